This design comes from an exercise in tuning for small area on the open sky130 flow, not from production work. Where RTL was checked, it was by simulation tests only, not by an equivalence proof against the original. Runs are listed by start time; runs that overlapped did not see each other's results, and the first one shown may already differ from the original design. Not every run is shown, and edits may drop behaviour that the tests do not exercise. Function not checked in runs 1, 2 and 10: the RTL went through the layout flow alone. No activity file was given, so power comes from the tool's default toggle rates.

**design/flow/run.sh**
```bash
#!/bin/bash
# synth_recipe.tcl (not shown) runs the flow's synth.tcl, then flattens the netlist and writes it again
# the make line also repeats each setting of config.mk as NAME=value (left out here)
make -C /OpenROAD-flow-scripts/flow DESIGN_CONFIG=/design/flow/config.mk WORK_HOME=/design/flow/orfs CLKGATE_MAP_FILE= SYNTH_SCRIPT=/design/flow/synth_recipe.tcl finish
```
**design/flow/config.mk**
```make
export PLATFORM = sky130hd
export DESIGN_NAME = ring_rx
export DESIGN_NICKNAME = ring_rx
export VERILOG_FILES = /design/flow/design.v
export SDC_FILE = /design/flow/constraint.sdc
export NUM_CORES = 4
export LEC_CHECK = 0
export CAP_MARGIN = 20
export CORE_MARGIN = 2
export CORE_UTILIZATION = 40
export PLACE_DENSITY = 0.6
export SLEW_MARGIN = 20
```
**design/flow/constraint.sdc**
```tcl
create_clock -name core_clock -period 20.0 [get_ports {clk}]
set_input_delay 4.0000 -clock core_clock [delete_from_list [all_inputs] [get_ports {clk}]]
set_output_delay 4.0000 -clock core_clock [all_outputs]
set_load 0.01 [all_outputs]
```
**design/flow/design.v**
```verilog
module ring_rx (
    input  wire         clk,
    input  wire         rst,
    input  wire         cg_valid,
    input  wire [9:0]   cg,
    output reg          hdr_valid,
    output reg  [127:0] hdr_data,
    output reg          dat_valid,
    output reg  [7:0]   dat_byte,
    output reg          blk_valid,
    output reg  [7:0]   blk_node,
    output reg  [7:0]   blk_kind,
    output reg  [15:0]  blk_len,
    output reg  [1:0]   blk_status,
    output reg          end_valid,
    output reg  [1:0]   end_kind,
    output reg  [1:0]   end_hdr,
    output reg  [31:0]  hdr_crc_errors,
    output reg  [31:0]  blk_crc_errors,
    output reg  [31:0]  batons_aborted,
    output reg  [31:0]  code_violations
);
    localparam [7:0] K28_5 = 8'hBC;
    localparam [7:0] K27_7 = 8'hFB;    
    localparam [7:0] K29_7 = 8'hFD;    
    localparam [7:0] K30_7 = 8'hFE;    
    function [5:0] code6_neg(input [4:0] x);
        case (x)
            5'd0:  code6_neg = 6'b100111;
            5'd1:  code6_neg = 6'b011101;
            5'd2:  code6_neg = 6'b101101;
            5'd3:  code6_neg = 6'b110001;
            5'd4:  code6_neg = 6'b110101;
            5'd5:  code6_neg = 6'b101001;
            5'd6:  code6_neg = 6'b011001;
            5'd7:  code6_neg = 6'b111000;
            5'd8:  code6_neg = 6'b111001;
            5'd9:  code6_neg = 6'b100101;
            5'd10: code6_neg = 6'b010101;
            5'd11: code6_neg = 6'b110100;
            5'd12: code6_neg = 6'b001101;
            5'd13: code6_neg = 6'b101100;
            5'd14: code6_neg = 6'b011100;
            5'd15: code6_neg = 6'b010111;
            5'd16: code6_neg = 6'b011011;
            5'd17: code6_neg = 6'b100011;
            5'd18: code6_neg = 6'b010011;
            5'd19: code6_neg = 6'b110010;
            5'd20: code6_neg = 6'b001011;
            5'd21: code6_neg = 6'b101010;
            5'd22: code6_neg = 6'b011010;
            5'd23: code6_neg = 6'b111010;
            5'd24: code6_neg = 6'b110011;
            5'd25: code6_neg = 6'b100110;
            5'd26: code6_neg = 6'b010110;
            5'd27: code6_neg = 6'b110110;
            5'd28: code6_neg = 6'b001110;
            5'd29: code6_neg = 6'b101110;
            5'd30: code6_neg = 6'b011110;
            default: code6_neg = 6'b101011;
        endcase
    endfunction
    function [2:0] ones6(input [5:0] s);
        ones6 = {2'd0, s[0]} + {2'd0, s[1]} + {2'd0, s[2]} + {2'd0, s[3]} + {2'd0, s[4]} + {2'd0, s[5]};
    endfunction
    function [2:0] ones4(input [3:0] s);
        ones4 = {2'd0, s[0]} + {2'd0, s[1]} + {2'd0, s[2]} + {2'd0, s[3]};
    endfunction
    function rd_after6(input rd, input [5:0] s);
        if (ones6(s) > 3'd3 || s == 6'b000111)
            rd_after6 = 1'b1;
        else if (ones6(s) < 3'd3 || s == 6'b111000)
            rd_after6 = 1'b0;
        else
            rd_after6 = rd;
    endfunction
    function rd_after4(input rd, input [3:0] s);
        if (ones4(s) > 3'd2 || s == 4'b0011)
            rd_after4 = 1'b1;
        else if (ones4(s) < 3'd2 || s == 4'b1100)
            rd_after4 = 1'b0;
        else
            rd_after4 = rd;
    endfunction
    function [9:0] encode(input [7:0] d, input k, input rd);
        reg [5:0] s6;
        reg [3:0] s4;
        reg       rd6;
        reg [4:0] x;
        reg [2:0] y;
        begin
            x = d[4:0];
            y = d[7:5];
            if (k && x == 5'd28)
                s6 = 6'b001111;
            else
                s6 = code6_neg(x);
            if (rd && (ones6(s6) != 3'd3 || x == 5'd7))
                s6 = ~s6;
            rd6 = rd_after6(rd, s6);
            if (k) begin
                if (y == 3'd5)
                    s4 = rd6 ? 4'b1010 : 4'b0101;
                else
                    s4 = rd6 ? 4'b1000 : 4'b0111;
            end else begin
                case (y)
                    3'd0: s4 = 4'b1011;
                    3'd1: s4 = 4'b1001;
                    3'd2: s4 = 4'b0101;
                    3'd3: s4 = 4'b1100;
                    3'd4: s4 = 4'b1101;
                    3'd5: s4 = 4'b1010;
                    3'd6: s4 = 4'b0110;
                    default: begin
                        if ((!rd6 && (x == 5'd17 || x == 5'd18 || x == 5'd20)) ||
                            ( rd6 && (x == 5'd11 || x == 5'd13 || x == 5'd14)))
                            s4 = 4'b0111;
                        else
                            s4 = 4'b1110;
                    end
                endcase
                if (rd6 && (ones4(s4) != 3'd2 || y == 3'd3))
                    s4 = ~s4;
            end
            encode = {s6, s4};
        end
    endfunction
    wire [5:0] rx6 = {cg[0], cg[1], cg[2], cg[3], cg[4], cg[5]};
    wire [3:0] rx4 = {cg[6], cg[7], cg[8], cg[9]};
    reg [4:0] dec_x;
    reg [2:0] dec_y;
    integer   i;
    always @(*) begin
        dec_x = 5'd0;
        for (i = 0; i < 32; i = i + 1) begin
            if (rx6 == code6_neg(i[4:0]) ||
                ((ones6(code6_neg(i[4:0])) != 3'd3 || i == 7) && rx6 == ~code6_neg(i[4:0]))) begin
                dec_x = i[4:0];
            end
        end
        case (rx4)
            4'b1011, 4'b0100:                   dec_y = 3'd0;
            4'b1001:                            dec_y = 3'd1;
            4'b0101:                            dec_y = 3'd2;
            4'b1100, 4'b0011:                   dec_y = 3'd3;
            4'b1101, 4'b0010:                   dec_y = 3'd4;
            4'b1010:                            dec_y = 3'd5;
            4'b0110:                            dec_y = 3'd6;
            4'b1110, 4'b0001, 4'b0111, 4'b1000: dec_y = 3'd7;
            default:                            dec_y = 3'd0;
        endcase
    end
    reg rd;    
    wire [7:0] dec_byte = {dec_y, dec_x};
    wire       is_d     = encode(dec_byte, 1'b0, rd) == {rx6, rx4};
    wire       is_k285  = encode(K28_5, 1'b1, rd) == {rx6, rx4};
    wire       is_sob   = encode(K27_7, 1'b1, rd) == {rx6, rx4};
    wire       is_eob   = encode(K29_7, 1'b1, rd) == {rx6, rx4};
    wire       is_abort = encode(K30_7, 1'b1, rd) == {rx6, rx4};
    wire       rd_next  = rd_after4(rd_after6(rd, rx6), rx4);
    localparam [2:0] SYM_DATA  = 3'd0;
    localparam [2:0] SYM_BAD   = 3'd1;
    localparam [2:0] SYM_COMMA = 3'd2;
    localparam [2:0] SYM_SOB   = 3'd3;
    localparam [2:0] SYM_EOB   = 3'd4;
    localparam [2:0] SYM_ABORT = 3'd5;
    reg       s1_valid;
    reg [2:0] s1_sym;
    reg [7:0] s1_byte;
    always @(posedge clk) begin
        if (rst) begin
            rd       <= 1'b0;
            s1_valid <= 1'b0;
            s1_sym   <= SYM_DATA;
            s1_byte  <= 8'd0;
        end else begin
            s1_valid <= cg_valid;
            if (cg_valid) begin
                rd <= rd_next;
                if (is_d) begin
                    s1_sym  <= SYM_DATA;
                    s1_byte <= dec_byte;
                end else begin
                    s1_byte <= 8'd0;
                    if (is_k285)       s1_sym <= SYM_COMMA;
                    else if (is_sob)   s1_sym <= SYM_SOB;
                    else if (is_eob)   s1_sym <= SYM_EOB;
                    else if (is_abort) s1_sym <= SYM_ABORT;
                    else               s1_sym <= SYM_BAD;
                end
            end
        end
    end
    function [31:0] crc32_byte(input [31:0] c, input [7:0] b);
        integer j;
        reg [31:0] r;
        begin
            r = c ^ {24'd0, b};
            for (j = 0; j < 8; j = j + 1)
                r = r[0] ? ((r >> 1) ^ 32'hEDB88320) : (r >> 1);
            crc32_byte = r;
        end
    endfunction
    localparam [2:0] ST_OUT  = 3'd0;    
    localparam [2:0] ST_HDR  = 3'd1;    
    localparam [2:0] ST_BHDR = 3'd2;    
    localparam [2:0] ST_BDAT = 3'd3;    
    localparam [2:0] ST_BCRC = 3'd4;    
    localparam [2:0] ST_SKIP = 3'd5;    
    localparam [1:0] END_EOB    = 2'd0;
    localparam [1:0] END_ABORT  = 2'd1;
    localparam [1:0] END_FRAME  = 2'd2;
    localparam [1:0] END_LONG   = 2'd3;
    localparam [1:0] HDR_OK    = 2'd0;
    localparam [1:0] HDR_CRC   = 2'd1;
    localparam [1:0] HDR_SHORT = 2'd2;
    localparam [1:0] BLK_OK    = 2'd0;
    localparam [1:0] BLK_CRC   = 2'd1;
    localparam [1:0] BLK_SHORT = 2'd2;
    localparam [1:0] BLK_LEN   = 2'd3;
    reg [2:0]   state;
    reg [12:0]  bcount;       
    reg [4:0]   pos;          
    reg [15:0]  dlen;         
    reg [31:0]  crc;          
    reg [31:0]  rx_crc;       
    reg         poison;       
    reg         hdr_err;      
    reg [127:0] hbuf;         
    reg [7:0]   b_node;
    reg [7:0]   b_kind;
    reg [15:0]  b_len;
    wire       s1_poison  = s1_sym == SYM_BAD;
    wire [31:0] crc_next  = crc32_byte(crc, s1_byte);
    wire [31:0] rx_crc_next = {s1_byte, rx_crc[31:8]};
    wire [15:0] len_next  = {s1_byte, b_len[7:0]};
    wire        len_ok    = len_next[1:0] == 2'b00 && len_next >= 16'd4 && len_next <= 16'd1020;
    function [31:0] sat_inc(input [31:0] v);
        sat_inc = (v == 32'hFFFFFFFF) ? v : v + 32'd1;
    endfunction
    task end_baton(input [1:0] kind);
        begin
            if (state == ST_BHDR && pos != 5'd0 || state == ST_BDAT || state == ST_BCRC) begin
                blk_valid  <= 1'b1;
                blk_node   <= b_node;
                blk_kind   <= b_kind;
                blk_len    <= b_len;
                blk_status <= BLK_SHORT;
            end
            end_valid <= 1'b1;
            end_kind  <= kind;
            if (state == ST_HDR)
                end_hdr <= HDR_SHORT;
            else if (state == ST_SKIP && hdr_err)
                end_hdr <= HDR_CRC;
            else
                end_hdr <= HDR_OK;
            if (kind == END_ABORT)
                batons_aborted <= sat_inc(batons_aborted);
        end
    endtask
    task start_baton;
        begin
            state   <= ST_HDR;
            bcount  <= 13'd0;
            pos     <= 5'd0;
            crc     <= 32'hFFFFFFFF;
            poison  <= 1'b0;
            hdr_err <= 1'b0;
        end
    endtask
    always @(posedge clk) begin
        if (rst) begin
            state           <= ST_OUT;
            bcount          <= 13'd0;
            pos             <= 5'd0;
            dlen            <= 16'd0;
            crc             <= 32'hFFFFFFFF;
            poison          <= 1'b0;
            hdr_err         <= 1'b0;
            hdr_valid       <= 1'b0;
            dat_valid       <= 1'b0;
            dat_byte        <= 8'd0;
            blk_valid       <= 1'b0;
            blk_node        <= 8'd0;
            blk_kind        <= 8'd0;
            blk_len         <= 16'd0;
            blk_status      <= 2'd0;
            end_valid       <= 1'b0;
            end_kind        <= 2'd0;
            end_hdr         <= 2'd0;
            hdr_data        <= 128'd0;
            hdr_crc_errors  <= 32'd0;
            blk_crc_errors  <= 32'd0;
            batons_aborted  <= 32'd0;
            code_violations <= 32'd0;
        end else begin
            hdr_valid  <= 1'b0;
            dat_valid  <= 1'b0;
            dat_byte   <= 8'd0;
            blk_valid  <= 1'b0;
            blk_node   <= 8'd0;
            blk_kind   <= 8'd0;
            blk_len    <= 16'd0;
            blk_status <= 2'd0;
            end_valid  <= 1'b0;
            end_kind   <= 2'd0;
            end_hdr    <= 2'd0;
            hdr_data   <= 128'd0;
            if (s1_valid && s1_sym == SYM_BAD)
                code_violations <= sat_inc(code_violations);
            if (s1_valid) begin
                if (state == ST_OUT) begin
                    if (s1_sym == SYM_SOB)
                        start_baton;
                end else if (s1_sym == SYM_SOB) begin
                    end_baton(END_FRAME);
                    start_baton;
                end else if (s1_sym == SYM_COMMA) begin
                    end_baton(END_FRAME);
                    state <= ST_OUT;
                end else if (s1_sym == SYM_EOB) begin
                    end_baton(END_EOB);
                    state <= ST_OUT;
                end else if (s1_sym == SYM_ABORT) begin
                    end_baton(END_ABORT);
                    state <= ST_OUT;
                end else if (bcount == 13'd4095 + 13'd1) begin
                    end_baton(END_LONG);
                    state <= ST_OUT;
                end else begin
                    bcount <= bcount + 13'd1;
                    case (state)
                        ST_HDR: begin
                            if (pos < 5'd16) begin
                                hbuf <= {s1_byte, hbuf[127:8]};
                                crc  <= crc_next;
                            end else begin
                                rx_crc <= rx_crc_next;
                            end
                            poison <= poison | s1_poison;
                            if (pos == 5'd19) begin
                                pos <= 5'd0;
                                if (!poison && !s1_poison && rx_crc_next == ~crc) begin
                                    hdr_valid <= 1'b1;
                                    hdr_data  <= hbuf;
                                    state     <= ST_BHDR;
                                    crc       <= 32'hFFFFFFFF;
                                    poison    <= 1'b0;
                                end else begin
                                    hdr_crc_errors <= sat_inc(hdr_crc_errors);
                                    hdr_err        <= 1'b1;
                                    state          <= ST_SKIP;
                                end
                            end else begin
                                pos <= pos + 5'd1;
                            end
                        end
                        ST_BHDR: begin
                            crc    <= crc_next;
                            poison <= poison | s1_poison;
                            case (pos[1:0])
                                2'd0: begin
                                    b_node <= s1_byte;
                                    b_kind <= 8'd0;
                                    b_len  <= 16'd0;
                                end
                                2'd1: b_kind <= s1_byte;
                                2'd2: b_len[7:0] <= s1_byte;
                                default: b_len <= len_next;
                            endcase
                            if (pos == 5'd3) begin
                                pos <= 5'd0;
                                if (len_ok) begin
                                    dlen  <= len_next;
                                    state <= ST_BDAT;
                                end else begin
                                    blk_valid  <= 1'b1;
                                    blk_node   <= b_node;
                                    blk_kind   <= b_kind;
                                    blk_len    <= len_next;
                                    blk_status <= BLK_LEN;
                                    state      <= ST_SKIP;
                                end
                            end else begin
                                pos <= pos + 5'd1;
                            end
                        end
                        ST_BDAT: begin
                            crc       <= crc_next;
                            poison    <= poison | s1_poison;
                            dat_valid <= 1'b1;
                            dat_byte  <= s1_byte;
                            dlen      <= dlen - 16'd1;
                            if (dlen == 16'd1)
                                state <= ST_BCRC;
                        end
                        ST_BCRC: begin
                            rx_crc <= rx_crc_next;
                            poison <= poison | s1_poison;
                            if (pos == 5'd3) begin
                                pos        <= 5'd0;
                                blk_valid  <= 1'b1;
                                blk_node   <= b_node;
                                blk_kind   <= b_kind;
                                blk_len    <= b_len;
                                if (!poison && !s1_poison && rx_crc_next == ~crc) begin
                                    blk_status <= BLK_OK;
                                end else begin
                                    blk_status     <= BLK_CRC;
                                    blk_crc_errors <= sat_inc(blk_crc_errors);
                                end
                                crc    <= 32'hFFFFFFFF;
                                poison <= 1'b0;
                                state  <= ST_BHDR;
                            end else begin
                                pos <= pos + 5'd1;
                            end
                        end
                        default: ;    
                    endcase
                end
            end
        end
    end
endmodule
```
==> impl_results.md, run 1 <==
* Status: timing/DRC/antenna clean
* Vias at roughly 18k
* Post-synthesis xor/xnor area fraction at 0.0873
* RSZ-0062 raised after global routing: no
* Largest family of logic cells by synthesized area: simple AND/OR/NAND/NOR gates
* H-tree Lvls at 2
* Worst-path maximum fanout at 20
* Final-report setup violation count at 0
* Seq/Total Area, Yosys at 0.549
* Hold Fails Final Rpt at 0
* Critical path endpoint category: register
* Worst rel slew slack at 0.263
* Ys flop type: dfxtp_1
* HPWL after DPL at approximately 43 mm
* Resized cells post-CTS at 0
* Diodes inserted at 0
* GRT overflow at 0
* Hold WC Path Type: register to register
* Post-CTS setup repair buffer count at 0
* Post-layout minimum cycle time at ~15 ns
* Clk slew on worst S/H paths at about 0.060 ns
* DRC Markers at 0
* Final GP Congestion at around 0.9
* Setup TNS at 0 ns
* Crit Path Class: input pin to register
* Async S/R FF share, synth at 0
* Largest net degree at the start of global routing at 130
* First-pass GRT wire length at around 96 mm
* Post-synthesis cell type count at 90
* Critical path's most frequent cell: inv_1
* Post-synthesis compound-gate area fraction at 0.0969
* DIE WIDTH at roughly 250 um
* Number of flops mapped to enable cells by yosys at 184
* Top cell type's share of synthesized area at 0.322
* Worst hold path stage count at 0
* CP startpoint kind: input pin
* PortBufs at 318
* Tcrit/Tclk final at 0.769
* Final WL at about 60 mm
* Io pins at 319
* Adder-Cell Fraction of Synth Area at 0.0283
* Clock Tree Buf Depth at 3
* Worst-Margin Slew at 1.10 ns
* Highest clock rate at roughly 0.065 GHz
* Syn Area/Cell at just over 10 um^2
* Cell taking the most area after synthesis: dfxtp_1
* Routed wire per std cell at around 18 um
* Synthesis Warnings at 1
* Worst path arrival time at 15.87 ns
* Post-CTS Hold Buffers at 0
* Synth Instances at 2367
* Syn_nets at around 2.4k
* Fin nets at approximately 2.7k
* First DRT Iteration DRCs at approximately 1.3k
* Root buf cell: clkbuf_16
* Pwr dens at between 80 and 90 nW/um^2
* Die ar. at about 63000 um^2
* CTS tree: built
* Die height at around 250 um
* Worst IR Drop VDD at 0.0620 mV
* Mux contribution to synthesized area at 0.00886
* Pre-antenna DRT Iters at 5
* Flops & latches, synth at 574
* Critical Path RT at 20.50 ns
* Vias in the first global route at 17.0k
* Total Power at 2.52 mW
* FF-to-FF path depth at 25
* Share of cells above drive strength 1 at 0.0573
* Most common cell after layout, fill and taps aside: dfxtp_1
* # clock sinks at around 570
* Synthesized area at about 24000 um^2
* Worst Clk Skew at a little under 0.05 ns
* Initial Util at 0.404
* ANT nets after route at 0
* Core Rows at 90
* LEAKAGE at 10.7 nW
* Skew-Pair Late Insertion Delay at around 0.62 ns
* Commonest non-fill, non-tap cells in the layout: dfxtp_1, clkdlybuf4s50_1, nor2_1
* Layout area overhead at 24.1%
* Initial antenna violation count at 0
* Top cells by area, synth: dfxtp_1, edfxtp_1, xor2_1
* Fin. max-slew vios at 0
* MaxCap Viol Count at 0
* Total GRT Usage at 0.189
* Post-synthesis simple-gate area fraction at 0.200
* Critical Path Slowest Stage Cell: ha_1
* Core region area at around 60000 um^2
* Max incr delay on CP at 0.65 ns
* Total CTS buffers at 58
* Vias per cell at 5.18
layout make-up:
cell class                      instances  area (um^2)
Timing Repair Buffer                  341         3360
Sequential cell                       574        13300
Fill cell                            5440        30000
Multi-Input combinational cell       1622        10300
Clock buffer                           92         1740
Clock inverter                         18          224
Inverter                               56          210
Tap cell                              782          978
metal layers:
| metal | wire length [um] | GRT usage |
|---|---|---|
| met4 | 1430 | 0.0520 |
| met5 | 0 | 0 |
| met3 | 2630 | 0.0265 |
| met2 | 30400 | 0.325 |
| met1 | 27100 | 0.249 |
worst max-delay path, delay by kind of cell:
kind | cells | cell delay, ns
adder cells (fa/ha/maj) | 13 | 5.00
AO/OA/AOI/OAI | 13 | 2.62
AND/OR/NAND/NOR | 10 | 2.17
buffers and inverters | 11 | 1.58
multiplexers | 1 | 0.33
XOR/XNOR | 1 | 0.17
path summary, 6_finish.rpt:
check	from	slack, ns	endpoint
worst min-delay path	hbuf[65]	0.42	hbuf[57]
worst min register to register	hbuf[65]	0.42	hbuf[57]
worst max-delay path	cg[1]	4.63	s1_byte[2]
worst max register to register	rd	13.84	s1_byte[2]
synthesized netlist by cell type, types with 7 or more instances:
library cell / instances
dfxtp_1: 390
xor2_1: 148
nor3_1: 38
or3_1: 21
a211oi_1: 16
a41oi_1: 8
nand4_1: 36
and2_1: 165
nor4b_1: 7
clkbuf_1: 94
o22ai_1: 11
buf_2: 7
nand3_1: 85
o21ai_0: 75
nor4_1: 18
mux2i_1: 17
a31oi_1: 12
edfxtp_1: 184
and3_1: 31
nor2_1: 259
nand2_1: 169
ha_1: 39
a21oi_1: 104
nor2b_1: 44
a22oi_1: 13
and4_1: 8
inv_1: 55
xnor2_1: 94
nand2b_1: 21
nand3b_1: 15
o211ai_1: 38
fa_1: 10
o21a_1: 8
cell families after synthesis:
group	Yosys count
adders and majority gates	49
xor gates and xnor gates	242
buffers and inverters	171
DFF	574
and+or+nand+nor	951
AOI/OAI and AO/OA	359
muxes	21
where the power goes:
group / internal [mW] / switching, mW / total (mW)
Clock: 0.637 / 0.454 / 1.09
Combinational: 0.0946 / 0.137 / 0.232
Sequential: 1.20 / 0.00152 / 1.20
registers in the layout (all words and copies together), names as in the netlist, 13 cells and up:
register / count
rx_crc: 24
b_len: 16
code_violations: 32
crc: 32
blk_crc_errors: 32
bcount: 13
blk_len: 16
dlen: 16
hbuf: 128
hdr_crc_errors: 32
batons_aborted: 32
hdr_data: 128
through the flow:
step                area (um^2)  utilization  std cells  hold slack, ns  worst slack (ns)
floorplan                 24300            -       2367           0.417              6.07
global placement          28200        0.468       3375           0.421              4.41
detailed placement        28200        0.468       3375           0.424              4.15
CTS                       30100        0.501       3485           0.436              4.75
global route              30100        0.501       3485           0.444              3.68
finish                    30100        0.501       3485           0.425              4.63
==> run 2, diff against run 1 <==
==> design/flow/design.v (replaced) <==
module ring_rx (
    input  wire         clk,
    input  wire         rst,
    input  wire         cg_valid,
    input  wire [9:0]   cg,
    output wire         hdr_valid,
    output wire [127:0] hdr_data,
    output wire         dat_valid,
    output wire [7:0]   dat_byte,
    output wire         blk_valid,
    output wire [7:0]   blk_node,
    output wire [7:0]   blk_kind,
    output wire [15:0]  blk_len,
    output wire [1:0]   blk_status,
    output wire         end_valid,
    output wire [1:0]   end_kind,
    output wire [1:0]   end_hdr,
    output reg  [31:0]  hdr_crc_errors,
    output reg  [31:0]  blk_crc_errors,
    output reg  [31:0]  batons_aborted,
    output reg  [31:0]  code_violations
);
    reg       v_q;
    reg [9:0] c_q;
    always @(posedge clk) begin
        v_q <= cg_valid & ~rst;
        c_q <= cg;
    end
    reg rd;    
    wire [5:0] rx6 = {c_q[0], c_q[1], c_q[2], c_q[3], c_q[4], c_q[5]};
    wire [3:0] rx4 = {c_q[6], c_q[7], c_q[8], c_q[9]};
    reg [4:0] x6;
    reg       bal6;     
    reg       hit6;     
    reg       hitp6;    
    always @(*) begin
        hit6 = 1'b1;
        case (rx6)
            6'b100111: x6 = 5'd0;
            6'b011101: x6 = 5'd1;
            6'b101101: x6 = 5'd2;
            6'b110001: x6 = 5'd3;
            6'b110101: x6 = 5'd4;
            6'b101001: x6 = 5'd5;
            6'b011001: x6 = 5'd6;
            6'b111000: x6 = 5'd7;
            6'b111001: x6 = 5'd8;
            6'b100101: x6 = 5'd9;
            6'b010101: x6 = 5'd10;
            6'b110100: x6 = 5'd11;
            6'b001101: x6 = 5'd12;
            6'b101100: x6 = 5'd13;
            6'b011100: x6 = 5'd14;
            6'b010111: x6 = 5'd15;
            6'b011011: x6 = 5'd16;
            6'b100011: x6 = 5'd17;
            6'b010011: x6 = 5'd18;
            6'b110010: x6 = 5'd19;
            6'b001011: x6 = 5'd20;
            6'b101010: x6 = 5'd21;
            6'b011010: x6 = 5'd22;
            6'b111010: x6 = 5'd23;
            6'b110011: x6 = 5'd24;
            6'b100110: x6 = 5'd25;
            6'b010110: x6 = 5'd26;
            6'b110110: x6 = 5'd27;
            6'b001110: x6 = 5'd28;
            6'b101110: x6 = 5'd29;
            6'b011110: x6 = 5'd30;
            6'b101011: x6 = 5'd31;
            6'b011000: x6 = 5'd0;
            6'b100010: x6 = 5'd1;
            6'b010010: x6 = 5'd2;
            6'b001010: x6 = 5'd4;
            6'b000111: x6 = 5'd7;
            6'b000110: x6 = 5'd8;
            6'b101000: x6 = 5'd15;
            6'b100100: x6 = 5'd16;
            6'b000101: x6 = 5'd23;
            6'b001100: x6 = 5'd24;
            6'b001001: x6 = 5'd27;
            6'b010001: x6 = 5'd29;
            6'b100001: x6 = 5'd30;
            6'b010100: x6 = 5'd31;
            default: begin x6 = 5'd0; hit6 = 1'b0; end
        endcase
    end
    wire [2:0] ones6 = {2'd0, rx6[0]} + {2'd0, rx6[1]} + {2'd0, rx6[2]} +
                       {2'd0, rx6[3]} + {2'd0, rx6[4]} + {2'd0, rx6[5]};
    wire [2:0] ones4 = {2'd0, rx4[0]} + {2'd0, rx4[1]} + {2'd0, rx4[2]} + {2'd0, rx4[3]};
    wire more6 = ones6 > 3'd3;
    wire less6 = ones6 < 3'd3;
    wire six_pos = more6 || rx6 == 6'b000111;
    wire six_neg = less6 || rx6 == 6'b111000;
    wire v6  = hit6 & (rd ? ~more6 & rx6 != 6'b111000 : ~less6 & rx6 != 6'b000111);
    wire rd6 = six_pos ? 1'b1 : six_neg ? 1'b0 : rd;
    wire four_pos = ones4 > 3'd2 || rx4 == 4'b0011;
    wire four_neg = ones4 < 3'd2 || rx4 == 4'b1100;
    wire rd_next  = four_pos ? 1'b1 : four_neg ? 1'b0 : rd6;
    wire a7n = x6 == 5'd17 || x6 == 5'd18 || x6 == 5'd20;
    wire a7p = x6 == 5'd11 || x6 == 5'd13 || x6 == 5'd14;
    reg [2:0] y4;
    reg       v4;
    always @(*) begin
        v4 = 1'b0;
        y4 = 3'd0;
        case (rx4)
            4'b1011: begin y4 = 3'd0; v4 = ~rd6; end
            4'b0100: begin y4 = 3'd0; v4 =  rd6; end
            4'b1001: begin y4 = 3'd1; v4 = 1'b1; end
            4'b0101: begin y4 = 3'd2; v4 = 1'b1; end
            4'b1100: begin y4 = 3'd3; v4 = ~rd6; end
            4'b0011: begin y4 = 3'd3; v4 =  rd6; end
            4'b1101: begin y4 = 3'd4; v4 = ~rd6; end
            4'b0010: begin y4 = 3'd4; v4 =  rd6; end
            4'b1010: begin y4 = 3'd5; v4 = 1'b1; end
            4'b0110: begin y4 = 3'd6; v4 = 1'b1; end
            4'b1110: begin y4 = 3'd7; v4 = ~rd6 & ~a7n; end
            4'b0111: begin y4 = 3'd7; v4 = ~rd6 &  a7n; end
            4'b0001: begin y4 = 3'd7; v4 =  rd6 & ~a7p; end
            4'b1000: begin y4 = 3'd7; v4 =  rd6 &  a7p; end
            default: ;
        endcase
    end
    wire [7:0] dbyte  = {y4, x6};
    wire       is_d   = v6 & v4;
    wire       kx7    = v6 & (rx4 == (rd6 ? 4'b1000 : 4'b0111));
    wire       is_sob = kx7 & x6 == 5'd27;
    wire       is_eob = kx7 & x6 == 5'd29;
    wire       is_abt = kx7 & x6 == 5'd30;
    wire       is_com = rd ? (rx6 == 6'b110000 && rx4 == 4'b0101)
                           : (rx6 == 6'b001111 && rx4 == 4'b1010);
    wire       is_ctl = is_sob | is_eob | is_abt | is_com;
    wire       is_bad = ~is_d & ~is_ctl;
    wire [7:0] mbyte  = is_d ? dbyte : 8'd0;
    localparam [2:0] ST_OUT  = 3'd0;
    localparam [2:0] ST_HDR  = 3'd1;
    localparam [2:0] ST_BHDR = 3'd2;
    localparam [2:0] ST_BDAT = 3'd3;
    localparam [2:0] ST_BCRC = 3'd4;
    localparam [2:0] ST_SKIP = 3'd5;    
    localparam [2:0] ST_HERR = 3'd6;    
    reg [2:0]   state;
    reg [12:0]  bcount;    
    reg [31:0]  crc;
    reg         poison;
    reg [127:0] hbuf;
    reg [7:0]   b_node;
    reg [7:0]   b_kind;
    reg [9:0]   b_len;
    reg [7:0]   wcnt;      
    function [31:0] crc32_byte(input [31:0] c, input [7:0] b);
        integer j;
        reg [31:0] r;
        begin
            r = c ^ {24'd0, b};
            for (j = 0; j < 8; j = j + 1)
                r = r[0] ? ((r >> 1) ^ 32'hEDB88320) : (r >> 1);
            crc32_byte = r;
        end
    endfunction
    wire [31:0] crc_next = crc32_byte(crc, dbyte);
    wire        crc_ok   = crc_next == 32'hDEBB20E3 && !poison && is_d;
    wire [1:0] pos    = bcount[1:0];
    wire       inb    = state != ST_OUT;
    wire       isbyte = v_q & ~is_ctl;
    wire       ctl    = v_q & is_ctl;
    wire       toolong = bcount[12];
    wire       nbyte  = isbyte & inb & ~toolong;    
    wire       eb     = (ctl & inb) | (isbyte & inb & toolong);    
    wire [15:0] len_next = {mbyte, b_len[7:0]};
    wire        len_ok   = len_next[1:0] == 2'b00 && len_next[15:10] == 6'd0 && len_next[9:2] != 8'd0;
    wire h_last  = state == ST_HDR  && bcount[4:0] == 5'd19;
    wire bh_last = state == ST_BHDR && pos == 2'd3;
    wire bc_last = state == ST_BCRC && pos == 2'd3;
    wire open_blk = (state == ST_BHDR && pos != 2'd0) || state == ST_BDAT || state == ST_BCRC;
    wire ev_hdr_ok  = nbyte & h_last & crc_ok;
    wire ev_hdr_bad = nbyte & h_last & ~crc_ok;
    wire ev_len_bad = nbyte & bh_last & ~len_ok;
    wire ev_blk_end = nbyte & bc_last;
    wire ev_blk_bad = ev_blk_end & ~crc_ok;
    wire ev_short   = eb & open_blk;
    assign hdr_valid = ev_hdr_ok;
    assign hdr_data  = hbuf & {128{ev_hdr_ok}};
    assign dat_valid = nbyte & state == ST_BDAT;
    assign dat_byte  = mbyte & {8{dat_valid}};
    assign blk_valid = ev_len_bad | ev_blk_end | ev_short;
    wire   kind_in   = ~(ev_short && state == ST_BHDR && pos == 2'd1);
    wire   lenl_in   = ~(ev_short && state == ST_BHDR && pos != 2'd3);
    wire   lenh_in   = ~(ev_short && state == ST_BHDR);
    assign blk_node  = b_node & {8{blk_valid}};
    assign blk_kind  = b_kind & {8{blk_valid & kind_in}};
    assign blk_len   = (ev_len_bad ? len_next : {6'd0, b_len & {{2{lenh_in}}, {8{lenl_in}}}}) & {16{blk_valid}};
    assign blk_status = ev_short ? 2'd2 : ev_len_bad ? 2'd3 : {1'b0, ev_blk_bad};
    assign end_valid = eb;
    assign end_kind  = ~eb ? 2'd0 : ~v_q | ~is_ctl ? 2'd3 : is_eob ? 2'd0 : is_abt ? 2'd1 : 2'd2;
    assign end_hdr   = ~eb ? 2'd0 : state == ST_HDR ? 2'd2 : state == ST_HERR ? 2'd1 : 2'd0;
    wire unit_start = (ctl & is_sob) | (nbyte & (h_last | bc_last));
    always @(posedge clk) begin
        if (rst) begin
            rd    <= 1'b0;
            state <= ST_OUT;
        end else if (v_q) begin
            rd <= rd_next;
            if (is_sob)
                state <= ST_HDR;
            else if (eb)
                state <= ST_OUT;
            else if (nbyte) begin
                case (state)
                    ST_HDR:  if (h_last) state <= crc_ok ? ST_BHDR : ST_HERR;
                    ST_BHDR: if (bh_last) state <= len_ok ? ST_BDAT : ST_SKIP;
                    ST_BDAT: if (pos == 2'd3 && wcnt == 8'd1) state <= ST_BCRC;
                    ST_BCRC: if (bc_last) state <= ST_BHDR;
                    default: ;
                endcase
            end
        end
    end
    always @(posedge clk) begin
        if (v_q) begin
            if (unit_start) begin
                crc    <= 32'hFFFFFFFF;
                poison <= 1'b0;
            end else begin
                crc    <= crc_next;
                poison <= poison | is_bad;
            end
            if (is_sob)
                bcount <= 13'd0;
            else if (~is_ctl)
                bcount <= bcount + 13'd1;
        end
        if (nbyte && state == ST_HDR && !bcount[4])
            hbuf <= {dbyte, hbuf[127:8]};
        if (nbyte && state == ST_BHDR) begin
            case (pos)
                2'd0: b_node <= mbyte;
                2'd1: b_kind <= mbyte;
                2'd2: b_len[7:0] <= mbyte;
                default: begin
                    b_len[9:8] <= mbyte[1:0];
                    wcnt <= len_next[9:2];
                end
            endcase
        end
        if (nbyte && state == ST_BDAT && pos == 2'd3)
            wcnt <= wcnt - 8'd1;
    end
    function [31:0] sat_inc(input [31:0] v);
        sat_inc = (v == 32'hFFFFFFFF) ? v : v + 32'd1;
    endfunction
    always @(posedge clk) begin
        if (rst) begin
            hdr_crc_errors  <= 32'd0;
            blk_crc_errors  <= 32'd0;
            batons_aborted  <= 32'd0;
            code_violations <= 32'd0;
        end else begin
            if (ev_hdr_bad) hdr_crc_errors <= sat_inc(hdr_crc_errors);
            if (ev_blk_bad) blk_crc_errors <= sat_inc(blk_crc_errors);
            if (ctl & inb & is_abt) batons_aborted <= sat_inc(batons_aborted);
            if (v_q & is_bad) code_violations <= sat_inc(code_violations);
        end
    end
endmodule
==> impl_results.md, run 2 <==
* Layout Utilization at 0.520 (was 0.501)
* Most common cell after layout, fill and taps aside: clkdlybuf4s50_1 (was dfxtp_1)
* Hold WC Path Type: register to register (unchanged)
* Synthesized area at 18100 um^2 (was 24300 um^2)
* Max reg flops at around 130
* RSZ-0062 raised after global routing: no (unchanged)
* Total CTS buffers at 41 (was 58)
* Resized cells post-CTS at 0 (unchanged)
* MaxCap Viol Count at 0 (unchanged)
* Hold slack at 0.436 ns (was 0.425 ns)
* FF-to-FF path depth at 17 (was 25)
* Core Rows at 77 (was 90)
* Vias at 14.1k (was 18.0k)
* Core region area at 44400 um^2 (was 60100 um^2)
* Setup ws final at 9.25 ns (was 4.63 ns)
* Diodes inserted at 0 (unchanged)
* Die ar. at 46900 um^2 (was 62700 um^2)
* Number of flops mapped to enable cells by yosys at 208 (was 184)
* PortBufs at 318 (unchanged)
* Fin. max-slew vios at 0 (unchanged)
* Worst hold path stage count at 0 (unchanged)
* Tcrit/Tclk final at 0.538 (was 0.769)
* DRC Markers at 0 (unchanged)
* Crit Path Class: register to output port (was input pin to register)
* Top cells by area, synth: edfxtp_1, dfxtp_1, and2_1 (was dfxtp_1, edfxtp_1, xor2_1)
* CTS tree: built (unchanged)
* Reg2reg setup slack at 14.18 ns (was 13.84 ns)
* Worst Clk Skew at 0.0170 ns (was 0.0487 ns)
* Post-layout minimum cycle time at 10.75 ns (was 15.37 ns)
* Syn_nets at 1816 (was 2429)
* LEAKAGE at 8.11 nW (was 10.7 nW)
* Layout fillers at 4048 (was 5440)
* Dpl ws at 9.87 ns (was 4.15 ns)
* Ys flop type: edfxtp_1 (was dfxtp_1)
* GRT overflow at 0 (unchanged)
* Critical path endpoint category: output port (was register)
* Setup TNS at 0 ns (unchanged)
* CP startpoint kind: register (was input pin)
* Worst-Margin Slew at 0.975 ns (was 1.10 ns)
* Die height at 217 um (was 250 um)
* Synthesis Warnings at 1 (unchanged)
* Critical Path RT at 16.00 ns (was 20.50 ns)
* Commonest non-fill, non-tap cells in the layout: clkdlybuf4s50_1, edfxtp_1, nor2_1 (was dfxtp_1, clkdlybuf4s50_1, nor2_1)
* Worst reg2reg path startpoint: c_q[0] (was rd)
* Pre-antenna DRT Iters at 5 (unchanged)
* H-tree Lvls at 2 (unchanged)
* Async S/R FF share, synth at 0 (unchanged)
* Share of cells above drive strength 1 at 0.0641 (was 0.0573)
* # clock sinks at 357 (was 574)
* First DRT Iteration DRCs at 1180 (was 1266)
* Worst IR Drop VDD at 0.0683 mV (was 0.0620 mV)
* Top reg by flops: hbuf
* DIE WIDTH at 217 um (was 250 um)
* Routed wire per std cell at 18.4 um (was 17.6 um)
* Clock Tree Buf Depth at 3 (unchanged)
* Worst rel slew slack at 0.350 (was 0.263)
* Hold Fails Final Rpt at 0 (unchanged)
* Clk slew on worst S/H paths at 0.06 ns (about the same)
* Final-report setup violation count at 0 (unchanged)
* HPWL after DPL at 35.3 mm (was 43.0 mm)
* Layout area overhead at 27.8% (was 24.1%)
* Total GRT Usage at 0.205 (was 0.189)
* Synth Instances at 1773 (was 2367)
* Root buf cell: clkbuf_16 (unchanged)
* Syn Area/Cell at 10.2 um^2 (was 10.3 um^2)
* Skew-Pair Late Insertion Delay at 0.57 ns (was 0.62 ns)
* Post-CTS setup repair buffer count at 0 (unchanged)
* Sink of the worst hold path: hbuf[89] (was hbuf[57])
* Post-synthesis cell type count at 78 (was 90)
* First-pass GRT wire length at 76.7 mm (was 95.7 mm)
* Status: timing/DRC/antenna clean (unchanged)
* Initial antenna violation count at 0 (unchanged)
* Worst Hold Launch: hbuf[97] (was hbuf[65])
* Most frequent cells after synthesis: edfxtp_1, nor2_1, dfxtp_1 (was dfxtp_1, nor2_1, edfxtp_1)
* Vias in the first global route at 13.3k (was 17.0k)
* Seq/Total Area, Yosys at 0.511 (was 0.549)
* FF-to-FF End: blk_crc_errors[29] (was s1_byte[2])
* Largest net degree at the start of global routing at 130 (unchanged)
* ANT nets after route at 0 (unchanged)
* Highest clock rate at 0.0930 GHz (was 0.0651 GHz)
* Final GP Congestion at 0.868 (was 0.885)
* Worst-path maximum fanout at 129 (was 20)
* Flops & latches, synth at 357 (was 574)
* Worst path arrival time at 6.75 ns (was 15.87 ns)
* Cell taking the most area after synthesis: edfxtp_1 (was dfxtp_1)
* Initial Util at 0.407 (was 0.404)
* Most frequent cell after synthesis: edfxtp_1 (was dfxtp_1)
* Post-CTS Hold Buffers at 0 (unchanged)
* Vias per cell at 5.25 (was 5.18)
* Top cell type's share of synthesized area at 0.346 (was 0.322)
* Fin nets at 2103 (was 2715)
* Io pins at 319 (unchanged)
* Final WL at 49.4 mm (was 61.5 mm)
* Pwr dens at 97.5 nW/um^2 (was 83.6 nW/um^2)
-- run 2: routing by layer --
metal	track usage	wire [um]	up-vias	part of all wire
met5	0	0	-	0
met4	0.0715	1430	0	0.029
met3	0.0401	2700	79	0.055
met2	0.325	23000	381	0.46
met1	0.280	22300	6770	0.45
li1	-	-	6856	-
-- run 2: worst max path at each step --
stage,end,slack (ns),startpoint
floorplan,hbuf[0],3.99,c_q[0]
global placement,hdr_data[24],9.98,c_q[0]
detailed placement,hdr_data[24],9.87,c_q[0]
CTS,hdr_data[24],9.27,c_q[0]
global route,hdr_data[24],8.88,c_q[0]
finish,hdr_data[75],9.25,c_q[0]
-- run 2: layout make-up --
cell class | instances | area [um^2] | share of cell area
flip-flops and latches | 357 | 9230 | 0.400
clock inverters | 16 | 120 | 0.00520
inverters | 61 | 229 | 0.00991
multi-input cells | 1265 | 8270 | 0.358
clock buffers | 58 | 1200 | 0.0522
well taps | 592 | 741 | 0.0321
repair buffers | 334 | 3300 | 0.143
-- run 2: kinds of logic after synthesis --
family / Yosys count / synth area share
fa+ha+maj: 32 / 0.0235
compound gates: 209 / 0.0738
buf+inv: 151 / 0.0331
simple gates: 828 / 0.245
xor+xnor: 152 / 0.0868
mux: 44 / 0.0269
flops: 357 / 0.511
-- run 2: report_power, final --
| part | internal (mW) | switching (mW) | total (mW) |
|---|---|---|---|
| Sequential | 0.856 | 0.0372 | 0.893 |
| Combinational | 0.282 | 0.337 | 0.620 |
| Clock | 0.434 | 0.305 | 0.739 |
-- run 2: metrics by stage --
step | instance area, um^2 | power, mW | cells
4_1_cts | 23100 | 2.27 | 2683
6_report | 23100 | 2.25 | 2683
5_1_grt | 23100 | 2.38 | 2683
2_1_floorplan | 18100 | 1.38 | 1773
3_5_place_dp | 21800 | 1.52 | 2609
3_3_place_gp | 21800 | 1.51 | 2609
-- run 2: worst max-delay path: stages, from the launching register on --
cell             delay [ns]
dfxtp_1                0.34
fa_1                   0.55
inv_1                  0.05
fa_1                   0.47
inv_1                  0.04
ha_1                   0.16
inv_1                  0.06
fa_1                   0.41
nor2b_1                0.13
o221a_2                0.19
o21ai_0                0.19
a311o_1                0.41
nor2_1                 0.59
nand4_1                0.18
or4_4                  0.51
nor4b_4                0.22
buf_4                  0.70
and2_1                 0.30
clkdlybuf4s50_1        0.56
==> run 3, diff against run 2 <==
--- a/design/flow/design.v
+++ b/design/flow/design.v
@@ -145,8 +145,5 @@
     reg [31:0]  crc;
     reg         poison;
-    reg [127:0] hbuf;
-    reg [7:0]   b_node;
-    reg [7:0]   b_kind;
-    reg [9:0]   b_len;
+    reg [127:0] hbuf_n;
     reg [7:0]   wcnt;      
     function [31:0] crc32_byte(input [31:0] c, input [7:0] b);
@@ -169,9 +166,14 @@
     wire       nbyte  = isbyte & inb & ~toolong;    
     wire       eb     = (ctl & inb) | (isbyte & inb & toolong);    
-    wire [15:0] len_next = {mbyte, b_len[7:0]};
+    wire [7:0] b_node  = ~hbuf_n[7:0];
+    wire [7:0] b_kind  = ~hbuf_n[15:8];
+    wire [7:0] b_lenlo = ~hbuf_n[23:16];
+    wire [7:0] b_lenhi = ~hbuf_n[31:24];
+    wire [15:0] len_next = {mbyte, b_lenlo};
     wire        len_ok   = len_next[1:0] == 2'b00 && len_next[15:10] == 6'd0 && len_next[9:2] != 8'd0;
     wire h_last  = state == ST_HDR  && bcount[4:0] == 5'd19;
     wire bh_last = state == ST_BHDR && pos == 2'd3;
     wire bc_last = state == ST_BCRC && pos == 2'd3;
+    wire bd_last = state == ST_BDAT && pos == 2'd3 && wcnt == {b_lenhi[1:0], b_lenlo[7:2]};
     wire open_blk = (state == ST_BHDR && pos != 2'd0) || state == ST_BDAT || state == ST_BCRC;
     wire ev_hdr_ok  = nbyte & h_last & crc_ok;
@@ -182,5 +184,5 @@
     wire ev_short   = eb & open_blk;
     assign hdr_valid = ev_hdr_ok;
-    assign hdr_data  = hbuf & {128{ev_hdr_ok}};
+    assign hdr_data  = ~hbuf_n & {128{ev_hdr_ok}};
     assign dat_valid = nbyte & state == ST_BDAT;
     assign dat_byte  = mbyte & {8{dat_valid}};
@@ -191,5 +193,7 @@
     assign blk_node  = b_node & {8{blk_valid}};
     assign blk_kind  = b_kind & {8{blk_valid & kind_in}};
-    assign blk_len   = (ev_len_bad ? len_next : {6'd0, b_len & {{2{lenh_in}}, {8{lenl_in}}}}) & {16{blk_valid}};
+    assign blk_len[15:10] = mbyte[7:2] & {6{ev_len_bad}};
+    assign blk_len[9:8]   = (ev_len_bad ? mbyte[1:0] : b_lenhi[1:0] & {2{lenh_in}}) & {2{blk_valid}};
+    assign blk_len[7:0]   = b_lenlo & {8{blk_valid & lenl_in}};
     assign blk_status = ev_short ? 2'd2 : ev_len_bad ? 2'd3 : {1'b0, ev_blk_bad};
     assign end_valid = eb;
@@ -211,5 +215,5 @@
                     ST_HDR:  if (h_last) state <= crc_ok ? ST_BHDR : ST_HERR;
                     ST_BHDR: if (bh_last) state <= len_ok ? ST_BDAT : ST_SKIP;
-                    ST_BDAT: if (pos == 2'd3 && wcnt == 8'd1) state <= ST_BCRC;
+                    ST_BDAT: if (bd_last) state <= ST_BCRC;
                     ST_BCRC: if (bc_last) state <= ST_BHDR;
                     default: ;
@@ -218,4 +222,28 @@
         end
     end
+    wire        bc_clr = v_q & is_sob;
+    wire [13:0] bc_cy;
+    assign bc_cy[0] = v_q & ~is_ctl;
+    genvar gi;
+    generate
+        for (gi = 0; gi < 13; gi = gi + 1) begin : g_bc
+            assign bc_cy[gi+1] = bc_cy[gi] & bcount[gi];
+        end
+    endgenerate
+    wire       w_clr = state != ST_BDAT;
+    wire [8:0] w_cy;
+    assign w_cy[0] = nbyte & pos == 2'd0;
+    generate
+        for (gi = 0; gi < 8; gi = gi + 1) begin : g_w
+            assign w_cy[gi+1] = w_cy[gi] & wcnt[gi];
+        end
+    endgenerate
+    always @(posedge clk) begin
+        bcount <= (bcount ^ bc_cy[12:0]) & {13{~bc_clr}};
+        wcnt   <= (wcnt ^ w_cy[7:0]) & {8{~w_clr}};
+    end
+    wire hslot_hdr = nbyte && state == ST_HDR && !bcount[4];
+    wire hslot_blk = nbyte && state == ST_BHDR;
+    integer k;
     always @(posedge clk) begin
         if (v_q) begin
@@ -227,40 +255,32 @@
                 poison <= poison | is_bad;
             end
-            if (is_sob)
-                bcount <= 13'd0;
-            else if (~is_ctl)
-                bcount <= bcount + 13'd1;
-        end
-        if (nbyte && state == ST_HDR && !bcount[4])
-            hbuf <= {dbyte, hbuf[127:8]};
-        if (nbyte && state == ST_BHDR) begin
-            case (pos)
-                2'd0: b_node <= mbyte;
-                2'd1: b_kind <= mbyte;
-                2'd2: b_len[7:0] <= mbyte;
-                default: begin
-                    b_len[9:8] <= mbyte[1:0];
-                    wcnt <= len_next[9:2];
-                end
-            endcase
-        end
-        if (nbyte && state == ST_BDAT && pos == 2'd3)
-            wcnt <= wcnt - 8'd1;
-    end
-    function [31:0] sat_inc(input [31:0] v);
-        sat_inc = (v == 32'hFFFFFFFF) ? v : v + 32'd1;
-    endfunction
-    always @(posedge clk) begin
-        if (rst) begin
-            hdr_crc_errors  <= 32'd0;
-            blk_crc_errors  <= 32'd0;
-            batons_aborted  <= 32'd0;
-            code_violations <= 32'd0;
-        end else begin
-            if (ev_hdr_bad) hdr_crc_errors <= sat_inc(hdr_crc_errors);
-            if (ev_blk_bad) blk_crc_errors <= sat_inc(blk_crc_errors);
-            if (ctl & inb & is_abt) batons_aborted <= sat_inc(batons_aborted);
-            if (v_q & is_bad) code_violations <= sat_inc(code_violations);
-        end
+        end
+        for (k = 0; k < 16; k = k + 1) begin
+            if ((hslot_hdr && bcount[3:0] == k) || (k < 4 && hslot_blk && pos == k))
+                hbuf_n[8*k +: 8] <= ~mbyte;
+        end
+    end
+    wire inc_hce = ev_hdr_bad;
+    wire inc_bce = ev_blk_bad;
+    wire inc_ab  = ctl & inb & is_abt;
+    wire inc_cv  = v_q & is_bad;
+    wire [32:0] cy_hce, cy_bce, cy_ab, cy_cv;
+    assign cy_hce[0] = inc_hce & ~&hdr_crc_errors;
+    assign cy_bce[0] = inc_bce & ~&blk_crc_errors;
+    assign cy_ab[0]  = inc_ab  & ~&batons_aborted;
+    assign cy_cv[0]  = inc_cv  & ~&code_violations;
+    generate
+        for (gi = 0; gi < 32; gi = gi + 1) begin : g_cnt
+            assign cy_hce[gi+1] = cy_hce[gi] & hdr_crc_errors[gi];
+            assign cy_bce[gi+1] = cy_bce[gi] & blk_crc_errors[gi];
+            assign cy_ab[gi+1]  = cy_ab[gi]  & batons_aborted[gi];
+            assign cy_cv[gi+1]  = cy_cv[gi]  & code_violations[gi];
+        end
+    endgenerate
+    always @(posedge clk) begin
+        hdr_crc_errors  <= (hdr_crc_errors  ^ cy_hce[31:0]) & {32{~rst}};
+        blk_crc_errors  <= (blk_crc_errors  ^ cy_bce[31:0]) & {32{~rst}};
+        batons_aborted  <= (batons_aborted  ^ cy_ab[31:0])  & {32{~rst}};
+        code_violations <= (code_violations ^ cy_cv[31:0])  & {32{~rst}};
     end
 endmodule
==> design/flow/flow/run.sh (new file) <==
#!/bin/bash
# Standard ORFS layout with two changes:
#  - after the standard synthesis, the combinational logic is re-mapped for
#    area with ABC (registers and their names are kept exactly);
#  - buffer_ports puts the smallest plain buffer on every input and output.
set -euo pipefail
W=$(pwd)
R=$W/orfs/results/$FLOW_PLATFORM/ring_rx/base
export BUFFER_PORTS_ARGS="-buffer_cell sky130_fd_sc_hd__buf_1"

bash standard.sh synth > $W/log_1_standard_synth.log 2>&1

# Flip-flop and tie cell types in the standard netlist are kept.
KEEP=$(grep -oE '^ *sky130_fd_sc_hd__(dfxtp|edfxtp|dfrtp|dfstp|dfxbp|sdfxtp|conb)_[0-9]+' $R/1_2_yosys.v | sort -u | tr -d ' ' | tr '\n' ' ')
DU=$(make -s -C $FLOW_HOME DESIGN_CONFIG=$W/config.mk WORK_HOME=$W/orfs print-DONT_USE_CELLS 2>/dev/null | sed 's/^DONT_USE_CELLS: *//' || true)
cp $R/1_2_yosys.v $W/standard_1_2_yosys.v
LIB_FILE=$FLOW_HOME/platforms/$FLOW_PLATFORM/lib/sky130_fd_sc_hd__tt_025C_1v80.lib \
IN_NETLIST=$W/standard_1_2_yosys.v OUT_NETLIST=$W/resyn.v OUT_STAT=$W/resyn_stat.txt \
DESIGN_NAME=$FLOW_TOP KEEP_CELLS="$KEEP" DONT_USE_LIST="$DU" ABC_SCRIPT_FILE=$W/flow/area.abc \
  yosys -c $W/flow/resyn.tcl > $W/log_2_resyn.log 2>&1
cp $W/resyn.v $R/1_2_yosys.v
touch $R/1_2_yosys.v

bash standard.sh finish > $W/log_3_standard_finish.log 2>&1
==> design/flow/flow/area.abc (new file) <==
strash
balance; rewrite; refactor; balance; rewrite; rewrite -z; balance; refactor -z; rewrite -z; balance
dch
amap
topo
==> design/flow/flow/resyn.tcl (new file) <==
# Re-maps the combinational logic of the standard synthesis netlist for
# area. Registers (and tie cells) are kept as they are, with their names.
yosys -import
set lib $::env(LIB_FILE)
read_liberty -ignore_miss_func $lib
read_verilog $::env(IN_NETLIST)
hierarchy -top $::env(DESIGN_NAME)
set keep {}
foreach c [split $::env(KEEP_CELLS)] {
  if { $c ne "" } { setattr -mod -set keep_hierarchy 1 $c }
}
flatten
yosys rename -hide w:*.*
opt_clean -purge
opt_clean -purge
set dont_use {}
foreach c $::env(DONT_USE_LIST) { lappend dont_use -dont_use $c }
abc -liberty $lib {*}$dont_use -script $::env(ABC_SCRIPT_FILE)
splitnets
opt_clean -purge
hilomap -singleton -hicell sky130_fd_sc_hd__conb_1 HI -locell sky130_fd_sc_hd__conb_1 LO
insbuf -buf sky130_fd_sc_hd__buf_4 A X
opt_clean -purge
tee -o $::env(OUT_STAT) stat -liberty $lib
select -module $::env(DESIGN_NAME)
write_verilog -noattr -nohex -nodec -selected $::env(OUT_NETLIST)
==> design/flow/standard.sh (new file) <==
#!/bin/bash
# synth_recipe.tcl (not shown) runs the flow's synth.tcl, then flattens the netlist and writes it again
# the make line also repeats each setting of config.mk as NAME=value (left out here)
make -C /OpenROAD-flow-scripts/flow DESIGN_CONFIG=/design/flow/config.mk WORK_HOME=/design/flow/orfs CLKGATE_MAP_FILE= SYNTH_SCRIPT=/design/flow/synth_recipe.tcl "${@:-finish}"
removed: design/flow/run.sh
==> impl_results.md, run 3 <==
* Pre-antenna DRT Iters at 5 (unchanged)
* DIE WIDTH at 194 um (was 217 um)
* Vias per cell at 5.28 (was 5.25)
* Worst-Margin Slew at 1.01 ns (was 0.975 ns)
* Fin. max-slew vios at 0 (unchanged)
* Resized cells post-CTS at 0 (unchanged)
* Critical path's most frequent cell: nor2_1
* Final-report setup violation count at 0 (unchanged)
* Most common cell after layout, fill and taps aside: nor2_1 (was clkdlybuf4s50_1)
* Total CTS buffers at 37 (was 41)
* MaxCap Viol Count at 0 (unchanged)
* Critical Path Slowest Stage Cell: dfxtp_1 (was buf_4)
* H-tree Lvls at 2 (unchanged)
* Cell Chain, Critical Path: clkinv_1 -> nor2_1 -> nor2_1 -> a211oi_1 -> nor2_1 -> a21oi_1 -> clkinv_1 -> o22ai_1 -> clkinv_1 -> nor2_1 -> nand4_1 -> or4_1 -> or4_1 -> or3_1 -> nor2_1 -> clkinv_2 -> buf_4 -> nor2_1 -> buf_1 (was fa_1 -> inv_1 -> fa_1 -> inv_1 -> ha_1 -> inv_1 -> fa_1 -> nor2b_1 -> o221a_2 -> o21ai_0 -> a311o_1 -> nor2_1 -> nand4_1 -> or4_4 -> nor4b_4 -> buf_4 -> and2_1 -> clkdlybuf4s50_1)
* Clk slew on worst S/H paths at 0.06 ns (about the same)
* Pwr dens at 90.4 nW/um^2 (was 97.5 nW/um^2)
* Tcrit/Tclk final at 0.536 (was 0.538)
* Clock Tree Buf Depth at 3 (unchanged)
* Placed cell areas at 16300 um^2 (was 21800 um^2)
* Io pins at 319 (unchanged)
* Root buf cell: clkbuf_16 (unchanged)
* Post-layout minimum cycle time at 10.72 ns (was 10.75 ns)
* Worst path arrival time at 6.72 ns (was 6.75 ns)
* Diodes inserted at 0 (unchanged)
* Syn_nets at 1622 (was 1816)
* Die height at 194 um (was 217 um)
* CP startpoint kind: register (unchanged)
* Final WL at 40.5 mm (was 49.4 mm)
* Highest clock rate at 0.0933 GHz (was 0.0930 GHz)
* Die ar. at 37600 um^2 (was 46900 um^2)
* Final GP Congestion at 0.933 (was 0.868)
* Critical path endpoint category: output port (unchanged)
* Worst reg2reg path startpoint: c_q[9] (was c_q[0])
* Dpl cells at 2404 (was 2609)
* Core region area at 35600 um^2 (was 44400 um^2)
* Synth Instances at 1609 (was 1773)
* Top reg by flops: hbuf_n (was hbuf)
* Final instance area at 17600 um^2 (was 23100 um^2)
* Max reg flops at 128 (unchanged)
* Finished Layout Cells at 2471 (was 2683)
* Top sig layer: met5 (was met4)
* Initial antenna violation count at 1 (was 0)
* Commonest non-fill, non-tap cells in the layout: nor2_1, buf_1, dfxtp_1 (was clkdlybuf4s50_1, edfxtp_1, nor2_1)
* ANT nets after route at 0 (unchanged)
* Routed wire per std cell at 16.4 um (was 18.4 um)
* Core Rows at 69 (was 77)
* # clock sinks at 331 (was 357)
* Critical Path RT at 16.00 ns (about the same)
* Layout fillers at 3405 (was 4048)
* Hold WC Path Type: register to register (unchanged)
* M1 wire length at 17.5 mm (was 22.3 mm)
* Total GRT Usage at 0.209 (was 0.205)
* Metal2 WL at 18.3 mm (was 23.0 mm)
* Layout area overhead at 21.6% (was 27.8%)
* DRC Markers at 0 (unchanged)
* CP Launch Point: c_q[9] (was c_q[0])
* RSZ-0062 raised after global routing: no (unchanged)
* First DRT Iteration DRCs at 920 (was 1180)
* Vias at 13.0k (was 14.1k)
* Hold Fails Final Rpt at 0 (unchanged)
* Largest net degree at the start of global routing at 117 (was 130)
* CTS tree: built (unchanged)
* Worst Clk Skew at 0.0311 ns (was 0.0170 ns)
* Worst Hold Launch: bcount[12] (was hbuf[97])
* Skew-Pair Late Insertion Delay at 0.52 ns (was 0.57 ns)
* Synthesis Warnings at 1 (unchanged)
* Post-CTS setup repair buffer count at 0 (unchanged)
* Fin nets at 1995 (was 2103)
* Total Power at 1.59 mW (was 2.25 mW)
* Initial Util at 0.406 (was 0.407)
* Setup TNS at 0 ns (unchanged)
* Synthesized area at 14400 um^2 (was 18100 um^2)
* PortBufs at 318 (unchanged)
* Worst-path maximum fanout at 116 (was 129)
* Status: timing/DRC/antenna clean (unchanged)
* First-pass GRT wire length at 64.2 mm (was 76.7 mm)
* Met3 wire len at 3.28 mm (was 2.70 mm)
* LEAKAGE at 5.49 nW (was 8.11 nW)
* Vias in the first global route at 12.0k (was 13.3k)
* HPWL after DPL at 29.7 mm (was 35.3 mm)
* Syn Area/Cell at 8.97 um^2 (was 10.2 um^2)
* Share of cells above drive strength 1 at 0.0393 (was 0.0641)
* Post-CTS Hold Buffers at 0 (unchanged)
* Worst rel slew slack at 0.327 (was 0.350)
* Worst IR Drop VDD at 0.0589 mV (was 0.0683 mV)
* Max incr delay on CP at 0.48 ns (was 0.70 ns)
* GRT overflow at 0 (unchanged)
* Crit Path Class: register to output port (unchanged)
run 3: layout make-up:
type                            instances  area, um^2  share of cell area
Tap cell                              461         577              0.0328
Clock buffer                           48        1050              0.0598
Sequential cell                       331        8240               0.469
Multi-Input combinational cell       1133        5660               0.322
Timing Repair Buffer                  334        1320              0.0749
Clock inverter                         19         179              0.0102
Inverter                              145         546              0.0311
run 3: worst max-delay path, delay by kind of cell, from the launching register on:
family	cells	cell delay [ns]
DFF	1	0.48
and+or+nand+nor	10	2.57
AOI/OAI and AO/OA	3	1.25
buffers and inverters	6	1.83
run 3: layer usage:
metal | global-route usage | up-vias
li1 | - | 6502
met1 | 0.273 | 5935
met2 | 0.343 | 507
met3 | 0.0466 | 92
met4 | 0.0738 | 2
met5 | 0 | -
run 3: report_power, final:
group / switching, mW / leakage (nW) / total [mW] / internal (mW)
Combinational: 0.113 / 2.08 / 0.160 / 0.0469
Clock: 0.273 / 0.593 / 0.673 / 0.400
Sequential: 0.0138 / 2.81 / 0.754 / 0.740
Total: 0.400 / 5.49 / 1.59 / 1.19
run 3: worst paths after layout:
kind,end,slack (ns),cells past startpoint
hold / removal,bcount[12],0.48,1
setup / recovery,hdr_data[1],9.28,19
setup reg to reg,hdr_crc_errors[30],12.06,31
hold reg to reg,bcount[12],0.48,1
run 3: metrics by stage:
stage | hold WS (ns) | worst slack (ns) | utilization
6_report | 0.477 | 9.28 | 0.494
5_1_grt | 0.515 | 8.89 | 0.494
4_1_cts | 0.484 | 9.50 | 0.494
3_5_place_dp | 0.475 | 10.07 | 0.459
3_3_place_gp | 0.454 | 10.12 | 0.459
2_1_floorplan | 0.437 | 9.52 | -
==> run 4, diff against run 3 <==
--- a/design/flow/config.mk
+++ b/design/flow/config.mk
@@ -9,4 +9,7 @@
 export CORE_MARGIN = 2
 export CORE_UTILIZATION = 40
+export CTS_BUF_LIST = sky130_fd_sc_hd__clkbuf_8
+export CTS_CLUSTER_DIAMETER = 100
+export CTS_CLUSTER_SIZE = 15
 export PLACE_DENSITY = 0.6
 export SLEW_MARGIN = 20
==> impl_results.md, run 4 <==
* Max incr delay on CP at 0.49 ns (was 0.48 ns)
* Final-report setup violation count at 0 (unchanged)
* Synth Instances at 1609 (unchanged)
* Most common cell after layout, fill and taps aside: nor2_1 (unchanged)
* Worst rel slew slack at 0.326 (was 0.327)
* Post-CTS Hold Buffers at 0 (unchanged)
* Setup TNS at 0 ns (unchanged)
* Core region area at 35600 um^2 (unchanged)
* RSZ-0062 raised after global routing: no (unchanged)
* Total GRT Usage at 0.207 (was 0.209)
* Final WL at 40.2 mm (was 40.5 mm)
* Core Rows at 69 (unchanged)
* Worst Clk Skew at 0.0388 ns (was 0.0311 ns)
* Final GP Congestion at 0.933 (unchanged)
* Highest clock rate at 0.0932 GHz (was 0.0933 GHz)
* Worst path arrival time at 6.73 ns (was 6.72 ns)
* Layout fillers at 3484 (was 3405)
* Initial antenna violation count at 1 (unchanged)
* Worst IR Drop VDD at 0.0433 mV (was 0.0589 mV)
* GRT overflow at 0 (unchanged)
* Layout Utilization at 0.472 (was 0.494)
* Tcrit/Tclk final at 0.537 (was 0.536)
* H-tree Lvls at 1 (was 2)
* Synthesis Warnings at 1 (unchanged)
* Largest net degree at the start of global routing at 117 (unchanged)
* Worst-Margin Slew at 1.01 ns (about the same)
* HPWL after DPL at 29.7 mm (unchanged)
* Clock Tree Buf Depth at 3 (unchanged)
* Routed wire per std cell at 16.4 um (about the same)
* Die ar. at 37600 um^2 (unchanged)
* Cell Chain, Critical Path: clkinv_1 -> nor2_1 -> nor2_1 -> a211oi_1 -> nor2_1 -> a21oi_1 -> clkinv_1 -> o22ai_1 -> clkinv_1 -> nor2_1 -> nand4_1 -> or4_1 -> or4_1 -> or3_1 -> nor2_1 -> clkinv_2 -> buf_4 -> nor2_1 -> buf_1 (unchanged)
* Hold slack at 0.483 ns (was 0.477 ns)
* Vias per cell at 5.28 (about the same)
* First-pass GRT wire length at 63.6 mm (was 64.2 mm)
* CP startpoint kind: register (unchanged)
* ANT nets after route at 0 (unchanged)
* FF-to-FF path depth at 31 (unchanged)
* Root buf cell: clkbuf_8 (was clkbuf_16)
* Levels on crit path at 19 (unchanged)
* PortBufs at 318 (unchanged)
* Layout area overhead at 16.2% (was 21.6%)
* Worst hold path stage count at 1 (unchanged)
* Dpl ws at 10.07 ns (unchanged)
* Critical Path RT at 16.00 ns (about the same)
* Crit Path Class: register to output port (unchanged)
* Critical Path Slowest Stage Cell: dfxtp_1 (unchanged)
* CTS tree: built (unchanged)
* Share of cells above drive strength 1 at 0.0237 (was 0.0393)
* First DRT Iteration DRCs at 839 (was 920)
* Vias at 12.9k (was 13.0k)
* Total CTS buffers at 26 (was 37)
* Hold Fails Final Rpt at 0 (unchanged)
* WP buf/inv at 6 (unchanged)
* Clk slew on worst S/H paths at 0.11 ns (was 0.06 ns)
* MaxCap Viol Count at 0 (unchanged)
* Pwr dens at 74.9 nW/um^2 (was 90.4 nW/um^2)
* Syn Area/Cell at 8.97 um^2 (unchanged)
* CP delay by family, top: simple AND/OR/NAND/NOR gates (unchanged)
* Multi-input gate area at 5660 um^2 (unchanged)
* Die height at 194 um (unchanged)
* Pre-antenna DRT Iters at 6 (was 5)
* Hold WC Path Type: register to register (unchanged)
* Status: timing/DRC/antenna clean (unchanged)
* Diodes inserted at 0 (unchanged)
* Initial Util at 0.406 (unchanged)
* Resized cells post-CTS at 0 (unchanged)
* FF/Latch Area at 8240 um^2 (unchanged)
* Worst-path maximum fanout at 116 (unchanged)
* Post-layout minimum cycle time at 10.73 ns (was 10.72 ns)
* Vias in the first global route at 11.9k (was 12.0k)
* Skew-Pair Late Insertion Delay at 0.60 ns (was 0.52 ns)
* Syn_nets at 1622 (unchanged)
* LEAKAGE at 5.18 nW (was 5.49 nW)
* Setup ws final at 9.27 ns (was 9.28 ns)
* Top reg by flops: hbuf_n (unchanged)
* Critical path's most frequent cell: nor2_1 (unchanged)
* Io pins at 319 (unchanged)
* # clock sinks at 331 (unchanged)
* Synthesized area at 14400 um^2 (unchanged)
* Max reg flops at 128 (unchanged)
* Fin. max-slew vios at 0 (unchanged)
* Fin nets at 1984 (was 1995)
* DIE WIDTH at 194 um (unchanged)
* Critical path endpoint category: output port (unchanged)
* DRC Markers at 0 (unchanged)
* Commonest non-fill, non-tap cells in the layout: nor2_1, buf_1, dfxtp_1 (unchanged)
* Post-CTS setup repair buffer count at 0 (unchanged)
-- run 4: cell types whose count changed in the layout (fill, tap and decap cells not counted), moves of 2 or more --
| cell | previous run | this run |
|---|---|---|
| clkinv_2 | 8 | 2 |
| clkinvlp_4 | 5 | 0 |
| clkinv_4 | 2 | 0 |
| inv_1 | 0 | 15 |
| clkbuf_16 | 39 | 0 |
| clkbuf_1 | 5 | 0 |
| bufinv_16 | 2 | 0 |
| clkbuf_8 | 4 | 26 |
-- run 4: cell type report --
class                   instances  share of cell area
inverters                     145              0.0325
multi-input cells            1133               0.337
flip-flops and latches        331               0.491
well taps                     461              0.0344
clock inverters                18             0.00515
clock buffers                  26              0.0213
repair buffers                334              0.0784
-- run 4: per-stage QoR --
step,area [um^2],power (mW),instances
after global placement,16300,0.924,2403
after CTS,16800,1.27,2448
final,16800,1.26,2448
after global routing,16800,1.32,2448
after floorplan,14400,0.873,1609
after detailed placement,16300,0.926,2404
-- run 4: power by group --
group          switching, mW  internal, mW
combinational          0.113        0.0469
sequential            0.0138         0.739
clock                  0.220         0.123
-- run 4: worst paths after layout --
kind                                      endpoint       start  slack, ns
worst max-delay path                   hdr_data[1]      c_q[9]       9.27
worst min-delay path                    bcount[12]  bcount[12]       0.48
worst max register to register  hdr_crc_errors[30]      c_q[9]      12.14
worst min register to register          bcount[12]  bcount[12]       0.48
-- run 4: metal layers --
layer / up-vias / part of all wire / GRT usage
li1: 6458 / - / -
met3: 89 / 0.073 / 0.0419
met1: 5884 / 0.44 / 0.273
met2: 481 / 0.45 / 0.341
met4: 2 / 0.035 / 0.0676
met5: - / 0.00032 / 0
==> run 5, diff against run 4 <==
--- a/design/flow/design.v
+++ b/design/flow/design.v
@@ -31,57 +31,31 @@
     wire [3:0] rx4 = {c_q[6], c_q[7], c_q[8], c_q[9]};
     reg [4:0] x6;
-    reg       bal6;     
-    reg       hit6;     
-    reg       hitp6;    
     always @(*) begin
-        hit6 = 1'b1;
+        x6 = {rx6[1], rx6[2], rx6[3], rx6[4], rx6[5]};
         case (rx6)
             6'b100111: x6 = 5'd0;
+            6'b011000: x6 = 5'd0;
             6'b011101: x6 = 5'd1;
+            6'b100010: x6 = 5'd1;
             6'b101101: x6 = 5'd2;
-            6'b110001: x6 = 5'd3;
+            6'b010010: x6 = 5'd2;
             6'b110101: x6 = 5'd4;
-            6'b101001: x6 = 5'd5;
-            6'b011001: x6 = 5'd6;
-            6'b111000: x6 = 5'd7;
-            6'b111001: x6 = 5'd8;
-            6'b100101: x6 = 5'd9;
-            6'b010101: x6 = 5'd10;
-            6'b110100: x6 = 5'd11;
-            6'b001101: x6 = 5'd12;
-            6'b101100: x6 = 5'd13;
-            6'b011100: x6 = 5'd14;
-            6'b010111: x6 = 5'd15;
-            6'b011011: x6 = 5'd16;
-            6'b100011: x6 = 5'd17;
-            6'b010011: x6 = 5'd18;
-            6'b110010: x6 = 5'd19;
-            6'b001011: x6 = 5'd20;
-            6'b101010: x6 = 5'd21;
-            6'b011010: x6 = 5'd22;
-            6'b111010: x6 = 5'd23;
-            6'b110011: x6 = 5'd24;
-            6'b100110: x6 = 5'd25;
-            6'b010110: x6 = 5'd26;
-            6'b110110: x6 = 5'd27;
-            6'b001110: x6 = 5'd28;
-            6'b101110: x6 = 5'd29;
-            6'b011110: x6 = 5'd30;
-            6'b101011: x6 = 5'd31;
-            6'b011000: x6 = 5'd0;
-            6'b100010: x6 = 5'd1;
-            6'b010010: x6 = 5'd2;
             6'b001010: x6 = 5'd4;
             6'b000111: x6 = 5'd7;
+            6'b111001: x6 = 5'd8;
             6'b000110: x6 = 5'd8;
+            6'b010111: x6 = 5'd15;
             6'b101000: x6 = 5'd15;
+            6'b011011: x6 = 5'd16;
             6'b100100: x6 = 5'd16;
             6'b000101: x6 = 5'd23;
+            6'b110011: x6 = 5'd24;
             6'b001100: x6 = 5'd24;
             6'b001001: x6 = 5'd27;
             6'b010001: x6 = 5'd29;
             6'b100001: x6 = 5'd30;
+            6'b101011: x6 = 5'd31;
             6'b010100: x6 = 5'd31;
-            default: begin x6 = 5'd0; hit6 = 1'b0; end
+            default: ;
         endcase
     end
@@ -93,5 +67,6 @@
     wire six_pos = more6 || rx6 == 6'b000111;
     wire six_neg = less6 || rx6 == 6'b111000;
-    wire v6  = hit6 & (rd ? ~more6 & rx6 != 6'b111000 : ~less6 & rx6 != 6'b000111);
+    wire v6  = rd ? (ones6 == 3'd2 && rx6 != 6'b110000 && rx6 != 6'b000011) || (ones6 == 3'd3 && rx6 != 6'b111000)
+                  : (ones6 == 3'd4 && rx6 != 6'b001111 && rx6 != 6'b111100) || (ones6 == 3'd3 && rx6 != 6'b000111);
     wire rd6 = six_pos ? 1'b1 : six_neg ? 1'b0 : rd;
     wire four_pos = ones4 > 3'd2 || rx4 == 4'b0011;
==> design/flow/flow/run.sh (replaced) <==
#!/bin/bash
# Standard ORFS layout with two changes:
#  - after the standard synthesis, the combinational logic is re-mapped for
#    area with ABC (registers and their names are kept exactly); several ABC
#    scripts are tried and the smallest netlist is used;
#  - buffer_ports puts the smallest plain buffer on every input and output.
set -euo pipefail
W=$(pwd)
R=$W/orfs/results/$FLOW_PLATFORM/ring_rx/base
export BUFFER_PORTS_ARGS="-buffer_cell sky130_fd_sc_hd__buf_1"

bash standard.sh synth > $W/log_1_standard_synth.log 2>&1

# Flip-flop and tie cell types in the standard netlist are kept.
KEEP=$(grep -oE '^ *sky130_fd_sc_hd__(dfxtp|edfxtp|dfrtp|dfstp|dfxbp|sdfxtp|conb)_[0-9]+' $R/1_2_yosys.v | sort -u | tr -d ' ' | tr '\n' ' ')
DU=$(make -s -C $FLOW_HOME DESIGN_CONFIG=$W/config.mk WORK_HOME=$W/orfs print-DONT_USE_CELLS 2>/dev/null | sed 's/^DONT_USE_CELLS: *//' || true)
cp $R/1_2_yosys.v $W/standard_1_2_yosys.v
best=""; best_area=""
for s in a1 a2 a3 a4; do
  LIB_FILE=$FLOW_HOME/platforms/$FLOW_PLATFORM/lib/sky130_fd_sc_hd__tt_025C_1v80.lib \
  IN_NETLIST=$W/standard_1_2_yosys.v OUT_NETLIST=$W/resyn_$s.v OUT_STAT=$W/resyn_stat_$s.txt \
  DESIGN_NAME=$FLOW_TOP KEEP_CELLS="$KEEP" DONT_USE_LIST="$DU" ABC_SCRIPT_FILE=$W/flow/$s.abc \
    yosys -c $W/flow/resyn.tcl > $W/log_2_resyn_$s.log 2>&1 &
done
wait
for s in a1 a2 a3 a4; do
  a=$(grep "Chip area for module '.$FLOW_TOP'" $W/resyn_stat_$s.txt | awk '{print $NF}' || true)
  echo "$s $a" >> $W/resyn_choice.txt
  if [[ -n "$a" && -s $W/resyn_$s.v ]]; then
    if [[ -z "$best" ]] || awk -v a="$a" -v b="$best_area" 'BEGIN{exit !(a<b)}'; then best=$s; best_area=$a; fi
  fi
done
echo "chosen $best $best_area" >> $W/resyn_choice.txt
if [[ -n "$best" ]]; then
  cp $W/resyn_$best.v $R/1_2_yosys.v
  touch $R/1_2_yosys.v
fi

bash standard.sh finish > $W/log_3_standard_finish.log 2>&1
==> design/flow/flow/a1.abc (new file) <==
strash
balance -l; resub -K 6 -l; rewrite -l; resub -K 6 -N 2 -l; refactor -l; resub -K 8 -l; balance -l; resub -K 8 -N 2 -l; rewrite -l; resub -K 10 -l; rewrite -z -l; resub -K 10 -N 2 -l; balance -l; resub -K 12 -l; refactor -z -l; resub -K 12 -N 2 -l; rewrite -z -l; balance -l
balance -l; resub -K 6 -l; rewrite -l; resub -K 6 -N 2 -l; refactor -l; resub -K 8 -l; balance -l; resub -K 8 -N 2 -l; rewrite -l; resub -K 10 -l; rewrite -z -l; resub -K 10 -N 2 -l; balance -l; resub -K 12 -l; refactor -z -l; resub -K 12 -N 2 -l; rewrite -z -l; balance -l
dch -f
amap
topo
==> design/flow/flow/a2.abc (new file) <==
strash
balance; rewrite; refactor; balance; rewrite; rewrite -z; balance; refactor -z; rewrite -z; balance
dch
amap
topo
==> design/flow/flow/a3.abc (new file) <==
strash
&get -n
&st
&syn2
&synch2
&dch -f
&nf -a -p -R 1000
&put
topo
==> design/flow/flow/a4.abc (new file) <==
strash
balance; rewrite; refactor; balance; rewrite; rewrite -z; balance; refactor -z; rewrite -z; balance
balance; rewrite; refactor; balance; rewrite; rewrite -z; balance; refactor -z; rewrite -z; balance
dch -f
amap -m
topo
removed: design/flow/flow/area.abc
==> impl_results.md, run 5 <==
* Status: timing/DRC/antenna clean (unchanged)
* Synth Instances at 1623 (was 1609)
* Highest clock rate at 0.0743 GHz (was 0.0932 GHz)
* Syn Area/Cell at 8.98 um^2 (was 8.97 um^2)
* Post-CTS setup repair buffer count at 0 (unchanged)
* Critical Path Slowest Stage Cell: a21oi_1 (was dfxtp_1)
* First DRT Iteration DRCs at 692 (was 839)
* Die ar. at 38000 um^2 (was 37600 um^2)
* Critical path's most frequent cell: nor2_1 (unchanged)
* Routed wire per std cell at 17.5 um (was 16.4 um)
* Vias at 13.3k (was 12.9k)
* Layout area overhead at 16.2% (about the same)
* PortBufs at 318 (unchanged)
* Vias in the first global route at 12.2k (was 11.9k)
* Fin nets at 2000 (was 1984)
* Final GP Congestion at 0.919 (was 0.933)
* Largest net degree at the start of global routing at 125 (was 117)
* Dpl cells at 2421 (was 2404)
* Most common cell after layout, fill and taps aside: nor2_1 (unchanged)
* Levels on crit path at 35 (was 19)
* Vias per cell at 5.39 (was 5.28)
* Worst path arrival time at 9.46 ns (was 6.73 ns)
* Post-CTS Hold Buffers at 0 (unchanged)
* Placed cell areas at 16500 um^2 (was 16300 um^2)
* LEAKAGE at 5.16 nW (was 5.18 nW)
* Worst reg2reg path startpoint: c_q[1] (was c_q[9])
* Worst-path maximum fanout at 124 (was 116)
* CP Launch Point: c_q[1] (was c_q[9])
* Reg2reg setup slack at 7.64 ns (was 12.14 ns)
* HPWL after DPL at 32.2 mm (was 29.7 mm)
* # clock sinks at 325 (was 331)
* Crit Path Class: register to output port (unchanged)
* Top reg by flops: hbuf_n (unchanged)
* Total GRT Usage at 0.222 (was 0.207)
* H-tree Lvls at 1 (unchanged)
* CP startpoint kind: register (unchanged)
* Setup TNS at 0 ns (unchanged)
* GRT overflow at 0 (unchanged)
* CP Capture Point: hdr_data[88] (was hdr_data[1])
* Max incr delay on CP at 0.64 ns (was 0.49 ns)
* Initial Util at 0.408 (was 0.406)
* Worst Clk Skew at 0.0314 ns (was 0.0388 ns)
* Critical Path RT at 16.00 ns (about the same)
* Share of cells above drive strength 1 at 0.0254 (was 0.0237)
* Skew-Pair Late Insertion Delay at 0.60 ns (about the same)
* Final instance area at 16900 um^2 (was 16800 um^2)
* Post-layout minimum cycle time at 13.46 ns (was 10.73 ns)
* Layout Utilization at 0.474 (was 0.472)
* Core region area at 35700 um^2 (was 35600 um^2)
* Commonest non-fill, non-tap cells in the layout: nor2_1, buf_1, clkinv_1 (was nor2_1, buf_1, dfxtp_1)
* Worst IR Drop VDD at 0.0452 mV (was 0.0433 mV)
* Final WL at 43.2 mm (was 40.2 mm)
* Root buf cell: clkbuf_8 (unchanged)
* Clock Tree Buf Depth at 3 (unchanged)
* FF-to-FF End: blk_crc_errors[30] (was hdr_crc_errors[30])
* Max reg flops at 128 (unchanged)
* Finished Layout Cells at 2465 (was 2448)
* CP delay by family, top: compound AO/OA/AOI/OAI gates (was simple AND/OR/NAND/NOR gates)
* MaxCap Viol Count at 0 (unchanged)
* Worst rel slew slack at 0.350 (was 0.326)
* Synthesized area at 14600 um^2 (was 14400 um^2)
* Critical path endpoint category: output port (unchanged)
* Die height at 195 um (was 194 um)
* Core Rows at 69 (unchanged)
* Initial antenna violation count at 1 (unchanged)
* Pre-antenna DRT Iters at 5 (was 6)
* Worst-Margin Slew at 0.965 ns (was 1.01 ns)
* Total CTS buffers at 25 (was 26)
* CTS tree: built (unchanged)
* Resized cells post-CTS at 0 (unchanged)
* DRC Markers at 0 (unchanged)
* Fin. max-slew vios at 0 (unchanged)
* Clk slew on worst S/H paths at 0.11 ns (about the same)
* DIE WIDTH at 195 um (was 194 um)
* Io pins at 319 (unchanged)
* Hold Fails Final Rpt at 0 (unchanged)
* RSZ-0062 raised after global routing: no (unchanged)
* Final-report setup violation count at 0 (unchanged)
* WP buf/inv at 10 (was 6)
* Diodes inserted at 0 (unchanged)
* FF-to-FF path depth at 48 (was 31)
* ANT nets after route at 0 (unchanged)
* First-pass GRT wire length at 68.6 mm (was 63.6 mm)
* Synthesis Warnings at 1 (unchanged)
* Syn_nets at 1636 (was 1622)
* Tcrit/Tclk final at 0.673 (was 0.537)
* Hold WC Path Type: register to register (unchanged)
* Pwr dens at 76.5 nW/um^2 (was 74.9 nW/um^2)
==> run 5: worst min-delay path by stage <==
| stage | from | to | slack, ns | cells after the start |
|---|---|---|---|---|
| 3_5_place_dp | bcount[12] | bcount[12] | 0.47 | 1 |
| 2_1_floorplan | bcount[12] | bcount[12] | 0.44 | 1 |
| 4_1_cts | bcount[12] | bcount[12] | 0.48 | 1 |
| 3_3_place_gp | bcount[12] | bcount[12] | 0.45 | 1 |
| 6_report | bcount[12] | bcount[12] | 0.49 | 1 |
| 5_1_grt | bcount[12] | bcount[12] | 0.50 | 1 |
==> run 5: per-stage QoR <==
step / setup WS [ns] / total power, mW / hold WS (ns)
6_report: 6.54 / 1.30 / 0.489
4_1_cts: 6.51 / 1.31 / 0.484
3_5_place_dp: 7.18 / 0.973 / 0.467
5_1_grt: 5.71 / 1.36 / 0.504
2_1_floorplan: 7.55 / 0.898 / 0.440
3_3_place_gp: 7.06 / 0.972 / 0.454
==> run 5: layout make-up <==
type | count | area [um^2]
clock buffers | 26 | 358
clock inverters | 18 | 72.6
fillers | 3502 | 18800
inverters | 171 | 643
multi-input cells | 1127 | 5820
flip-flops and latches | 325 | 8120
well taps | 461 | 577
repair buffers | 337 | 1340
==> run 5: power by group <==
group          total, mW  switching, mW  internal (mW)
logic              0.216          0.151         0.0649
registers          0.744         0.0144          0.730
clock network      0.335          0.214          0.121
==> run 5: layer usage <==
metal | routed length [um] | track usage | up-vias
met3 | 3060 | 0.0344 | 37
met1 | 19400 | 0.305 | 6187
li1 | - | - | 6596
met5 | 0 | 0 | -
met2 | 20200 | 0.377 | 464
met4 | 522 | 0.0385 | 0
==> run 6, diff against run 5 <==
--- a/design/flow/config.mk
+++ b/design/flow/config.mk
@@ -8,8 +8,8 @@
 export CAP_MARGIN = 20
 export CORE_MARGIN = 2
-export CORE_UTILIZATION = 40
+export CORE_UTILIZATION = 55
 export CTS_BUF_LIST = sky130_fd_sc_hd__clkbuf_8
 export CTS_CLUSTER_DIAMETER = 100
 export CTS_CLUSTER_SIZE = 15
-export PLACE_DENSITY = 0.6
+export PLACE_DENSITY = 0.7
 export SLEW_MARGIN = 20
==> impl_results.md, run 6 <==
* # clock sinks at 325 (unchanged)
* Crit Path Class: register to output port (unchanged)
* Top reg by flops: hbuf_n (unchanged)
* Resized cells post-CTS at 0 (unchanged)
* Part of the power in registers at 0.578 (was 0.574)
* HPWL after DPL at 30.2 mm (was 32.2 mm)
* Io pins at 319 (unchanged)
* LEAKAGE at 5.14 nW (was 5.16 nW)
* Layout area overhead at 15.0% (was 16.2%)
* Hold Fails Final Rpt at 0 (unchanged)
* Synthesis Warnings at 1 (unchanged)
* Critical path endpoint category: output port (unchanged)
* Total Power at 1.29 mW (was 1.30 mW)
* Largest net degree at the start of global routing at 129 (was 125)
* CTS tree: built (unchanged)
* Hold WC Path Type: register to register (unchanged)
* Core Rows at 59 (was 69)
* NetSw at 371 uW (was 380 uW)
* Most common cell after layout, fill and taps aside: nor2_1 (unchanged)
* First-pass GRT wire length at 65.2 mm (was 68.6 mm)
* Worst-path maximum fanout at 128 (was 124)
* DRC Markers at 0 (unchanged)
* Die ar. at 27800 um^2 (was 38000 um^2)
* Final GP Congestion at 0.937 (was 0.919)
* Max reg flops at 128 (unchanged)
* Vias at 13.4k (was 13.3k)
* Die height at 167 um (was 195 um)
* Syn Area/Cell at 8.98 um^2 (unchanged)
* Clock Tree Buf Depth at 3 (unchanged)
* Switching share of power at 0.289 (was 0.293)
* Synth Instances at 1623 (unchanged)
* Clk slew on worst S/H paths at 0.10 ns (was 0.11 ns)
* First DRT Iteration DRCs at 1125 (was 692)
* Worst path arrival time at 9.64 ns (was 9.46 ns)
* Initial antenna violation count at 1 (unchanged)
* Highest clock rate at 0.0733 GHz (was 0.0743 GHz)
* Vias in the first global route at 12.5k (was 12.2k)
* Worst rel slew slack at 0.253 (was 0.350)
* RSZ-0062 raised after global routing: no (unchanged)
* Routed wire per std cell at 17.5 um (about the same)
* Post-CTS Hold Buffers at 0 (unchanged)
* Skew-Pair Late Insertion Delay at 0.59 ns (was 0.60 ns)
* Post-layout minimum cycle time at 13.64 ns (was 13.46 ns)
* Pre-antenna DRT Iters at 7 (was 5)
* PortBufs at 318 (unchanged)
* Root buf cell: clkbuf_8 (unchanged)
* Internal power at 915 uW (about the same)
* Setup TNS at 0 ns (unchanged)
* ANT nets after route at 0 (unchanged)
* Core region area at 26100 um^2 (was 35700 um^2)
* Pwr dens at 76.8 nW/um^2 (was 76.5 nW/um^2)
* Commonest non-fill, non-tap cells in the layout: nor2_1, buf_1, clkinv_1 (unchanged)
* Worst IR Drop VDD at 0.0629 mV (was 0.0452 mV)
* Combinational Power Share at 0.165 (was 0.167)
* Final-report setup violation count at 0 (unchanged)
* Worst Clk Skew at 0.0201 ns (was 0.0314 ns)
* Clk pwr share at 0.257 (was 0.259)
* Fin. max-slew vios at 0 (unchanged)
* MaxCap Viol Count at 0 (unchanged)
* Synthesized area at 14600 um^2 (unchanged)
* Max incr delay on CP at 0.71 ns (was 0.64 ns)
* Fin nets at 1997 (was 2000)
* Syn_nets at 1636 (unchanged)
* DIE WIDTH at 167 um (was 195 um)
* Initial Util at 0.559 (was 0.408)
* Final WL at 40.8 mm (was 43.2 mm)
* Share of cells above drive strength 1 at 0.0240 (was 0.0254)
* Critical path's most frequent cell: nor2_1 (unchanged)
* Total GRT Usage at 0.287 (was 0.222)
* Vias per cell at 5.74 (was 5.39)
* Post-CTS setup repair buffer count at 0 (unchanged)
* CP startpoint kind: register (unchanged)
* GRT overflow at 0 (unchanged)
* Status: timing/DRC/antenna clean (unchanged)
* Critical Path RT at 16.00 ns (about the same)
* Worst-Margin Slew at 1.11 ns (was 0.965 ns)
* Critical Path Slowest Stage Cell: a21oi_1 (unchanged)
* Tcrit/Tclk final at 0.682 (was 0.673)
* H-tree Lvls at 1 (unchanged)
* Total CTS buffers at 25 (unchanged)
## run 6: layout make-up
type                    count  area, um^2
fillers                  2318        9300
flip-flops and latches    325        8120
multi-input cells        1127        5820
repair buffers            334        1320
inverters                 171         643
well taps                 335         419
clock buffers              26         358
clock inverters            16        68.8
diodes                      1        2.50
## run 6: critical path: cells and delay by family, from the launching register on
kind,cells,cell delay (ns)
simple gates,13,2.93
flops,1,0.53
compound gates,11,3.27
buf+inv,11,2.21
## run 6: worst paths after layout
| check | slack [ns] | start | to | cells after the start |
|---|---|---|---|---|
| setup / recovery | 6.36 | c_q[0] | hdr_data[24] | 35 |
| setup reg to reg | 7.73 | c_q[0] | blk_crc_errors[30] | 48 |
| hold / removal | 0.48 | wcnt[5] | wcnt[5] | 2 |
| hold reg to reg | 0.48 | wcnt[5] | wcnt[5] | 2 |
## run 6: metrics by stage
step | cells | setup WS [ns] | instance area (um^2) | hold WS (ns) | utilization
2_1_floorplan | 1623 | 7.55 | 14600 | 0.440 | -
3_3_place_gp | 2292 | 7.21 | 16300 | 0.460 | 0.626
3_5_place_dp | 2292 | 7.24 | 16300 | 0.464 | 0.626
4_1_cts | 2334 | 6.53 | 16700 | 0.483 | 0.643
5_1_grt | 2334 | 5.48 | 16800 | 0.519 | 0.643
6_report | 2335 | 6.36 | 16800 | 0.484 | 0.643
## run 6: per-layer routing
| metal | vias to the layer above | GRT usage | share of wire |
|---|---|---|---|
| met1 | 6178 | 0.389 | 0.44 |
| met5 | - | 0 | 0 |
| met2 | 579 | 0.462 | 0.45 |
| met3 | 87 | 0.0604 | 0.083 |
| met4 | 0 | 0.0997 | 0.031 |
| li1 | 6570 | - | - |
## run 6: power groups by stage
stage	clock, mW	sequential [mW]	combinational [mW]
after floorplan	0	0.755	0.143
after global placement	0	0.758	0.207
after detailed placement	0	0.758	0.208
after CTS	0.339	0.743	0.209
after global routing	0.365	0.746	0.239
final	0.330	0.743	0.213
==> run 7, diff against run 6 <==
==> design/flow/flow/run.sh (replaced) <==
#!/bin/bash
# Standard ORFS layout with two changes:
#  - after the standard synthesis, the combinational logic is re-mapped for
#    area with ABC (registers and their names are kept exactly). Several ABC
#    scripts are tried; the smallest netlist that yosys proves equivalent to
#    the standard netlist is used (the standard netlist if none is).
#  - buffer_ports puts the smallest plain buffer on every input and output.
set -euo pipefail
W=$(pwd)
R=$W/orfs/results/$FLOW_PLATFORM/ring_rx/base
LIB=$FLOW_HOME/platforms/$FLOW_PLATFORM/lib/sky130_fd_sc_hd__tt_025C_1v80.lib
export BUFFER_PORTS_ARGS="-buffer_cell sky130_fd_sc_hd__buf_1"

bash standard.sh synth > $W/log_1_standard_synth.log 2>&1

# Flip-flop and tie cell types in the standard netlist are kept.
KEEP=$(grep -oE '^ *sky130_fd_sc_hd__(dfxtp|edfxtp|dfrtp|dfstp|dfxbp|sdfxtp|conb)_[0-9]+' $R/1_2_yosys.v | sort -u | tr -d ' ' | tr '\n' ' ')
DU=$(make -s -C $FLOW_HOME DESIGN_CONFIG=$W/config.mk WORK_HOME=$W/orfs print-DONT_USE_CELLS 2>/dev/null | sed 's/^DONT_USE_CELLS: *//' || true)
cp $R/1_2_yosys.v $W/standard_1_2_yosys.v
SCRIPTS="g2 g3 g4 g5 a1"
for s in $SCRIPTS; do
  LIB_FILE=$LIB IN_NETLIST=$W/standard_1_2_yosys.v OUT_NETLIST=$W/resyn_$s.v OUT_STAT=$W/resyn_stat_$s.txt \
  DESIGN_NAME=$FLOW_TOP KEEP_CELLS="$KEEP" DONT_USE_LIST="$DU" ABC_SCRIPT_FILE=$W/flow/$s.abc \
    timeout 900 yosys -c $W/flow/resyn.tcl > $W/log_2_resyn_$s.log 2>&1 &
done
wait || true
: > $W/resyn_choice.txt
for s in $SCRIPTS; do
  a=$(grep "Chip area for module '.$FLOW_TOP'" $W/resyn_stat_$s.txt 2>/dev/null | awk '{print $NF}' || true)
  if [[ -n "$a" && -s $W/resyn_$s.v ]]; then echo "$a $s" >> $W/resyn_choice.txt; fi
done
sort -g $W/resyn_choice.txt -o $W/resyn_choice.txt
chosen=""
while read -r a s; do
  if LIB_FILE=$LIB GOLD=$W/standard_1_2_yosys.v GATE=$W/resyn_$s.v DESIGN_NAME=$FLOW_TOP \
       timeout 900 yosys -c $W/flow/eq.tcl > $W/log_3_equiv_$s.log 2>&1; then
    chosen=$s; break
  fi
done < $W/resyn_choice.txt
echo "chosen: ${chosen:-standard}" >> $W/resyn_choice.txt
if [[ -n "$chosen" ]]; then
  cp $W/resyn_$chosen.v $R/1_2_yosys.v
  touch $R/1_2_yosys.v
fi

bash standard.sh finish > $W/log_4_standard_finish.log 2>&1
==> design/flow/flow/eq.tcl (new file) <==
# Proves the re-mapped netlist equivalent to the standard synthesis netlist
# (same registers, paired by instance name).
yosys -import
read_liberty -ignore_miss_func $::env(LIB_FILE)
read_verilog $::env(GOLD)
yosys rename $::env(DESIGN_NAME) gold
read_verilog $::env(GATE)
yosys rename $::env(DESIGN_NAME) gate
hierarchy -check
flatten gold gate
yosys rename -hide w:_*
opt_clean
equiv_make gold gate eq
hierarchy -top eq
equiv_simple -seq 2
equiv_induct -seq 2
equiv_status -assert
==> design/flow/flow/g2.abc (new file) <==
strash
&get -n
&dch -f; &if -a -K 3; &mfs -e -W 20 -L 20; &fx; &st; &put; balance -l; resub -K 6 -l; rewrite -l; resub -K 6 -N 2 -l; refactor -l; resub -K 8 -l; balance -l; resub -K 8 -N 2 -l; rewrite -l; resub -K 10 -l; rewrite -z -l; resub -K 10 -N 2 -l; balance -l; resub -K 12 -l; refactor -z -l; resub -K 12 -N 2 -l; rewrite -z -l; balance -l; &get -n
&dch -f; &if -a -K 4; &mfs -e -W 20 -L 20; &fx; &st; &put; balance -l; resub -K 6 -l; rewrite -l; resub -K 6 -N 2 -l; refactor -l; resub -K 8 -l; balance -l; resub -K 8 -N 2 -l; rewrite -l; resub -K 10 -l; rewrite -z -l; resub -K 10 -N 2 -l; balance -l; resub -K 12 -l; refactor -z -l; resub -K 12 -N 2 -l; rewrite -z -l; balance -l; &get -n
&dch -f; &if -a -K 5; &mfs -e -W 20 -L 20; &fx; &st; &put; balance -l; resub -K 6 -l; rewrite -l; resub -K 6 -N 2 -l; refactor -l; resub -K 8 -l; balance -l; resub -K 8 -N 2 -l; rewrite -l; resub -K 10 -l; rewrite -z -l; resub -K 10 -N 2 -l; balance -l; resub -K 12 -l; refactor -z -l; resub -K 12 -N 2 -l; rewrite -z -l; balance -l; &get -n
&dch -f; &if -a -K 3; &mfs -e -W 20 -L 20; &fx; &st; &put; balance -l; resub -K 6 -l; rewrite -l; resub -K 6 -N 2 -l; refactor -l; resub -K 8 -l; balance -l; resub -K 8 -N 2 -l; rewrite -l; resub -K 10 -l; rewrite -z -l; resub -K 10 -N 2 -l; balance -l; resub -K 12 -l; refactor -z -l; resub -K 12 -N 2 -l; rewrite -z -l; balance -l; &get -n
&dch -f; &if -a -K 4; &mfs -e -W 20 -L 20; &fx; &st; &put; balance -l; resub -K 6 -l; rewrite -l; resub -K 6 -N 2 -l; refactor -l; resub -K 8 -l; balance -l; resub -K 8 -N 2 -l; rewrite -l; resub -K 10 -l; rewrite -z -l; resub -K 10 -N 2 -l; balance -l; resub -K 12 -l; refactor -z -l; resub -K 12 -N 2 -l; rewrite -z -l; balance -l; &get -n
&dch -f; &if -a -K 5; &mfs -e -W 20 -L 20; &fx; &st; &put; balance -l; resub -K 6 -l; rewrite -l; resub -K 6 -N 2 -l; refactor -l; resub -K 8 -l; balance -l; resub -K 8 -N 2 -l; rewrite -l; resub -K 10 -l; rewrite -z -l; resub -K 10 -N 2 -l; balance -l; resub -K 12 -l; refactor -z -l; resub -K 12 -N 2 -l; rewrite -z -l; balance -l; &get -n
&put
dch -f
amap
topo
==> design/flow/flow/g3.abc (new file) <==
strash
&get -n
&dch -f; &if -a -K 4; &mfs -e -W 20 -L 20; &fx; &st; &put; balance -l; resub -K 6 -l; rewrite -l; resub -K 6 -N 2 -l; refactor -l; resub -K 8 -l; balance -l; resub -K 8 -N 2 -l; rewrite -l; resub -K 10 -l; rewrite -z -l; resub -K 10 -N 2 -l; balance -l; resub -K 12 -l; refactor -z -l; resub -K 12 -N 2 -l; rewrite -z -l; balance -l; &get -n
&dch -f; &if -a -K 6; &mfs -e -W 20 -L 20; &fx; &st; &put; balance -l; resub -K 6 -l; rewrite -l; resub -K 6 -N 2 -l; refactor -l; resub -K 8 -l; balance -l; resub -K 8 -N 2 -l; rewrite -l; resub -K 10 -l; rewrite -z -l; resub -K 10 -N 2 -l; balance -l; resub -K 12 -l; refactor -z -l; resub -K 12 -N 2 -l; rewrite -z -l; balance -l; &get -n
&dch -f; &if -a -K 4; &mfs -e -W 20 -L 20; &fx; &st; &put; balance -l; resub -K 6 -l; rewrite -l; resub -K 6 -N 2 -l; refactor -l; resub -K 8 -l; balance -l; resub -K 8 -N 2 -l; rewrite -l; resub -K 10 -l; rewrite -z -l; resub -K 10 -N 2 -l; balance -l; resub -K 12 -l; refactor -z -l; resub -K 12 -N 2 -l; rewrite -z -l; balance -l; &get -n
&dch -f; &if -a -K 6; &mfs -e -W 20 -L 20; &fx; &st; &put; balance -l; resub -K 6 -l; rewrite -l; resub -K 6 -N 2 -l; refactor -l; resub -K 8 -l; balance -l; resub -K 8 -N 2 -l; rewrite -l; resub -K 10 -l; rewrite -z -l; resub -K 10 -N 2 -l; balance -l; resub -K 12 -l; refactor -z -l; resub -K 12 -N 2 -l; rewrite -z -l; balance -l; &get -n
&dch -f; &if -a -K 4; &mfs -e -W 20 -L 20; &fx; &st; &put; balance -l; resub -K 6 -l; rewrite -l; resub -K 6 -N 2 -l; refactor -l; resub -K 8 -l; balance -l; resub -K 8 -N 2 -l; rewrite -l; resub -K 10 -l; rewrite -z -l; resub -K 10 -N 2 -l; balance -l; resub -K 12 -l; refactor -z -l; resub -K 12 -N 2 -l; rewrite -z -l; balance -l; &get -n
&dch -f; &if -a -K 6; &mfs -e -W 20 -L 20; &fx; &st; &put; balance -l; resub -K 6 -l; rewrite -l; resub -K 6 -N 2 -l; refactor -l; resub -K 8 -l; balance -l; resub -K 8 -N 2 -l; rewrite -l; resub -K 10 -l; rewrite -z -l; resub -K 10 -N 2 -l; balance -l; resub -K 12 -l; refactor -z -l; resub -K 12 -N 2 -l; rewrite -z -l; balance -l; &get -n
&dch -f; &if -a -K 4; &mfs -e -W 20 -L 20; &fx; &st; &put; balance -l; resub -K 6 -l; rewrite -l; resub -K 6 -N 2 -l; refactor -l; resub -K 8 -l; balance -l; resub -K 8 -N 2 -l; rewrite -l; resub -K 10 -l; rewrite -z -l; resub -K 10 -N 2 -l; balance -l; resub -K 12 -l; refactor -z -l; resub -K 12 -N 2 -l; rewrite -z -l; balance -l; &get -n
&dch -f; &if -a -K 6; &mfs -e -W 20 -L 20; &fx; &st; &put; balance -l; resub -K 6 -l; rewrite -l; resub -K 6 -N 2 -l; refactor -l; resub -K 8 -l; balance -l; resub -K 8 -N 2 -l; rewrite -l; resub -K 10 -l; rewrite -z -l; resub -K 10 -N 2 -l; balance -l; resub -K 12 -l; refactor -z -l; resub -K 12 -N 2 -l; rewrite -z -l; balance -l; &get -n
&put
dch -f
amap
topo
==> design/flow/flow/g4.abc (new file) <==
strash
&get -n
&dch -f; &if -a -K 3; &mfs -e -W 20 -L 20; &fx; &st; &put; balance -l; resub -K 6 -l; rewrite -l; resub -K 6 -N 2 -l; refactor -l; resub -K 8 -l; balance -l; resub -K 8 -N 2 -l; rewrite -l; resub -K 10 -l; rewrite -z -l; resub -K 10 -N 2 -l; balance -l; resub -K 12 -l; refactor -z -l; resub -K 12 -N 2 -l; rewrite -z -l; balance -l; &get -n
&dch -f; &if -a -K 4; &mfs -e -W 20 -L 20; &fx; &st; &put; balance -l; resub -K 6 -l; rewrite -l; resub -K 6 -N 2 -l; refactor -l; resub -K 8 -l; balance -l; resub -K 8 -N 2 -l; rewrite -l; resub -K 10 -l; rewrite -z -l; resub -K 10 -N 2 -l; balance -l; resub -K 12 -l; refactor -z -l; resub -K 12 -N 2 -l; rewrite -z -l; balance -l; &get -n
&dch -f; &if -a -K 5; &mfs -e -W 20 -L 20; &fx; &st; &put; balance -l; resub -K 6 -l; rewrite -l; resub -K 6 -N 2 -l; refactor -l; resub -K 8 -l; balance -l; resub -K 8 -N 2 -l; rewrite -l; resub -K 10 -l; rewrite -z -l; resub -K 10 -N 2 -l; balance -l; resub -K 12 -l; refactor -z -l; resub -K 12 -N 2 -l; rewrite -z -l; balance -l; &get -n
&dch -f; &if -a -K 6; &mfs -e -W 20 -L 20; &fx; &st; &put; balance -l; resub -K 6 -l; rewrite -l; resub -K 6 -N 2 -l; refactor -l; resub -K 8 -l; balance -l; resub -K 8 -N 2 -l; rewrite -l; resub -K 10 -l; rewrite -z -l; resub -K 10 -N 2 -l; balance -l; resub -K 12 -l; refactor -z -l; resub -K 12 -N 2 -l; rewrite -z -l; balance -l; &get -n
&dch -f; &if -a -K 3; &mfs -e -W 20 -L 20; &fx; &st; &put; balance -l; resub -K 6 -l; rewrite -l; resub -K 6 -N 2 -l; refactor -l; resub -K 8 -l; balance -l; resub -K 8 -N 2 -l; rewrite -l; resub -K 10 -l; rewrite -z -l; resub -K 10 -N 2 -l; balance -l; resub -K 12 -l; refactor -z -l; resub -K 12 -N 2 -l; rewrite -z -l; balance -l; &get -n
&dch -f; &if -a -K 4; &mfs -e -W 20 -L 20; &fx; &st; &put; balance -l; resub -K 6 -l; rewrite -l; resub -K 6 -N 2 -l; refactor -l; resub -K 8 -l; balance -l; resub -K 8 -N 2 -l; rewrite -l; resub -K 10 -l; rewrite -z -l; resub -K 10 -N 2 -l; balance -l; resub -K 12 -l; refactor -z -l; resub -K 12 -N 2 -l; rewrite -z -l; balance -l; &get -n
&dch -f; &if -a -K 5; &mfs -e -W 20 -L 20; &fx; &st; &put; balance -l; resub -K 6 -l; rewrite -l; resub -K 6 -N 2 -l; refactor -l; resub -K 8 -l; balance -l; resub -K 8 -N 2 -l; rewrite -l; resub -K 10 -l; rewrite -z -l; resub -K 10 -N 2 -l; balance -l; resub -K 12 -l; refactor -z -l; resub -K 12 -N 2 -l; rewrite -z -l; balance -l; &get -n
&dch -f; &if -a -K 6; &mfs -e -W 20 -L 20; &fx; &st; &put; balance -l; resub -K 6 -l; rewrite -l; resub -K 6 -N 2 -l; refactor -l; resub -K 8 -l; balance -l; resub -K 8 -N 2 -l; rewrite -l; resub -K 10 -l; rewrite -z -l; resub -K 10 -N 2 -l; balance -l; resub -K 12 -l; refactor -z -l; resub -K 12 -N 2 -l; rewrite -z -l; balance -l; &get -n
&dch -f; &if -a -K 3; &mfs -e -W 20 -L 20; &fx; &st; &put; balance -l; resub -K 6 -l; rewrite -l; resub -K 6 -N 2 -l; refactor -l; resub -K 8 -l; balance -l; resub -K 8 -N 2 -l; rewrite -l; resub -K 10 -l; rewrite -z -l; resub -K 10 -N 2 -l; balance -l; resub -K 12 -l; refactor -z -l; resub -K 12 -N 2 -l; rewrite -z -l; balance -l; &get -n
&dch -f; &if -a -K 4; &mfs -e -W 20 -L 20; &fx; &st; &put; balance -l; resub -K 6 -l; rewrite -l; resub -K 6 -N 2 -l; refactor -l; resub -K 8 -l; balance -l; resub -K 8 -N 2 -l; rewrite -l; resub -K 10 -l; rewrite -z -l; resub -K 10 -N 2 -l; balance -l; resub -K 12 -l; refactor -z -l; resub -K 12 -N 2 -l; rewrite -z -l; balance -l; &get -n
&dch -f; &if -a -K 5; &mfs -e -W 20 -L 20; &fx; &st; &put; balance -l; resub -K 6 -l; rewrite -l; resub -K 6 -N 2 -l; refactor -l; resub -K 8 -l; balance -l; resub -K 8 -N 2 -l; rewrite -l; resub -K 10 -l; rewrite -z -l; resub -K 10 -N 2 -l; balance -l; resub -K 12 -l; refactor -z -l; resub -K 12 -N 2 -l; rewrite -z -l; balance -l; &get -n
&dch -f; &if -a -K 6; &mfs -e -W 20 -L 20; &fx; &st; &put; balance -l; resub -K 6 -l; rewrite -l; resub -K 6 -N 2 -l; refactor -l; resub -K 8 -l; balance -l; resub -K 8 -N 2 -l; rewrite -l; resub -K 10 -l; rewrite -z -l; resub -K 10 -N 2 -l; balance -l; resub -K 12 -l; refactor -z -l; resub -K 12 -N 2 -l; rewrite -z -l; balance -l; &get -n
&dch -f; &if -a -K 3; &mfs -e -W 20 -L 20; &fx; &st; &put; balance -l; resub -K 6 -l; rewrite -l; resub -K 6 -N 2 -l; refactor -l; resub -K 8 -l; balance -l; resub -K 8 -N 2 -l; rewrite -l; resub -K 10 -l; rewrite -z -l; resub -K 10 -N 2 -l; balance -l; resub -K 12 -l; refactor -z -l; resub -K 12 -N 2 -l; rewrite -z -l; balance -l; &get -n
&dch -f; &if -a -K 4; &mfs -e -W 20 -L 20; &fx; &st; &put; balance -l; resub -K 6 -l; rewrite -l; resub -K 6 -N 2 -l; refactor -l; resub -K 8 -l; balance -l; resub -K 8 -N 2 -l; rewrite -l; resub -K 10 -l; rewrite -z -l; resub -K 10 -N 2 -l; balance -l; resub -K 12 -l; refactor -z -l; resub -K 12 -N 2 -l; rewrite -z -l; balance -l; &get -n
&dch -f; &if -a -K 5; &mfs -e -W 20 -L 20; &fx; &st; &put; balance -l; resub -K 6 -l; rewrite -l; resub -K 6 -N 2 -l; refactor -l; resub -K 8 -l; balance -l; resub -K 8 -N 2 -l; rewrite -l; resub -K 10 -l; rewrite -z -l; resub -K 10 -N 2 -l; balance -l; resub -K 12 -l; refactor -z -l; resub -K 12 -N 2 -l; rewrite -z -l; balance -l; &get -n
&dch -f; &if -a -K 6; &mfs -e -W 20 -L 20; &fx; &st; &put; balance -l; resub -K 6 -l; rewrite -l; resub -K 6 -N 2 -l; refactor -l; resub -K 8 -l; balance -l; resub -K 8 -N 2 -l; rewrite -l; resub -K 10 -l; rewrite -z -l; resub -K 10 -N 2 -l; balance -l; resub -K 12 -l; refactor -z -l; resub -K 12 -N 2 -l; rewrite -z -l; balance -l; &get -n
&put
dch -f
amap
topo
==> design/flow/flow/g5.abc (new file) <==
strash
&get -n
&dch -f; &if -a -K 4; &mfs -e -W 20 -L 20; &fx; &st; &put; balance -l; resub -K 6 -l; rewrite -l; resub -K 6 -N 2 -l; refactor -l; resub -K 8 -l; balance -l; resub -K 8 -N 2 -l; rewrite -l; resub -K 10 -l; rewrite -z -l; resub -K 10 -N 2 -l; balance -l; resub -K 12 -l; refactor -z -l; resub -K 12 -N 2 -l; rewrite -z -l; balance -l; &get -n
&dch -f; &if -a -K 6; &mfs -e -W 20 -L 20; &fx; &st; &put; balance -l; resub -K 6 -l; rewrite -l; resub -K 6 -N 2 -l; refactor -l; resub -K 8 -l; balance -l; resub -K 8 -N 2 -l; rewrite -l; resub -K 10 -l; rewrite -z -l; resub -K 10 -N 2 -l; balance -l; resub -K 12 -l; refactor -z -l; resub -K 12 -N 2 -l; rewrite -z -l; balance -l; &get -n
&dch -f; &if -a -K 4; &mfs -e -W 20 -L 20; &fx; &st; &put; balance -l; resub -K 6 -l; rewrite -l; resub -K 6 -N 2 -l; refactor -l; resub -K 8 -l; balance -l; resub -K 8 -N 2 -l; rewrite -l; resub -K 10 -l; rewrite -z -l; resub -K 10 -N 2 -l; balance -l; resub -K 12 -l; refactor -z -l; resub -K 12 -N 2 -l; rewrite -z -l; balance -l; &get -n
&dch -f; &if -a -K 6; &mfs -e -W 20 -L 20; &fx; &st; &put; balance -l; resub -K 6 -l; rewrite -l; resub -K 6 -N 2 -l; refactor -l; resub -K 8 -l; balance -l; resub -K 8 -N 2 -l; rewrite -l; resub -K 10 -l; rewrite -z -l; resub -K 10 -N 2 -l; balance -l; resub -K 12 -l; refactor -z -l; resub -K 12 -N 2 -l; rewrite -z -l; balance -l; &get -n
&dch -f; &if -a -K 4; &mfs -e -W 20 -L 20; &fx; &st; &put; balance -l; resub -K 6 -l; rewrite -l; resub -K 6 -N 2 -l; refactor -l; resub -K 8 -l; balance -l; resub -K 8 -N 2 -l; rewrite -l; resub -K 10 -l; rewrite -z -l; resub -K 10 -N 2 -l; balance -l; resub -K 12 -l; refactor -z -l; resub -K 12 -N 2 -l; rewrite -z -l; balance -l; &get -n
&dch -f; &if -a -K 6; &mfs -e -W 20 -L 20; &fx; &st; &put; balance -l; resub -K 6 -l; rewrite -l; resub -K 6 -N 2 -l; refactor -l; resub -K 8 -l; balance -l; resub -K 8 -N 2 -l; rewrite -l; resub -K 10 -l; rewrite -z -l; resub -K 10 -N 2 -l; balance -l; resub -K 12 -l; refactor -z -l; resub -K 12 -N 2 -l; rewrite -z -l; balance -l; &get -n
&dch -f; &if -a -K 4; &mfs -e -W 20 -L 20; &fx; &st; &put; balance -l; resub -K 6 -l; rewrite -l; resub -K 6 -N 2 -l; refactor -l; resub -K 8 -l; balance -l; resub -K 8 -N 2 -l; rewrite -l; resub -K 10 -l; rewrite -z -l; resub -K 10 -N 2 -l; balance -l; resub -K 12 -l; refactor -z -l; resub -K 12 -N 2 -l; rewrite -z -l; balance -l; &get -n
&dch -f; &if -a -K 6; &mfs -e -W 20 -L 20; &fx; &st; &put; balance -l; resub -K 6 -l; rewrite -l; resub -K 6 -N 2 -l; refactor -l; resub -K 8 -l; balance -l; resub -K 8 -N 2 -l; rewrite -l; resub -K 10 -l; rewrite -z -l; resub -K 10 -N 2 -l; balance -l; resub -K 12 -l; refactor -z -l; resub -K 12 -N 2 -l; rewrite -z -l; balance -l; &get -n
&put
&get -n
&dch -f
&nf -a -p
&put
topo
--- a/design/flow/flow/resyn.tcl
+++ b/design/flow/flow/resyn.tcl
@@ -6,5 +6,4 @@
 read_verilog $::env(IN_NETLIST)
 hierarchy -top $::env(DESIGN_NAME)
-set keep {}
 foreach c [split $::env(KEEP_CELLS)] {
   if { $c ne "" } { setattr -mod -set keep_hierarchy 1 $c }
@@ -12,5 +11,4 @@
 flatten
 yosys rename -hide w:*.*
-opt_clean -purge
 opt_clean -purge
 set dont_use {}
@@ -22,4 +20,6 @@
 insbuf -buf sky130_fd_sc_hd__buf_4 A X
 opt_clean -purge
+# Only library cells may be left in the top module.
+select -assert-none $::env(DESIGN_NAME)/t:\$*
 tee -o $::env(OUT_STAT) stat -liberty $lib
 select -module $::env(DESIGN_NAME)
--- a/design/flow/config.mk
+++ b/design/flow/config.mk
@@ -8,8 +8,8 @@
 export CAP_MARGIN = 20
 export CORE_MARGIN = 2
-export CORE_UTILIZATION = 55
+export CORE_UTILIZATION = 40
 export CTS_BUF_LIST = sky130_fd_sc_hd__clkbuf_8
 export CTS_CLUSTER_DIAMETER = 100
 export CTS_CLUSTER_SIZE = 15
-export PLACE_DENSITY = 0.7
+export PLACE_DENSITY = 0.6
 export SLEW_MARGIN = 20
removed: design/flow/flow/a2.abc
removed: design/flow/flow/a3.abc
removed: design/flow/flow/a4.abc
==> impl_results.md, run 7 <==
* Fin nets at 1851 (was 1997)
* Syn_nets at 1489 (was 1636)
* Routed wire per std cell at 17.0 um (was 17.5 um)
* Final GP Congestion at 0.872 (was 0.937)
* Clock Tree Buf Depth at 3 (unchanged)
* Worst IR Drop VDD at 0.0588 mV (was 0.0629 mV)
* Layout fillers at 3368 (was 2318)
* Levels on crit path at 22 (was 35)
* Die ar. at 35600 um^2 (was 27800 um^2)
* Post-CTS setup repair buffer count at 0 (unchanged)
* Finished Layout Cells at 2301 (was 2335)
* Max reg flops at 128 (unchanged)
* Total CTS buffers at 25 (unchanged)
* # clock sinks at 325 (unchanged)
* Core Rows at 67 (was 59)
* Synthesized area at 13600 um^2 (was 14600 um^2)
* Dpl ws at 9.28 ns (was 7.24 ns)
* WP buf/inv at 6 (was 11)
* HPWL after DPL at 28.7 mm (was 30.2 mm)
* Vias per cell at 5.25 (was 5.74)
* Initial antenna violation count at 0 (was 1)
* Synth Instances at 1476 (was 1623)
* DRC Markers at 0 (unchanged)
* Final-report setup violation count at 0 (unchanged)
* Max incr delay on CP at 0.60 ns (was 0.71 ns)
* MaxCap Viol Count at 0 (unchanged)
* Total GRT Usage at 0.213 (was 0.287)
* Hold WC Path Type: register to register (unchanged)
* Share of cells above drive strength 1 at 0.0254 (was 0.0240)
* Worst-Margin Slew at 1.08 ns (was 1.11 ns)
* First DRT Iteration DRCs at 832 (was 1125)
* LEAKAGE at 5.29 nW (was 5.14 nW)
* Most common cell after layout, fill and taps aside: nor2_1 (unchanged)
* Crit Path Class: register to output port (unchanged)
* Layout area overhead at 17.1% (was 15.0%)
* Critical path's most frequent cell: clkinv_1 (was nor2_1)
* Status: timing/DRC/antenna clean (unchanged)
* Worst path arrival time at 7.37 ns (was 9.64 ns)
* Critical Path RT at 16.00 ns (about the same)
* Critical path endpoint category: output port (unchanged)
* Skew-Pair Late Insertion Delay at 0.60 ns (was 0.59 ns)
* ANT nets after route at 0 (unchanged)
* Critical Path Slowest Stage Cell: nor2_1 (was a21oi_1)
* Io pins at 319 (unchanged)
* Clk slew on worst S/H paths at 0.11 ns (was 0.10 ns)
* Post-CTS Hold Buffers at 0 (unchanged)
* Dpl cells at 2259 (was 2292)
* CP delay by family, top: compound AO/OA/AOI/OAI gates (unchanged)
* Setup ws final at 8.63 ns (was 6.36 ns)
* Fin. max-slew vios at 0 (unchanged)
* Worst rel slew slack at 0.271 (was 0.253)
* Largest net degree at the start of global routing at 98 (was 129)
* CTS tree: built (unchanged)
* Worst-path maximum fanout at 12 (was 128)
* Vias at 12.1k (was 13.4k)
* Root buf cell: clkbuf_8 (unchanged)
* DIE WIDTH at 189 um (was 167 um)
* Vias in the first global route at 11.1k (was 12.5k)
* Top reg by flops: hbuf_n (unchanged)
* Syn Area/Cell at 9.24 um^2 (was 8.98 um^2)
* Worst Clk Skew at 0.0289 ns (was 0.0201 ns)
* Placed cell areas at 15500 um^2 (was 16300 um^2)
* Initial Util at 0.407 (was 0.559)
* Diodes inserted at 0 (was 1)
* Worst hold path stage count at 1 (was 2)
* Layout Utilization at 0.476 (was 0.643)
* CP startpoint kind: register (unchanged)
* Pre-antenna DRT Iters at 5 (was 7)
* First-pass GRT wire length at 60.8 mm (was 65.2 mm)
* Pwr dens at 78.7 nW/um^2 (was 76.8 nW/um^2)
* H-tree Lvls at 1 (unchanged)
* Post-layout minimum cycle time at 11.37 ns (was 13.64 ns)
* Commonest non-fill, non-tap cells in the layout: nor2_1, buf_1, dfxtp_1 (was nor2_1, buf_1, clkinv_1)
* Cell Chain, Critical Path: clkinv_1 -> a21oi_1 -> clkinv_1 -> o221ai_1 -> a31oi_1 -> nand2_1 -> o221ai_1 -> o211ai_1 -> clkinv_1 -> a21oi_1 -> a31oi_1 -> nor2_1 -> clkinv_1 -> o31ai_1 -> o2111ai_1 -> nand3_1 -> nand2_1 -> nor2_1 -> clkinv_1 -> o21ai_0 -> nor2_1 -> buf_1
* Total Power at 1.26 mW (was 1.29 mW)
* Setup TNS at 0 ns (unchanged)
* Die height at 189 um (was 167 um)
* Tcrit/Tclk final at 0.568 (was 0.682)
* Hold slack at 0.473 ns (was 0.484 ns)
* Hold Fails Final Rpt at 0 (unchanged)
* GRT overflow at 0 (unchanged)
* FF-to-FF path depth at 30 (was 48)
* Highest clock rate at 0.0880 GHz (was 0.0733 GHz)
* RSZ-0062 raised after global routing: no (unchanged)
* Synthesis Warnings at 1 (unchanged)
* Final instance area at 16000 um^2 (was 16800 um^2)
* Final WL at 39.2 mm (was 40.8 mm)
* Core region area at 33500 um^2 (was 26100 um^2)
* Resized cells post-CTS at 0 (unchanged)
* PortBufs at 318 (unchanged)
==> run 7: area by class of cell <==
cell class,count,area [um^2],area share
inverter,123,462,0.0289
sequential,325,8120,0.508
clock buffer,25,344,0.0215
clock inverter,17,93.8,0.00587
timing repair buffer,335,1330,0.0830
tap,448,561,0.0351
multi-input combinational,1028,5070,0.317
==> run 7: layer usage <==
metal | up-vias | GRT usage | routed length (um)
li1 | 5974 | - | -
met1 | 5581 | 0.284 | 17500
met2 | 470 | 0.350 | 17600
met3 | 54 | 0.0482 | 3170
met4 | 0 | 0.0580 | 935
met5 | - | 0 | 0
==> run 7: worst paths after layout <==
check,slack (ns),start,to
worst max-delay path,8.63,c_q[0],blk_kind[6]
worst min register to register,0.47,bcount[12],bcount[12]
worst min-delay path,0.47,bcount[12],bcount[12]
worst max register to register,12.37,c_q[0],blk_crc_errors[30]
==> run 7: worst reg2reg max path, delay by kind of cell (launching register included) <==
kind                   cells  cell delay, ns
AO/OA/AOI/OAI              7            2.31
buffers and inverters      6            1.29
flip-flops                 1            0.59
AND/OR/NAND/NOR           17            3.27
==> run 7: power breakdown <==
group | internal (mW) | total [mW] | switching [mW] | leakage (nW)
sequential | 0.732 | 0.750 | 0.0183 | 2.76
clock | 0.130 | 0.342 | 0.212 | 0.274
combinational | 0.0487 | 0.166 | 0.117 | 2.26
total | 0.910 | 1.26 | 0.348 | 5.29
==> run 8, diff against run 7 <==
==> design/flow/design.v: back to that of run 3 <==
==> impl_results.md, run 8 <==
* Initial antenna violation count at 1 (was 0)
* Die ar. at 36300 um^2 (was 35600 um^2)
* Die height at 190 um (was 189 um)
* First DRT Iteration DRCs at 885 (was 832)
* Status: timing/DRC/antenna clean (unchanged)
* Worst-Margin Slew at 1.08 ns (about the same)
* DIE WIDTH at 190 um (was 189 um)
* Layout area overhead at 17.0% (was 17.1%)
* Share of cells above drive strength 1 at 0.0274 (was 0.0254)
* Critical Path Slowest Stage Cell: nor2_1 (unchanged)
* Hold slack at 0.500 ns (was 0.473 ns)
* Resized cells post-CTS at 0 (unchanged)
* Largest net degree at the start of global routing at 91 (was 98)
* Layout fillers at 3378 (was 3368)
* Fin. max-slew vios at 0 (unchanged)
* Total CTS buffers at 26 (was 25)
* Clk slew on worst S/H paths at 0.10 ns (was 0.11 ns)
* Hold Fails Final Rpt at 0 (unchanged)
* Syn_nets at 1389 (was 1489)
* WP buf/inv at 2 (was 6)
* Synth Instances at 1376 (was 1476)
* Critical path's most frequent cell: nor2_1 (was clkinv_1)
* Dpl cells at 2164 (was 2259)
* Worst rel slew slack at 0.275 (was 0.271)
* Tcrit/Tclk final at 0.502 (was 0.568)
* ANT nets after route at 0 (unchanged)
* Post-CTS setup repair buffer count at 0 (unchanged)
* Critical path endpoint category: output port (unchanged)
* Worst Clk Skew at 0.0451 ns (was 0.0289 ns)
* Synthesis Warnings at 1 (unchanged)
* Critical Path RT at 16.00 ns (about the same)
* DRC Markers at 0 (unchanged)
* Worst path arrival time at 6.03 ns (was 7.37 ns)
* Fin nets at 1750 (was 1851)
* Max incr delay on CP at 0.84 ns (was 0.60 ns)
* Root buf cell: clkbuf_8 (unchanged)
* H-tree Lvls at 1 (unchanged)
* # clock sinks at 331 (was 325)
* Highest clock rate at 0.0997 GHz (was 0.0880 GHz)
* Routed wire per std cell at 18.1 um (was 17.0 um)
* Clock Tree Buf Depth at 3 (unchanged)
* Worst-path maximum fanout at 11 (was 12)
* Commonest non-fill, non-tap cells in the layout: buf_1, nor2_1, dfxtp_1 (was nor2_1, buf_1, dfxtp_1)
* CP startpoint kind: register (unchanged)
* Skew-Pair Late Insertion Delay at 0.60 ns (about the same)
* Final WL at 40.0 mm (was 39.2 mm)
* Total Power at 1.57 mW (was 1.26 mW)
* Io pins at 319 (unchanged)
* Diodes inserted at 0 (unchanged)
* Worst IR Drop VDD at 0.0550 mV (was 0.0588 mV)
* First-pass GRT wire length at 60.6 mm (was 60.8 mm)
* Setup ws final at 9.97 ns (was 8.63 ns)
* Pre-antenna DRT Iters at 5 (unchanged)
* Top reg by flops: hbuf_n (unchanged)
* Finished Layout Cells at 2207 (was 2301)
* FF/Latch Area at 8240 um^2 (was 8120 um^2)
* Vias at 11.8k (was 12.1k)
* Multi-input gate area at 5630 um^2 (was 5070 um^2)
* LEAKAGE at 5.41 nW (was 5.29 nW)
* Syn Area/Cell at 10.1 um^2 (was 9.24 um^2)
* Crit Path Class: register to output port (unchanged)
* Initial Util at 0.404 (was 0.407)
* Final GP Congestion at 0.859 (was 0.872)
* Hold WC Path Type: register to register (unchanged)
* Vias in the first global route at 10.5k (was 11.1k)
* Synthesized area at 13900 um^2 (was 13600 um^2)
* Vias per cell at 5.36 (was 5.25)
* Pwr dens at 96.4 nW/um^2 (was 78.7 nW/um^2)
* HPWL after DPL at 28.5 mm (was 28.7 mm)
* Post-layout minimum cycle time at 10.03 ns (was 11.37 ns)
* Most common cell after layout, fill and taps aside: buf_1 (was nor2_1)
* Max reg flops at 128 (unchanged)
* Core Rows at 68 (was 67)
* Core region area at 34400 um^2 (was 33500 um^2)
* CTS tree: built (unchanged)
* RSZ-0062 raised after global routing: no (unchanged)
* Setup TNS at 0 ns (unchanged)
* Final-report setup violation count at 0 (unchanged)
* GRT overflow at 0 (unchanged)
* CP delay by family, top: simple AND/OR/NAND/NOR gates (was compound AO/OA/AOI/OAI gates)
* Cell Chain, Critical Path: a22oi_1 -> a21oi_1 -> nor3_1 -> a21oi_1 -> o32a_1 -> nor2_1 -> o21ai_0 -> nand4_1 -> nand4_1 -> nand2_1 -> or3_1 -> o31ai_1 -> nor2_1 -> clkinv_1 -> nand2_1 -> nor2_1 -> buf_1 (was clkinv_1 -> a21oi_1 -> clkinv_1 -> o221ai_1 -> a31oi_1 -> nand2_1 -> o221ai_1 -> o211ai_1 -> clkinv_1 -> a21oi_1 -> a31oi_1 -> nor2_1 -> clkinv_1 -> o31ai_1 -> o2111ai_1 -> nand3_1 -> nand2_1 -> nor2_1 -> clkinv_1 -> o21ai_0 -> nor2_1 -> buf_1)
* Dpl ws at 10.57 ns (was 9.28 ns)
* PortBufs at 318 (unchanged)
* MaxCap Viol Count at 0 (unchanged)
* Post-CTS Hold Buffers at 0 (unchanged)
* Total GRT Usage at 0.211 (was 0.213)
## run 8: changes by cell type in the layout (fill, tap and decap cells not counted), moves of 14 or more
| cell | delta |
|---|---|
| a211o_1 | -18 |
| o21a_1 | +14 |
| o22ai_1 | -14 |
| a211oi_1 | -33 |
| nor2_1 | -139 |
| xor2_1 | +22 |
| and2_0 | +16 |
| a21oi_1 | +55 |
| xnor2_1 | +40 |
| nand4_1 | +19 |
| clkinv_1 | -109 |
| nor3_1 | -25 |
| or4_1 | -17 |
## run 8: power by group
part / total [mW] / internal [mW] / switching [mW]
combinational: 0.388 / 0.166 / 0.222
clock: 0.349 / 0.130 / 0.219
sequential: 0.831 / 0.793 / 0.0374
total: 1.57 / 1.09 / 0.479
## run 8: stage by stage
step,cell area [um^2],utilization
6_report,16300,0.473
3_5_place_dp,15800,0.460
4_1_cts,16300,0.473
3_3_place_gp,15800,0.460
5_1_grt,16300,0.473
2_1_floorplan,13900,-
## run 8: cell type report
cell class,instances,share of cell area
well taps,455,0.0350
flip-flops and latches,331,0.507
clock inverters,15,0.00423
inverters,14,0.00323
repair buffers,333,0.0806
multi-input cells,1031,0.346
clock buffers,28,0.0237
## run 8: final timing paths
check / start / to / slack, ns / cells past startpoint
worst max-delay path: c_q[2] / blk_len[4] / 9.97 / 17
worst min-delay path: bcount[5] / bcount[5] / 0.50 / 2
worst max register to register: c_q[2] / code_violations[30] / 14.27 / 17
worst min register to register: bcount[5] / bcount[5] / 0.50 / 2
## run 8: routing by layer
| metal | routed length, um | GRT usage | up-vias |
|---|---|---|---|
| li1 | - | - | 5766 |
| met1 | 18100 | 0.290 | 5568 |
| met2 | 18000 | 0.342 | 457 |
| met3 | 3130 | 0.0451 | 47 |
| met4 | 780 | 0.0456 | 0 |
| met5 | 0 | 0 | - |
## run 8: worst register-to-register path: cells and delay by family (launching register included)
family          cells  cell delay [ns]
compound gates      4             1.29
flops               1             0.46
simple gates       13             3.82
==> run 9, diff against run 8 <==
==> design/flow/design.v: back to that of run 5 <==
--- a/design/flow/flow/run.sh
+++ b/design/flow/flow/run.sh
@@ -6,4 +6,5 @@
 #    the standard netlist is used (the standard netlist if none is).
 #  - buffer_ports puts the smallest plain buffer on every input and output.
+#  - the clock tree is built without dummy load cells.
 set -euo pipefail
 W=$(pwd)
@@ -11,4 +12,6 @@
 LIB=$FLOW_HOME/platforms/$FLOW_PLATFORM/lib/sky130_fd_sc_hd__tt_025C_1v80.lib
 export BUFFER_PORTS_ARGS="-buffer_cell sky130_fd_sc_hd__buf_1"
+# Clock tree: same clustering as config.mk, without dummy load cells.
+export CTS_ARGS="-sink_clustering_enable -repair_clock_nets -sink_clustering_size 15 -sink_clustering_max_diameter 100 -buf_list sky130_fd_sc_hd__clkbuf_8 -dont_use_dummy_load"
 
 bash standard.sh synth > $W/log_1_standard_synth.log 2>&1
@@ -18,5 +21,5 @@
 DU=$(make -s -C $FLOW_HOME DESIGN_CONFIG=$W/config.mk WORK_HOME=$W/orfs print-DONT_USE_CELLS 2>/dev/null | sed 's/^DONT_USE_CELLS: *//' || true)
 cp $R/1_2_yosys.v $W/standard_1_2_yosys.v
-SCRIPTS="g2 g3 g4 g5 a1"
+SCRIPTS="g2 g3 g4 g5 h1 h3"
 for s in $SCRIPTS; do
   LIB_FILE=$LIB IN_NETLIST=$W/standard_1_2_yosys.v OUT_NETLIST=$W/resyn_$s.v OUT_STAT=$W/resyn_stat_$s.txt \
==> design/flow/flow/h1.abc (new file) <==
strash
&get -n
&dch -f; &if -a -K 4; &mfs -e -W 20 -L 20; &fx; &st; &put; balance -l; resub -K 6 -l; rewrite -l; resub -K 6 -N 2 -l; refactor -l; resub -K 8 -l; balance -l; resub -K 8 -N 2 -l; rewrite -l; resub -K 10 -l; rewrite -z -l; resub -K 10 -N 2 -l; balance -l; resub -K 12 -l; refactor -z -l; resub -K 12 -N 2 -l; rewrite -z -l; balance -l; &get -n
&dch -f; &if -a -K 6; &mfs -e -W 20 -L 20; &fx; &st; &put; balance -l; resub -K 6 -l; rewrite -l; resub -K 6 -N 2 -l; refactor -l; resub -K 8 -l; balance -l; resub -K 8 -N 2 -l; rewrite -l; resub -K 10 -l; rewrite -z -l; resub -K 10 -N 2 -l; balance -l; resub -K 12 -l; refactor -z -l; resub -K 12 -N 2 -l; rewrite -z -l; balance -l; &get -n
&dch -f; &if -a -K 4; &mfs -e -W 20 -L 20; &fx; &st; &put; balance -l; resub -K 6 -l; rewrite -l; resub -K 6 -N 2 -l; refactor -l; resub -K 8 -l; balance -l; resub -K 8 -N 2 -l; rewrite -l; resub -K 10 -l; rewrite -z -l; resub -K 10 -N 2 -l; balance -l; resub -K 12 -l; refactor -z -l; resub -K 12 -N 2 -l; rewrite -z -l; balance -l; &get -n
&dch -f; &if -a -K 6; &mfs -e -W 20 -L 20; &fx; &st; &put; balance -l; resub -K 6 -l; rewrite -l; resub -K 6 -N 2 -l; refactor -l; resub -K 8 -l; balance -l; resub -K 8 -N 2 -l; rewrite -l; resub -K 10 -l; rewrite -z -l; resub -K 10 -N 2 -l; balance -l; resub -K 12 -l; refactor -z -l; resub -K 12 -N 2 -l; rewrite -z -l; balance -l; &get -n
&dch -f; &if -a -K 4; &mfs -e -W 20 -L 20; &fx; &st; &put; balance -l; resub -K 6 -l; rewrite -l; resub -K 6 -N 2 -l; refactor -l; resub -K 8 -l; balance -l; resub -K 8 -N 2 -l; rewrite -l; resub -K 10 -l; rewrite -z -l; resub -K 10 -N 2 -l; balance -l; resub -K 12 -l; refactor -z -l; resub -K 12 -N 2 -l; rewrite -z -l; balance -l; &get -n
&dch -f; &if -a -K 6; &mfs -e -W 20 -L 20; &fx; &st; &put; balance -l; resub -K 6 -l; rewrite -l; resub -K 6 -N 2 -l; refactor -l; resub -K 8 -l; balance -l; resub -K 8 -N 2 -l; rewrite -l; resub -K 10 -l; rewrite -z -l; resub -K 10 -N 2 -l; balance -l; resub -K 12 -l; refactor -z -l; resub -K 12 -N 2 -l; rewrite -z -l; balance -l; &get -n
&dch -f; &if -a -K 4; &mfs -e -W 20 -L 20; &fx; &st; &put; balance -l; resub -K 6 -l; rewrite -l; resub -K 6 -N 2 -l; refactor -l; resub -K 8 -l; balance -l; resub -K 8 -N 2 -l; rewrite -l; resub -K 10 -l; rewrite -z -l; resub -K 10 -N 2 -l; balance -l; resub -K 12 -l; refactor -z -l; resub -K 12 -N 2 -l; rewrite -z -l; balance -l; &get -n
&dch -f; &if -a -K 6; &mfs -e -W 20 -L 20; &fx; &st; &put; balance -l; resub -K 6 -l; rewrite -l; resub -K 6 -N 2 -l; refactor -l; resub -K 8 -l; balance -l; resub -K 8 -N 2 -l; rewrite -l; resub -K 10 -l; rewrite -z -l; resub -K 10 -N 2 -l; balance -l; resub -K 12 -l; refactor -z -l; resub -K 12 -N 2 -l; rewrite -z -l; balance -l; &get -n
&dch -f; &if -a -K 4; &mfs -e -W 20 -L 20; &fx; &st; &put; balance -l; resub -K 6 -l; rewrite -l; resub -K 6 -N 2 -l; refactor -l; resub -K 8 -l; balance -l; resub -K 8 -N 2 -l; rewrite -l; resub -K 10 -l; rewrite -z -l; resub -K 10 -N 2 -l; balance -l; resub -K 12 -l; refactor -z -l; resub -K 12 -N 2 -l; rewrite -z -l; balance -l; &get -n
&dch -f; &if -a -K 6; &mfs -e -W 20 -L 20; &fx; &st; &put; balance -l; resub -K 6 -l; rewrite -l; resub -K 6 -N 2 -l; refactor -l; resub -K 8 -l; balance -l; resub -K 8 -N 2 -l; rewrite -l; resub -K 10 -l; rewrite -z -l; resub -K 10 -N 2 -l; balance -l; resub -K 12 -l; refactor -z -l; resub -K 12 -N 2 -l; rewrite -z -l; balance -l; &get -n
&dch -f; &if -a -K 4; &mfs -e -W 20 -L 20; &fx; &st; &put; balance -l; resub -K 6 -l; rewrite -l; resub -K 6 -N 2 -l; refactor -l; resub -K 8 -l; balance -l; resub -K 8 -N 2 -l; rewrite -l; resub -K 10 -l; rewrite -z -l; resub -K 10 -N 2 -l; balance -l; resub -K 12 -l; refactor -z -l; resub -K 12 -N 2 -l; rewrite -z -l; balance -l; &get -n
&dch -f; &if -a -K 6; &mfs -e -W 20 -L 20; &fx; &st; &put; balance -l; resub -K 6 -l; rewrite -l; resub -K 6 -N 2 -l; refactor -l; resub -K 8 -l; balance -l; resub -K 8 -N 2 -l; rewrite -l; resub -K 10 -l; rewrite -z -l; resub -K 10 -N 2 -l; balance -l; resub -K 12 -l; refactor -z -l; resub -K 12 -N 2 -l; rewrite -z -l; balance -l; &get -n
&dch -f; &if -a -K 4; &mfs -e -W 20 -L 20; &fx; &st; &put; balance -l; resub -K 6 -l; rewrite -l; resub -K 6 -N 2 -l; refactor -l; resub -K 8 -l; balance -l; resub -K 8 -N 2 -l; rewrite -l; resub -K 10 -l; rewrite -z -l; resub -K 10 -N 2 -l; balance -l; resub -K 12 -l; refactor -z -l; resub -K 12 -N 2 -l; rewrite -z -l; balance -l; &get -n
&dch -f; &if -a -K 6; &mfs -e -W 20 -L 20; &fx; &st; &put; balance -l; resub -K 6 -l; rewrite -l; resub -K 6 -N 2 -l; refactor -l; resub -K 8 -l; balance -l; resub -K 8 -N 2 -l; rewrite -l; resub -K 10 -l; rewrite -z -l; resub -K 10 -N 2 -l; balance -l; resub -K 12 -l; refactor -z -l; resub -K 12 -N 2 -l; rewrite -z -l; balance -l; &get -n
&dch -f; &if -a -K 4; &mfs -e -W 20 -L 20; &fx; &st; &put; balance -l; resub -K 6 -l; rewrite -l; resub -K 6 -N 2 -l; refactor -l; resub -K 8 -l; balance -l; resub -K 8 -N 2 -l; rewrite -l; resub -K 10 -l; rewrite -z -l; resub -K 10 -N 2 -l; balance -l; resub -K 12 -l; refactor -z -l; resub -K 12 -N 2 -l; rewrite -z -l; balance -l; &get -n
&dch -f; &if -a -K 6; &mfs -e -W 20 -L 20; &fx; &st; &put; balance -l; resub -K 6 -l; rewrite -l; resub -K 6 -N 2 -l; refactor -l; resub -K 8 -l; balance -l; resub -K 8 -N 2 -l; rewrite -l; resub -K 10 -l; rewrite -z -l; resub -K 10 -N 2 -l; balance -l; resub -K 12 -l; refactor -z -l; resub -K 12 -N 2 -l; rewrite -z -l; balance -l; &get -n
&put
dch -f
amap
topo
==> design/flow/flow/h3.abc (new file) <==
strash
&get -n
&dch -f; &if -a -K 3; &mfs -e -W 20 -L 20; &fx; &st; &put; balance -l; resub -K 6 -l; rewrite -l; resub -K 6 -N 2 -l; refactor -l; resub -K 8 -l; balance -l; resub -K 8 -N 2 -l; rewrite -l; resub -K 10 -l; rewrite -z -l; resub -K 10 -N 2 -l; balance -l; resub -K 12 -l; refactor -z -l; resub -K 12 -N 2 -l; rewrite -z -l; balance -l; &get -n
&dch -f; &if -a -K 4; &mfs -e -W 20 -L 20; &fx; &st; &put; balance -l; resub -K 6 -l; rewrite -l; resub -K 6 -N 2 -l; refactor -l; resub -K 8 -l; balance -l; resub -K 8 -N 2 -l; rewrite -l; resub -K 10 -l; rewrite -z -l; resub -K 10 -N 2 -l; balance -l; resub -K 12 -l; refactor -z -l; resub -K 12 -N 2 -l; rewrite -z -l; balance -l; &get -n
&dch -f; &if -a -K 5; &mfs -e -W 20 -L 20; &fx; &st; &put; balance -l; resub -K 6 -l; rewrite -l; resub -K 6 -N 2 -l; refactor -l; resub -K 8 -l; balance -l; resub -K 8 -N 2 -l; rewrite -l; resub -K 10 -l; rewrite -z -l; resub -K 10 -N 2 -l; balance -l; resub -K 12 -l; refactor -z -l; resub -K 12 -N 2 -l; rewrite -z -l; balance -l; &get -n
&dch -f; &if -a -K 6; &mfs -e -W 20 -L 20; &fx; &st; &put; balance -l; resub -K 6 -l; rewrite -l; resub -K 6 -N 2 -l; refactor -l; resub -K 8 -l; balance -l; resub -K 8 -N 2 -l; rewrite -l; resub -K 10 -l; rewrite -z -l; resub -K 10 -N 2 -l; balance -l; resub -K 12 -l; refactor -z -l; resub -K 12 -N 2 -l; rewrite -z -l; balance -l; &get -n
&dch -f; &if -a -K 3; &mfs -e -W 20 -L 20; &fx; &st; &put; balance -l; resub -K 6 -l; rewrite -l; resub -K 6 -N 2 -l; refactor -l; resub -K 8 -l; balance -l; resub -K 8 -N 2 -l; rewrite -l; resub -K 10 -l; rewrite -z -l; resub -K 10 -N 2 -l; balance -l; resub -K 12 -l; refactor -z -l; resub -K 12 -N 2 -l; rewrite -z -l; balance -l; &get -n
&dch -f; &if -a -K 4; &mfs -e -W 20 -L 20; &fx; &st; &put; balance -l; resub -K 6 -l; rewrite -l; resub -K 6 -N 2 -l; refactor -l; resub -K 8 -l; balance -l; resub -K 8 -N 2 -l; rewrite -l; resub -K 10 -l; rewrite -z -l; resub -K 10 -N 2 -l; balance -l; resub -K 12 -l; refactor -z -l; resub -K 12 -N 2 -l; rewrite -z -l; balance -l; &get -n
&dch -f; &if -a -K 5; &mfs -e -W 20 -L 20; &fx; &st; &put; balance -l; resub -K 6 -l; rewrite -l; resub -K 6 -N 2 -l; refactor -l; resub -K 8 -l; balance -l; resub -K 8 -N 2 -l; rewrite -l; resub -K 10 -l; rewrite -z -l; resub -K 10 -N 2 -l; balance -l; resub -K 12 -l; refactor -z -l; resub -K 12 -N 2 -l; rewrite -z -l; balance -l; &get -n
&dch -f; &if -a -K 6; &mfs -e -W 20 -L 20; &fx; &st; &put; balance -l; resub -K 6 -l; rewrite -l; resub -K 6 -N 2 -l; refactor -l; resub -K 8 -l; balance -l; resub -K 8 -N 2 -l; rewrite -l; resub -K 10 -l; rewrite -z -l; resub -K 10 -N 2 -l; balance -l; resub -K 12 -l; refactor -z -l; resub -K 12 -N 2 -l; rewrite -z -l; balance -l; &get -n
&dch -f; &if -a -K 3; &mfs -e -W 20 -L 20; &fx; &st; &put; balance -l; resub -K 6 -l; rewrite -l; resub -K 6 -N 2 -l; refactor -l; resub -K 8 -l; balance -l; resub -K 8 -N 2 -l; rewrite -l; resub -K 10 -l; rewrite -z -l; resub -K 10 -N 2 -l; balance -l; resub -K 12 -l; refactor -z -l; resub -K 12 -N 2 -l; rewrite -z -l; balance -l; &get -n
&dch -f; &if -a -K 4; &mfs -e -W 20 -L 20; &fx; &st; &put; balance -l; resub -K 6 -l; rewrite -l; resub -K 6 -N 2 -l; refactor -l; resub -K 8 -l; balance -l; resub -K 8 -N 2 -l; rewrite -l; resub -K 10 -l; rewrite -z -l; resub -K 10 -N 2 -l; balance -l; resub -K 12 -l; refactor -z -l; resub -K 12 -N 2 -l; rewrite -z -l; balance -l; &get -n
&dch -f; &if -a -K 5; &mfs -e -W 20 -L 20; &fx; &st; &put; balance -l; resub -K 6 -l; rewrite -l; resub -K 6 -N 2 -l; refactor -l; resub -K 8 -l; balance -l; resub -K 8 -N 2 -l; rewrite -l; resub -K 10 -l; rewrite -z -l; resub -K 10 -N 2 -l; balance -l; resub -K 12 -l; refactor -z -l; resub -K 12 -N 2 -l; rewrite -z -l; balance -l; &get -n
&dch -f; &if -a -K 6; &mfs -e -W 20 -L 20; &fx; &st; &put; balance -l; resub -K 6 -l; rewrite -l; resub -K 6 -N 2 -l; refactor -l; resub -K 8 -l; balance -l; resub -K 8 -N 2 -l; rewrite -l; resub -K 10 -l; rewrite -z -l; resub -K 10 -N 2 -l; balance -l; resub -K 12 -l; refactor -z -l; resub -K 12 -N 2 -l; rewrite -z -l; balance -l; &get -n
&dch -f; &if -a -K 3; &mfs -e -W 20 -L 20; &fx; &st; &put; balance -l; resub -K 6 -l; rewrite -l; resub -K 6 -N 2 -l; refactor -l; resub -K 8 -l; balance -l; resub -K 8 -N 2 -l; rewrite -l; resub -K 10 -l; rewrite -z -l; resub -K 10 -N 2 -l; balance -l; resub -K 12 -l; refactor -z -l; resub -K 12 -N 2 -l; rewrite -z -l; balance -l; &get -n
&dch -f; &if -a -K 4; &mfs -e -W 20 -L 20; &fx; &st; &put; balance -l; resub -K 6 -l; rewrite -l; resub -K 6 -N 2 -l; refactor -l; resub -K 8 -l; balance -l; resub -K 8 -N 2 -l; rewrite -l; resub -K 10 -l; rewrite -z -l; resub -K 10 -N 2 -l; balance -l; resub -K 12 -l; refactor -z -l; resub -K 12 -N 2 -l; rewrite -z -l; balance -l; &get -n
&dch -f; &if -a -K 5; &mfs -e -W 20 -L 20; &fx; &st; &put; balance -l; resub -K 6 -l; rewrite -l; resub -K 6 -N 2 -l; refactor -l; resub -K 8 -l; balance -l; resub -K 8 -N 2 -l; rewrite -l; resub -K 10 -l; rewrite -z -l; resub -K 10 -N 2 -l; balance -l; resub -K 12 -l; refactor -z -l; resub -K 12 -N 2 -l; rewrite -z -l; balance -l; &get -n
&dch -f; &if -a -K 6; &mfs -e -W 20 -L 20; &fx; &st; &put; balance -l; resub -K 6 -l; rewrite -l; resub -K 6 -N 2 -l; refactor -l; resub -K 8 -l; balance -l; resub -K 8 -N 2 -l; rewrite -l; resub -K 10 -l; rewrite -z -l; resub -K 10 -N 2 -l; balance -l; resub -K 12 -l; refactor -z -l; resub -K 12 -N 2 -l; rewrite -z -l; balance -l; &get -n
&dch -f; &if -a -K 3; &mfs -e -W 20 -L 20; &fx; &st; &put; balance -l; resub -K 6 -l; rewrite -l; resub -K 6 -N 2 -l; refactor -l; resub -K 8 -l; balance -l; resub -K 8 -N 2 -l; rewrite -l; resub -K 10 -l; rewrite -z -l; resub -K 10 -N 2 -l; balance -l; resub -K 12 -l; refactor -z -l; resub -K 12 -N 2 -l; rewrite -z -l; balance -l; &get -n
&dch -f; &if -a -K 4; &mfs -e -W 20 -L 20; &fx; &st; &put; balance -l; resub -K 6 -l; rewrite -l; resub -K 6 -N 2 -l; refactor -l; resub -K 8 -l; balance -l; resub -K 8 -N 2 -l; rewrite -l; resub -K 10 -l; rewrite -z -l; resub -K 10 -N 2 -l; balance -l; resub -K 12 -l; refactor -z -l; resub -K 12 -N 2 -l; rewrite -z -l; balance -l; &get -n
&dch -f; &if -a -K 5; &mfs -e -W 20 -L 20; &fx; &st; &put; balance -l; resub -K 6 -l; rewrite -l; resub -K 6 -N 2 -l; refactor -l; resub -K 8 -l; balance -l; resub -K 8 -N 2 -l; rewrite -l; resub -K 10 -l; rewrite -z -l; resub -K 10 -N 2 -l; balance -l; resub -K 12 -l; refactor -z -l; resub -K 12 -N 2 -l; rewrite -z -l; balance -l; &get -n
&dch -f; &if -a -K 6; &mfs -e -W 20 -L 20; &fx; &st; &put; balance -l; resub -K 6 -l; rewrite -l; resub -K 6 -N 2 -l; refactor -l; resub -K 8 -l; balance -l; resub -K 8 -N 2 -l; rewrite -l; resub -K 10 -l; rewrite -z -l; resub -K 10 -N 2 -l; balance -l; resub -K 12 -l; refactor -z -l; resub -K 12 -N 2 -l; rewrite -z -l; balance -l; &get -n
&dch -f; &if -a -K 3; &mfs -e -W 20 -L 20; &fx; &st; &put; balance -l; resub -K 6 -l; rewrite -l; resub -K 6 -N 2 -l; refactor -l; resub -K 8 -l; balance -l; resub -K 8 -N 2 -l; rewrite -l; resub -K 10 -l; rewrite -z -l; resub -K 10 -N 2 -l; balance -l; resub -K 12 -l; refactor -z -l; resub -K 12 -N 2 -l; rewrite -z -l; balance -l; &get -n
&dch -f; &if -a -K 4; &mfs -e -W 20 -L 20; &fx; &st; &put; balance -l; resub -K 6 -l; rewrite -l; resub -K 6 -N 2 -l; refactor -l; resub -K 8 -l; balance -l; resub -K 8 -N 2 -l; rewrite -l; resub -K 10 -l; rewrite -z -l; resub -K 10 -N 2 -l; balance -l; resub -K 12 -l; refactor -z -l; resub -K 12 -N 2 -l; rewrite -z -l; balance -l; &get -n
&dch -f; &if -a -K 5; &mfs -e -W 20 -L 20; &fx; &st; &put; balance -l; resub -K 6 -l; rewrite -l; resub -K 6 -N 2 -l; refactor -l; resub -K 8 -l; balance -l; resub -K 8 -N 2 -l; rewrite -l; resub -K 10 -l; rewrite -z -l; resub -K 10 -N 2 -l; balance -l; resub -K 12 -l; refactor -z -l; resub -K 12 -N 2 -l; rewrite -z -l; balance -l; &get -n
&dch -f; &if -a -K 6; &mfs -e -W 20 -L 20; &fx; &st; &put; balance -l; resub -K 6 -l; rewrite -l; resub -K 6 -N 2 -l; refactor -l; resub -K 8 -l; balance -l; resub -K 8 -N 2 -l; rewrite -l; resub -K 10 -l; rewrite -z -l; resub -K 10 -N 2 -l; balance -l; resub -K 12 -l; refactor -z -l; resub -K 12 -N 2 -l; rewrite -z -l; balance -l; &get -n
&put
dch -f
amap
topo
--- a/design/flow/config.mk
+++ b/design/flow/config.mk
@@ -12,4 +12,5 @@
 export CTS_CLUSTER_DIAMETER = 100
 export CTS_CLUSTER_SIZE = 15
+export GPL_TIMING_DRIVEN = 0
 export PLACE_DENSITY = 0.6
 export SLEW_MARGIN = 20
removed: design/flow/flow/a1.abc
==> impl_results.md, run 9 <==
* Crit Path Class: register to output port (unchanged)
* Final GP Congestion at 0.867 (was 0.859)
* Vias per cell at 5.28 (was 5.36)
* Hold Fails Final Rpt at 0 (unchanged)
* Commonest non-fill, non-tap cells in the layout: nor2_1, buf_1, dfxtp_1 (was buf_1, nor2_1, dfxtp_1)
* Clk slew on worst S/H paths at 0.11 ns (was 0.10 ns)
* Share of cells above drive strength 1 at 0.0230 (was 0.0274)
* Worst Clk Skew at 0.0455 ns (was 0.0451 ns)
* LEAKAGE at 5.21 nW (was 5.41 nW)
* Critical path endpoint category: output port (unchanged)
* Most common cell after layout, fill and taps aside: nor2_1 (was buf_1)
* Pwr dens at 77.3 nW/um^2 (was 96.4 nW/um^2)
* Status: timing/DRC/antenna clean (unchanged)
* DRC Markers at 0 (unchanged)
* Sink of the worst hold path: bcount[12] (was bcount[5])
* Total GRT Usage at 0.210 (was 0.211)
* Largest net degree at the start of global routing at 72 (was 91)
* # clock sinks at 325 (was 331)
* Final WL at 39.1 mm (was 40.0 mm)
* Critical Path RT at 16.00 ns (about the same)
* Resized cells post-CTS at 0 (unchanged)
* Worst Hold Launch: bcount[12] (was bcount[5])
* Cell Chain, Critical Path: clkinv_1 -> a21oi_1 -> clkinv_1 -> o221ai_1 -> a31oi_1 -> nand2_1 -> o221ai_1 -> o211ai_1 -> clkinv_1 -> a21oi_1 -> a31oi_1 -> nor2_1 -> clkinv_1 -> o31ai_1 -> o2111ai_1 -> nand3_1 -> nand2_1 -> nor2_1 -> clkinv_1 -> o21ai_1 -> nor2_1 -> buf_1 (was a22oi_1 -> a21oi_1 -> nor3_1 -> a21oi_1 -> o32a_1 -> nor2_1 -> o21ai_0 -> nand4_1 -> nand4_1 -> nand2_1 -> or3_1 -> o31ai_1 -> nor2_1 -> clkinv_1 -> nand2_1 -> nor2_1 -> buf_1)
* Post-CTS setup repair buffer count at 0 (unchanged)
* Critical Path Slowest Stage Cell: nor2_1 (unchanged)
* Fin. max-slew vios at 0 (unchanged)
* Hold WC Path Type: register to register (unchanged)
* Worst hold path stage count at 1 (was 2)
* Root buf cell: clkbuf_8 (unchanged)
* Core region area at 33500 um^2 (was 34400 um^2)
* Vias in the first global route at 11.0k (was 10.5k)
* Skew-Pair Late Insertion Delay at 0.59 ns (was 0.60 ns)
* Layout fillers at 3301 (was 3378)
* Post-layout minimum cycle time at 11.52 ns (was 10.03 ns)
* Highest clock rate at 0.0868 GHz (was 0.0997 GHz)
* First DRT Iteration DRCs at 735 (was 885)
* Routed wire per std cell at 17.2 um (was 18.1 um)
* Final instance area at 15900 um^2 (was 16300 um^2)
* Syn_nets at 1489 (was 1389)
* Fin nets at 1843 (was 1750)
* MaxCap Viol Count at 0 (unchanged)
* Worst-Margin Slew at 1.01 ns (was 1.08 ns)
* Initial antenna violation count at 0 (was 1)
* Worst rel slew slack at 0.318 (was 0.275)
* CP delay by family, top: compound AO/OA/AOI/OAI gates (was simple AND/OR/NAND/NOR gates)
* Clock Tree Buf Depth at 3 (unchanged)
* Critical path's most frequent cell: clkinv_1 (was nor2_1)
* Final-report setup violation count at 0 (unchanged)
* FF-to-FF End: blk_crc_errors[31] (was code_violations[30])
* Io pins at 319 (unchanged)
* Synth Instances at 1476 (was 1376)
* Diodes inserted at 0 (unchanged)
* DIE WIDTH at 189 um (was 190 um)
* Worst path arrival time at 7.52 ns (was 6.03 ns)
* Tcrit/Tclk final at 0.576 (was 0.502)
* Core Rows at 67 (was 68)
* Syn Area/Cell at 9.24 um^2 (was 10.1 um^2)
* Synthesis Warnings at 1 (unchanged)
* Die ar. at 35600 um^2 (was 36300 um^2)
* FF-to-FF path depth at 30 (was 17)
* Top reg by flops: hbuf_n (unchanged)
* CTS tree: built (unchanged)
* Reg2reg setup slack at 11.62 ns (was 14.27 ns)
* Max incr delay on CP at 0.65 ns (was 0.84 ns)
* H-tree Lvls at 1 (unchanged)
* GRT overflow at 0 (unchanged)
* ANT nets after route at 0 (unchanged)
* HPWL after DPL at 28.8 mm (was 28.5 mm)
* Worst IR Drop VDD at 0.0556 mV (was 0.0550 mV)
* PortBufs at 318 (unchanged)
* Vias at 12.0k (was 11.8k)
* WP buf/inv at 6 (was 2)
* Worst reg2reg path startpoint: c_q[0] (was c_q[2])
* Layout area overhead at 16.9% (was 17.0%)
* RSZ-0062 raised after global routing: no (unchanged)
* Post-CTS Hold Buffers at 0 (unchanged)
* CP startpoint kind: register (unchanged)
* Pre-antenna DRT Iters at 5 (unchanged)
* Total CTS buffers at 25 (was 26)
* Initial Util at 0.407 (was 0.404)
* First-pass GRT wire length at 60.1 mm (was 60.6 mm)
* Setup TNS at 0 ns (unchanged)
* Die height at 189 um (was 190 um)
* Max reg flops at 128 (unchanged)
* Placed cell areas at 15600 um^2 (was 15800 um^2)
* Worst-path maximum fanout at 12 (was 11)
* Synthesized area at 13600 um^2 (was 13900 um^2)
run 9: through the flow:
step / total power [mW] / hold WS (ns) / utilization / std cells / worst slack [ns]
floorplan: 0.868 / 0.437 / - / 1476 / 10.03
global placement: 0.923 / 0.451 / 0.459 / 2242 / 6.53
detailed placement: 0.931 / 0.459 / 0.465 / 2251 / 9.16
CTS: 1.25 / 0.477 / 0.475 / 2276 / 8.53
global route: 1.29 / 0.513 / 0.475 / 2276 / 7.95
finish: 1.23 / 0.476 / 0.475 / 2276 / 8.48
run 9: metal layers:
metal / vias to the layer above / track usage / wire [um] / part of all wire
met2: 485 / 0.347 / 17600 / 0.45
met3: 48 / 0.0559 / 3570 / 0.091
met4: 0 / 0.0499 / 856 / 0.022
met1: 5548 / 0.274 / 17000 / 0.44
met5: - / 0 / 0 / 0
li1: 5935 / - / - / -
run 9: final cells by class:
class                   instances  area (um^2)  share of cell area
well taps                     448          561              0.0352
repair buffers                327         1370              0.0856
flip-flops and latches        325         8120               0.509
multi-input cells            1028         5090               0.319
clock buffers                  25          344              0.0216
inverters                     123          462              0.0290
run 9: worst max-delay path by stage:
stage	from	end	cells past startpoint
3_3_place_gp	c_q[0]	hdr_data[89]	17
2_1_floorplan	c_q[5]	hdr_valid	15
4_1_cts	c_q[0]	blk_kind[2]	22
3_5_place_dp	c_q[0]	blk_kind[2]	22
6_report	c_q[0]	blk_kind[2]	22
5_1_grt	c_q[5]	blk_kind[1]	24
run 9: where the power goes:
part / switching [mW] / internal [mW] / leakage, nW
clock: 0.203 / 0.112 / 0.180
sequential: 0.0186 / 0.732 / 2.76
combinational: 0.118 / 0.0495 / 2.27
==> run 10, diff against run 9 <==
--- a/design/flow/design.v
+++ b/design/flow/design.v
@@ -121,5 +121,5 @@
     reg         poison;
     reg [127:0] hbuf_n;
-    reg [7:0]   wcnt;      
+    wire [7:0]  wcnt = hbuf_n[39:32];
     function [31:0] crc32_byte(input [31:0] c, input [7:0] b);
         integer j;
@@ -206,5 +206,4 @@
         end
     endgenerate
-    wire       w_clr = state != ST_BDAT;
     wire [8:0] w_cy;
     assign w_cy[0] = nbyte & pos == 2'd0;
@@ -214,7 +213,7 @@
         end
     endgenerate
+    wire [7:0] wcnt_next = (state == ST_BDAT) ? (wcnt ^ w_cy[7:0]) : 8'd0;
     always @(posedge clk) begin
         bcount <= (bcount ^ bc_cy[12:0]) & {13{~bc_clr}};
-        wcnt   <= (wcnt ^ w_cy[7:0]) & {8{~w_clr}};
     end
     wire hslot_hdr = nbyte && state == ST_HDR && !bcount[4];
@@ -232,5 +231,7 @@
         end
         for (k = 0; k < 16; k = k + 1) begin
-            if ((hslot_hdr && bcount[3:0] == k) || (k < 4 && hslot_blk && pos == k))
+            if (k == 4 && state != ST_HDR)
+                hbuf_n[8*k +: 8] <= wcnt_next;
+            else if ((hslot_hdr && bcount[3:0] == k) || (k < 4 && hslot_blk && pos == k))
                 hbuf_n[8*k +: 8] <= ~mbyte;
         end
==> impl_results.md, run 10 <==
* Highest clock rate at 0.0880 GHz (was 0.0868 GHz)
* LEAKAGE at 5.04 nW (was 5.21 nW)
* Hold slack at 0.489 ns (was 0.476 ns)
* Placed cell areas at 15500 um^2 (was 15600 um^2)
* Hold Fails Final Rpt at 0 (unchanged)
* First-pass GRT wire length at 61.6 mm (was 60.1 mm)
* Fin nets at 1845 (was 1843)
* Status: timing/DRC/antenna clean (unchanged)
* PortBufs at 318 (unchanged)
* Max reg flops at 128 (unchanged)
* Core Rows at 67 (unchanged)
* Synth Instances at 1480 (was 1476)
* Most common cell after layout, fill and taps aside: nor2_1 (unchanged)
* Final GP Congestion at 0.930 (was 0.867)
* Layout fillers at 3324 (was 3301)
* Dpl ws at 9.32 ns (was 9.16 ns)
* GRT overflow at 0 (unchanged)
* Syn_nets at 1493 (was 1489)
* Root buf cell: clkbuf_8 (unchanged)
* GR Layer Usage met3 at 0.0482 (was 0.0559)
* Resized cells post-CTS at 0 (unchanged)
* CP Launch Point: c_q[1] (was c_q[0])
* Vias in the first global route at 11.2k (was 11.0k)
* Layout Utilization at 0.473 (was 0.475)
* Commonest non-fill, non-tap cells in the layout: nor2_1, buf_1, edfxtp_1 (was nor2_1, buf_1, dfxtp_1)
* RSZ-0062 raised after global routing: no (unchanged)
* Tcrit/Tclk final at 0.568 (was 0.576)
* Setup TNS at 0 ns (unchanged)
* CP startpoint kind: register (unchanged)
* Dpl cells at 2253 (was 2251)
* Largest net degree at the start of global routing at 120 (was 72)
* Initial Util at 0.405 (was 0.407)
* Worst-Margin Slew at 0.973 ns (was 1.01 ns)
* Total Power at 1.17 mW (was 1.23 mW)
* Pwr dens at 73.8 nW/um^2 (was 77.3 nW/um^2)
* Worst Clk Skew at 0.0553 ns (was 0.0455 ns)
* Syn Area/Cell at 9.19 um^2 (was 9.24 um^2)
* Io pins at 319 (unchanged)
* Final WL at 39.1 mm (about the same)
* Die height at 188 um (was 189 um)
* Worst IR Drop VDD at 0.0475 mV (was 0.0556 mV)
* Post-CTS Hold Buffers at 0 (unchanged)
* Worst Hold Launch: hdr_crc_errors[3] (was bcount[12])
* Share of cells above drive strength 1 at 0.0202 (was 0.0230)
* Total GRT Usage at 0.214 (was 0.210)
* Die ar. at 35500 um^2 (was 35600 um^2)
* Worst path arrival time at 7.36 ns (was 7.52 ns)
* Critical path endpoint category: output port (unchanged)
* Final instance area at 15800 um^2 (was 15900 um^2)
* Synthesized area at 13600 um^2 (about the same)
* Crit Path Class: register to output port (unchanged)
* # clock sinks at 317 (was 325)
* Skew-Pair Late Insertion Delay at 0.58 ns (was 0.59 ns)
* DIE WIDTH at 188 um (was 189 um)
* Fin. max-slew vios at 0 (unchanged)
* Critical Path RT at 16.00 ns (about the same)
* Hold WC Path Type: register to register (unchanged)
* First DRT Iteration DRCs at 775 (was 735)
* CTS tree: built (unchanged)
* Layout area overhead at 16.6% (was 16.9%)
* Global routing met1 resource utilization at 0.281 (was 0.274)
* Finished Layout Cells at 2278 (was 2276)
* Synthesis Warnings at 1 (unchanged)
* Initial antenna violation count at 0 (unchanged)
* ANT nets after route at 0 (unchanged)
* Clk slew on worst S/H paths at 0.09 ns (was 0.11 ns)
* Worst rel slew slack at 0.335 (was 0.318)
* Post-layout minimum cycle time at 11.36 ns (was 11.52 ns)
* HPWL after DPL at 28.9 mm (was 28.8 mm)
* DRC Markers at 0 (unchanged)
* Clock Tree Buf Depth at 3 (unchanged)
* Post-CTS setup repair buffer count at 0 (unchanged)
* Diodes inserted at 0 (unchanged)
* MaxCap Viol Count at 0 (unchanged)
* Setup ws final at 8.64 ns (was 8.48 ns)
* Vias per cell at 5.32 (was 5.28)
* Core region area at 33500 um^2 (unchanged)
* Pre-antenna DRT Iters at 5 (unchanged)
* Worst-path maximum fanout at 10 (was 12)
* Top reg by flops: hbuf_n (unchanged)
* Vias at 12.1k (was 12.0k)
* H-tree Lvls at 1 (unchanged)
* GRT busiest layer: met2 (unchanged)
* Routed wire per std cell at 17.2 um (about the same)
* Routing usage on met2 at 0.364 (was 0.347)
* Final-report setup violation count at 0 (unchanged)
* Total CTS buffers at 25 (unchanged)
* Worst reg2reg path startpoint: c_q[1] (was c_q[0])
## run 10: power breakdown
group | total [mW] | leakage, nW | internal [mW] | switching, mW
Clock | 0.314 | 0.180 | 0.112 | 0.202
Combinational | 0.133 | 2.14 | 0.0391 | 0.0935
Sequential | 0.723 | 2.72 | 0.709 | 0.0142
Total | 1.17 | 5.04 | 0.860 | 0.310
## run 10: critical path, stage by stage (launching register included)
cell       delay, ns
dfxtp_1         0.49
clkinv_1        0.35
nor2_1          0.24
clkinv_1        0.14
o22ai_1         0.21
a21oi_1         0.10
nor2_1          0.19
o21ai_0         0.09
o21ai_0         0.22
nor2_1          0.18
nand2_1         0.09
a31oi_1         0.10
or4_1           0.44
a2111oi_0       0.67
a311oi_1        0.18
nand2_1         0.19
or3_1           0.25
or2_0           0.25
nor2_1          0.09
or3_1           0.47
nor2_1          0.58
clkinv_1        0.40
o21ai_1         0.58
nor2_1          0.10
buf_1           0.18
## run 10: routing by layer
| metal | wire, um | part of all wire |
|---|---|---|
| met1 | 16900 | 0.43 |
| met2 | 18300 | 0.47 |
| met3 | 3180 | 0.081 |
| met4 | 769 | 0.020 |
| met5 | 0 | 0 |
## run 10: worst paths after layout
path | end | slack [ns] | depth (start not counted)
worst max-delay path | blk_len[0] | 8.64 | 24
worst min-delay path | hdr_crc_errors[3] | 0.49 | 2
worst max register to register | blk_crc_errors[31] | 11.19 | 42
worst min register to register | hdr_crc_errors[3] | 0.49 | 2
## run 10: final cells by class
class / count / area (um^2) / area share
sequential: 317 / 7960 / 0.502
clock buffer: 25 / 344 / 0.0217
timing repair buffer: 325 / 1330 / 0.0841
multi-input combinational: 1011 / 5070 / 0.320
tap: 448 / 561 / 0.0354
inverter: 152 / 577 / 0.0364
==> run 11, diff against run 10 <==
--- a/design/flow/design.v
+++ b/design/flow/design.v
@@ -117,5 +117,7 @@
     localparam [2:0] ST_HERR = 3'd6;    
     reg [2:0]   state;
-    reg [12:0]  bcount;    
+    reg [4:0]   bcount_lo;
+    wire        in_hdr = state == ST_HDR;
+    wire [12:0] bcount = {in_hdr ? 8'd0 : hbuf_n[47:40], bcount_lo};
     reg [31:0]  crc;
     reg         poison;
@@ -215,5 +217,5 @@
     wire [7:0] wcnt_next = (state == ST_BDAT) ? (wcnt ^ w_cy[7:0]) : 8'd0;
     always @(posedge clk) begin
-        bcount <= (bcount ^ bc_cy[12:0]) & {13{~bc_clr}};
+        bcount_lo <= (bcount_lo ^ bc_cy[4:0]) & {5{~bc_clr}};
     end
     wire hslot_hdr = nbyte && state == ST_HDR && !bcount[4];
@@ -231,6 +233,8 @@
         end
         for (k = 0; k < 16; k = k + 1) begin
-            if (k == 4 && state != ST_HDR)
+            if (k == 4 && !in_hdr)
                 hbuf_n[8*k +: 8] <= wcnt_next;
+            else if (k == 5 && (!in_hdr || (nbyte && h_last)))
+                hbuf_n[8*k +: 8] <= (bcount[12:5] ^ bc_cy[12:5]) & {8{~bc_clr}};
             else if ((hslot_hdr && bcount[3:0] == k) || (k < 4 && hslot_blk && pos == k))
                 hbuf_n[8*k +: 8] <= ~mbyte;
--- a/design/flow/config.mk
+++ b/design/flow/config.mk
@@ -6,5 +6,5 @@
 export NUM_CORES = 4
 export LEC_CHECK = 0
-export CAP_MARGIN = 20
+export CAP_MARGIN = 0
 export CORE_MARGIN = 2
 export CORE_UTILIZATION = 40
@@ -14,3 +14,3 @@
 export GPL_TIMING_DRIVEN = 0
 export PLACE_DENSITY = 0.6
-export SLEW_MARGIN = 20
+export SLEW_MARGIN = 0
==> impl_results.md, run 11 <==
* First-pass GRT wire length at 63.0 mm (was 61.6 mm)
* DIE WIDTH at 188 um (about the same)
* WP buf/inv at 7 (was 4)
* HPWL after DPL at 29.5 mm (was 28.9 mm)
* Setup TNS at 0 ns (unchanged)
* Layout area overhead at 16.1% (was 16.6%)
* PortBufs at 318 (unchanged)
* Syn_nets at 1515 (was 1493)
* Post-layout minimum cycle time at 11.97 ns (was 11.36 ns)
* Syn Area/Cell at 9.02 um^2 (was 9.19 um^2)
* LEAKAGE at 4.95 nW (was 5.04 nW)
* RSZ-0062 raised after global routing: no (unchanged)
* Total CTS buffers at 24 (was 25)
* ANT nets after route at 0 (unchanged)
* Final-report setup violation count at 0 (unchanged)
* Hold WC Path Type: register to register (unchanged)
* Commonest non-fill, non-tap cells in the layout: nor2_1, buf_1, clkinv_1 (was nor2_1, buf_1, edfxtp_1)
* Clock Tree Buf Depth at 3 (unchanged)
* Skew-Pair Late Insertion Delay at 0.59 ns (was 0.58 ns)
* Placed cell areas at 15400 um^2 (was 15500 um^2)
* CP delay by family, top: simple AND/OR/NAND/NOR gates (unchanged)
* Die height at 188 um (about the same)
* Worst IR Drop VDD at 0.0401 mV (was 0.0475 mV)
* First DRT Iteration DRCs at 859 (was 775)
* Total GRT Usage at 0.222 (was 0.214)
* Final WL at 40.7 mm (was 39.1 mm)
* GRT overflow at 0 (unchanged)
* Core region area at 33400 um^2 (was 33500 um^2)
* Resized cells post-CTS at 0 (unchanged)
* Initial Util at 0.405 (about the same)
* Vias per cell at 5.36 (was 5.32)
* Worst Hold Launch: batons_aborted[23] (was hdr_crc_errors[3])
* Layout Utilization at 0.470 (was 0.473)
* Tcrit/Tclk final at 0.599 (was 0.568)
* # clock sinks at 309 (was 317)
* Cell Chain, Critical Path: clkinv_1 -> nor2_1 -> clkinv_1 -> nand2_1 -> a21oi_1 -> a2111oi_0 -> clkinv_1 -> or4_1 -> o22ai_1 -> clkinv_1 -> o21ai_0 -> or2_0 -> or3_1 -> or3_1 -> o21ai_0 -> nor2_1 -> clkinv_1 -> o21ai_1 -> buf_6 -> nor2_1 -> buf_1 (was clkinv_1 -> nor2_1 -> clkinv_1 -> o22ai_1 -> a21oi_1 -> nor2_1 -> o21ai_0 -> o21ai_0 -> nor2_1 -> nand2_1 -> a31oi_1 -> or4_1 -> a2111oi_0 -> a311oi_1 -> nand2_1 -> or3_1 -> or2_0 -> nor2_1 -> or3_1 -> nor2_1 -> clkinv_1 -> o21ai_1 -> nor2_1 -> buf_1)
* Die ar. at 35400 um^2 (was 35500 um^2)
* Routed wire per std cell at 17.7 um (was 17.2 um)
* Pre-antenna DRT Iters at 5 (unchanged)
* Post-CTS setup repair buffer count at 0 (unchanged)
* Crit Path Class: register to output port (unchanged)
* Hold slack at 0.491 ns (was 0.489 ns)
* Vias at 12.3k (was 12.1k)
* Pwr dens at 73.8 nW/um^2 (about the same)
* Highest clock rate at 0.0835 GHz (was 0.0880 GHz)
* Dpl ws at 8.59 ns (was 9.32 ns)
* DRC Markers at 0 (unchanged)
* Critical Path RT at 16.00 ns (about the same)
* Final instance area at 15700 um^2 (was 15800 um^2)
* Worst path arrival time at 7.97 ns (was 7.36 ns)
* Clk slew on worst S/H paths at 0.11 ns (was 0.09 ns)
* Top reg by flops: hbuf_n (unchanged)
* Largest net degree at the start of global routing at 129 (was 120)
* Synthesis Warnings at 1 (unchanged)
* CP Launch Point: c_q[5] (was c_q[1])
* Critical Path Slowest Stage Cell: a2111oi_0 (unchanged)
* CTS tree: built (unchanged)
* Post-CTS Hold Buffers at 0 (unchanged)
* Final GP Congestion at 0.878 (was 0.930)
* MaxCap Viol Count at 0 (unchanged)
* Fin. max-slew vios at 0 (unchanged)
* Fin nets at 1865 (was 1845)
* Critical path's most frequent cell: clkinv_1 (was nor2_1)
* Setup ws final at 8.03 ns (was 8.64 ns)
* Share of cells above drive strength 1 at 0.0189 (was 0.0202)
* Dpl cells at 2274 (was 2253)
* Worst Clk Skew at 0.0394 ns (was 0.0553 ns)
* Initial antenna violation count at 4 (was 0)
* Finished Layout Cells at 2301 (was 2278)
* Core Rows at 67 (unchanged)
* Io pins at 319 (unchanged)
* Total Power at 1.16 mW (was 1.17 mW)
* Most common cell after layout, fill and taps aside: nor2_1 (unchanged)
* Worst-Margin Slew at 1.30 ns (was 0.973 ns)
* H-tree Lvls at 1 (unchanged)
* Critical path endpoint category: output port (unchanged)
* Worst rel slew slack at 0.127 (was 0.335)
* Status: timing/DRC/antenna clean (unchanged)
* Max incr delay on CP at 0.94 ns (was 0.67 ns)
* CP startpoint kind: register (unchanged)
* Vias in the first global route at 11.4k (was 11.2k)
* Hold Fails Final Rpt at 0 (unchanged)
* Worst-path maximum fanout at 10 (unchanged)
* Synth Instances at 1502 (was 1480)
* Max reg flops at 128 (unchanged)
* Worst reg2reg path startpoint: c_q[5] (was c_q[1])
* Synthesized area at 13500 um^2 (was 13600 um^2)
* Root buf cell: clkbuf_8 (unchanged)
run 11: final cells by class:
type	instances	area (um^2)
Fill cell	3323	17700
Timing Repair Buffer	324	1270
Inverter	173	654
Antenna cell	3	7.51
Tap cell	448	561
Sequential cell	309	7800
Multi-Input combinational cell	1020	5110
Clock buffer	24	330
run 11: worst reg2reg max path, delay by kind of cell (launching register included):
family                 cells  cell delay, ns
flip-flops                 1            0.55
buffers and inverters      7            1.39
AO/OA/AOI/OAI              3            1.30
AND/OR/NAND/NOR           22            6.42
run 11: final timing paths:
check | to | slack [ns] | cells past startpoint
worst max register to register | hdr_crc_errors[31] | 10.28 | 32
worst max-delay path | blk_len[6] | 8.03 | 21
worst min register to register | batons_aborted[23] | 0.49 | 2
worst min-delay path | batons_aborted[23] | 0.49 | 2
run 11: metal layers:
metal  GRT usage  part of all wire
met4      0.0551             0.024
met2       0.377              0.47
met3      0.0406             0.072
met1       0.294              0.43
met5           0           0.00039
run 11: power by group:
part | switching, mW | total, mW | leakage [nW] | internal [mW]
Sequential | 0.0193 | 0.718 | 2.67 | 0.698
Combinational | 0.0963 | 0.136 | 2.11 | 0.0400
Clock | 0.199 | 0.307 | 0.173 | 0.108
==> run 12, diff against run 11 <==
--- a/design/flow/config.mk
+++ b/design/flow/config.mk
@@ -6,5 +6,5 @@
 export NUM_CORES = 4
 export LEC_CHECK = 0
-export CAP_MARGIN = 0
+export CAP_MARGIN = 20
 export CORE_MARGIN = 2
 export CORE_UTILIZATION = 40
@@ -12,5 +12,4 @@
 export CTS_CLUSTER_DIAMETER = 100
 export CTS_CLUSTER_SIZE = 15
-export GPL_TIMING_DRIVEN = 0
 export PLACE_DENSITY = 0.6
-export SLEW_MARGIN = 0
+export SLEW_MARGIN = 20
==> impl_results.md, run 12 <==
* Finished Layout Cells at 2302 (was 2301)
* Clk slew on worst S/H paths at 0.10 ns (was 0.11 ns)
* Setup TNS at 0 ns (unchanged)
* Resized cells post-CTS at 0 (unchanged)
* First-pass GRT wire length at 62.6 mm (was 63.0 mm)
* WP buf/inv at 6 (was 7)
* Synthesized area at 13500 um^2 (unchanged)
* Largest net degree at the start of global routing at 113 (was 129)
* RSZ-0062 raised after global routing: no (unchanged)
* Synthesis Warnings at 1 (unchanged)
* Final-report setup violation count at 0 (unchanged)
* Worst rel slew slack at 0.295 (was 0.127)
* Layout fillers at 3250 (was 3323)
* Max incr delay on CP at 0.75 ns (was 0.94 ns)
* Max reg flops at 128 (unchanged)
* Final GP Congestion at 0.900 (was 0.878)
* NetSw at 315 uW (was 314 uW)
* MaxCap Viol Count at 0 (unchanged)
* Crit Path Class: register to output port (unchanged)
* Synth Instances at 1502 (unchanged)
* Critical path endpoint category: output port (unchanged)
* ANT nets after route at 0 (unchanged)
* Worst-Margin Slew at 1.05 ns (was 1.30 ns)
* Hold Fails Final Rpt at 0 (unchanged)
* CP delay by family, top: simple AND/OR/NAND/NOR gates (unchanged)
* Most common cell after layout, fill and taps aside: nor2_1 (unchanged)
* Combinational Power Share at 0.118 (was 0.117)
* Total CTS buffers at 24 (unchanged)
* Clk pwr share at 0.265 (was 0.264)
* Skew-Pair Late Insertion Delay at 0.59 ns (about the same)
* Commonest non-fill, non-tap cells in the layout: nor2_1, buf_1, clkinv_1 (unchanged)
* Top reg by flops: hbuf_n (unchanged)
* Final WL at 40.5 mm (was 40.7 mm)
* DRC Markers at 0 (unchanged)
* Core Rows at 67 (unchanged)
* Worst path arrival time at 7.74 ns (was 7.97 ns)
* Share of cells above drive strength 1 at 0.0194 (was 0.0189)
* Worst IR Drop VDD at 0.0478 mV (was 0.0401 mV)
* Syn_nets at 1515 (unchanged)
* Core region area at 33400 um^2 (unchanged)
* Initial antenna violation count at 3 (was 4)
* PortBufs at 318 (unchanged)
* H-tree Lvls at 1 (unchanged)
* Io pins at 319 (unchanged)
* Post-CTS setup repair buffer count at 0 (unchanged)
* Part of the power in registers at 0.617 (was 0.618)
* Worst Clk Skew at 0.0523 ns (was 0.0394 ns)
* Vias at 12.2k (was 12.3k)
* HPWL after DPL at 29.9 mm (was 29.5 mm)
* Hold slack at 0.495 ns (was 0.491 ns)
* Critical Path Slowest Stage Cell: a2111oi_1 (was a2111oi_0)
* Die ar. at 35400 um^2 (unchanged)
* Clock Tree Buf Depth at 3 (unchanged)
* Critical Path RT at 16.00 ns (about the same)
* Tcrit/Tclk final at 0.587 (was 0.599)
* Status: timing/DRC/antenna clean (unchanged)
* Post-CTS Hold Buffers at 0 (unchanged)
* Switching share of power at 0.271 (about the same)
* Critical path's most frequent cell: clkinv_1 (unchanged)
* Pre-antenna DRT Iters at 5 (unchanged)
* Total GRT Usage at 0.221 (was 0.222)
* Syn Area/Cell at 9.02 um^2 (unchanged)
* Post-layout minimum cycle time at 11.74 ns (was 11.97 ns)
* Layout area overhead at 16.0% (was 16.1%)
* First DRT Iteration DRCs at 790 (was 859)
* CTS tree: built (unchanged)
* Worst-path maximum fanout at 10 (unchanged)
* Dpl cells at 2276 (was 2274)
* Internal power at 846 uW (about the same)
* GRT overflow at 0 (unchanged)
* # clock sinks at 309 (unchanged)
* Initial Util at 0.405 (unchanged)
* Hold WC Path Type: register to register (unchanged)
* Die height at 188 um (unchanged)
* CP startpoint kind: register (unchanged)
* Routed wire per std cell at 17.6 um (was 17.7 um)
* Vias per cell at 5.32 (was 5.36)
* Fin nets at 1867 (was 1865)
* Vias in the first global route at 11.2k (was 11.4k)
* Highest clock rate at 0.0852 GHz (was 0.0835 GHz)
* Root buf cell: clkbuf_8 (unchanged)
* DIE WIDTH at 188 um (unchanged)
* LEAKAGE at 4.95 nW (about the same)
* Fin. max-slew vios at 0 (unchanged)
* Cell Chain, Critical Path: clkinv_1 -> nor2_1 -> clkinv_1 -> nand2_1 -> a21oi_1 -> a2111oi_1 -> clkinv_1 -> or4_1 -> o22ai_1 -> clkinv_1 -> o21ai_0 -> or2_0 -> or3_1 -> or3_1 -> o21ai_0 -> nor2_1 -> clkinv_1 -> o21ai_1 -> nor2_1 -> buf_1 (was clkinv_1 -> nor2_1 -> clkinv_1 -> nand2_1 -> a21oi_1 -> a2111oi_0 -> clkinv_1 -> or4_1 -> o22ai_1 -> clkinv_1 -> o21ai_0 -> or2_0 -> or3_1 -> or3_1 -> o21ai_0 -> nor2_1 -> clkinv_1 -> o21ai_1 -> buf_6 -> nor2_1 -> buf_1)
* Pwr dens at 73.8 nW/um^2 (about the same)
run 12: worst reg2reg max path, delay by kind of cell (launching register included):
kind / cells / cell delay, ns
buffers and inverters: 7 / 1.28
AOI/OAI and AO/OA: 3 / 1.10
DFF: 1 / 0.57
and+or+nand+nor: 22 / 6.42
run 12: layout make-up:
type	count	area, um^2	area share
flip-flops and latches	309	7800	0.496
multi-input cells	1020	5120	0.325
repair buffers	326	1260	0.0800
inverters	173	652	0.0415
well taps	448	561	0.0357
clock buffers	24	330	0.0210
diodes	2	5.00	0.000318
run 12: power groups by stage:
| stage | Clock (mW) | Sequential, mW | Combinational [mW] |
|---|---|---|---|
| floorplan | 0 | 0.725 | 0.0919 |
| global placement | 0 | 0.729 | 0.135 |
| detailed placement | 0 | 0.730 | 0.136 |
| CTS | 0.318 | 0.716 | 0.136 |
| global route | 0.341 | 0.719 | 0.154 |
| finish | 0.307 | 0.716 | 0.137 |
run 12: final timing paths:
check | startpoint | depth (start not counted) | slack, ns | to
min reg2reg | batons_aborted[23] | 2 | 0.49 | batons_aborted[23]
max | c_q[5] | 20 | 8.26 | blk_len[6]
min | batons_aborted[23] | 2 | 0.49 | batons_aborted[23]
max reg2reg | c_q[5] | 32 | 10.58 | hdr_crc_errors[31]
run 12: layer usage:
| metal | global-route usage | vias up | routed length (um) |
|---|---|---|---|
| met2 | 0.375 | 452 | 19100 |
| met5 | 0 | - | 13 |
| met1 | 0.291 | 5661 | 17400 |
| li1 | - | 6067 | - |
| met3 | 0.0417 | 63 | 2960 |
| met4 | 0.0581 | 2 | 1000 |
run 12: metrics by stage:
| step | power (mW) | setup slack [ns] | cell area (um^2) | util |
|---|---|---|---|---|
| 3_5_place_dp | 0.866 | 8.71 | 15400 | 0.460 |
| 6_report | 1.16 | 8.26 | 15700 | 0.470 |
| 3_3_place_gp | 0.864 | 8.51 | 15400 | 0.460 |
| 5_1_grt | 1.21 | 7.39 | 15700 | 0.470 |
| 2_1_floorplan | 0.817 | 9.16 | 13500 | - |
| 4_1_cts | 1.17 | 8.07 | 15700 | 0.470 |
==> run 13, diff against run 12 <==
--- a/design/flow/design.v
+++ b/design/flow/design.v
@@ -30,34 +30,28 @@
     wire [5:0] rx6 = {c_q[0], c_q[1], c_q[2], c_q[3], c_q[4], c_q[5]};
     wire [3:0] rx4 = {c_q[6], c_q[7], c_q[8], c_q[9]};
-    reg [4:0] x6;
-    always @(*) begin
-        x6 = {rx6[1], rx6[2], rx6[3], rx6[4], rx6[5]};
-        case (rx6)
-            6'b100111: x6 = 5'd0;
-            6'b011000: x6 = 5'd0;
-            6'b011101: x6 = 5'd1;
-            6'b100010: x6 = 5'd1;
-            6'b101101: x6 = 5'd2;
-            6'b010010: x6 = 5'd2;
-            6'b110101: x6 = 5'd4;
-            6'b001010: x6 = 5'd4;
-            6'b000111: x6 = 5'd7;
-            6'b111001: x6 = 5'd8;
-            6'b000110: x6 = 5'd8;
-            6'b010111: x6 = 5'd15;
-            6'b101000: x6 = 5'd15;
-            6'b011011: x6 = 5'd16;
-            6'b100100: x6 = 5'd16;
-            6'b000101: x6 = 5'd23;
-            6'b110011: x6 = 5'd24;
-            6'b001100: x6 = 5'd24;
-            6'b001001: x6 = 5'd27;
-            6'b010001: x6 = 5'd29;
-            6'b100001: x6 = 5'd30;
-            6'b101011: x6 = 5'd31;
-            6'b010100: x6 = 5'd31;
-            default: ;
-        endcase
-    end
+    wire ca = c_q[0], cb = c_q[1], cc = c_q[2], cd = c_q[3], ce = c_q[4], ci = c_q[5];
+    wire aeqb = ca == cb;
+    wire ceqd = cc == cd;
+    wire p22 = (ca & cb & ~cc & ~cd) | (cc & cd & ~ca & ~cb) | (~aeqb & ~ceqd);
+    wire p13 = (~aeqb & ~cc & ~cd) | (~ceqd & ~ca & ~cb);
+    wire p31 = (~aeqb & cc & cd) | (~ceqd & ca & cb);
+    wire eeqi = ce == ci;
+    wire p22bceeqi   = p22 & cb & cc & eeqi;
+    wire p22bncneeqi = p22 & ~cb & ~cc & eeqi;
+    wire p13in       = p13 & ~ci;
+    wire p31i        = p31 & ci;
+    wire p13dei      = p13 & cd & ce & ci;
+    wire p22aceeqi   = p22 & ca & cc & eeqi;
+    wire p22ancneeqi = p22 & ~ca & ~cc & eeqi;
+    wire p13en       = p13 & ~ce;
+    wire anbnenin    = ~ca & ~cb & ~ce & ~ci;
+    wire abei        = ca & cb & ce & ci;
+    wire cndnenin    = ~cc & ~cd & ~ce & ~ci;
+    wire compa = p22bncneeqi | p31i | p13dei | p22ancneeqi | p13en | abei | cndnenin;
+    wire compb = p22bceeqi | p31i | p13dei | p22aceeqi | p13en | abei | cndnenin;
+    wire compc = p22bceeqi | p31i | p13dei | p22ancneeqi | p13en | anbnenin | cndnenin;
+    wire compd = p22bncneeqi | p31i | p13dei | p22aceeqi | p13en | abei | cndnenin;
+    wire compe = p22bncneeqi | p13in | p13dei | p22ancneeqi | p13en | anbnenin | cndnenin;
+    wire [4:0] x6 = {ce ^ compe, cd ^ compd, cc ^ compc, cb ^ compb, ca ^ compa};
     wire [2:0] ones6 = {2'd0, rx6[0]} + {2'd0, rx6[1]} + {2'd0, rx6[2]} +
                        {2'd0, rx6[3]} + {2'd0, rx6[4]} + {2'd0, rx6[5]};
==> impl_results.md, run 13 <==
* Max reg flops at 128 (unchanged)
* Syn_nets at 1472 (was 1515)
* Skew-Pair Late Insertion Delay at 0.57 ns (was 0.59 ns)
* Setup TNS at 0 ns (unchanged)
* CP startpoint kind: register (unchanged)
* Highest clock rate at 0.0833 GHz (was 0.0852 GHz)
* Final WL at 41.8 mm (was 40.5 mm)
* Worst rel slew slack at 0.308 (was 0.295)
* Vias at 12.1k (was 12.2k)
* DRC Markers at 0 (unchanged)
* Initial antenna violation count at 0 (was 3)
* Top reg by flops: hbuf_n (unchanged)
* Largest net degree at the start of global routing at 78 (was 113)
* GRT overflow at 0 (unchanged)
* Total CTS buffers at 24 (unchanged)
* Synth Instances at 1459 (was 1502)
* # clock sinks at 309 (unchanged)
* DIE WIDTH at 187 um (was 188 um)
* Critical path endpoint category: output port (unchanged)
* Initial Util at 0.403 (was 0.405)
* Worst Clk Skew at 0.0407 ns (was 0.0523 ns)
* Worst IR Drop VDD at 0.0487 mV (was 0.0478 mV)
* Hold slack at 0.494 ns (was 0.495 ns)
* Resized cells post-CTS at 0 (unchanged)
* Most common cell after layout, fill and taps aside: nor2_1 (unchanged)
* CP delay by family, top: simple AND/OR/NAND/NOR gates (unchanged)
* First DRT Iteration DRCs at 896 (was 790)
* Layout Utilization at 0.469 (was 0.470)
* Final GP Congestion at 0.899 (was 0.900)
* Pre-antenna DRT Iters at 7 (was 5)
* WP buf/inv at 5 (was 6)
* Routed wire per std cell at 18.5 um (was 17.6 um)
* HPWL after DPL at 31.1 mm (was 29.9 mm)
* Root buf cell: clkbuf_8 (unchanged)
* Dpl cells at 2236 (was 2276)
* Layout area overhead at 16.3% (was 16.0%)
* Post-CTS setup repair buffer count at 0 (unchanged)
* First-pass GRT wire length at 64.7 mm (was 62.6 mm)
* Die height at 187 um (was 188 um)
* Io pins at 319 (unchanged)
* Core region area at 33300 um^2 (was 33400 um^2)
* Worst path arrival time at 8.00 ns (was 7.74 ns)
* CTS tree: built (unchanged)
* RSZ-0062 raised after global routing: no (unchanged)
* LEAKAGE at 5.00 nW (was 4.95 nW)
* Vias in the first global route at 11.3k (was 11.2k)
* Total GRT Usage at 0.232 (was 0.221)
* Fin nets at 1827 (was 1867)
* Share of cells above drive strength 1 at 0.0215 (was 0.0194)
* Die ar. at 35000 um^2 (was 35400 um^2)
* Fin. max-slew vios at 0 (unchanged)
* H-tree Lvls at 1 (unchanged)
* Core Rows at 67 (unchanged)
* Worst-path maximum fanout at 67 (was 10)
* Status: timing/DRC/antenna clean (unchanged)
* Hold WC Path Type: register to register (unchanged)
* Layout fillers at 3350 (was 3250)
* PortBufs at 318 (unchanged)
* Vias per cell at 5.36 (was 5.32)
* MaxCap Viol Count at 0 (unchanged)
* Max incr delay on CP at 0.80 ns (was 0.75 ns)
* Post-layout minimum cycle time at 12.00 ns (was 11.74 ns)
* Tcrit/Tclk final at 0.600 (was 0.587)
* Clock Tree Buf Depth at 3 (unchanged)
* Worst-Margin Slew at 1.03 ns (was 1.05 ns)
* Final-report setup violation count at 0 (unchanged)
* Diodes inserted at 0 (was 2)
* Clk slew on worst S/H paths at 0.10 ns (about the same)
* ANT nets after route at 0 (unchanged)
* Synthesized area at 13400 um^2 (was 13500 um^2)
* Crit Path Class: register to output port (unchanged)
* Commonest non-fill, non-tap cells in the layout: nor2_1, buf_1, edfxtp_1 (was nor2_1, buf_1, clkinv_1)
* Synthesis Warnings at 1 (unchanged)
* Syn Area/Cell at 9.19 um^2 (was 9.02 um^2)
* Critical Path Slowest Stage Cell: nor4_1 (was a2111oi_1)
* Finished Layout Cells at 2260 (was 2302)
* Post-CTS Hold Buffers at 0 (unchanged)
* Hold Fails Final Rpt at 0 (unchanged)
* Critical path's most frequent cell: nor2_1 (was clkinv_1)
* Pwr dens at 75.3 nW/um^2 (was 73.8 nW/um^2)
* Critical Path RT at 16.00 ns (about the same)
run 13: path summary, 6_finish.rpt:
kind	from	end	slack, ns	depth (start not counted)
min	code_violations[26]	code_violations[26]	0.49	2
min reg2reg	code_violations[26]	code_violations[26]	0.49	2
max reg2reg	c_q[4]	blk_crc_errors[30]	10.14	37
max	c_q[4]	hdr_data[102]	8.00	25
run 13: cell type report:
class                   instances  area, um^2  area share
flip-flops and latches        309        7800       0.500
multi-input cells            1005        5090       0.326
well taps                     448         561      0.0359
repair buffers                329        1280      0.0820
inverters                     145         544      0.0349
clock buffers                  24         330      0.0212
run 13: through the flow:
stage / power [mW] / setup WS (ns) / cell area (um^2)
6_report: 1.17 / 8.00 / 15600
5_1_grt: 1.23 / 7.05 / 15600
4_1_cts: 1.19 / 7.83 / 15600
3_5_place_dp: 0.886 / 8.48 / 15300
3_3_place_gp: 0.885 / 8.48 / 15300
2_1_floorplan: 0.830 / 9.33 / 13400
run 13: metal layers:
metal | GRT usage | wire length (um)
met3 | 0.0617 | 4000
met1 | 0.303 | 17700
met2 | 0.387 | 19200
met4 | 0.0522 | 797
met5 | 0 | 0
run 13: power breakdown:
group / switching [mW] / internal (mW)
sequential: 0.0205 / 0.704
combinational: 0.105 / 0.0446
clock: 0.194 / 0.108
total: 0.319 / 0.856
run 13: worst min-delay path, cell delays in order (launching register included):
cell and delay [ns]:
dfxtp_1 0.34, clkinv_1 0.06, a21oi_1 0.05
==> run 14, diff against run 13 <==
--- a/design/flow/flow/run.sh
+++ b/design/flow/flow/run.sh
@@ -21,5 +21,5 @@
 DU=$(make -s -C $FLOW_HOME DESIGN_CONFIG=$W/config.mk WORK_HOME=$W/orfs print-DONT_USE_CELLS 2>/dev/null | sed 's/^DONT_USE_CELLS: *//' || true)
 cp $R/1_2_yosys.v $W/standard_1_2_yosys.v
-SCRIPTS="g2 g3 g4 g5 h1 h3"
+SCRIPTS="g2 g3 g4 g5 h1 h3 j2 k2 k6"
 for s in $SCRIPTS; do
   LIB_FILE=$LIB IN_NETLIST=$W/standard_1_2_yosys.v OUT_NETLIST=$W/resyn_$s.v OUT_STAT=$W/resyn_stat_$s.txt \
==> design/flow/flow/j2.abc (new file) <==
strash
&get -n
&dch -f; &if -a -K 5; &mfs -e -W 20 -L 20; &fx; &st; &put; balance -l; resub -K 6 -l; rewrite -l; resub -K 6 -N 2 -l; refactor -l; resub -K 8 -l; balance -l; resub -K 8 -N 2 -l; rewrite -l; resub -K 10 -l; rewrite -z -l; resub -K 10 -N 2 -l; balance -l; resub -K 12 -l; refactor -z -l; resub -K 12 -N 2 -l; rewrite -z -l; balance -l; &get -n
&dch -f; &if -a -K 3; &mfs -e -W 20 -L 20; &fx; &st; &put; balance -l; resub -K 6 -l; rewrite -l; resub -K 6 -N 2 -l; refactor -l; resub -K 8 -l; balance -l; resub -K 8 -N 2 -l; rewrite -l; resub -K 10 -l; rewrite -z -l; resub -K 10 -N 2 -l; balance -l; resub -K 12 -l; refactor -z -l; resub -K 12 -N 2 -l; rewrite -z -l; balance -l; &get -n
&dch -f; &if -a -K 5; &mfs -e -W 20 -L 20; &fx; &st; &put; balance -l; resub -K 6 -l; rewrite -l; resub -K 6 -N 2 -l; refactor -l; resub -K 8 -l; balance -l; resub -K 8 -N 2 -l; rewrite -l; resub -K 10 -l; rewrite -z -l; resub -K 10 -N 2 -l; balance -l; resub -K 12 -l; refactor -z -l; resub -K 12 -N 2 -l; rewrite -z -l; balance -l; &get -n
&dch -f; &if -a -K 3; &mfs -e -W 20 -L 20; &fx; &st; &put; balance -l; resub -K 6 -l; rewrite -l; resub -K 6 -N 2 -l; refactor -l; resub -K 8 -l; balance -l; resub -K 8 -N 2 -l; rewrite -l; resub -K 10 -l; rewrite -z -l; resub -K 10 -N 2 -l; balance -l; resub -K 12 -l; refactor -z -l; resub -K 12 -N 2 -l; rewrite -z -l; balance -l; &get -n
&dch -f; &if -a -K 5; &mfs -e -W 20 -L 20; &fx; &st; &put; balance -l; resub -K 6 -l; rewrite -l; resub -K 6 -N 2 -l; refactor -l; resub -K 8 -l; balance -l; resub -K 8 -N 2 -l; rewrite -l; resub -K 10 -l; rewrite -z -l; resub -K 10 -N 2 -l; balance -l; resub -K 12 -l; refactor -z -l; resub -K 12 -N 2 -l; rewrite -z -l; balance -l; &get -n
&dch -f; &if -a -K 3; &mfs -e -W 20 -L 20; &fx; &st; &put; balance -l; resub -K 6 -l; rewrite -l; resub -K 6 -N 2 -l; refactor -l; resub -K 8 -l; balance -l; resub -K 8 -N 2 -l; rewrite -l; resub -K 10 -l; rewrite -z -l; resub -K 10 -N 2 -l; balance -l; resub -K 12 -l; refactor -z -l; resub -K 12 -N 2 -l; rewrite -z -l; balance -l; &get -n
&put
dch -f
amap
topo
==> design/flow/flow/k2.abc (new file) <==
strash
&get -n
&dch -f; &if -a -K 3; &mfs -e -W 20 -L 20; &fx; &st; &put; balance -l; resub -K 6 -l; rewrite -l; resub -K 6 -N 2 -l; refactor -l; resub -K 8 -l; balance -l; resub -K 8 -N 2 -l; rewrite -l; resub -K 10 -l; rewrite -z -l; resub -K 10 -N 2 -l; balance -l; resub -K 12 -l; refactor -z -l; resub -K 12 -N 2 -l; rewrite -z -l; balance -l; &get -n
&dch -f; &if -a -K 4; &mfs -e -W 20 -L 20; &fx; &st; &put; balance -l; resub -K 6 -l; rewrite -l; resub -K 6 -N 2 -l; refactor -l; resub -K 8 -l; balance -l; resub -K 8 -N 2 -l; rewrite -l; resub -K 10 -l; rewrite -z -l; resub -K 10 -N 2 -l; balance -l; resub -K 12 -l; refactor -z -l; resub -K 12 -N 2 -l; rewrite -z -l; balance -l; &get -n
&dch -f; &if -a -K 5; &mfs -e -W 20 -L 20; &fx; &st; &put; balance -l; resub -K 6 -l; rewrite -l; resub -K 6 -N 2 -l; refactor -l; resub -K 8 -l; balance -l; resub -K 8 -N 2 -l; rewrite -l; resub -K 10 -l; rewrite -z -l; resub -K 10 -N 2 -l; balance -l; resub -K 12 -l; refactor -z -l; resub -K 12 -N 2 -l; rewrite -z -l; balance -l; &get -n
&dch -f; &if -a -K 3; &mfs -e -W 20 -L 20; &fx; &st; &put; balance -l; resub -K 6 -l; rewrite -l; resub -K 6 -N 2 -l; refactor -l; resub -K 8 -l; balance -l; resub -K 8 -N 2 -l; rewrite -l; resub -K 10 -l; rewrite -z -l; resub -K 10 -N 2 -l; balance -l; resub -K 12 -l; refactor -z -l; resub -K 12 -N 2 -l; rewrite -z -l; balance -l; &get -n
&dch -f; &if -a -K 4; &mfs -e -W 20 -L 20; &fx; &st; &put; balance -l; resub -K 6 -l; rewrite -l; resub -K 6 -N 2 -l; refactor -l; resub -K 8 -l; balance -l; resub -K 8 -N 2 -l; rewrite -l; resub -K 10 -l; rewrite -z -l; resub -K 10 -N 2 -l; balance -l; resub -K 12 -l; refactor -z -l; resub -K 12 -N 2 -l; rewrite -z -l; balance -l; &get -n
&dch -f; &if -a -K 5; &mfs -e -W 20 -L 20; &fx; &st; &put; balance -l; resub -K 6 -l; rewrite -l; resub -K 6 -N 2 -l; refactor -l; resub -K 8 -l; balance -l; resub -K 8 -N 2 -l; rewrite -l; resub -K 10 -l; rewrite -z -l; resub -K 10 -N 2 -l; balance -l; resub -K 12 -l; refactor -z -l; resub -K 12 -N 2 -l; rewrite -z -l; balance -l; &get -n
&dch -f; &if -a -K 3; &mfs -e -W 20 -L 20; &fx; &st; &put; balance -l; resub -K 6 -l; rewrite -l; resub -K 6 -N 2 -l; refactor -l; resub -K 8 -l; balance -l; resub -K 8 -N 2 -l; rewrite -l; resub -K 10 -l; rewrite -z -l; resub -K 10 -N 2 -l; balance -l; resub -K 12 -l; refactor -z -l; resub -K 12 -N 2 -l; rewrite -z -l; balance -l; &get -n
&dch -f; &if -a -K 4; &mfs -e -W 20 -L 20; &fx; &st; &put; balance -l; resub -K 6 -l; rewrite -l; resub -K 6 -N 2 -l; refactor -l; resub -K 8 -l; balance -l; resub -K 8 -N 2 -l; rewrite -l; resub -K 10 -l; rewrite -z -l; resub -K 10 -N 2 -l; balance -l; resub -K 12 -l; refactor -z -l; resub -K 12 -N 2 -l; rewrite -z -l; balance -l; &get -n
&dch -f; &if -a -K 5; &mfs -e -W 20 -L 20; &fx; &st; &put; balance -l; resub -K 6 -l; rewrite -l; resub -K 6 -N 2 -l; refactor -l; resub -K 8 -l; balance -l; resub -K 8 -N 2 -l; rewrite -l; resub -K 10 -l; rewrite -z -l; resub -K 10 -N 2 -l; balance -l; resub -K 12 -l; refactor -z -l; resub -K 12 -N 2 -l; rewrite -z -l; balance -l; &get -n
&dch -f; &if -a -K 3; &mfs -e -W 20 -L 20; &fx; &st; &put; balance -l; resub -K 6 -l; rewrite -l; resub -K 6 -N 2 -l; refactor -l; resub -K 8 -l; balance -l; resub -K 8 -N 2 -l; rewrite -l; resub -K 10 -l; rewrite -z -l; resub -K 10 -N 2 -l; balance -l; resub -K 12 -l; refactor -z -l; resub -K 12 -N 2 -l; rewrite -z -l; balance -l; &get -n
&dch -f; &if -a -K 4; &mfs -e -W 20 -L 20; &fx; &st; &put; balance -l; resub -K 6 -l; rewrite -l; resub -K 6 -N 2 -l; refactor -l; resub -K 8 -l; balance -l; resub -K 8 -N 2 -l; rewrite -l; resub -K 10 -l; rewrite -z -l; resub -K 10 -N 2 -l; balance -l; resub -K 12 -l; refactor -z -l; resub -K 12 -N 2 -l; rewrite -z -l; balance -l; &get -n
&dch -f; &if -a -K 5; &mfs -e -W 20 -L 20; &fx; &st; &put; balance -l; resub -K 6 -l; rewrite -l; resub -K 6 -N 2 -l; refactor -l; resub -K 8 -l; balance -l; resub -K 8 -N 2 -l; rewrite -l; resub -K 10 -l; rewrite -z -l; resub -K 10 -N 2 -l; balance -l; resub -K 12 -l; refactor -z -l; resub -K 12 -N 2 -l; rewrite -z -l; balance -l; &get -n
&put
dch -f
amap
topo
==> design/flow/flow/k6.abc (new file) <==
strash
&get -n
&dch -f; &if -a -K 5; &mfs -e -W 20 -L 20; &fx; &st; &put; balance -l; resub -K 6 -l; rewrite -l; resub -K 6 -N 2 -l; refactor -l; resub -K 8 -l; balance -l; resub -K 8 -N 2 -l; rewrite -l; resub -K 10 -l; rewrite -z -l; resub -K 10 -N 2 -l; balance -l; resub -K 12 -l; refactor -z -l; resub -K 12 -N 2 -l; rewrite -z -l; balance -l; &get -n
&dch -f; &if -a -K 4; &mfs -e -W 20 -L 20; &fx; &st; &put; balance -l; resub -K 6 -l; rewrite -l; resub -K 6 -N 2 -l; refactor -l; resub -K 8 -l; balance -l; resub -K 8 -N 2 -l; rewrite -l; resub -K 10 -l; rewrite -z -l; resub -K 10 -N 2 -l; balance -l; resub -K 12 -l; refactor -z -l; resub -K 12 -N 2 -l; rewrite -z -l; balance -l; &get -n
&dch -f; &if -a -K 3; &mfs -e -W 20 -L 20; &fx; &st; &put; balance -l; resub -K 6 -l; rewrite -l; resub -K 6 -N 2 -l; refactor -l; resub -K 8 -l; balance -l; resub -K 8 -N 2 -l; rewrite -l; resub -K 10 -l; rewrite -z -l; resub -K 10 -N 2 -l; balance -l; resub -K 12 -l; refactor -z -l; resub -K 12 -N 2 -l; rewrite -z -l; balance -l; &get -n
&dch -f; &if -a -K 5; &mfs -e -W 20 -L 20; &fx; &st; &put; balance -l; resub -K 6 -l; rewrite -l; resub -K 6 -N 2 -l; refactor -l; resub -K 8 -l; balance -l; resub -K 8 -N 2 -l; rewrite -l; resub -K 10 -l; rewrite -z -l; resub -K 10 -N 2 -l; balance -l; resub -K 12 -l; refactor -z -l; resub -K 12 -N 2 -l; rewrite -z -l; balance -l; &get -n
&dch -f; &if -a -K 4; &mfs -e -W 20 -L 20; &fx; &st; &put; balance -l; resub -K 6 -l; rewrite -l; resub -K 6 -N 2 -l; refactor -l; resub -K 8 -l; balance -l; resub -K 8 -N 2 -l; rewrite -l; resub -K 10 -l; rewrite -z -l; resub -K 10 -N 2 -l; balance -l; resub -K 12 -l; refactor -z -l; resub -K 12 -N 2 -l; rewrite -z -l; balance -l; &get -n
&dch -f; &if -a -K 3; &mfs -e -W 20 -L 20; &fx; &st; &put; balance -l; resub -K 6 -l; rewrite -l; resub -K 6 -N 2 -l; refactor -l; resub -K 8 -l; balance -l; resub -K 8 -N 2 -l; rewrite -l; resub -K 10 -l; rewrite -z -l; resub -K 10 -N 2 -l; balance -l; resub -K 12 -l; refactor -z -l; resub -K 12 -N 2 -l; rewrite -z -l; balance -l; &get -n
&put
dch -f
amap
topo
==> impl_results.md, run 14 <==
* Initial Util at 0.408 (was 0.403)
* Worst rel slew slack at 0.331 (was 0.308)
* NetSw at 326 uW (was 319 uW)
* H-tree Lvls at 1 (unchanged)
* Hold Fails Final Rpt at 0 (unchanged)
* Worst path arrival time at 7.09 ns (was 8.00 ns)
* Critical Path Slowest Stage Cell: dfxtp_1 (was nor4_1)
* Part of the power in registers at 0.612 (was 0.616)
* Crit Path Class: register to output port (unchanged)
* Worst IR Drop VDD at 0.0403 mV (was 0.0487 mV)
* Switching share of power at 0.275 (was 0.272)
* Final GP Congestion at 0.916 (was 0.899)
* CP startpoint kind: register (unchanged)
* Dpl cells at 2231 (was 2236)
* Layout fillers at 3266 (was 3350)
* Post-CTS setup repair buffer count at 0 (unchanged)
* Max incr delay on CP at 0.57 ns (was 0.80 ns)
* Die height at 187 um (about the same)
* Finished Layout Cells at 2255 (was 2260)
* Final-report setup violation count at 0 (unchanged)
* Share of cells above drive strength 1 at 0.0199 (was 0.0215)
* Max reg flops at 128 (unchanged)
* CTS tree: built (unchanged)
* Clk slew on worst S/H paths at 0.11 ns (was 0.10 ns)
* First DRT Iteration DRCs at 783 (was 896)
* Worst-Margin Slew at 0.997 ns (was 1.03 ns)
* Internal power at 859 uW (was 856 uW)
* Setup TNS at 0 ns (unchanged)
* Pwr dens at 76.5 nW/um^2 (was 75.3 nW/um^2)
* Critical path endpoint category: output port (unchanged)
* Vias per cell at 5.28 (was 5.36)
* Syn_nets at 1475 (was 1472)
* # clock sinks at 309 (unchanged)
* Root buf cell: clkbuf_8 (unchanged)
* Post-CTS Hold Buffers at 0 (unchanged)
* Diodes inserted at 0 (unchanged)
* Critical Path RT at 16.00 ns (about the same)
* DRC Markers at 0 (unchanged)
* PortBufs at 318 (unchanged)
* Critical path's most frequent cell: nor2_1 (unchanged)
* Routed wire per std cell at 17.4 um (was 18.5 um)
* MaxCap Viol Count at 0 (unchanged)
* First-pass GRT wire length at 61.9 mm (was 64.7 mm)
* Core Rows at 66 (was 67)
* Vias in the first global route at 11.1k (was 11.3k)
* Synthesis Warnings at 1 (unchanged)
* Highest clock rate at 0.0901 GHz (was 0.0833 GHz)
* Top reg by flops: hbuf_n (unchanged)
* DIE WIDTH at 187 um (about the same)
* Clock Tree Buf Depth at 3 (unchanged)
* LEAKAGE at 4.93 nW (was 5.00 nW)
* Synth Instances at 1462 (was 1459)
* Syn Area/Cell at 9.12 um^2 (was 9.19 um^2)
* Most common cell after layout, fill and taps aside: nor2_1 (unchanged)
* Worst-path maximum fanout at 10 (was 67)
* Resized cells post-CTS at 0 (unchanged)
* GRT overflow at 0 (unchanged)
* Clk pwr share at 0.256 (was 0.257)
* Layout Utilization at 0.474 (was 0.469)
* Final WL at 39.2 mm (was 41.8 mm)
* Combinational Power Share at 0.132 (was 0.127)
* Initial antenna violation count at 0 (unchanged)
* Largest net degree at the start of global routing at 107 (was 78)
* Die ar. at 34800 um^2 (was 35000 um^2)
* Skew-Pair Late Insertion Delay at 0.56 ns (was 0.57 ns)
* Total GRT Usage at 0.218 (was 0.232)
* Io pins at 319 (unchanged)
* Hold WC Path Type: register to register (unchanged)
* Fin nets at 1828 (was 1827)
* Fin. max-slew vios at 0 (unchanged)
* Synthesized area at 13300 um^2 (was 13400 um^2)
* Layout area overhead at 16.2% (was 16.3%)
* Status: timing/DRC/antenna clean (unchanged)
* Total CTS buffers at 24 (unchanged)
* Vias at 11.9k (was 12.1k)
* Core region area at 32700 um^2 (was 33300 um^2)
* Post-layout minimum cycle time at 11.09 ns (was 12.00 ns)
* Tcrit/Tclk final at 0.555 (was 0.600)
* Worst Clk Skew at 0.0429 ns (was 0.0407 ns)
* ANT nets after route at 0 (unchanged)
* Commonest non-fill, non-tap cells in the layout: nor2_1, buf_1, clkinv_1 (was nor2_1, buf_1, edfxtp_1)
* RSZ-0062 raised after global routing: no (unchanged)
* HPWL after DPL at 29.2 mm (was 31.1 mm)
* Pre-antenna DRT Iters at 5 (was 7)
[run 14: final timing paths]
path                  startpoint             endpoint  slack (ns)  depth (start not counted)
min reg2reg  code_violations[18]  code_violations[18]        0.48                          2
min          code_violations[18]  code_violations[18]        0.48                          2
max                       c_q[3]          blk_kind[2]        8.91                         29
max reg2reg               c_q[3]   hdr_crc_errors[29]       10.77                         39
[run 14: power groups by stage]
| stage | Combinational, mW | Sequential, mW | Clock, mW |
|---|---|---|---|
| 2_1_floorplan | 0.107 | 0.733 | 0 |
| 5_1_grt | 0.177 | 0.729 | 0.336 |
| 4_1_cts | 0.156 | 0.725 | 0.312 |
| 6_report | 0.156 | 0.725 | 0.303 |
| 3_5_place_dp | 0.156 | 0.739 | 0 |
| 3_3_place_gp | 0.154 | 0.739 | 0 |
[run 14: routing by layer]
metal,up-vias,track usage,share of wire
met1,5459,0.299,0.45
li1,5892,-,-
met5,-,0,0
met2,492,0.358,0.45
met3,59,0.0408,0.079
met4,0,0.0528,0.022
[run 14: per-stage QoR]
stage               instance area [um^2]  total power [mW]  hold slack [ns]  setup slack, ns
finish                             15500              1.18            0.483             8.91
global route                       15500              1.24            0.513             8.13
CTS                                15500              1.19            0.480             8.97
detailed placement                 15200             0.895            0.465             9.63
global placement                   15200             0.893            0.461             9.87
floorplan                          13300             0.840            0.478            10.03
[run 14: worst max-delay path: cells and delay by family (launching register included)]
kind                   cells  cell delay [ns]
and+or+nand+nor           12             2.14
DFF                        1             0.57
AOI/OAI and AO/OA         11             2.42
buffers and inverters      6             1.39
[run 14: layout make-up]
| class | instances | area (um^2) | area share |
|---|---|---|---|
| sequential | 309 | 7800 | 0.503 |
| tap | 442 | 553 | 0.0357 |
| multi-input combinational | 990 | 4930 | 0.319 |
| clock buffer | 24 | 330 | 0.0213 |
| timing repair buffer | 327 | 1260 | 0.0817 |
| inverter | 163 | 612 | 0.0395 |
==> run 15, diff against run 14 <==
--- a/design/flow/flow/run.sh
+++ b/design/flow/flow/run.sh
@@ -21,5 +21,5 @@
 DU=$(make -s -C $FLOW_HOME DESIGN_CONFIG=$W/config.mk WORK_HOME=$W/orfs print-DONT_USE_CELLS 2>/dev/null | sed 's/^DONT_USE_CELLS: *//' || true)
 cp $R/1_2_yosys.v $W/standard_1_2_yosys.v
-SCRIPTS="g2 g3 g4 g5 h1 h3 j2 k2 k6"
+SCRIPTS="g2 g3 g4 g5 h1 h3 j2 k2 k6 m1 m4 m7"
 for s in $SCRIPTS; do
   LIB_FILE=$LIB IN_NETLIST=$W/standard_1_2_yosys.v OUT_NETLIST=$W/resyn_$s.v OUT_STAT=$W/resyn_stat_$s.txt \
==> design/flow/flow/m1.abc (new file) <==
strash
&get -n
&dch -f; &if -a -K 5; &mfs -e -W 20 -L 20; &fx; &st; &put; balance -l; resub -K 6 -l; rewrite -l; resub -K 6 -N 2 -l; refactor -l; resub -K 8 -l; balance -l; resub -K 8 -N 2 -l; rewrite -l; resub -K 10 -l; rewrite -z -l; resub -K 10 -N 2 -l; balance -l; resub -K 12 -l; refactor -z -l; resub -K 12 -N 2 -l; rewrite -z -l; balance -l; &get -n
&dch -f; &if -a -K 4; &mfs -e -W 20 -L 20; &fx; &st; &put; balance -l; resub -K 6 -l; rewrite -l; resub -K 6 -N 2 -l; refactor -l; resub -K 8 -l; balance -l; resub -K 8 -N 2 -l; rewrite -l; resub -K 10 -l; rewrite -z -l; resub -K 10 -N 2 -l; balance -l; resub -K 12 -l; refactor -z -l; resub -K 12 -N 2 -l; rewrite -z -l; balance -l; &get -n
&dch -f; &if -a -K 3; &mfs -e -W 20 -L 20; &fx; &st; &put; balance -l; resub -K 6 -l; rewrite -l; resub -K 6 -N 2 -l; refactor -l; resub -K 8 -l; balance -l; resub -K 8 -N 2 -l; rewrite -l; resub -K 10 -l; rewrite -z -l; resub -K 10 -N 2 -l; balance -l; resub -K 12 -l; refactor -z -l; resub -K 12 -N 2 -l; rewrite -z -l; balance -l; &get -n
&dch -f; &if -a -K 5; &mfs -e -W 20 -L 20; &fx; &st; &put; balance -l; resub -K 6 -l; rewrite -l; resub -K 6 -N 2 -l; refactor -l; resub -K 8 -l; balance -l; resub -K 8 -N 2 -l; rewrite -l; resub -K 10 -l; rewrite -z -l; resub -K 10 -N 2 -l; balance -l; resub -K 12 -l; refactor -z -l; resub -K 12 -N 2 -l; rewrite -z -l; balance -l; &get -n
&dch -f; &if -a -K 4; &mfs -e -W 20 -L 20; &fx; &st; &put; balance -l; resub -K 6 -l; rewrite -l; resub -K 6 -N 2 -l; refactor -l; resub -K 8 -l; balance -l; resub -K 8 -N 2 -l; rewrite -l; resub -K 10 -l; rewrite -z -l; resub -K 10 -N 2 -l; balance -l; resub -K 12 -l; refactor -z -l; resub -K 12 -N 2 -l; rewrite -z -l; balance -l; &get -n
&dch -f; &if -a -K 3; &mfs -e -W 20 -L 20; &fx; &st; &put; balance -l; resub -K 6 -l; rewrite -l; resub -K 6 -N 2 -l; refactor -l; resub -K 8 -l; balance -l; resub -K 8 -N 2 -l; rewrite -l; resub -K 10 -l; rewrite -z -l; resub -K 10 -N 2 -l; balance -l; resub -K 12 -l; refactor -z -l; resub -K 12 -N 2 -l; rewrite -z -l; balance -l; &get -n
&dch -f; &if -a -K 5; &mfs -e -W 20 -L 20; &fx; &st; &put; balance -l; resub -K 6 -l; rewrite -l; resub -K 6 -N 2 -l; refactor -l; resub -K 8 -l; balance -l; resub -K 8 -N 2 -l; rewrite -l; resub -K 10 -l; rewrite -z -l; resub -K 10 -N 2 -l; balance -l; resub -K 12 -l; refactor -z -l; resub -K 12 -N 2 -l; rewrite -z -l; balance -l; &get -n
&dch -f; &if -a -K 4; &mfs -e -W 20 -L 20; &fx; &st; &put; balance -l; resub -K 6 -l; rewrite -l; resub -K 6 -N 2 -l; refactor -l; resub -K 8 -l; balance -l; resub -K 8 -N 2 -l; rewrite -l; resub -K 10 -l; rewrite -z -l; resub -K 10 -N 2 -l; balance -l; resub -K 12 -l; refactor -z -l; resub -K 12 -N 2 -l; rewrite -z -l; balance -l; &get -n
&dch -f; &if -a -K 3; &mfs -e -W 20 -L 20; &fx; &st; &put; balance -l; resub -K 6 -l; rewrite -l; resub -K 6 -N 2 -l; refactor -l; resub -K 8 -l; balance -l; resub -K 8 -N 2 -l; rewrite -l; resub -K 10 -l; rewrite -z -l; resub -K 10 -N 2 -l; balance -l; resub -K 12 -l; refactor -z -l; resub -K 12 -N 2 -l; rewrite -z -l; balance -l; &get -n
&put
dch -f
amap
topo
==> design/flow/flow/m4.abc (new file) <==
strash
&get -n
&dch -f; &if -a -K 5; &mfs -e -W 20 -L 20; &fx; &st; &put; balance -l; resub -K 6 -l; rewrite -l; resub -K 6 -N 2 -l; refactor -l; resub -K 8 -l; balance -l; resub -K 8 -N 2 -l; rewrite -l; resub -K 10 -l; rewrite -z -l; resub -K 10 -N 2 -l; balance -l; resub -K 12 -l; refactor -z -l; resub -K 12 -N 2 -l; rewrite -z -l; balance -l; &get -n
&dch -f; &if -a -K 3; &mfs -e -W 20 -L 20; &fx; &st; &put; balance -l; resub -K 6 -l; rewrite -l; resub -K 6 -N 2 -l; refactor -l; resub -K 8 -l; balance -l; resub -K 8 -N 2 -l; rewrite -l; resub -K 10 -l; rewrite -z -l; resub -K 10 -N 2 -l; balance -l; resub -K 12 -l; refactor -z -l; resub -K 12 -N 2 -l; rewrite -z -l; balance -l; &get -n
&dch -f; &if -a -K 4; &mfs -e -W 20 -L 20; &fx; &st; &put; balance -l; resub -K 6 -l; rewrite -l; resub -K 6 -N 2 -l; refactor -l; resub -K 8 -l; balance -l; resub -K 8 -N 2 -l; rewrite -l; resub -K 10 -l; rewrite -z -l; resub -K 10 -N 2 -l; balance -l; resub -K 12 -l; refactor -z -l; resub -K 12 -N 2 -l; rewrite -z -l; balance -l; &get -n
&dch -f; &if -a -K 5; &mfs -e -W 20 -L 20; &fx; &st; &put; balance -l; resub -K 6 -l; rewrite -l; resub -K 6 -N 2 -l; refactor -l; resub -K 8 -l; balance -l; resub -K 8 -N 2 -l; rewrite -l; resub -K 10 -l; rewrite -z -l; resub -K 10 -N 2 -l; balance -l; resub -K 12 -l; refactor -z -l; resub -K 12 -N 2 -l; rewrite -z -l; balance -l; &get -n
&dch -f; &if -a -K 3; &mfs -e -W 20 -L 20; &fx; &st; &put; balance -l; resub -K 6 -l; rewrite -l; resub -K 6 -N 2 -l; refactor -l; resub -K 8 -l; balance -l; resub -K 8 -N 2 -l; rewrite -l; resub -K 10 -l; rewrite -z -l; resub -K 10 -N 2 -l; balance -l; resub -K 12 -l; refactor -z -l; resub -K 12 -N 2 -l; rewrite -z -l; balance -l; &get -n
&dch -f; &if -a -K 4; &mfs -e -W 20 -L 20; &fx; &st; &put; balance -l; resub -K 6 -l; rewrite -l; resub -K 6 -N 2 -l; refactor -l; resub -K 8 -l; balance -l; resub -K 8 -N 2 -l; rewrite -l; resub -K 10 -l; rewrite -z -l; resub -K 10 -N 2 -l; balance -l; resub -K 12 -l; refactor -z -l; resub -K 12 -N 2 -l; rewrite -z -l; balance -l; &get -n
&put
dch -f
amap
topo
==> design/flow/flow/m7.abc (new file) <==
strash
&get -n
&dch -f; &if -a -K 5; &mfs -e -W 20 -L 20; &fx; &st; &put; balance -l; resub -K 6 -l; rewrite -l; resub -K 6 -N 2 -l; refactor -l; resub -K 8 -l; balance -l; resub -K 8 -N 2 -l; rewrite -l; resub -K 10 -l; rewrite -z -l; resub -K 10 -N 2 -l; balance -l; resub -K 12 -l; refactor -z -l; resub -K 12 -N 2 -l; rewrite -z -l; balance -l; &get -n
&dch -f; &if -a -K 4; &mfs -e -W 20 -L 20; &fx; &st; &put; balance -l; resub -K 6 -l; rewrite -l; resub -K 6 -N 2 -l; refactor -l; resub -K 8 -l; balance -l; resub -K 8 -N 2 -l; rewrite -l; resub -K 10 -l; rewrite -z -l; resub -K 10 -N 2 -l; balance -l; resub -K 12 -l; refactor -z -l; resub -K 12 -N 2 -l; rewrite -z -l; balance -l; &get -n
&dch -f; &if -a -K 5; &mfs -e -W 20 -L 20; &fx; &st; &put; balance -l; resub -K 6 -l; rewrite -l; resub -K 6 -N 2 -l; refactor -l; resub -K 8 -l; balance -l; resub -K 8 -N 2 -l; rewrite -l; resub -K 10 -l; rewrite -z -l; resub -K 10 -N 2 -l; balance -l; resub -K 12 -l; refactor -z -l; resub -K 12 -N 2 -l; rewrite -z -l; balance -l; &get -n
&dch -f; &if -a -K 4; &mfs -e -W 20 -L 20; &fx; &st; &put; balance -l; resub -K 6 -l; rewrite -l; resub -K 6 -N 2 -l; refactor -l; resub -K 8 -l; balance -l; resub -K 8 -N 2 -l; rewrite -l; resub -K 10 -l; rewrite -z -l; resub -K 10 -N 2 -l; balance -l; resub -K 12 -l; refactor -z -l; resub -K 12 -N 2 -l; rewrite -z -l; balance -l; &get -n
&put
dch -f
amap
topo
==> impl_results.md, run 15 <==
* Status: timing/DRC/antenna clean (unchanged)
* Vias in the first global route at 11.2k (was 11.1k)
* Worst Hold Launch: blk_crc_errors[7] (was code_violations[18])
* Vias at 11.9k (unchanged)
* Syn Area/Cell at 9.16 um^2 (was 9.12 um^2)
* LEAKAGE at 5.01 nW (was 4.93 nW)
* PortBufs at 318 (unchanged)
* Worst reg2reg path startpoint: c_q[0] (was c_q[3])
* Worst Clk Skew at 0.0481 ns (was 0.0429 ns)
* CP startpoint kind: register (unchanged)
* Layout area overhead at 16.0% (was 16.2%)
* Vias per cell at 5.31 (was 5.28)
* Total GRT Usage at 0.220 (was 0.218)
* Clock Tree Buf Depth at 3 (unchanged)
* Skew-Pair Late Insertion Delay at 0.57 ns (was 0.56 ns)
* Largest net degree at the start of global routing at 110 (was 107)
* Tcrit/Tclk final at 0.560 (was 0.555)
* MaxCap Viol Count at 0 (unchanged)
* DRC Markers at 0 (unchanged)
* Worst rel slew slack at 0.286 (was 0.331)
* Critical path endpoint category: output port (unchanged)
* GRT overflow at 0 (unchanged)
* Fin nets at 1814 (was 1828)
* Syn_nets at 1465 (was 1475)
* Highest clock rate at 0.0893 GHz (was 0.0901 GHz)
* Hold WC Path Type: register to register (unchanged)
* Total CTS buffers at 24 (unchanged)
* Core Rows at 66 (unchanged)
* Synthesized area at 13300 um^2 (about the same)
* Io pins at 319 (unchanged)
* Final-report setup violation count at 0 (unchanged)
* Die height at 186 um (was 187 um)
* First DRT Iteration DRCs at 768 (was 783)
* First-pass GRT wire length at 62.3 mm (was 61.9 mm)
* H-tree Lvls at 1 (unchanged)
* Dpl cells at 2217 (was 2231)
* Commonest non-fill, non-tap cells in the layout: nor2_1, buf_1, edfxtp_1 (was nor2_1, buf_1, clkinv_1)
* Post-CTS setup repair buffer count at 0 (unchanged)
* Core region area at 32600 um^2 (was 32700 um^2)
* Post-layout minimum cycle time at 11.19 ns (was 11.09 ns)
* Worst-path maximum fanout at 109 (was 10)
* Setup TNS at 0 ns (unchanged)
* Worst-Margin Slew at 1.07 ns (was 0.997 ns)
* Final WL at 39.3 mm (was 39.2 mm)
* Clk slew on worst S/H paths at 0.12 ns (was 0.11 ns)
* Synthesis Warnings at 1 (unchanged)
* Initial antenna violation count at 0 (unchanged)
* Crit Path Class: register to output port (unchanged)
* ANT nets after route at 0 (unchanged)
* Final GP Congestion at 0.994 (was 0.916)
* Initial Util at 0.408 (about the same)
* # clock sinks at 309 (unchanged)
* HPWL after DPL at 29.0 mm (was 29.2 mm)
* Worst path arrival time at 7.19 ns (was 7.09 ns)
* DIE WIDTH at 186 um (was 187 um)
* RSZ-0062 raised after global routing: no (unchanged)
* Routed wire per std cell at 17.5 um (was 17.4 um)
* Die ar. at 34700 um^2 (was 34800 um^2)
* Total Power at 1.16 mW (was 1.18 mW)
* Share of cells above drive strength 1 at 0.0178 (was 0.0199)
* Max reg flops at 128 (unchanged)
* Critical Path RT at 16.00 ns (about the same)
* Layout fillers at 3240 (was 3266)
* Post-CTS Hold Buffers at 0 (unchanged)
* Fin. max-slew vios at 0 (unchanged)
* CTS tree: built (unchanged)
* Synth Instances at 1452 (was 1462)
* Finished Layout Cells at 2241 (was 2255)
* Hold Fails Final Rpt at 0 (unchanged)
* CP Launch Point: c_q[0] (was c_q[3])
* Diodes inserted at 0 (unchanged)
* Root buf cell: clkbuf_8 (unchanged)
* Top reg by flops: hbuf_n (unchanged)
* Worst IR Drop VDD at 0.0401 mV (was 0.0403 mV)
* Most common cell after layout, fill and taps aside: nor2_1 (unchanged)
* Pre-antenna DRT Iters at 5 (unchanged)
* Pwr dens at 75.1 nW/um^2 (was 76.5 nW/um^2)
* Resized cells post-CTS at 0 (unchanged)
[run 15: report_power, final]
part	switching, mW	leakage, nW	internal (mW)
Clock	0.198	0.173	0.108
Sequential	0.0158	2.69	0.696
Combinational	0.0997	2.15	0.0405
Total	0.314	5.01	0.844
[run 15: critical path, cell delays in order (launching register included)]
cell and delay, ns:
dfxtp_1 0.41, clkinv_1 0.10, nor2_1 0.32, nor2_1 0.11
clkinv_1 0.09, nor2_1 0.04, a21oi_1 0.35, and2_0 0.22
nor2_1 0.06, o21ai_0 0.25, a32oi_1 0.14, o22ai_1 0.29
nor4_1 0.11, a31oi_1 0.21, nor4_1 0.13, a221o_1 0.38
nor2_1 0.21, o21ai_0 0.33, or2_0 0.34, nor4_1 0.60
clkinv_1 0.38, nor2_1 0.25, clkinv_2 0.26, buf_4 0.47
nor2_1 0.27, buf_1 0.20
[run 15: worst paths after layout]
path                             end  depth (start not counted)  slack (ns)
hold / removal     blk_crc_errors[7]                          2        0.49
hold reg to reg    blk_crc_errors[7]                          2        0.49
setup reg to reg  hdr_crc_errors[30]                         39       10.81
setup / recovery         hdr_data[7]                         25        8.81
[run 15: through the flow]
step                hold WS [ns]  worst slack, ns  utilization  instance area (um^2)
floorplan                  0.480             9.45            -                 13300
finish                     0.487             8.81        0.473                 15400
global placement           0.471             9.77        0.463                 15100
detailed placement         0.475             9.55        0.463                 15100
CTS                        0.490             8.88        0.473                 15400
global route               0.512             8.00        0.473                 15400
[run 15: layout make-up]
cell class,count,area (um^2),area share
inverters,135,508,0.0329
repair buffers,323,1230,0.0801
well taps,442,553,0.0359
multi-input cells,1008,5000,0.324
clock buffers,24,330,0.0214
flip-flops and latches,309,7800,0.506
[run 15: layer usage]
layer	vias up	wire [um]	track usage
met5	-	0	0
met4	0	906	0.0551
met3	60	3310	0.0523
met2	452	17500	0.357
met1	5508	17500	0.296
li1	5882	-	-

-- separate check: timing with driven ports --
The results above use ideal ports. As a check the final layouts listed here were re-extracted and re-timed, cells and wires unchanged. Step 1 (the two cells are an assumption about what drives the block):
set clk [get_ports {clk}]
set_driving_cell -lib_cell sky130_fd_sc_hd__clkbuf_16 $clk
set_driving_cell -lib_cell sky130_fd_sc_hd__buf_2 [delete_from_list [all_inputs] $clk]
Step 2 moves the port delays by t, midway between the first and last clock arrival at a register: inputs arrive t later, outputs are due t later. That takes back most of the time a late clock gives input paths. Slacks: ideal ports / drivers / drivers and shift; pairs: ideal ports / drivers.
| run | shift t [ns] | slack for setup (ns) | worst setup path after step 2 |
|---|---|---|---|
| run 1 | 0.655 | 4.630 / 4.651 / 3.995 | input to register |
| run 2 | 0.615 | 9.248 / 9.190 / 9.805 | register to output |
| run 3 | 0.556 | 9.281 / 9.230 / 9.786 | register to output |
| run 4 | 0.631 | 9.267 / 9.218 / 9.848 | register to output |
| run 5 | 0.633 | 6.543 / 6.495 / 7.128 | register to output |
| run 6 | 0.624 | 6.360 / 6.312 / 6.936 | register to output |
| run 7 | 0.637 | 8.631 / 8.582 / 9.218 | register to output |
| run 8 | 0.626 | 9.969 / 9.923 / 10.549 | register to output |
| run 9 | 0.615 | 8.480 / 8.429 / 9.044 | register to output |
| run 10 | 0.595 | 8.636 / 8.590 / 9.184 | register to output |
| run 11 | 0.613 | 8.029 / 7.980 / 8.593 | register to output |
| run 12 | 0.617 | 8.256 / 8.204 / 8.820 | register to output |
| run 13 | 0.597 | 7.997 / 7.951 / 8.548 | register to output |
| run 14 | 0.591 | 8.905 / 8.855 / 9.447 | register to output |
| run 15 | 0.597 | 8.806 / 8.758 / 9.355 | register to output |
After both steps setup and hold are still met in every run listed. For run 1, which loses most, drivers alone change the setup slack by +0.021 ns; drivers and shift together by -0.635 ns.
